This is an optimization exercise on Yosys and OpenROAD, whose aim is small area, a short achievable clock period and few clock cycles per item, not a production implementation. RTL that was checked went through simulation tests only; none was proved equivalent to the original. Order is by start time. A run may have started before the one above it ended, and the first run may already hold edits. The series may have gaps, and a smaller design here may also do less where the tests do not look. For runs 2, 5, 12, 15, 16 and 18, only the layout was checked, not whether the RTL still works.

===== design.v =====
module yx_sha256 (
  input  wire         clk,
  input  wire         rst,       
  input  wire         start,
  input  wire         first,
  input  wire [511:0] block,     
  output wire         ready,
  output reg          done,
  output wire [255:0] digest     
);
  localparam [1:0] S_IDLE = 2'd0, S_RUN = 2'd1, S_FIN = 2'd2;
  localparam [255:0] IV = {
    32'h6a09e667, 32'hbb67ae85, 32'h3c6ef372, 32'ha54ff53a,
    32'h510e527f, 32'h9b05688c, 32'h1f83d9ab, 32'h5be0cd19
  };
  reg [1:0]  state;
  reg [5:0]  round;
  reg [31:0] h0, h1, h2, h3, h4, h5, h6, h7;    
  reg [31:0] a, b, c, d, e, f, g, h;            
  reg [31:0] w [0:15];                           
  function [31:0] rotr(input [31:0] x, input integer n);
    rotr = (x >> n) | (x << (32 - n));
  endfunction
  localparam [2047:0] K_ALL = {
    32'h428a2f98, 32'h71374491, 32'hb5c0fbcf, 32'he9b5dba5,
    32'h3956c25b, 32'h59f111f1, 32'h923f82a4, 32'hab1c5ed5,
    32'hd807aa98, 32'h12835b01, 32'h243185be, 32'h550c7dc3,
    32'h72be5d74, 32'h80deb1fe, 32'h9bdc06a7, 32'hc19bf174,
    32'he49b69c1, 32'hefbe4786, 32'h0fc19dc6, 32'h240ca1cc,
    32'h2de92c6f, 32'h4a7484aa, 32'h5cb0a9dc, 32'h76f988da,
    32'h983e5152, 32'ha831c66d, 32'hb00327c8, 32'hbf597fc7,
    32'hc6e00bf3, 32'hd5a79147, 32'h06ca6351, 32'h14292967,
    32'h27b70a85, 32'h2e1b2138, 32'h4d2c6dfc, 32'h53380d13,
    32'h650a7354, 32'h766a0abb, 32'h81c2c92e, 32'h92722c85,
    32'ha2bfe8a1, 32'ha81a664b, 32'hc24b8b70, 32'hc76c51a3,
    32'hd192e819, 32'hd6990624, 32'hf40e3585, 32'h106aa070,
    32'h19a4c116, 32'h1e376c08, 32'h2748774c, 32'h34b0bcb5,
    32'h391c0cb3, 32'h4ed8aa4a, 32'h5b9cca4f, 32'h682e6ff3,
    32'h748f82ee, 32'h78a5636f, 32'h84c87814, 32'h8cc70208,
    32'h90befffa, 32'ha4506ceb, 32'hbef9a3f7, 32'hc67178f2
  };
  wire [31:0] big_s1 = rotr(e, 6) ^ rotr(e, 11) ^ rotr(e, 25);
  wire [31:0] ch     = (e & f) ^ (~e & g);
  wire [31:0] big_s0 = rotr(a, 2) ^ rotr(a, 13) ^ rotr(a, 22);
  wire [31:0] maj    = (a & b) ^ (a & c) ^ (b & c);
  wire [31:0] t1     = h + big_s1 + ch + K_ALL[2047 - 32*round -: 32] + w[0];
  wire [31:0] t2     = big_s0 + maj;
  wire [31:0] sml_s0 = rotr(w[1], 7) ^ rotr(w[1], 18) ^ (w[1] >> 3);
  wire [31:0] sml_s1 = rotr(w[14], 17) ^ rotr(w[14], 19) ^ (w[14] >> 10);
  wire [31:0] w_next = sml_s1 + w[9] + sml_s0 + w[0];
  assign ready  = (state == S_IDLE);
  assign digest = {h0, h1, h2, h3, h4, h5, h6, h7};
  integer i;
  always @(posedge clk) begin
    if (rst) begin
      state <= S_IDLE;
      done  <= 1'b0;
      round <= 6'd0;
    end else begin
      done <= 1'b0;
      case (state)
        S_IDLE: begin
          if (start) begin
            for (i = 0; i < 16; i = i + 1)
              w[i] <= block[511 - 32*i -: 32];
            if (first) begin
              {h0, h1, h2, h3, h4, h5, h6, h7} <= IV;
              {a, b, c, d, e, f, g, h} <= IV;
            end else begin
              {a, b, c, d, e, f, g, h} <= {h0, h1, h2, h3, h4, h5, h6, h7};
            end
            round <= 6'd0;
            state <= S_RUN;
          end
        end
        S_RUN: begin
          h <= g;
          g <= f;
          f <= e;
          e <= d + t1;
          d <= c;
          c <= b;
          b <= a;
          a <= t1 + t2;
          for (i = 0; i < 15; i = i + 1)
            w[i] <= w[i + 1];
          w[15] <= w_next;
          round <= round + 6'd1;
          if (round == 6'd63)
            state <= S_FIN;
        end
        default: begin   
          h0 <= h0 + a; h1 <= h1 + b; h2 <= h2 + c; h3 <= h3 + d;
          h4 <= h4 + e; h5 <= h5 + f; h6 <= h6 + g; h7 <= h7 + h;
          done  <= 1'b1;
          state <= S_IDLE;
        end
      endcase
    end
  end
endmodule

===== config.mk =====
export PLATFORM = sky130hd
export DESIGN_NAME = yx_sha256
export DESIGN_NICKNAME = yx_sha256
export VERILOG_FILES = /design/flow/design.v
export SDC_FILE = /design/flow/constraint.sdc
export NUM_CORES = 4
export LEC_CHECK = 0
export CAP_MARGIN = 20
export CORE_MARGIN = 2
export CORE_UTILIZATION = 40
export SLEW_MARGIN = 20

===== run.sh =====
#!/bin/bash
# synth_recipe.tcl (not shown) runs the flow's synth.tcl, then flattens the netlist and writes it again
# the make line also repeats each setting of config.mk as NAME=value (left out here)
make -C /OpenROAD-flow-scripts/flow DESIGN_CONFIG=/design/flow/config.mk WORK_HOME=/design/flow/orfs CLKGATE_MAP_FILE= SYNTH_SCRIPT=/design/flow/synth_recipe.tcl finish

===== constraint.sdc =====
create_clock -name core_clock -period 8.0 [get_ports {clk}]
set_input_delay 1.6000 -clock core_clock [delete_from_list [all_inputs] [get_ports {clk}]]
set_output_delay 1.6000 -clock core_clock [all_outputs]
set_load 0.01 [all_outputs]

==> results_dict.tcl, run 1 <==
set metrics [dict create \
    status "timing/DRC/antenna clean" \
    dr.pass1.iters 6 \
    finalHoldViolCount 0 \
    grt_pass1_vias 61600 \
    required_ns 8.53 \
    design.core.area_um2 176000 \
    initial_utilization 0.403 \
    cpMostUsedCell "o21ai_0" \
    numCtsBuffers 119 \
    multiInputGateArea_um2 38300 \
    fillCellCount 16700 \
    track_usage 0.339 \
    portBuffers 773 \
    clockBufferDepth 3 \
    slew_viol_final 0 \
    worst_pin_slew_ns 1.24 \
    ys_seq_area_frac 0.435 \
    cp_max_fo 13 \
    nets 9868 \
    synth_nets 8827 \
    cp-endpoint "a[30]" \
    placementRows 154 \
    synthArstFlopShare 0 \
    seqCellArea_um2 30900 \
    cts-root-buf "clkbuf_16" \
    wire_per_inst_um 28.1 \
    startpoint_type "flop" \
    ant_nets 0 \
    avgSynthCellArea_um2 9.22 \
    grt-ovfl-total 0 \
    postLayoutCellArea_um2 89200 \
    worst-setup-path-type "flop to flop" \
    syn_area_um2 71200 \
    period_share 0.974 \
    yosysTopAreaCell "edfxtp_1" \
    antenna_found_initial 44 \
    synth.top_cell.area_share 0.432 \
    placed_area_um2 84800 \
    largest_register_ffs 512 \
    grt_max_degree 188 \
    cts_tree "done" \
    setup_viol 0 \
    holdCritPathClass "flop to flop" \
    synthTopCellsByArea "edfxtp_1, nand2_1, ha_1" \
    htreeDepth 3 \
    drc 0 \
    synth_top_flop_cell "edfxtp_1" \
    synthCells 7721 \
    synth.most_common_cell "nand2_1" \
    synth_edf_count 1024 \
    end_kind "flop" \
    dieWidth_um 426 \
    worst-r2r-setup-slack_ns 0.21 \
    vias 63700 \
    die-area_um2 181000 \
    yosys_warnings 2 \
    clock_latency_ns 0.81 \
    setup.worst_path.start "round[1]" \
    ios 774 \
    slowest_delay_ns 0.49 \
    cap_viol_max_count 0 \
    routabilityCongestion 0.991 \
    ys_top_cells_by_count "nand2_1, edfxtp_1, a21oi_1, nor2_1, o21ai_0" \
    path_clk_slew_ns 0.07 \
    fin_worst_skew_ns 0.0401 \
    reg2reg_from "round[1]" \
    area_growth_pct 25.4 \
    wirelength_um 316000 \
    drt-vias-per-instance 5.67 \
    max_freq_ghz 0.128 \
    crit_arrival_ns 8.32 \
    grt_pass1_wl_um 441000 \
    drive_above_1_share 0.0999 \
    finalSetupTns_ns 0 \
    synth-seq-cells 1033 \
    clock_sinks 1033 \
    drt_iter0_drc 6635 \
    synth.distinct_cells 88 \
    registers.top_by_ff_count "w" \
    regToRegEndpoint "a[30]" \
    hpwl_um 248000 \
    worst_r2r_path_depth 38 \
    layout_min_cycle_time_ns 7.79 \
    cp_slowest_cell "fa_1" \
    relSlewSlack 0.175 \
    die_h_um 426 \
]
==> area by class of cell <==
cell class              count  area share
repair buffers           1338       0.137
inverters                 226     0.00965
flip-flops and latches   1033       0.347
clock buffers             144      0.0347
clock inverters            74     0.00861
diodes                     26    0.000729
well taps                2340      0.0328
multi-input cells        6044       0.430
==> timing repair <==
action,4_1_cts,5_1_grt
gates cloned,0,0
setup buffers,0,3
hold buffers,0,0
setup endpoints to repair,9,27
hold endpoints to repair,0,0
pin swaps,2,36
resized for setup,17,86
==> cells by family (layout without fill, tap and decap cells) <==
kind of cell	count (synthesis)	in the layout	share of synthesized area
XOR/XNOR	564	564	0.0699
AO/OA/AOI/OAI	1766	1766	0.151
multiplexers	50	50	0.00761
buffers and inverters	644	1782	0.0340
adder cells (fa/ha/maj)	612	612	0.127
AND/OR/NAND/NOR	3052	3052	0.176
other	0	26	0
flip-flops	1033	1033	0.435
==> routing by layer <==
| layer | global-route usage | vias up | wire (um) |
|---|---|---|---|
| met5 | 0 | - | 254 |
| met4 | 0.175 | 36 | 18600 |
| met3 | 0.0682 | 600 | 24300 |
| met2 | 0.554 | 2870 | 149000 |
| met1 | 0.424 | 31000 | 123000 |
| li1 | - | 29200 | - |
==> critical path, delay by kind of cell, from the launching register on <==
kind,cells,cell delay [ns]
compound gates,17,3.12
xor+xnor,2,0.29
fa+ha+maj,6,2.00
buf+inv,6,0.79
flops,1,0.34
simple gates,7,0.94
==> through the flow <==
| stage | std cells | hold WS [ns] | setup WS [ns] | util |
|---|---|---|---|---|
| 5_1_grt | 11200 | 0.512 | -0.110 | 0.505 |
| 4_1_cts | 11200 | 0.500 | 0.0365 | 0.503 |
| 3_5_place_dp | 11000 | 0.492 | -0.178 | 0.481 |
| 3_3_place_gp | 11000 | 0.488 | -0.272 | 0.481 |
| 2_1_floorplan | 7721 | 0.484 | -5.69 | - |
| 6_report | 11200 | 0.487 | 0.207 | 0.505 |
==> worst min-delay path by stage <==
stage	startpoint	to	slack, ns	depth (start not counted)
after floorplan	w[11][0]	w[10][0]	0.48	2
after global placement	w[3][15]	w[2][15]	0.49	2
after detailed placement	w[3][10]	w[2][10]	0.49	2
after CTS	w[15][11]	w[14][11]	0.50	2
after global routing	w[15][11]	w[14][11]	0.51	2
final	w[15][12]	w[14][12]	0.49	2
==> cells in the final DEF (no fill, tap or decap), drive strengths merged, types with 32 or more instances in the layout <==
cell,count
a211oi,69
a21o,155
a21oi,571
a31oi,44
and3,32
buf,566
clkbuf,144
clkdlybuf4s50,772
clkinv,48
edfxtp,1024
fa,195
ha,395
inv,230
nand2,1984
nand2b,63
nand3,85
nor2,569
nor2b,58
nor3,130
o211ai,46
o21a,62
o21ai,526
o21bai,47
o31ai,34
or3,32
xnor2,419
xor2,144
Testbench counts, summed over its fixed seeds: cycles 52,082, blocks 789.
Power of run 1 is not shown: default switching activity piles up to over one toggle a cycle in this logic, so the estimate is an artifact.
==> run 2, diff against run 1 <==
==> design.v (replaced) <==
module yx_sha256 (
  input  wire         clk,
  input  wire         rst,       
  input  wire         start,
  input  wire         first,
  input  wire [511:0] block,     
  output wire         ready,
  output reg          done,
  output wire [255:0] digest     
);
  localparam [31:0] IV0 = 32'h6a09e667, IV1 = 32'hbb67ae85,
                    IV2 = 32'h3c6ef372, IV3 = 32'ha54ff53a,
                    IV4 = 32'h510e527f, IV5 = 32'h9b05688c,
                    IV6 = 32'h1f83d9ab, IV7 = 32'h5be0cd19;
  function [31:0] rotr(input [31:0] x, input integer n);
    rotr = (x >> n) | (x << (32 - n));
  endfunction
  function [31:0] kconst(input [5:0] t);
    case (t)
      6'd0:  kconst = 32'h428a2f98; 6'd1:  kconst = 32'h71374491;
      6'd2:  kconst = 32'hb5c0fbcf; 6'd3:  kconst = 32'he9b5dba5;
      6'd4:  kconst = 32'h3956c25b; 6'd5:  kconst = 32'h59f111f1;
      6'd6:  kconst = 32'h923f82a4; 6'd7:  kconst = 32'hab1c5ed5;
      6'd8:  kconst = 32'hd807aa98; 6'd9:  kconst = 32'h12835b01;
      6'd10: kconst = 32'h243185be; 6'd11: kconst = 32'h550c7dc3;
      6'd12: kconst = 32'h72be5d74; 6'd13: kconst = 32'h80deb1fe;
      6'd14: kconst = 32'h9bdc06a7; 6'd15: kconst = 32'hc19bf174;
      6'd16: kconst = 32'he49b69c1; 6'd17: kconst = 32'hefbe4786;
      6'd18: kconst = 32'h0fc19dc6; 6'd19: kconst = 32'h240ca1cc;
      6'd20: kconst = 32'h2de92c6f; 6'd21: kconst = 32'h4a7484aa;
      6'd22: kconst = 32'h5cb0a9dc; 6'd23: kconst = 32'h76f988da;
      6'd24: kconst = 32'h983e5152; 6'd25: kconst = 32'ha831c66d;
      6'd26: kconst = 32'hb00327c8; 6'd27: kconst = 32'hbf597fc7;
      6'd28: kconst = 32'hc6e00bf3; 6'd29: kconst = 32'hd5a79147;
      6'd30: kconst = 32'h06ca6351; 6'd31: kconst = 32'h14292967;
      6'd32: kconst = 32'h27b70a85; 6'd33: kconst = 32'h2e1b2138;
      6'd34: kconst = 32'h4d2c6dfc; 6'd35: kconst = 32'h53380d13;
      6'd36: kconst = 32'h650a7354; 6'd37: kconst = 32'h766a0abb;
      6'd38: kconst = 32'h81c2c92e; 6'd39: kconst = 32'h92722c85;
      6'd40: kconst = 32'ha2bfe8a1; 6'd41: kconst = 32'ha81a664b;
      6'd42: kconst = 32'hc24b8b70; 6'd43: kconst = 32'hc76c51a3;
      6'd44: kconst = 32'hd192e819; 6'd45: kconst = 32'hd6990624;
      6'd46: kconst = 32'hf40e3585; 6'd47: kconst = 32'h106aa070;
      6'd48: kconst = 32'h19a4c116; 6'd49: kconst = 32'h1e376c08;
      6'd50: kconst = 32'h2748774c; 6'd51: kconst = 32'h34b0bcb5;
      6'd52: kconst = 32'h391c0cb3; 6'd53: kconst = 32'h4ed8aa4a;
      6'd54: kconst = 32'h5b9cca4f; 6'd55: kconst = 32'h682e6ff3;
      6'd56: kconst = 32'h748f82ee; 6'd57: kconst = 32'h78a5636f;
      6'd58: kconst = 32'h84c87814; 6'd59: kconst = 32'h8cc70208;
      6'd60: kconst = 32'h90befffa; 6'd61: kconst = 32'ha4506ceb;
      6'd62: kconst = 32'hbef9a3f7; default: kconst = 32'hc67178f2;
    endcase
  endfunction
  reg         busy;                        
  reg         fst;                         
  reg  [5:0]  round;                       
  reg  [31:0] h0, h1, h2, h3, h4, h5, h6, h7;    
  reg  [31:0] a, b, c, e, f, g;            
  reg  [31:0] p, q;                        
  reg  [31:0] w [0:15];                    
  wire last   = busy & (round == 6'd63);
  assign ready  = ~busy | last;
  assign digest = {h0, h1, h2, h3, h4, h5, h6, h7};
  wire accept = start & ready;
  wire [31:0] big_s1 = rotr(e, 6) ^ rotr(e, 11) ^ rotr(e, 25);
  wire [31:0] ch     = (e & f) ^ (~e & g);
  wire [31:0] big_s0 = rotr(a, 2) ^ rotr(a, 13) ^ rotr(a, 22);
  wire [31:0] maj    = (a & b) ^ (a & c) ^ (b & c);
  wire [31:0] a_rnd  = big_s1 + ch + q + big_s0 + maj;    
  wire [31:0] e_rnd  = big_s1 + ch + p;                   
  wire [31:0] b0 = fst ? IV0 : h0;
  wire [31:0] b1 = fst ? IV1 : h1;
  wire [31:0] b2 = fst ? IV2 : h2;
  wire [31:0] b3 = fst ? IV3 : h3;
  wire [31:0] b4 = fst ? IV4 : h4;
  wire [31:0] b5 = fst ? IV5 : h5;
  wire [31:0] b6 = fst ? IV6 : h6;
  wire [31:0] b7 = fst ? IV7 : h7;
  wire [31:0] h0_nx = last ? a_rnd : h0;
  wire [31:0] h1_nx = last ? b1 + a : h1;
  wire [31:0] h2_nx = last ? b2 + b : h2;
  wire [31:0] h3_nx = last ? b3 + c : h3;
  wire [31:0] h4_nx = last ? e_rnd : h4;
  wire [31:0] h5_nx = last ? b5 + e : h5;
  wire [31:0] h6_nx = last ? b6 + f : h6;
  wire [31:0] h7_nx = last ? b7 + g : h7;
  wire [31:0] i0 = first ? IV0 : h0_nx;
  wire [31:0] i1 = first ? IV1 : h1_nx;
  wire [31:0] i2 = first ? IV2 : h2_nx;
  wire [31:0] i3 = first ? IV3 : h3_nx;
  wire [31:0] i4 = first ? IV4 : h4_nx;
  wire [31:0] i5 = first ? IV5 : h5_nx;
  wire [31:0] i6 = first ? IV6 : h6_nx;
  wire [31:0] i7 = first ? IV7 : h7_nx;
  wire [31:0] sml_s0 = rotr(w[1], 7) ^ rotr(w[1], 18) ^ (w[1] >> 3);
  wire [31:0] sml_s1 = rotr(w[14], 17) ^ rotr(w[14], 19) ^ (w[14] >> 10);
  wire [31:0] w_next = sml_s1 + w[9] + sml_s0 + w[0];
  wire        pre_last = (round == 6'd62);
  wire [31:0] k_nx     = kconst(round + 6'd1);
  wire [31:0] q_run    = g + k_nx + w[1] + (pre_last ? b0 : 32'd0);
  wire [31:0] p_run    = c + g + k_nx + w[1] + (pre_last ? b4 : 32'd0);
  wire [31:0] w0_in    = block[511:480];
  wire        chain    = ~first & last;
  wire [31:0] x3       = first ? IV3 : last ? b3 : h3;
  wire [31:0] x7       = first ? IV7 : last ? b7 : h7;
  wire [31:0] y3       = chain ? c : 32'd0;
  wire [31:0] y7       = chain ? g : 32'd0;
  wire [31:0] q_new    = x7 + y7 + 32'h428a2f98 + w0_in;
  wire [31:0] p_new    = x3 + y3 + x7 + y7 + 32'h428a2f98 + w0_in;
  integer i;
  always @(posedge clk) begin
    if (rst) begin
      busy  <= 1'b0;
      done  <= 1'b0;
      round <= 6'd0;
    end else begin
      done <= last;
      if (accept) begin
        busy  <= 1'b1;
        round <= 6'd0;
      end else if (busy) begin
        if (last) busy <= 1'b0;
        round <= round + 6'd1;
      end
    end
  end
  always @(posedge clk) begin
    if (last) begin
      h0 <= h0_nx; h1 <= h1_nx; h2 <= h2_nx; h3 <= h3_nx;
      h4 <= h4_nx; h5 <= h5_nx; h6 <= h6_nx; h7 <= h7_nx;
    end
    if (accept) begin
      a <= i0; b <= i1; c <= i2;
      e <= i4; f <= i5; g <= i6;
      fst <= first;
      p <= p_new;
      q <= q_new;
      for (i = 0; i < 16; i = i + 1)
        w[i] <= block[511 - 32*i -: 32];
    end else begin
      a <= a_rnd; b <= a; c <= b;
      e <= e_rnd; f <= e; g <= f;
      p <= p_run;
      q <= q_run;
      for (i = 0; i < 15; i = i + 1)
        w[i] <= w[i + 1];
      w[15] <= w_next;
    end
  end
endmodule
==> run 2 against run 1 <==
Net effect:
- still clean on timing, DRC and antenna
- count of clock-buffer cells in the layout is 33 higher
- area after synthesis grew 3.3%
- die area rose by 3.3%
- critical path type unchanged
- critical endpoint is now p[31]
- largest cell class unchanged
==> results_dict.tcl, run 2 <==
set metrics [dict create \
    status "timing/DRC/antenna clean" \
    worst-r2r-setup-slack_ns 0.59 \
    setup_viol 0 \
    use_met2 0.518 \
    worst-setup-path-type "flop to flop" \
    die-area_um2 187000 \
    rsz0062_at_grt "no" \
    antenna_found_initial 43 \
    cts-root-buf "clkbuf_16" \
    startpoint_type "flop" \
    hpwl_um 259000 \
    routabilityCongestion 1.01 \
    synth.top_cell.area_share 0.211 \
    holdCritPathClass "flop to flop" \
    cp_max_fo 17 \
    grt_pass1_wl_um 453000 \
    clockBufferDepth 3 \
    placementRows 157 \
    portBuffers 773 \
    synth-seq-cells 1033 \
    end_kind "flop" \
    use_met1 0.463 \
    nets 10900 \
    finalHoldViolCount 0 \
    drt-vias-per-instance 5.48 \
    synth_top_flop_cell "dfxtp_1" \
    cts_resized 0 \
    layout_common_cells "nand2_1, dfxtp_1, clkdlybuf4s50_1" \
    required_ns 8.64 \
    multiInputGateArea_um2 46400 \
    synthArstFlopShare 0 \
    worst_slack_ns 0.594 \
    registers.top_by_ff_count "w" \
    grt_pass1_vias 63700 \
    crit_arrival_ns 8.05 \
    avgSynthCellArea_um2 8.38 \
    synth.distinct_cells 85 \
    dr.pass1.iters 5 \
    period_share 0.926 \
    grtUsageMet3 0.0633 \
    cts_tree "done" \
    grt_busiest_layer "met2" \
    cap_viol_max_count 0 \
    hold_buffers 0 \
    ant_nets 0 \
    wire_per_inst_um 26.5 \
    clock_latency_ns 0.81 \
    clock_sinks 1033 \
    grt-ovfl-total 0 \
    fin_worst_skew_ns 0.0500 \
    initial_utilization 0.402 \
    yosys.area_share.simple 0.186 \
    synth_compound_area_frac 0.158 \
    die_h_um 433 \
    area_growth_pct 21.1 \
    synth_comb_area_leader "adder cells" \
    synth_xor_area_frac 0.0785 \
    track_usage 0.335 \
    dieWidth_um 433 \
    wirelength_um 321000 \
    ios 774 \
    synthTopCellsByArea "dfxtp_1, fa_1, nand2_1" \
    synthMuxAreaShare 0.00408 \
    largest_register_ffs 512 \
    drt_iter0_drc 6663 \
    worst_pin_slew_ns 1.23 \
    design.core.area_um2 183000 \
    grt_max_degree 223 \
    max_freq_ghz 0.135 \
    slew_viol_final 0 \
    synth.most_common_cell "nand2_1" \
    numCtsBuffers 120 \
    relSlewSlack 0.178 \
    synth_nets 10200 \
    synthCells 8775 \
    finalSetupTns_ns 0 \
    postCtsSetupBuffers 0 \
    syn_area_um2 73500 \
    layout_min_cycle_time_ns 7.41 \
    fillCellCount 17800 \
    seqCellArea_um2 23300 \
    synth_edf_count 257 \
    yosys_warnings 2 \
    path_clk_slew_ns 0.08 \
    drive_above_1_share 0.0635 \
    ys_top_cells_by_count "nand2_1, dfxtp_1, inv_1, ha_1, xnor2_1" \
    dp_slack_ns 0.153 \
    yosysTopAreaCell "dfxtp_1" \
    vias 66100 \
    final_common_cell "nand2_1" \
    htreeDepth 3 \
    ys_seq_area_frac 0.316 \
    synthAdderAreaFrac 0.203 \
    drc 0 \
]
## run 2: metal layers
| layer | routed length [um] | part of all wire |
|---|---|---|
| met2 | 141000 | 0.44 |
| met1 | 140000 | 0.44 |
| met4 | 13100 | 0.041 |
| met5 | 126 | 0.00039 |
| met3 | 26000 | 0.081 |
## run 2: through the flow
step	hold WS, ns	util	area, um2	std cells
after global placement	0.404	0.464	84800	11800
after detailed placement	0.405	0.464	84800	11800
after CTS	0.402	0.486	89000	12100
final	0.409	0.487	89000	12100
after global routing	0.429	0.487	89000	12100
after floorplan	0.399	-	73500	8775
## run 2: final timing paths
path | startpoint | end | cells past startpoint
hold / removal | w[12][26] | w[11][26] | 2
setup / recovery | round[2] | p[31] | 24
setup reg to reg | round[2] | p[31] | 24
hold reg to reg | w[12][26] | w[11][26] | 2
## run 2: worst max-delay path, stage by stage (launching register included)
cell,delay [ns]
dfxtp_1,0.54
buf_4,0.21
and2_1,0.14
buf_4,0.15
and3_1,0.27
nand3_4,0.21
nor2_4,0.46
and2_1,0.27
fa_1,0.44
fa_1,0.55
inv_1,0.05
fa_1,0.52
inv_1,0.06
ha_1,0.28
a211oi_1,0.41
o21ai_0,0.21
a31oi_1,0.46
a31oi_1,0.37
a31oi_1,0.48
o21ai_0,0.21
o41ai_1,0.44
o21ai_0,0.21
xnor2_1,0.16
nand2_1,0.06
o21ai_0,0.08
## run 2: kinds of logic (layout without fill, tap and decap cells)
kind of cell             count (synthesis)  count (layout)
adder cells (fa/ha/maj)                951             951
buffers and inverters                 1062            1885
multiplexers                            26              26
AO/OA/AOI/OAI                         1822            1822
AND/OR/NAND/NOR                       3223            3223
flip-flops                            1033            1033
XOR/XNOR                               658             658
other                                    0              18
## run 2: layout make-up
| type | instances | share of cell area |
|---|---|---|
| Tap cell | 2464 | 0.0346 |
| Clock inverter | 49 | 0.00697 |
| Inverter | 650 | 0.0276 |
| Antenna cell | 18 | 0.000506 |
| Multi-Input combinational cell | 6680 | 0.521 |
| Clock buffer | 177 | 0.0396 |
| Timing Repair Buffer | 1009 | 0.108 |
| Sequential cell | 1033 | 0.261 |
Power of run 2 is left out for the same reason.
==> run 3, diff against run 2 <==
--- a/design.v
+++ b/design.v
@@ -14,6 +14,12 @@
                     IV6 = 32'h1f83d9ab, IV7 = 32'h5be0cd19;
   function [31:0] rotr(input [31:0] x, input integer n);
     rotr = (x >> n) | (x << (32 - n));
+  endfunction
+  function [31:0] csa_s(input [31:0] x, input [31:0] y, input [31:0] z);
+    csa_s = x ^ y ^ z;
+  endfunction
+  function [31:0] csa_c(input [31:0] x, input [31:0] y, input [31:0] z);
+    csa_c = ((x & y) | (x & z) | (y & z)) << 1;
   endfunction
   function [31:0] kconst(input [5:0] t);
     case (t)
@@ -57,8 +63,11 @@
   reg  [31:0] h0, h1, h2, h3, h4, h5, h6, h7;    
   reg  [31:0] a, b, c, e, f, g;            
   reg  [31:0] p, q;                        
+  reg  [31:0] kw;                          
   reg  [31:0] w [0:15];                    
-  wire last   = busy & (round == 6'd63);
+  wire r61  = busy & (round == 6'd61);
+  wire r62  = busy & (round == 6'd62);
+  wire last = busy & (round == 6'd63);
   assign ready  = ~busy | last;
   assign digest = {h0, h1, h2, h3, h4, h5, h6, h7};
   wire accept = start & ready;
@@ -66,47 +75,36 @@
   wire [31:0] ch     = (e & f) ^ (~e & g);
   wire [31:0] big_s0 = rotr(a, 2) ^ rotr(a, 13) ^ rotr(a, 22);
   wire [31:0] maj    = (a & b) ^ (a & c) ^ (b & c);
-  wire [31:0] a_rnd  = big_s1 + ch + q + big_s0 + maj;    
-  wire [31:0] e_rnd  = big_s1 + ch + p;                   
-  wire [31:0] b0 = fst ? IV0 : h0;
-  wire [31:0] b1 = fst ? IV1 : h1;
-  wire [31:0] b2 = fst ? IV2 : h2;
-  wire [31:0] b3 = fst ? IV3 : h3;
-  wire [31:0] b4 = fst ? IV4 : h4;
-  wire [31:0] b5 = fst ? IV5 : h5;
-  wire [31:0] b6 = fst ? IV6 : h6;
-  wire [31:0] b7 = fst ? IV7 : h7;
-  wire [31:0] h0_nx = last ? a_rnd : h0;
-  wire [31:0] h1_nx = last ? b1 + a : h1;
-  wire [31:0] h2_nx = last ? b2 + b : h2;
-  wire [31:0] h3_nx = last ? b3 + c : h3;
-  wire [31:0] h4_nx = last ? e_rnd : h4;
-  wire [31:0] h5_nx = last ? b5 + e : h5;
-  wire [31:0] h6_nx = last ? b6 + f : h6;
-  wire [31:0] h7_nx = last ? b7 + g : h7;
-  wire [31:0] i0 = first ? IV0 : h0_nx;
-  wire [31:0] i1 = first ? IV1 : h1_nx;
-  wire [31:0] i2 = first ? IV2 : h2_nx;
-  wire [31:0] i3 = first ? IV3 : h3_nx;
-  wire [31:0] i4 = first ? IV4 : h4_nx;
-  wire [31:0] i5 = first ? IV5 : h5_nx;
-  wire [31:0] i6 = first ? IV6 : h6_nx;
-  wire [31:0] i7 = first ? IV7 : h7_nx;
+  wire [31:0] a_s1 = csa_s(q, ch, maj),          a_c1 = csa_c(q, ch, maj);
+  wire [31:0] a_s2 = csa_s(a_s1, a_c1, big_s0),  a_c2 = csa_c(a_s1, a_c1, big_s0);
+  wire [31:0] a_s3 = csa_s(a_s2, a_c2, big_s1),  a_c3 = csa_c(a_s2, a_c2, big_s1);
+  wire [31:0] e_s1 = csa_s(p, ch, big_s1),       e_c1 = csa_c(p, ch, big_s1);
+  wire [31:0] a_rnd = a_s3 + a_c3;                
+  wire [31:0] e_rnd = e_s1 + e_c1;                
+  wire [31:0] sel_a = fst ? (r61 ? IV3 : r62 ? IV2 : IV1) : (r61 ? h3 : r62 ? h2 : h1);
+  wire [31:0] sel_e = fst ? (r61 ? IV7 : r62 ? IV6 : IV5) : (r61 ? h7 : r62 ? h6 : h5);
+  wire [31:0] add_a = sel_a + a;
+  wire [31:0] add_e = sel_e + e;
+  wire [31:0] base0 = fst ? IV0 : h0;
+  wire [31:0] base4 = fst ? IV4 : h4;
   wire [31:0] sml_s0 = rotr(w[1], 7) ^ rotr(w[1], 18) ^ (w[1] >> 3);
   wire [31:0] sml_s1 = rotr(w[14], 17) ^ rotr(w[14], 19) ^ (w[14] >> 10);
-  wire [31:0] w_next = sml_s1 + w[9] + sml_s0 + w[0];
-  wire        pre_last = (round == 6'd62);
-  wire [31:0] k_nx     = kconst(round + 6'd1);
-  wire [31:0] q_run    = g + k_nx + w[1] + (pre_last ? b0 : 32'd0);
-  wire [31:0] p_run    = c + g + k_nx + w[1] + (pre_last ? b4 : 32'd0);
-  wire [31:0] w0_in    = block[511:480];
-  wire        chain    = ~first & last;
-  wire [31:0] x3       = first ? IV3 : last ? b3 : h3;
-  wire [31:0] x7       = first ? IV7 : last ? b7 : h7;
-  wire [31:0] y3       = chain ? c : 32'd0;
-  wire [31:0] y7       = chain ? g : 32'd0;
-  wire [31:0] q_new    = x7 + y7 + 32'h428a2f98 + w0_in;
-  wire [31:0] p_new    = x3 + y3 + x7 + y7 + 32'h428a2f98 + w0_in;
+  wire [31:0] w_s1   = csa_s(w[0], w[9], sml_s0),  w_c1 = csa_c(w[0], w[9], sml_s0);
+  wire [31:0] w_s2   = csa_s(w_s1, w_c1, sml_s1),   w_c2 = csa_c(w_s1, w_c1, sml_s1);
+  wire [31:0] w_next = w_s2 + w_c2;
+  wire [31:0] d_new = first ? IV3 : h3;
+  wire [31:0] h_new = first ? IV7 : h7;
+  wire [31:0] op_c  = ready ? d_new : c;
+  wire [31:0] op_g  = ready ? h_new : g;
+  wire [31:0] op_kw = ready ? block[511:480] : kw;
+  wire [31:0] op_q  = ready ? 32'h428a2f98 : r62 ? base0 : 32'd0;
+  wire [31:0] op_p  = ready ? 32'h428a2f98 : r62 ? base4 : 32'd0;
+  wire [31:0] q_s1  = csa_s(op_g, op_q, op_kw),  q_c1 = csa_c(op_g, op_q, op_kw);
+  wire [31:0] p_s1  = csa_s(op_g, op_p, op_c),   p_c1 = csa_c(op_g, op_p, op_c);
+  wire [31:0] p_s2  = csa_s(p_s1, p_c1, op_kw),  p_c2 = csa_c(p_s1, p_c1, op_kw);
+  wire [31:0] q_nx  = q_s1 + q_c1;
+  wire [31:0] p_nx  = p_s2 + p_c2;
+  wire [31:0] kw_nx = ready ? 32'h71374491 + block[479:448] : kconst(round + 6'd2) + w[2];
   integer i;
   always @(posedge clk) begin
     if (rst) begin
@@ -125,23 +123,28 @@
     end
   end
   always @(posedge clk) begin
+    if (r61) begin h3 <= add_a; h7 <= add_e; end
+    if (r62) begin h2 <= add_a; h6 <= add_e; end
     if (last) begin
-      h0 <= h0_nx; h1 <= h1_nx; h2 <= h2_nx; h3 <= h3_nx;
-      h4 <= h4_nx; h5 <= h5_nx; h6 <= h6_nx; h7 <= h7_nx;
+      h1 <= add_a; h5 <= add_e;
+      h0 <= a_rnd; h4 <= e_rnd;
     end
-    if (accept) begin
-      a <= i0; b <= i1; c <= i2;
-      e <= i4; f <= i5; g <= i6;
+    p  <= p_nx;
+    q  <= q_nx;
+    kw <= kw_nx;
+    if (ready) begin
       fst <= first;
-      p <= p_new;
-      q <= q_new;
+      a <= (last & ~first) ? a_rnd : first ? IV0 : h0;
+      b <= first ? IV1 : last ? add_a : h1;
+      c <= first ? IV2 : h2;
+      e <= (last & ~first) ? e_rnd : first ? IV4 : h4;
+      f <= first ? IV5 : last ? add_e : h5;
+      g <= first ? IV6 : h6;
       for (i = 0; i < 16; i = i + 1)
         w[i] <= block[511 - 32*i -: 32];
     end else begin
       a <= a_rnd; b <= a; c <= b;
       e <= e_rnd; f <= e; g <= f;
-      p <= p_run;
-      q <= q_run;
       for (i = 0; i < 15; i = i + 1)
         w[i] <= w[i + 1];
       w[15] <= w_next;
==> flow/run.sh (new file) <==
#!/bin/bash
set -euo pipefail
export BUFFER_PORTS_ARGS="-buffer_cell sky130_fd_sc_hd__buf_1"
bash standard.sh > standard_flow.log 2>&1
==> standard.sh (new file) <==
#!/bin/bash
# synth_recipe.tcl (not shown) runs the flow's synth.tcl, then flattens the netlist and writes it again
# the make line also repeats each setting of config.mk as NAME=value (left out here)
make -C /OpenROAD-flow-scripts/flow DESIGN_CONFIG=/design/flow/config.mk WORK_HOME=/design/flow/orfs CLKGATE_MAP_FILE= SYNTH_SCRIPT=/design/flow/synth_recipe.tcl "${@:-finish}"
--- a/config.mk
+++ b/config.mk
@@ -8,4 +8,5 @@
 export CAP_MARGIN = 20
 export CORE_MARGIN = 2
 export CORE_UTILIZATION = 40
+export SETUP_SLACK_MARGIN = 3.5
 export SLEW_MARGIN = 20
removed: run.sh
==> run 3 against run 2 <==
Net effect:
- still clean
- critical path depth down 7
- via count shrank 11%
- die area decreased by 16%
- cell area decreased by 12%
- register-to-register slack improved by 2.4 ns
- setup slack improved by 2.4 ns
- critical path type unchanged
- highest routed layer unchanged
==> results_dict.tcl, run 3 <==
set metrics [dict create \
    grt_pass1_wl_um 400000 \
    cpMostUsedCell "fa_1" \
    drive_above_1_share 0.159 \
    synth-seq-cells 1065 \
    synthTopCellsByArea "dfxtp_1, nand2_1, edfxtp_1" \
    fin_worst_skew_ns 0.0819 \
    portBuffers 773 \
    critPathBufInv 2 \
    required_ns 8.60 \
    reg2reg_from "a[23]" \
    drt_iter0_drc 6464 \
    synthCells 7314 \
    holdCritPathClass "flop to flop" \
    seqCellArea_um2 23400 \
    period_share 0.629 \
    clock_latency_ns 0.81 \
    crit_chain "xor2_1 -> xnor2_1 -> fa_1 -> inv_1 -> fa_1 -> ha_2 -> inv_2 -> fa_2 -> nor2b_2 -> o21ai_2 -> a21oi_2 -> a41oi_4 -> a21oi_4 -> o211ai_1 -> a31oi_2 -> mux2i_2 -> and2_1" \
    finalHoldViolCount 0 \
    cp_max_fo 6 \
    ys_seq_area_frac 0.378 \
    worst-r2r-setup-slack_ns 2.97 \
    area_growth_pct 27.7 \
    use_met2 0.540 \
    largest_register_ffs 512 \
    synth_nets 8377 \
    htreeDepth 3 \
    synth.top_cell.area_share 0.284 \
    dr.pass1.iters 6 \
    avgSynthCellArea_um2 8.42 \
    nets 9299 \
    clock_sinks 1065 \
    die_h_um 396 \
    relSlewSlack 0.224 \
    setup_viol 0 \
    grt_busiest_layer "met2" \
    status "timing/DRC/antenna clean" \
    fillCellCount 14600 \
    synth_edf_count 193 \
    layout_common_cells "nand2_1, dfxtp_1, buf_1" \
    rsz0062_at_grt "yes" \
    ant_nets 0 \
    cp_top_family "adder cells" \
    worst_slack_ns 2.97 \
    multiInputGateArea_um2 38900 \
    synth.distinct_cells 96 \
    wirelength_um 292000 \
    cts_tree "done" \
    cp_slowest_cell "dfxtp_1" \
    layout_min_cycle_time_ns 5.03 \
    path_clk_slew_ns 0.07 \
    synth.most_common_cell "nand2_1" \
    slowest_delay_ns 0.78 \
    cts-root-buf "clkbuf_16" \
    drt-vias-per-instance 5.66 \
    hpwl_um 211000 \
    track_usage 0.353 \
    ys_top_cells_by_count "nand2_1, dfxtp_1, inv_1, o21ai_0, clkbuf_1" \
    ios 774 \
    placementRows 143 \
    vias 58800 \
    grtUsageMet3 0.0705 \
    wire_per_inst_um 28.1 \
    grt_pass1_vias 55600 \
    drc 0 \
    routabilityCongestion 1.02 \
    use_met1 0.461 \
    hold_slack_ns 0.382 \
    dp_slack_ns 1.60 \
    end_kind "flop" \
    yosys_warnings 2 \
    clockBufferDepth 3 \
    slew_viol_final 0 \
    cap_viol_max_count 0 \
    yosysTopAreaCell "dfxtp_1" \
    synthArstFlopShare 0 \
    worst_pin_slew_ns 1.16 \
    antenna_found_initial 32 \
    crit_arrival_ns 5.63 \
    startpoint_type "flop" \
    design.core.area_um2 152000 \
    dieWidth_um 396 \
    worst_r2r_path_depth 17 \
    hold_depth 2 \
    postLayoutCoreUtil 0.516 \
    min_to "w[11][21]" \
    grt-ovfl-total 0 \
    die-area_um2 157000 \
    regToRegEndpoint "h0[31]" \
    finalSetupTns_ns 0 \
    grt_max_degree 222 \
    synth_top_flop_cell "dfxtp_1" \
    registers.top_by_ff_count "w" \
    final_common_cell "nand2_1" \
    worst-setup-path-type "flop to flop" \
    min_from "w[12][21]" \
    numCtsBuffers 119 \
    initial_utilization 0.404 \
    max_freq_ghz 0.199 \
    syn_area_um2 61600 \
]
[run 3: final cells by class]
cell class                      instances  area share
Multi-Input combinational cell       5396       0.495
Sequential cell                      1065       0.298
Timing Repair Buffer                 1188      0.0959
Clock buffer                          169      0.0445
Tap cell                             2030      0.0323
Inverter                              457      0.0232
Clock inverter                         55     0.00820
Timing Repair inverter                  9     0.00167
Antenna cell                           18    0.000573
[run 3: repair_timing]
action                                  CTS  global route
pin swaps                               145           245
setup buffers                           180           126
endpoints found under the setup margin  382           179
gates cloned                             31             6
endpoints found under the hold margin     0             0
gates resized for setup                 547           458
hold buffers                              0             0
[run 3: cell families after synthesis]
family,Yosys count,share of synthesized area
and+or+nand+nor,2862,0.190
AOI/OAI and AO/OA,1398,0.147
DFF,1065,0.378
buffers and inverters,853,0.0522
adders and majority gates,565,0.149
xor gates and xnor gates,496,0.0706
muxes,75,0.0138
[run 3: per-stage QoR]
stage | instance area (um2) | instances
after floorplan | 62200 | 7314
after global placement | 66700 | 9801
after detailed placement | 66700 | 9801
after CTS | 75400 | 10200
after global routing | 78600 | 10400
final | 78600 | 10400
[run 3: how the worst max path moves through the flow]
stage,from,to,depth (start not counted)
2_1_floorplan,first,p[30],19
3_3_place_gp,first,p[30],17
3_5_place_dp,first,p[30],17
4_1_cts,a[1],h0[31],19
5_1_grt,round[2],p[28],22
6_report,a[23],h0[31],17
[run 3: tightest hold or removal path, stage by stage (launching register included)]
cell	delay (ns)
dfxtp_1	0.30
nand2_1	0.04
nand2_1	0.04
[run 3: metal layers]
metal | share of wire | wire length, um
met2 | 0.44 | 129000
met4 | 0.072 | 21000
met1 | 0.40 | 116000
met3 | 0.092 | 26700
met5 | 0.00036 | 105
Testbench counts for the RTL of run 3, summed over its fixed seeds: cycles 50,512, blocks 789.
Power of run 3 is not shown: the default activity estimate is doubtful for this run.
==> run 4, diff against run 3 <==
==> run.sh (new file) <==
#!/bin/bash
# synth_recipe.tcl (not shown) runs the flow's synth.tcl, then flattens the netlist and writes it again
# the make line also repeats each setting of config.mk as NAME=value (left out here)
make -C /OpenROAD-flow-scripts/flow DESIGN_CONFIG=/design/flow/config.mk WORK_HOME=/design/flow/orfs CLKGATE_MAP_FILE= SYNTH_SCRIPT=/design/flow/synth_recipe.tcl finish
removed: flow/run.sh
removed: standard.sh
==> run 4 against run 3 <==
Net effect:
- critical endpoint is now p[28]
- wire length up 2.2%
- via count rose by 0.87%
- synthesized cell count is the same
==> results_dict.tcl, run 4 <==
set metrics [dict create \
    status "timing/DRC/antenna clean" \
    drt_iter0_drc 6693 \
    finalSetupTns_ns 0 \
    synthTopCellsByArea "dfxtp_1, nand2_1, edfxtp_1" \
    finalHoldViolCount 0 \
    clockBufferDepth 3 \
    cts-root-buf "clkbuf_16" \
    fin_worst_skew_ns 0.0454 \
    nets 9322 \
    ys_top_cells_by_count "nand2_1, dfxtp_1, inv_1, o21ai_0, clkbuf_1" \
    cp_slowest_cell "fa_1" \
    final_common_cell "nand2_1" \
    crit_chain "and4_4 -> and2_4 -> nand2_8 -> clkinv_8 -> buf_16 -> o21ai_0 -> nand2_1 -> fa_1 -> fa_1 -> ha_4 -> and2_4 -> a221oi_4 -> o211ai_1 -> o21ai_4 -> o21ai_2 -> o41a_1 -> buf_4 -> a2111oi_4 -> nor2_1" \
    end_kind "flop" \
    wire_per_inst_um 28.7 \
    relSlewSlack 0.235 \
    synth_top_flop_cell "dfxtp_1" \
    required_ns 8.64 \
    routabilityCongestion 1.02 \
    synth_edf_count 193 \
    antenna_found_initial 34 \
    postLayoutCellArea_um2 84100 \
    design.core.area_um2 152000 \
    grt_pass1_wl_um 408000 \
    clock_sinks 1065 \
    period_share 0.620 \
    drt-vias-per-instance 5.70 \
    synth.most_common_cell "nand2_1" \
    registers.top_by_ff_count "w" \
    cp_max_fo 20 \
    placementRows 143 \
    synth_nets 8377 \
    ant_nets 0 \
    dr.pass1.iters 6 \
    cap_viol_max_count 0 \
    wirelength_um 299000 \
    dieWidth_um 396 \
    seqCellArea_um2 23400 \
    grt-ovfl-total 0 \
    yosysTopAreaCell "dfxtp_1" \
    drive_above_1_share 0.163 \
    portBuffers 773 \
    yosys_warnings 2 \
    ios 774 \
    area_growth_pct 36.6 \
    multiInputGateArea_um2 39200 \
    slew_viol_final 0 \
    hpwl_um 215000 \
    track_usage 0.362 \
    synth-seq-cells 1065 \
    rsz0062_at_grt "yes" \
    synth.top_cell.area_share 0.284 \
    worst_pin_slew_ns 1.14 \
    synthArstFlopShare 0 \
    ys_seq_area_frac 0.378 \
    max_freq_ghz 0.202 \
    numCtsBuffers 116 \
    synth.distinct_cells 96 \
    layout_min_cycle_time_ns 4.96 \
    placed_area_um2 71500 \
    slowest_delay_ns 0.58 \
    worst-setup-path-type "flop to flop" \
    initial_utilization 0.404 \
    htreeDepth 3 \
    critPathBufInv 3 \
    drc 0 \
    die_h_um 396 \
    crit_arrival_ns 5.61 \
    holdCritPathClass "flop to flop" \
    fillCellCount 14000 \
    grt_max_degree 113 \
    startpoint_type "flop" \
    vias 59300 \
    die-area_um2 157000 \
    avgSynthCellArea_um2 8.42 \
    syn_area_um2 61600 \
    setup_viol 0 \
    largest_register_ffs 512 \
    cts_tree "done" \
    synthCells 7314 \
    layout_common_cells "nand2_1, dfxtp_1, clkdlybuf4s50_1" \
    cp_top_family "compound AO/OA/AOI/OAI gates" \
    grt_pass1_vias 56500 \
    path_clk_slew_ns 0.06 \
    clock_latency_ns 0.78 \
]
run 4: cell counts after synthesis:
Identical to the previous run, type by type.
run 4: area by class of cell:
cell class	instances	area share
antenna	20	0.000595
clock buffer	167	0.0407
clock inverter	49	0.00740
inverter	457	0.0218
multi-input combinational	5396	0.466
sequential	1065	0.279
tap	2030	0.0302
timing repair buffer	1216	0.153
timing repair inverter	7	0.00134
run 4: timing repair:
action / CTS / global route
setup endpoints to repair: 380 / 213
resized for setup: 630 / 420
pin swaps: 164 / 261
setup buffers: 196 / 134
hold buffers: 0 / 0
gates cloned: 38 / 9
hold endpoints to repair: 0 / 0
run 4: cells by family (layout without fill, tap and decap cells):
| logic type | count (synthesis) | after routing | synth area share |
|---|---|---|---|
| AOI/OAI and AO/OA | 1398 | 1398 | 0.147 |
| xor gates and xnor gates | 496 | 496 | 0.0706 |
| adders and majority gates | 565 | 565 | 0.149 |
| buffers and inverters | 853 | 1896 | 0.0522 |
| DFF | 1065 | 1065 | 0.378 |
| muxes | 75 | 75 | 0.0138 |
| other | 0 | 20 | 0 |
| and+or+nand+nor | 2862 | 2862 | 0.190 |
run 4: worst min-delay path, stage by stage (launching register included):
cell and delay [ns]:
dfxtp_1 0.31, nand2_1 0.04, nand2_1 0.05
run 4: final timing paths:
path | start | cells past startpoint | slack [ns] | to
setup / recovery | round[2] | 19 | 3.04 | p[28]
hold / removal | w[11][1] | 2 | 0.41 | w[10][1]
setup reg to reg | round[2] | 19 | 3.04 | p[28]
hold reg to reg | w[11][1] | 2 | 0.41 | w[10][1]
run 4: layer usage:
layer | up-vias | wire length, um | GRT usage
met5 | - | 105 | 0
met4 | 16 | 20800 | 0.206
met3 | 877 | 27900 | 0.0693
met2 | 3263 | 135000 | 0.567
met1 | 28900 | 115000 | 0.467
li1 | 26200 | - | -
run 4: per-stage QoR:
step	utilization	setup WS, ns	std cells	hold WS, ns
after floorplan	-	2.72	7314	0.392
after global placement	0.469	1.27	9794	0.397
after detailed placement	0.469	1.32	9794	0.398
after CTS	0.530	3.06	10200	0.401
after global routing	0.551	2.93	10400	0.422
final	0.552	3.04	10400	0.408
Power of run 4 is not shown: the default activity estimate is doubtful for this run.
==> run 5, diff against run 4 <==
--- a/design.v
+++ b/design.v
@@ -20,6 +20,28 @@
   endfunction
   function [31:0] csa_c(input [31:0] x, input [31:0] y, input [31:0] z);
     csa_c = ((x & y) | (x & z) | (y & z)) << 1;
+  endfunction
+  function [31:0] ks_add(input [31:0] x, input [31:0] y);
+    reg [31:0] gg, pp, gn, pn;
+    integer i, k;
+    begin
+      gg = x & y;
+      pp = x ^ y;
+      for (k = 1; k < 32; k = k * 2) begin
+        for (i = 0; i < 32; i = i + 1) begin
+          if (i >= k) begin
+            gn[i] = gg[i] | (pp[i] & gg[i-k]);
+            pn[i] = pp[i] & pp[i-k];
+          end else begin
+            gn[i] = gg[i];
+            pn[i] = pp[i];
+          end
+        end
+        gg = gn;
+        pp = pn;
+      end
+      ks_add = x ^ y ^ {gg[30:0], 1'b0};
+    end
   endfunction
   function [31:0] kconst(input [5:0] t);
     case (t)
@@ -58,6 +80,7 @@
     endcase
   endfunction
   reg         busy;                        
+  reg         nfst;                        
   reg         fst;                         
   reg  [5:0]  round;                       
   reg  [31:0] h0, h1, h2, h3, h4, h5, h6, h7;    
@@ -65,12 +88,14 @@
   reg  [31:0] p, q;                        
   reg  [31:0] kw;                          
   reg  [31:0] w [0:15];                    
-  wire r61  = busy & (round == 6'd61);
-  wire r62  = busy & (round == 6'd62);
-  wire last = busy & (round == 6'd63);
-  assign ready  = ~busy | last;
+  reg         r61, r62, last;              
+  reg         init;                        
+  reg  [5:0]  kidx;                        
+  wire idle = ~busy & ~init;
+  assign ready  = idle | r62;
   assign digest = {h0, h1, h2, h3, h4, h5, h6, h7};
   wire accept = start & ready;
+  wire chain  = last & ~nfst;              
   wire [31:0] big_s1 = rotr(e, 6) ^ rotr(e, 11) ^ rotr(e, 25);
   wire [31:0] ch     = (e & f) ^ (~e & g);
   wire [31:0] big_s0 = rotr(a, 2) ^ rotr(a, 13) ^ rotr(a, 22);
@@ -79,8 +104,8 @@
   wire [31:0] a_s2 = csa_s(a_s1, a_c1, big_s0),  a_c2 = csa_c(a_s1, a_c1, big_s0);
   wire [31:0] a_s3 = csa_s(a_s2, a_c2, big_s1),  a_c3 = csa_c(a_s2, a_c2, big_s1);
   wire [31:0] e_s1 = csa_s(p, ch, big_s1),       e_c1 = csa_c(p, ch, big_s1);
-  wire [31:0] a_rnd = a_s3 + a_c3;                
-  wire [31:0] e_rnd = e_s1 + e_c1;                
+  wire [31:0] a_rnd = ks_add(a_s3, a_c3);                
+  wire [31:0] e_rnd = ks_add(e_s1, e_c1);                
   wire [31:0] sel_a = fst ? (r61 ? IV3 : r62 ? IV2 : IV1) : (r61 ? h3 : r62 ? h2 : h1);
   wire [31:0] sel_e = fst ? (r61 ? IV7 : r62 ? IV6 : IV5) : (r61 ? h7 : r62 ? h6 : h5);
   wire [31:0] add_a = sel_a + a;
@@ -92,30 +117,45 @@
   wire [31:0] w_s1   = csa_s(w[0], w[9], sml_s0),  w_c1 = csa_c(w[0], w[9], sml_s0);
   wire [31:0] w_s2   = csa_s(w_s1, w_c1, sml_s1),   w_c2 = csa_c(w_s1, w_c1, sml_s1);
   wire [31:0] w_next = w_s2 + w_c2;
-  wire [31:0] d_new = first ? IV3 : h3;
-  wire [31:0] h_new = first ? IV7 : h7;
-  wire [31:0] op_c  = ready ? d_new : c;
-  wire [31:0] op_g  = ready ? h_new : g;
-  wire [31:0] op_kw = ready ? block[511:480] : kw;
-  wire [31:0] op_q  = ready ? 32'h428a2f98 : r62 ? base0 : 32'd0;
-  wire [31:0] op_p  = ready ? 32'h428a2f98 : r62 ? base4 : 32'd0;
+  wire [31:0] d_new = nfst ? IV3 : h3;
+  wire [31:0] h_new = nfst ? IV7 : h7;
+  wire [31:0] op_c  = init ? d_new : c;
+  wire [31:0] op_g  = init ? h_new : g;
+  wire [31:0] op_kw = init ? w[0] : kw;
+  wire [31:0] op_q  = init ? 32'h428a2f98 : r62 ? base0 : 32'd0;
+  wire [31:0] op_p  = init ? 32'h428a2f98 : r62 ? base4 : 32'd0;
   wire [31:0] q_s1  = csa_s(op_g, op_q, op_kw),  q_c1 = csa_c(op_g, op_q, op_kw);
   wire [31:0] p_s1  = csa_s(op_g, op_p, op_c),   p_c1 = csa_c(op_g, op_p, op_c);
   wire [31:0] p_s2  = csa_s(p_s1, p_c1, op_kw),  p_c2 = csa_c(p_s1, p_c1, op_kw);
   wire [31:0] q_nx  = q_s1 + q_c1;
   wire [31:0] p_nx  = p_s2 + p_c2;
-  wire [31:0] kw_nx = ready ? 32'h71374491 + block[479:448] : kconst(round + 6'd2) + w[2];
+  wire [31:0] kw_nx = kconst(kidx) + w[1];
+  wire [31:0] a_alt = nfst ? IV0 : h0;
+  wire [31:0] b_alt = nfst ? IV1 : last ? add_a : h1;
+  wire [31:0] c_alt = nfst ? IV2 : h2;
+  wire [31:0] e_alt = nfst ? IV4 : h4;
+  wire [31:0] f_alt = nfst ? IV5 : last ? add_e : h5;
+  wire [31:0] g_alt = nfst ? IV6 : h6;
+  wire        rnd_ae = ~init | chain;      
   integer i;
   always @(posedge clk) begin
     if (rst) begin
-      busy  <= 1'b0;
-      done  <= 1'b0;
-      round <= 6'd0;
+      busy    <= 1'b0;
+      done    <= 1'b0;
+      init    <= 1'b0;
+      r61     <= 1'b0;
+      r62     <= 1'b0;
+      last    <= 1'b0;
+      round   <= 6'd0;
     end else begin
       done <= last;
-      if (accept) begin
-        busy  <= 1'b1;
-        round <= 6'd0;
+      init <= accept;
+      r61  <= busy & (round == 6'd60);
+      r62  <= r61;
+      last <= r62;
+      if (init) begin
+        busy    <= 1'b1;
+        round   <= 6'd0;
       end else if (busy) begin
         if (last) busy <= 1'b0;
         round <= round + 6'd1;
@@ -123,6 +163,9 @@
     end
   end
   always @(posedge clk) begin
+    if (accept) nfst <= first;
+    kidx <= accept ? 6'd1 : kidx + 6'd1;
+    if (init)   fst  <= nfst;
     if (r61) begin h3 <= add_a; h7 <= add_e; end
     if (r62) begin h2 <= add_a; h6 <= add_e; end
     if (last) begin
@@ -132,19 +175,19 @@
     p  <= p_nx;
     q  <= q_nx;
     kw <= kw_nx;
+    a  <= rnd_ae ? a_rnd : a_alt;
+    e  <= rnd_ae ? e_rnd : e_alt;
+    if (init) begin
+      b <= b_alt; c <= c_alt;
+      f <= f_alt; g <= g_alt;
+    end else begin
+      b <= a; c <= b;
+      f <= e; g <= f;
+    end
     if (ready) begin
-      fst <= first;
-      a <= (last & ~first) ? a_rnd : first ? IV0 : h0;
-      b <= first ? IV1 : last ? add_a : h1;
-      c <= first ? IV2 : h2;
-      e <= (last & ~first) ? e_rnd : first ? IV4 : h4;
-      f <= first ? IV5 : last ? add_e : h5;
-      g <= first ? IV6 : h6;
       for (i = 0; i < 16; i = i + 1)
         w[i] <= block[511 - 32*i -: 32];
     end else begin
-      a <= a_rnd; b <= a; c <= b;
-      e <= e_rnd; f <= e; g <= f;
       for (i = 0; i < 15; i = i + 1)
         w[i] <= w[i + 1];
       w[15] <= w_next;
==> flow/run.sh (new file) <==
#!/bin/bash
set -euo pipefail
export BUFFER_PORTS_ARGS="-buffer_cell sky130_fd_sc_hd__buf_1"
bash standard.sh > standard_flow.log 2>&1
==> standard.sh (new file) <==
#!/bin/bash
# synth_recipe.tcl (not shown) runs the flow's synth.tcl, then flattens the netlist and writes it again
# the make line also repeats each setting of config.mk as NAME=value (left out here)
make -C /OpenROAD-flow-scripts/flow DESIGN_CONFIG=/design/flow/config.mk WORK_HOME=/design/flow/orfs CLKGATE_MAP_FILE= SYNTH_SCRIPT=/design/flow/synth_recipe.tcl "${@:-finish}"
removed: run.sh
==> run 5 against run 4 <==
Net effect:
- die area about the same
- area after synthesis about the same
- flip-flop and latch count is 43 higher
- via count is 7.4% lower
- synthesized cell count decreased by 5.1%
- clock skew is 0.0013 ns higher
- non-clock buffer count down 220
- wire length shrank 9.7%
- cell area shrank 11%
- hold slack better by 0.0036 ns
- register-to-register slack better by 0.31 ns
- maximum frequency grew 6.7%
- critical endpoint is now a[31]
==> results_dict.tcl, run 5 <==
set metrics [dict create \
    clock_sinks 1108 \
    path_clk_slew_ns 0.07 \
    grt-ovfl-total 0 \
    layout_min_cycle_time_ns 4.65 \
    slowest_delay_ns 0.76 \
    dieWidth_um 396 \
    clock_latency_ns 0.82 \
    synth.most_common_cell "nand2_1" \
    finalHoldViolCount 0 \
    worst-setup-path-type "flop to flop" \
    crit_arrival_ns 5.35 \
    antenna_found_initial 6 \
    final_common_cell "nand2_1" \
    end_kind "flop" \
    layout_common_cells "nand2_1, dfxtp_1, buf_1" \
    ant_nets 0 \
    required_ns 8.70 \
    synth.top_cell.area_share 0.297 \
    drt_iter0_drc 5510 \
    synthTopCellsByArea "dfxtp_1, nand2_1, edfxtp_1" \
    wirelength_um 270000 \
    wire_per_inst_um 27.5 \
    period_share 0.581 \
    initial_utilization 0.404 \
    finalSetupTns_ns 0 \
    vias 54900 \
    cp_top_family "adder cells" \
    synth_top_flop_cell "dfxtp_1" \
    avgSynthCellArea_um2 8.87 \
    clockBufferDepth 3 \
    synthCells 6943 \
    post_layout_nonfiller_instances 9827 \
    cpMostUsedCell "xnor2_1" \
    relSlewSlack 0.148 \
    fin_worst_skew_ns 0.0467 \
    routabilityCongestion 1.01 \
    status "timing/DRC/antenna clean" \
    drc 0 \
    synth-seq-cells 1108 \
    drt-vias-per-instance 5.59 \
    placementRows 143 \
    portBuffers 773 \
    die-area_um2 157000 \
    area_growth_pct 21.1 \
    crit_chain "o21ai_0 -> fa_1 -> fa_1 -> fa_1 -> xor2_1 -> xnor2_1 -> xnor2_1 -> xnor2_1 -> xnor2_1 -> xnor2_1 -> a22o_1" \
    drive_above_1_share 0.115 \
    synth_edf_count 194 \
    cp_slowest_cell "dfxtp_1" \
    hpwl_um 203000 \
    hold_slack_ns 0.412 \
    slew_viol_final 0 \
    setup_viol 0 \
    seqCellArea_um2 24300 \
    max_freq_ghz 0.215 \
    track_usage 0.335 \
    synth.distinct_cells 89 \
    postLayoutCoreUtil 0.489 \
    startpoint_type "flop" \
    worst_pin_slew_ns 1.27 \
    cts-root-buf "clkbuf_16" \
    grt_pass1_wl_um 380000 \
    yosysTopAreaCell "dfxtp_1" \
    design.core.area_um2 152000 \
    htreeDepth 4 \
    multiInputGateArea_um2 36300 \
    synth_nets 8011 \
    rsz0062_at_grt "yes" \
    nets 8760 \
    yosys_warnings 2 \
    cts_tree "done" \
    dr.pass1.iters 8 \
    grt_pass1_vias 53800 \
    ios 774 \
    holdCritPathClass "flop to flop" \
    registers.top_by_ff_count "w" \
    critPathBufInv 0 \
    ys_seq_area_frac 0.392 \
    numCtsBuffers 130 \
    synthArstFlopShare 0 \
    placedCellCount 9443 \
    die_h_um 396 \
    cp_max_fo 7 \
    syn_area_um2 61600 \
    ys_top_cells_by_count "nand2_1, dfxtp_1, inv_1, xnor2_1" \
    grt_max_degree 201 \
    largest_register_ffs 512 \
    fillCellCount 14700 \
    cap_viol_max_count 0 \
]
==> run 5: worst min-delay path: stages, from the launching register on <==
cell,delay (ns)
dfxtp_1,0.30
nand2_1,0.04
nand2_1,0.05
==> run 5: cell type report <==
| type | count | area share |
|---|---|---|
| multi-input combinational | 5048 | 0.487 |
| inverter | 408 | 0.0210 |
| clock buffer | 172 | 0.0475 |
| timing repair buffer | 996 | 0.0714 |
| tap | 2030 | 0.0341 |
| antenna | 1 | 0.0000336 |
| clock inverter | 64 | 0.0120 |
| sequential | 1108 | 0.327 |
==> run 5: worst paths after layout <==
| kind | startpoint | endpoint | cells after the start | slack [ns] |
|---|---|---|---|---|
| worst max-delay path | a[30] | a[31] | 11 | 3.35 |
| worst min-delay path | w[15][22] | w[14][22] | 2 | 0.41 |
| worst max register to register | a[30] | a[31] | 11 | 3.35 |
| worst min register to register | w[15][22] | w[14][22] | 2 | 0.41 |
==> run 5: per-layer routing <==
layer / vias up / track usage / share of wire / wire (um)
met2: 2805 / 0.536 / 0.46 / 123000
met3: 550 / 0.0705 / 0.092 / 24900
li1: 24900 / - / - / -
met5: - / 0 / 0.000067 / 18
met4: 2 / 0.179 / 0.061 / 16400
met1: 26600 / 0.422 / 0.39 / 106000
==> run 5: cell families (layout without fill, tap and decap cells) <==
logic type,Yosys count,count (layout),share of synthesized area
AOI/OAI and AO/OA,1469,1469,0.160
xor gates and xnor gates,471,471,0.0670
adders and majority gates,557,557,0.148
buffers and inverters,788,1640,0.0484
DFF,1108,1108,0.392
muxes,159,159,0.0274
other,0,1,0
and+or+nand+nor,2391,2392,0.158
==> run 5: what timing repair did <==
item,4_1_cts,5_1_grt
pin swaps,58,65
hold buffers,0,0
gates resized for setup,322,192
gates cloned,13,2
endpoints found under the setup margin,278,126
setup buffers,84,47
==> run 5: stage by stage <==
stage | instance area [um2] | setup slack, ns
after floorplan | 61800 | 3.22
after global routing | 74500 | 3.25
after CTS | 73300 | 3.34
after detailed placement | 66500 | 2.12
after global placement | 66500 | 2.16
final | 74500 | 3.35
Power of run 5 is left out: the tool's default activity adds up to more than one toggle a clock period on the data nets, which glitch-free logic cannot reach.
==> run 6, diff against run 5 <==
==> design.v (replaced) <==
module yx_sha256 (
  input  wire         clk,
  input  wire         rst,       
  input  wire         start,
  input  wire         first,
  input  wire [511:0] block,     
  output wire         ready,
  output reg          done,
  output wire [255:0] digest     
);
  localparam [31:0] IV0 = 32'h6a09e667, IV1 = 32'hbb67ae85,
                    IV2 = 32'h3c6ef372, IV3 = 32'ha54ff53a,
                    IV4 = 32'h510e527f, IV5 = 32'h9b05688c,
                    IV6 = 32'h1f83d9ab, IV7 = 32'h5be0cd19;
  function [31:0] rotr(input [31:0] x, input integer n);
    rotr = (x >> n) | (x << (32 - n));
  endfunction
  function [31:0] csa_s(input [31:0] x, input [31:0] y, input [31:0] z);
    csa_s = x ^ y ^ z;
  endfunction
  function [31:0] csa_c(input [31:0] x, input [31:0] y, input [31:0] z);
    csa_c = ((x & y) | (x & z) | (y & z)) << 1;
  endfunction
  function [31:0] ks_add(input [31:0] x, input [31:0] y);
    reg [31:0] gg, pp, gn, pn;
    integer i, k;
    begin
      gg = x & y;
      pp = x ^ y;
      for (k = 1; k < 32; k = k * 2) begin
        for (i = 0; i < 32; i = i + 1) begin
          if (i >= k) begin
            gn[i] = gg[i] | (pp[i] & gg[i-k]);
            pn[i] = pp[i] & pp[i-k];
          end else begin
            gn[i] = gg[i];
            pn[i] = pp[i];
          end
        end
        gg = gn;
        pp = pn;
      end
      ks_add = x ^ y ^ {gg[30:0], 1'b0};
    end
  endfunction
  localparam [2047:0] K_ALL = {
    32'h428a2f98, 32'h71374491, 32'hb5c0fbcf, 32'he9b5dba5,
    32'h3956c25b, 32'h59f111f1, 32'h923f82a4, 32'hab1c5ed5,
    32'hd807aa98, 32'h12835b01, 32'h243185be, 32'h550c7dc3,
    32'h72be5d74, 32'h80deb1fe, 32'h9bdc06a7, 32'hc19bf174,
    32'he49b69c1, 32'hefbe4786, 32'h0fc19dc6, 32'h240ca1cc,
    32'h2de92c6f, 32'h4a7484aa, 32'h5cb0a9dc, 32'h76f988da,
    32'h983e5152, 32'ha831c66d, 32'hb00327c8, 32'hbf597fc7,
    32'hc6e00bf3, 32'hd5a79147, 32'h06ca6351, 32'h14292967,
    32'h27b70a85, 32'h2e1b2138, 32'h4d2c6dfc, 32'h53380d13,
    32'h650a7354, 32'h766a0abb, 32'h81c2c92e, 32'h92722c85,
    32'ha2bfe8a1, 32'ha81a664b, 32'hc24b8b70, 32'hc76c51a3,
    32'hd192e819, 32'hd6990624, 32'hf40e3585, 32'h106aa070,
    32'h19a4c116, 32'h1e376c08, 32'h2748774c, 32'h34b0bcb5,
    32'h391c0cb3, 32'h4ed8aa4a, 32'h5b9cca4f, 32'h682e6ff3,
    32'h748f82ee, 32'h78a5636f, 32'h84c87814, 32'h8cc70208,
    32'h90befffa, 32'ha4506ceb, 32'hbef9a3f7, 32'hc67178f2
  };
  reg         ebusy;                       
  reg         ei, ei_iv, ei_h;             
  reg         er61, er62, er63;            
  reg  [5:0]  kidx;                        
  reg  [31:0] e, f, g;                     
  reg  [31:0] p, q;                        
  reg  [31:0] kq;                          
  reg  [31:0] kw;                          
  reg  [31:0] t1;                          
  reg  [31:0] w [0:14];                    
  reg  [31:0] w15s, w15c;                  
  reg         ai, ai_iv, ai_h;             
  reg         al61, al62, al63;            
  reg  [31:0] a, b, c;                     
  reg         fst;                         
  reg  [31:0] h0, h1, h2, h3, h4, h5, h6, h7;
  wire idle = ~ebusy & ~ei;
  assign ready  = idle | er62;
  assign digest = {h0, h1, h2, h3, h4, h5, h6, h7};
  wire accept = start & ready;
  wire [31:0] big_s1 = rotr(e, 6) ^ rotr(e, 11) ^ rotr(e, 25);
  wire [31:0] ch     = (e & f) ^ (~e & g);
  wire [31:0] e_s1 = csa_s(p, ch, big_s1),   e_c1 = csa_c(p, ch, big_s1);
  wire [31:0] t_s1 = csa_s(q, ch, big_s1),   t_c1 = csa_c(q, ch, big_s1);
  wire [31:0] e_rnd = ks_add(e_s1, e_c1);     
  wire [31:0] t_rnd = ks_add(t_s1, t_c1);     
  wire [31:0] big_s0 = rotr(a, 2) ^ rotr(a, 13) ^ rotr(a, 22);
  wire [31:0] maj    = (a & b) ^ (a & c) ^ (b & c);
  wire [31:0] a_s1 = csa_s(t1, maj, big_s0), a_c1 = csa_c(t1, maj, big_s0);
  wire [31:0] a_rnd = ks_add(a_s1, a_c1);     
  wire [31:0] sel_a = fst ? (al61 ? IV3 : al62 ? IV2 : IV1) : (al61 ? h3 : al62 ? h2 : h1);
  wire [31:0] sel_e = fst ? (er61 ? IV7 : er62 ? IV6 : IV5) : (er61 ? h7 : er62 ? h6 : h5);
  wire [31:0] add_a = sel_a + a;
  wire [31:0] add_e = sel_e + e;
  wire [31:0] base0 = fst ? IV0 : h0;
  wire [31:0] base4 = fst ? IV4 : h4;
  wire [31:0] sml_s0 = rotr(w[1], 7) ^ rotr(w[1], 18) ^ (w[1] >> 3);
  wire [31:0] sml_s1 = rotr(w[14], 17) ^ rotr(w[14], 19) ^ (w[14] >> 10);
  wire [31:0] w_s1   = csa_s(w[0], w[9], sml_s0),  w_c1 = csa_c(w[0], w[9], sml_s0);
  wire [31:0] w_s2   = csa_s(w_s1, w_c1, sml_s1),   w_c2 = csa_c(w_s1, w_c1, sml_s1);
  wire [31:0] w15    = w15s + w15c;
  wire [31:0] op_d  = ei_iv ? IV3 : ei_h ? h3 : ai_iv ? IV2 : ai_h ? h2 : b;
  wire [31:0] op_h  = ei_iv ? IV7 : ei_h ? h7 : g;
  wire [31:0] op_kw = ei ? w[0] : kw;
  wire [31:0] op_q  = ei ? 32'h428a2f98 : er62 ? base0 : 32'd0;
  wire [31:0] op_p  = ei ? 32'h428a2f98 : er62 ? base4 : 32'd0;
  wire [31:0] q_s1  = csa_s(op_h, op_q, op_kw),  q_c1 = csa_c(op_h, op_q, op_kw);
  wire [31:0] p_s1  = csa_s(op_h, op_p, op_kw),  p_c1 = csa_c(op_h, op_p, op_kw);
  wire [31:0] p_s2  = csa_s(p_s1, p_c1, op_d),   p_c2 = csa_c(p_s1, p_c1, op_d);
  wire [31:0] q_nx  = ks_add(q_s1, q_c1);
  wire [31:0] p_nx  = ks_add(p_s2, p_c2);
  wire [5:0]  kidx_nx = accept ? 6'd1 : kidx + 6'd1;
  wire [31:0] kw_nx = kq + w[1];
  wire        rnd_e = ~ei | (er63 & ei_h);     
  wire        rnd_a = ~ai | (al63 & ai_h);     
  wire [31:0] e_alt = ei_iv ? IV4 : h4;
  wire [31:0] f_alt = ei_iv ? IV5 : er63 ? add_e : h5;
  wire [31:0] g_alt = ei_iv ? IV6 : h6;
  wire [31:0] a_alt = ai_iv ? IV0 : h0;
  wire [31:0] b_alt = ai_iv ? IV1 : al63 ? add_a : h1;
  wire [31:0] c_alt = ai_iv ? IV2 : h2;
  integer i;
  always @(posedge clk) begin
    if (rst) begin
      ebusy <= 1'b0;
      ei    <= 1'b0;
      ei_iv <= 1'b0;
      ei_h  <= 1'b0;
      er61  <= 1'b0;
      er62  <= 1'b0;
      er63  <= 1'b0;
      ai    <= 1'b0;
      ai_iv <= 1'b0;
      ai_h  <= 1'b0;
      al61  <= 1'b0;
      al62  <= 1'b0;
      al63  <= 1'b0;
      done  <= 1'b0;
    end else begin
      ei    <= accept;
      ei_iv <= accept & first;
      ei_h  <= accept & ~first;
      er61  <= ebusy & (kidx == 6'd62);
      er62  <= er61;
      er63  <= er62;
      if (ei)
        ebusy <= 1'b1;
      else if (er63)
        ebusy <= 1'b0;
      ai    <= ei;
      ai_iv <= ei_iv;
      ai_h  <= ei_h;
      al61  <= er61;
      al62  <= al61;
      al63  <= al62;
      done  <= al63;
    end
  end
  always @(posedge clk) begin
    kidx <= kidx_nx;
    kq   <= K_ALL[2047 - 32*kidx_nx -: 32];
    if (ai) fst <= ai_iv;
    if (er61) h7 <= add_e;
    if (er62) h6 <= add_e;
    if (er63) begin h5 <= add_e; h4 <= e_rnd; end
    if (al61) h3 <= add_a;
    if (al62) h2 <= add_a;
    if (al63) begin h1 <= add_a; h0 <= a_rnd; end
    p  <= p_nx;
    q  <= q_nx;
    kw <= kw_nx;
    t1 <= t_rnd;
    e  <= rnd_e ? e_rnd : e_alt;
    a  <= rnd_a ? a_rnd : a_alt;
    if (ei) begin
      f <= f_alt; g <= g_alt;
    end else begin
      f <= e; g <= f;
    end
    if (ai) begin
      b <= b_alt; c <= c_alt;
    end else begin
      b <= a; c <= b;
    end
    if (ready) begin
      for (i = 0; i < 15; i = i + 1)
        w[i] <= block[511 - 32*i -: 32];
      w15s <= block[31:0];
      w15c <= 32'd0;
    end else begin
      for (i = 0; i < 14; i = i + 1)
        w[i] <= w[i + 1];
      w[14] <= w15;
      w15s  <= w_s2;
      w15c  <= w_c2;
    end
  end
endmodule
--- a/config.mk
+++ b/config.mk
@@ -7,6 +7,9 @@
 export LEC_CHECK = 0
 export CAP_MARGIN = 20
 export CORE_MARGIN = 2
-export CORE_UTILIZATION = 40
-export SETUP_SLACK_MARGIN = 3.5
+export CORE_UTILIZATION = 55
+export CTS_BUF_LIST = sky130_fd_sc_hd__clkbuf_16
+export CTS_CLUSTER_DIAMETER = 70
+export CTS_CLUSTER_SIZE = 20
+export SETUP_SLACK_MARGIN = 3.7
 export SLEW_MARGIN = 20
==> run 6 against run 5 <==
Net effect:
- flip-flop and latch count grew 62
- clock skew shrank 0.022 ns
- setup slack gained 0.25 ns
- still clean
- cell count grew 1.6%
- critical path type unchanged
- hold slack is essentially flat
- non-clock buffer count shrank 35
==> results_dict.tcl, run 6 <==
set metrics [dict create \
    largest_register_ffs 480 \
    dieWidth_um 350 \
    synth_comb_area_leader "simple AND/OR/NAND/NOR gates" \
    cp_top_family "compound AO/OA/AOI/OAI gates" \
    clock_sinks 1170 \
    final_common_cell "nand2_1" \
    initial_utilization 0.555 \
    synthArstFlopShare 0 \
    min_from "w[12][5]" \
    registers.top_by_ff_count "w" \
    area_growth_pct 14.9 \
    wirelength_um 258000 \
    grt_max_degree 234 \
    synth.top_cell.area_share 0.297 \
    use_met2 0.657 \
    cp_max_fo 24 \
    regToRegEndpoint "p[31]" \
    crit_chain "buf_8 -> mux2i_1 -> a21oi_1 -> nor2_2 -> fa_1 -> inv_1 -> ha_4 -> a21o_4 -> a21oi_2 -> o21bai_1 -> a21o_1 -> a21oi_2 -> nand3_2 -> nor3_4 -> o31ai_1 -> a21oi_1 -> xnor2_1" \
    track_usage 0.410 \
    critPathBufInv 2 \
    hpwl_um 200000 \
    yosysTopAreaCell "dfxtp_1" \
    finalSetupTns_ns 0 \
    nets 9385 \
    hold_depth 2 \
    synth.most_common_cell "nand2_1" \
    die-area_um2 122000 \
    syn_area_um2 65800 \
    grtUsageMet3 0.0800 \
    drt-vias-per-instance 5.81 \
    dr.pass1.iters 7 \
    grt-ovfl-total 0 \
    cts_tree "done" \
    startpoint_type "flop" \
    finalHoldViolCount 0 \
    design.core.area_um2 118000 \
    placedCellCount 9694 \
    slew_viol_final 0 \
    synthTopCellsByArea "dfxtp_1, nand2_1, edfxtp_1" \
    crit_arrival_ns 4.97 \
    worst_slack_ns 3.60 \
    synthCells 7670 \
    avgSynthCellArea_um2 8.57 \
    relSlewSlack 0.126 \
    synth_xor_area_frac 0.0691 \
    ios 774 \
    slowest_delay_ns 0.57 \
    drc 0 \
    fin_worst_skew_ns 0.0251 \
    synth_top_flop_cell "dfxtp_1" \
    clockBufferDepth 3 \
    drt_iter0_drc 6162 \
    ys_seq_area_frac 0.386 \
    use_met1 0.500 \
    cts-root-buf "clkbuf_16" \
    clock_latency_ns 0.71 \
    end_kind "flop" \
    required_ns 8.56 \
    ys_top_cells_by_count "nand2_1, dfxtp_1, inv_1, xnor2_1, a21oi_1" \
    vias 58100 \
    drive_above_1_share 0.0881 \
    setup_viol 0 \
    post_layout_nonfiller_instances 9987 \
    worst-r2r-setup-slack_ns 3.60 \
    wire_per_inst_um 25.9 \
    cp_slowest_cell "dfxtp_4" \
    routabilityCongestion 1.10 \
    antenna_found_initial 12 \
    postLayoutCoreUtil 0.638 \
    min_to "w[11][5]" \
    status "timing/DRC/antenna clean" \
    synth_edf_count 193 \
    max_freq_ghz 0.227 \
    synthAdderAreaFrac 0.135 \
    synth_compound_area_frac 0.145 \
    path_clk_slew_ns 0.08 \
    grt_busiest_layer "met2" \
    yosys.area_share.simple 0.177 \
    worst-setup-path-type "flop to flop" \
    reg2reg_from "ai_h" \
    portBuffers 773 \
    ant_nets 0 \
    dp_slack_ns 2.38 \
    grt_pass1_vias 55000 \
    worst_r2r_path_depth 17 \
    placementRows 126 \
    synthMuxAreaShare 0.0326 \
    rsz0062_at_grt "yes" \
    layout_common_cells "nand2_1, dfxtp_1, buf_1" \
    grt_pass1_wl_um 366000 \
    yosys_warnings 2 \
    die_h_um 350 \
    synth-seq-cells 1170 \
    synth_nets 8738 \
    worst_pin_slew_ns 1.30 \
    numCtsBuffers 83 \
    synth.distinct_cells 99 \
    layout_min_cycle_time_ns 4.40 \
    htreeDepth 3 \
    cap_viol_max_count 0 \
    period_share 0.550 \
    holdCritPathClass "flop to flop" \
]
[run 6: cell families after synthesis]
logic type	count (synthesis)
and+or+nand+nor	2796
AOI/OAI and AO/OA	1459
DFF	1170
buffers and inverters	962
adders and majority gates	561
xor gates and xnor gates	518
muxes	204
[run 6: repair_timing]
action	4_1_cts	5_1_grt
gates cloned	4	2
pin swaps	32	77
resized for setup	202	198
setup endpoints to repair	254	154
setup buffers	79	53
hold buffers	0	0
[run 6: per-stage QoR]
step	instance area [um2]	hold slack, ns
CTS	74400	0.415
finish	75600	0.412
detailed placement	69800	0.398
global route	75600	0.429
floorplan	66100	0.392
global placement	69800	0.396
[run 6: worst max path at each step]
stage,depth (start not counted),from,endpoint,slack (ns)
after floorplan,20,er62,p[30],3.61
after detailed placement,19,ei_iv,p[19],2.38
after global routing,20,ei_h,q[31],3.49
after CTS,19,ei,p[31],3.67
final,17,ai_h,p[31],3.60
after global placement,19,ei_iv,p[19],2.41
[run 6: cell type report]
type                    count  area, um2
diodes                     12       30.0
clock buffers              87       2180
clock inverters            56        543
fillers                 10400      42800
inverters                 561       2140
multi-input cells        5539      38400
flip-flops and latches   1170      25400
well taps                1600       2000
repair buffers            961       4880
repair inverters            1       8.76
[run 6: worst reg2reg max path: stages, from the launching register on]
cell	delay [ns]
dfxtp_4	0.57
buf_8	0.32
mux2i_1	0.42
a21oi_1	0.15
nor2_2	0.36
fa_1	0.47
inv_1	0.10
ha_4	0.22
a21o_4	0.23
a21oi_2	0.15
o21bai_1	0.08
a21o_1	0.19
a21oi_2	0.18
nand3_2	0.11
nor3_4	0.31
o31ai_1	0.12
a21oi_1	0.19
xnor2_1	0.09
[run 6: metal layers]
metal  up-vias  share of wire
met4         6          0.083
met1     27600           0.37
li1      26700              -
met3       746          0.093
met5         -        0.00017
met2      3061           0.45
Testbench counts for the RTL of run 6, summed over its fixed seeds: cycles 50,528, blocks 789.
Power of run 6 is left out for the same reason.
==> run 7, diff against run 6 <==
--- a/config.mk
+++ b/config.mk
@@ -7,7 +7,7 @@
 export LEC_CHECK = 0
 export CAP_MARGIN = 20
 export CORE_MARGIN = 2
-export CORE_UTILIZATION = 55
+export CORE_UTILIZATION = 40
 export CTS_BUF_LIST = sky130_fd_sc_hd__clkbuf_16
 export CTS_CLUSTER_DIAMETER = 70
 export CTS_CLUSTER_SIZE = 20
==> run 7 against run 6 <==
Net effect:
- non-clock buffer count up 80
- synthesized cell count stayed put
- cell area increased by 3.7%
- maximum frequency fell by 4.4%
- area after synthesis stayed put
- sequential share of layout area decreased by 1.2 points
- highest routed layer unchanged
==> results_dict.tcl, run 7 <==
set metrics [dict create \
    status "timing/DRC/antenna clean" \
    wirelength_um 291000 \
    synth_top_flop_cell "dfxtp_1" \
    worst-setup-path-type "flop to flop" \
    layout_common_cells "nand2_1, dfxtp_1, buf_1" \
    relSlewSlack 0.111 \
    area_growth_pct 19.3 \
    vias 58700 \
    max_freq_ghz 0.217 \
    grt_pass1_wl_um 404000 \
    grtUsageMet3 0.0603 \
    synth_nets 8738 \
    clock_sinks 1170 \
    required_ns 8.62 \
    use_met2 0.537 \
    yosys_warnings 2 \
    grt_busiest_layer "met2" \
    wire_per_inst_um 27.2 \
    numCtsBuffers 101 \
    postLayoutCellArea_um2 78400 \
    finalHoldViolCount 0 \
    dp_slack_ns 2.06 \
    initial_utilization 0.404 \
    worst_pin_slew_ns 1.32 \
    holdCritPathClass "flop to flop" \
    die-area_um2 168000 \
    dieWidth_um 409 \
    rsz0062_at_grt "yes" \
    crit_arrival_ns 5.23 \
    syn_area_um2 65800 \
    fin_worst_skew_ns 0.0710 \
    synth_edf_count 193 \
    ys_top_cells_by_count "nand2_1, dfxtp_1, inv_1, xnor2_1, a21oi_1" \
    ios 774 \
    design.core.area_um2 163000 \
    slew_viol_final 0 \
    hold_buffers 0 \
    die_h_um 409 \
    synthArstFlopShare 0 \
    portBuffers 773 \
    nets 9486 \
    startpoint_type "flop" \
    grt_pass1_vias 56400 \
    drt_iter0_drc 5902 \
    cp_max_fo 6 \
    finalSetupTns_ns 0 \
    drt-vias-per-instance 5.50 \
    yosysTopAreaCell "dfxtp_1" \
    drc 0 \
    ant_nets 0 \
    track_usage 0.332 \
    postLayoutCoreUtil 0.481 \
    grt_max_degree 231 \
    avgSynthCellArea_um2 8.57 \
    hpwl_um 225000 \
    setup_viol 0 \
    cap_viol_max_count 0 \
    clockBufferDepth 3 \
    synth.top_cell.area_share 0.297 \
    path_clk_slew_ns 0.08 \
    cts-root-buf "clkbuf_16" \
    synth.distinct_cells 99 \
    synth-seq-cells 1170 \
    largest_register_ffs 480 \
    placed_area_um2 70600 \
    synthCells 7670 \
    end_kind "flop" \
    cts_tree "done" \
    dr.pass1.iters 6 \
    synth.most_common_cell "nand2_1" \
    drive_above_1_share 0.110 \
    clock_latency_ns 0.79 \
    placementRows 148 \
    use_met1 0.430 \
    layout_min_cycle_time_ns 4.61 \
    ys_seq_area_frac 0.386 \
    worst_slack_ns 3.39 \
    period_share 0.576 \
    routabilityCongestion 1.01 \
    antenna_found_initial 8 \
    grt-ovfl-total 0 \
    synthTopCellsByArea "dfxtp_1, nand2_1, edfxtp_1" \
    htreeDepth 3 \
    registers.top_by_ff_count "w" \
    final_common_cell "nand2_1" \
]
-- run 7: cells by family after synthesis --
family	synth area share
fa+ha+maj	0.135
xor+xnor	0.0691
compound gates	0.145
flops	0.386
mux	0.0326
simple gates	0.177
buf+inv	0.0553
-- run 7: per-layer routing --
metal / up-vias / share of wire
li1: 26900 / -
met1: 28500 / 0.40
met2: 2707 / 0.46
met3: 570 / 0.079
met4: 12 / 0.056
met5: - / 0.00025
-- run 7: repair_timing --
action,CTS,global route
gates resized for setup,271,248
setup endpoints to repair,376,162
pin swaps,54,122
setup buffers,98,93
gates cloned,8,6
-- run 7: path summary, 6_finish.rpt --
kind,from,endpoint,slack [ns],cells after the start
worst min-delay path,w[11][31],w[10][31],0.41,2
worst max-delay path,ei_h,p[28],3.39,19
worst max register to register,ei_h,p[28],3.39,19
worst min register to register,w[11][31],w[10][31],0.41,2
-- run 7: stage by stage --
step           cells  hold slack, ns
2_1_floorplan   7670           0.392
3_3_place_gp   10300           0.396
3_5_place_dp   10300           0.397
4_1_cts        10600           0.415
5_1_grt        10700           0.431
6_report       10700           0.414
-- run 7: cell type report --
type                    count  area [um2]
fillers                 16000       84500
multi-input cells        5541       38800
flip-flops and latches   1170       25500
repair buffers           1041        5700
well taps                2175        2720
clock buffers             103        2580
inverters                 561        2170
clock inverters            80         916
diodes                      9        22.5
repair inverters            2        20.0
-- run 7: critical path, stage by stage (launching register included) --
cell	delay [ns]
dfxtp_4	0.44
buf_12	0.14
buf_4	0.11
mux2i_4	0.32
or2_2	0.22
inv_1	0.06
fa_1	0.47
inv_1	0.05
fa_1	0.47
inv_1	0.05
ha_2	0.39
o21a_1	0.16
and3_4	0.20
nand3_4	0.11
a2111oi_4	0.46
nand2b_4	0.20
a21o_1	0.16
a41o_1	0.23
a21oi_2	0.07
xnor2_1	0.12
Power of run 7 is left out for the same reason.
==> run 8, diff against run 7 <==
--- a/config.mk
+++ b/config.mk
@@ -7,9 +7,9 @@
 export LEC_CHECK = 0
 export CAP_MARGIN = 20
 export CORE_MARGIN = 2
-export CORE_UTILIZATION = 40
+export CORE_UTILIZATION = 55
 export CTS_BUF_LIST = sky130_fd_sc_hd__clkbuf_16
 export CTS_CLUSTER_DIAMETER = 70
 export CTS_CLUSTER_SIZE = 20
-export SETUP_SLACK_MARGIN = 3.7
+export SETUP_SLACK_MARGIN = 3.4
 export SLEW_MARGIN = 20
==> run 8 against run 7 <==
Net effect:
- register-to-register slack improved by 0.02 ns
- wire length down 10%
- maximum frequency increased by 0.41%
- cell area fell by 4.7%
- critical path depth fell by 5
==> results_dict.tcl, run 8 <==
set metrics [dict create \
    status "timing/DRC/antenna clean" \
    setup_viol 0 \
    synth_nets 8738 \
    synth.distinct_cells 99 \
    ios 774 \
    registers.top_by_ff_count "w" \
    dieWidth_um 350 \
    synth-seq-cells 1170 \
    path_clk_slew_ns 0.08 \
    layout_common_cells "nand2_1, dfxtp_1, buf_1" \
    yosys_warnings 2 \
    startpoint_type "flop" \
    wirelength_um 260000 \
    yosysTopAreaCell "dfxtp_1" \
    syn_area_um2 65800 \
    die_h_um 350 \
    cap_viol_max_count 0 \
    portBuffers 773 \
    grt_max_degree 252 \
    fin_worst_skew_ns 0.0275 \
    drive_above_1_share 0.0674 \
    holdCritPathClass "flop to flop" \
    cp_max_fo 59 \
    layout_min_cycle_time_ns 4.59 \
    synth_top_flop_cell "dfxtp_1" \
    reg2reg_from "ei" \
    worst_r2r_path_depth 14 \
    clock_sinks 1170 \
    slew_viol_final 0 \
    postLayoutCoreUtil 0.631 \
    fillCellCount 10500 \
    grt-ovfl-total 0 \
    nets 9336 \
    hold_slack_ns 0.414 \
    antenna_found_initial 21 \
    vias 58900 \
    cp-endpoint "kq[7]" \
    finalSetupTns_ns 0 \
    synth.top_cell.area_share 0.297 \
    final_common_cell "nand2_1" \
    ant_nets 0 \
    rsz0062_at_grt "yes" \
    grt_pass1_wl_um 365000 \
    synthArstFlopShare 0 \
    design.core.area_um2 118000 \
    drc 0 \
    end_kind "flop" \
    die-area_um2 122000 \
    routabilityCongestion 1.07 \
    cts-root-buf "clkbuf_16" \
    synthCells 7670 \
    largest_register_ffs 480 \
    cts_tree "done" \
    ys_seq_area_frac 0.386 \
    setup.worst_path.start "ei" \
    drt_iter0_drc 7097 \
    crit_arrival_ns 5.20 \
    worst-r2r-setup-slack_ns 3.41 \
    required_ns 8.61 \
    htreeDepth 3 \
    relSlewSlack 0.255 \
    worst-setup-path-type "flop to flop" \
    numCtsBuffers 92 \
    finalHoldViolCount 0 \
    track_usage 0.408 \
    avgSynthCellArea_um2 8.57 \
    period_share 0.573 \
    dr.pass1.iters 6 \
    regToRegEndpoint "kq[7]" \
    synth_edf_count 193 \
    worst_pin_slew_ns 1.12 \
    clock_latency_ns 0.73 \
    placementRows 126 \
    synth.most_common_cell "nand2_1" \
    grt_pass1_vias 55000 \
    drt-vias-per-instance 5.92 \
    max_freq_ghz 0.218 \
    synthTopCellsByArea "dfxtp_1, nand2_1, edfxtp_1" \
    area_growth_pct 13.6 \
    hpwl_um 199000 \
    wire_per_inst_um 26.2 \
    initial_utilization 0.555 \
    clockBufferDepth 3 \
    ys_top_cells_by_count "nand2_1, dfxtp_1, inv_1, xnor2_1, a21oi_1" \
]
[run 8: cell types whose count changed in the layout (fill, tap and decap cells not counted), sizes merged, moves of 2 or more]
cell and delta:
clkbuf -4, clkinv -10, clkinvlp -6, diode +2, buf -141
[run 8: cells by family after synthesis]
family,Yosys count,synth area share
buffers and inverters,962,0.0553
flip-flops,1170,0.386
XOR/XNOR,518,0.0691
multiplexers,204,0.0326
AO/OA/AOI/OAI,1459,0.145
AND/OR/NAND/NOR,2796,0.177
adder cells (fa/ha/maj),561,0.135
[run 8: worst min path at each step]
stage	startpoint	endpoint	slack, ns	depth (start not counted)
6_report	w[12][12]	w[11][12]	0.41	2
5_1_grt	w[4][19]	w[3][19]	0.43	2
4_1_cts	w[6][13]	w[5][13]	0.41	2
3_5_place_dp	w[10][23]	w[9][23]	0.40	2
3_3_place_gp	w[4][21]	w[3][21]	0.40	2
2_1_floorplan	w[11][0]	w[10][0]	0.39	2
[run 8: layer usage]
layer,up-vias,wire length [um],GRT usage
li1,26600,-,-
met1,27900,96600,0.511
met2,3508,118000,0.654
met3,759,25300,0.0696
met4,14,20500,0.261
met5,-,120,0
[run 8: area by class of cell]
class,count,area [um2],share of cell area
Clock inverter,67,767,0.0103
Clock buffer,94,2350,0.0315
Timing Repair Buffer,904,4430,0.0593
Inverter,561,2120,0.0284
Tap cell,1600,2000,0.0268
Sequential cell,1170,25400,0.340
Multi-Input combinational cell,5539,37600,0.503
Antenna cell,11,27.5,0.000368
[run 8: critical path, stage by stage (launching register included)]
cell	delay [ns]
dfxtp_4	0.35
buf_4	0.14
nor2_2	0.22
nor2_4	0.11
clkinv_8	0.23
and2_4	0.34
nor2_4	0.11
inv_1	0.52
ha_1	0.71
nand3_1	0.59
nand2_1	0.36
nand2_1	0.09
a21oi_1	0.19
a21oi_1	0.07
a221oi_1	0.38
[run 8: what timing repair did]
item	4_1_cts	5_1_grt
setup buffers	18	40
setup endpoints to repair	170	132
resized for setup	90	135
gates cloned	4	7
hold buffers	0	0
pin swaps	6	18
[run 8: stage by stage]
step / cells / setup slack [ns] / cell area [um2]
6_report: 9946 / 3.41 / 74700
5_1_grt: 9937 / 3.31 / 74700
4_1_cts: 9887 / 3.32 / 73600
3_5_place_dp: 9704 / 1.79 / 69700
3_3_place_gp: 9704 / 1.80 / 69700
2_1_floorplan: 7670 / 3.37 / 65800
Power of run 8 is left out for the same reason.
==> run 9, diff against run 8 <==
--- a/config.mk
+++ b/config.mk
@@ -11,5 +11,5 @@
 export CTS_BUF_LIST = sky130_fd_sc_hd__clkbuf_16
 export CTS_CLUSTER_DIAMETER = 70
 export CTS_CLUSTER_SIZE = 20
-export SETUP_SLACK_MARGIN = 3.4
+export SETUP_SLACK_MARGIN = 4.0
 export SLEW_MARGIN = 20
==> run 9 against run 8 <==
Net effect:
- hold slack got worse by 0.0054 ns
- maximum frequency increased by 3.3%
- global-route usage increased by 1.8 points
- utilization increased by 2.9 points
- die area unchanged
- cell count up 1.7%
==> results_dict.tcl, run 9 <==
set metrics [dict create \
    layout_min_cycle_time_ns 4.44 \
    hpwl_um 204000 \
    antenna_found_initial 17 \
    routabilityCongestion 1.06 \
    synth.top_cell.area_share 0.297 \
    end_kind "flop" \
    multiInputGateArea_um2 39500 \
    ios 774 \
    ant_nets 0 \
    wire_per_inst_um 26.7 \
    worst-setup-path-type "flop to flop" \
    seqCellArea_um2 25500 \
    die-area_um2 122000 \
    placementRows 126 \
    grt-ovfl-total 0 \
    cts_tree "done" \
    setup.worst_path.start "ei_h" \
    initial_utilization 0.555 \
    worst-r2r-setup-slack_ns 3.56 \
    synth_top_flop_cell "dfxtp_1" \
    synthArstFlopShare 0 \
    grt_max_degree 217 \
    drt-vias-per-instance 5.93 \
    drt_iter0_drc 6988 \
    cp_max_fo 6 \
    finalHoldViolCount 0 \
    final_common_cell "nand2_1" \
    clock_sinks 1170 \
    worst_pin_slew_ns 1.13 \
    cts-root-buf "clkbuf_16" \
    synth.most_common_cell "nand2_1" \
    synthCells 7670 \
    synth_edf_count 193 \
    drive_above_1_share 0.121 \
    design.core.area_um2 118000 \
    dr_wl_met2_um 120000 \
    max_freq_ghz 0.225 \
    yosysTopAreaCell "dfxtp_1" \
    dieWidth_um 350 \
    synth.distinct_cells 99 \
    period_share 0.555 \
    required_ns 8.64 \
    registers.top_by_ff_count "w" \
    holdCritPathClass "flop to flop" \
    area_growth_pct 18.9 \
    largest_register_ffs 480 \
    yosys_warnings 2 \
    drc 0 \
    cap_viol_max_count 0 \
    highest_layer "met5" \
    syn_area_um2 65800 \
    cp-endpoint "p[19]" \
    avgSynthCellArea_um2 8.57 \
    synth-seq-cells 1170 \
    portBuffers 773 \
    layout_common_cells "nand2_1, dfxtp_1, buf_1" \
    clockBufferDepth 3 \
    ys_seq_area_frac 0.386 \
    nets 9513 \
    slew_viol_final 0 \
    crit_arrival_ns 5.08 \
    cp_slowest_cell "fa_1" \
    rsz0062_at_grt "yes" \
    crit_chain "buf_12 -> buf_12 -> mux2i_4 -> nand2_2 -> fa_1 -> inv_1 -> fa_1 -> inv_2 -> ha_4 -> nor2b_2 -> o21ai_2 -> a21boi_2 -> o21ai_2 -> a211oi_4 -> buf_4 -> o31ai_4 -> nand2_2 -> a2111oi_4 -> a211o_1 -> xnor2_1" \
    worst_r2r_path_depth 20 \
    grt_pass1_vias 56700 \
    dr.pass1.iters 8 \
    hold_buffers 0 \
    numCtsBuffers 84 \
    status "timing/DRC/antenna clean" \
    track_usage 0.426 \
    wirelength_um 270000 \
    slowest_delay_ns 0.50 \
    die_h_um 350 \
    synth_nets 8738 \
    ys_top_cells_by_count "nand2_1, dfxtp_1, inv_1, xnor2_1, a21oi_1" \
    reg2reg_from "ei_h" \
    grt_pass1_wl_um 379000 \
    finalSetupTns_ns 0 \
    regToRegEndpoint "p[19]" \
    fillCellCount 10100 \
    wl_met1_um 98200 \
    relSlewSlack 0.237 \
    vias 60000 \
    setup_viol 0 \
    fin_worst_skew_ns 0.0352 \
    startpoint_type "flop" \
    synthTopCellsByArea "dfxtp_1, nand2_1, edfxtp_1" \
    dr_wl_met3_um 25900 \
    path_clk_slew_ns 0.09 \
    clock_latency_ns 0.75 \
    htreeDepth 3 \
]
==> run 9: cell counts after synthesis <==
Identical to the previous run, type by type.
==> run 9: area by class of cell <==
class	count	area share
Antenna cell	11	0.000352
Clock buffer	86	0.0275
Clock inverter	61	0.00885
Inverter	561	0.0275
Multi-Input combinational cell	5543	0.505
Sequential cell	1170	0.326
Tap cell	1600	0.0256
Timing Repair Buffer	1084	0.0782
Timing Repair inverter	1	0.000112
==> run 9: timing repair <==
action,CTS,global route
endpoints found under the setup margin,322,179
resized for setup,372,288
setup buffers,106,142
cloned,16,3
pin swaps,95,147
==> run 9: worst min-delay path by stage <==
stage,from,to,slack [ns],cells past startpoint
after detailed placement,w[6][18],w[5][18],0.40,2
after floorplan,w[11][0],w[10][0],0.39,2
after global routing,w[6][18],w[5][18],0.43,2
after global placement,w[3][29],w[2][29],0.40,2
final,w[7][31],w[6][31],0.41,2
after CTS,w[6][18],w[5][18],0.42,2
==> run 9: per-stage QoR <==
stage / utilization / std cells / hold slack, ns / area, um2 / setup WS [ns]
floorplan: - / 7670 / 0.392 / 66300 / 3.61
global placement: 0.590 / 9692 / 0.396 / 69900 / 2.68
detailed placement: 0.590 / 9692 / 0.397 / 69900 / 2.67
CTS: 0.639 / 9961 / 0.418 / 75600 / 3.65
global route: 0.660 / 10100 / 0.428 / 78100 / 3.46
finish: 0.660 / 10100 / 0.409 / 78200 / 3.56
==> run 9: routing by layer <==
layer / global-route usage / vias up
li1: - / 27000
met1: 0.519 / 28600
met2: 0.669 / 3505
met3: 0.0807 / 937
met4: 0.325 / 18
met5: 0 / -
==> run 9: critical path, delay by kind of cell (launching register included) <==
| kind | cells | cell delay [ns] |
|---|---|---|
| flops | 1 | 0.38 |
| compound gates | 7 | 1.41 |
| mux | 1 | 0.27 |
| xor+xnor | 1 | 0.11 |
| fa+ha+maj | 3 | 1.21 |
| simple gates | 3 | 0.41 |
| buf+inv | 5 | 0.54 |
==> run 9: logic make-up (layout without fill, tap and decap cells) <==
kind of cell               after synthesis  in the layout  synth area share
buffers and inverters                  962           1793            0.0553
AOI/OAI and AO/OA                     1459           1461             0.145
other                                    0             11                 0
muxes                                  204            204            0.0326
adders and majority gates              561            561             0.135
and+or+nand+nor                       2796           2799             0.177
DFF                                   1170           1170             0.386
xor gates and xnor gates               518            518            0.0691
Power of run 9 is left out for the same reason.
==> run 10, diff against run 9 <==
--- a/design.v
+++ b/design.v
@@ -72,6 +72,8 @@
   reg  [31:0] t1;                          
   reg  [31:0] w [0:14];                    
   reg  [31:0] w15s, w15c;                  
+  reg         pi, pi_iv, pi_h;             
+  reg         pa_iv, pa_h;                 
   reg         ai, ai_iv, ai_h;             
   reg         al61, al62, al63;            
   reg  [31:0] a, b, c;                     
@@ -102,11 +104,11 @@
   wire [31:0] w_s1   = csa_s(w[0], w[9], sml_s0),  w_c1 = csa_c(w[0], w[9], sml_s0);
   wire [31:0] w_s2   = csa_s(w_s1, w_c1, sml_s1),   w_c2 = csa_c(w_s1, w_c1, sml_s1);
   wire [31:0] w15    = w15s + w15c;
-  wire [31:0] op_d  = ei_iv ? IV3 : ei_h ? h3 : ai_iv ? IV2 : ai_h ? h2 : b;
-  wire [31:0] op_h  = ei_iv ? IV7 : ei_h ? h7 : g;
-  wire [31:0] op_kw = ei ? w[0] : kw;
-  wire [31:0] op_q  = ei ? 32'h428a2f98 : er62 ? base0 : 32'd0;
-  wire [31:0] op_p  = ei ? 32'h428a2f98 : er62 ? base4 : 32'd0;
+  wire [31:0] op_d  = pi_iv ? IV3 : pi_h ? h3 : pa_iv ? IV2 : pa_h ? h2 : b;
+  wire [31:0] op_h  = pi_iv ? IV7 : pi_h ? h7 : g;
+  wire [31:0] op_kw = pi ? w[0] : kw;
+  wire [31:0] op_q  = pi ? 32'h428a2f98 : er62 ? base0 : 32'd0;
+  wire [31:0] op_p  = pi ? 32'h428a2f98 : er62 ? base4 : 32'd0;
   wire [31:0] q_s1  = csa_s(op_h, op_q, op_kw),  q_c1 = csa_c(op_h, op_q, op_kw);
   wire [31:0] p_s1  = csa_s(op_h, op_p, op_kw),  p_c1 = csa_c(op_h, op_p, op_kw);
   wire [31:0] p_s2  = csa_s(p_s1, p_c1, op_d),   p_c2 = csa_c(p_s1, p_c1, op_d);
@@ -133,6 +135,11 @@
       er62  <= 1'b0;
       er63  <= 1'b0;
       ai    <= 1'b0;
+      pi    <= 1'b0;
+      pi_iv <= 1'b0;
+      pi_h  <= 1'b0;
+      pa_iv <= 1'b0;
+      pa_h  <= 1'b0;
       ai_iv <= 1'b0;
       ai_h  <= 1'b0;
       al61  <= 1'b0;
@@ -151,6 +158,11 @@
       else if (er63)
         ebusy <= 1'b0;
       ai    <= ei;
+      pi_iv <= first & start & ready;
+      pi_h  <= ~first & start & ready;
+      pi    <= (first & start & ready) | (~first & start & ready);
+      pa_iv <= pi_iv;
+      pa_h  <= pi_h;
       ai_iv <= ei_iv;
       ai_h  <= ei_h;
       al61  <= er61;
--- a/config.mk
+++ b/config.mk
@@ -7,9 +7,9 @@
 export LEC_CHECK = 0
 export CAP_MARGIN = 20
 export CORE_MARGIN = 2
-export CORE_UTILIZATION = 55
+export CORE_UTILIZATION = 62
 export CTS_BUF_LIST = sky130_fd_sc_hd__clkbuf_16
-export CTS_CLUSTER_DIAMETER = 70
-export CTS_CLUSTER_SIZE = 20
-export SETUP_SLACK_MARGIN = 4.0
+export CTS_CLUSTER_DIAMETER = 75
+export CTS_CLUSTER_SIZE = 24
+export SETUP_SLACK_MARGIN = 3.7
 export SLEW_MARGIN = 20
==> run 10 against run 9 <==
Net effect:
- wire length fell by 2.7%
- area after synthesis increased by 0.55%
- die area fell by 11%
- first-iteration DRC count grew 12%
- cell count fell by 4.3%
- register-to-register slack improved by 0.08 ns
- cell area fell by 5.0%
- synthesized cell count is essentially flat
- highest routed layer unchanged
- non-clock buffer count shrank 164
- hold slack about the same
- count of clock-buffer cells in the layout shrank 14
- global-route usage grew 3.7 points
==> results_dict.tcl, run 10 <==
set metrics [dict create \
    grtUsageMet3 0.108 \
    die_h_um 331 \
    yosys_warnings 2 \
    hold_slack_ns 0.409 \
    crit_arrival_ns 4.95 \
    synth_edf_count 193 \
    portBuffers 773 \
    routabilityCongestion 1.07 \
    design.core.area_um2 106000 \
    cts-root-buf "clkbuf_16" \
    grt_busiest_layer "met2" \
    relSlewSlack 0.180 \
    layout_common_cells "nand2_1, dfxtp_1, buf_1" \
    largest_register_ffs 480 \
    path_clk_slew_ns 0.09 \
    die-area_um2 109000 \
    required_ns 8.59 \
    drc 0 \
    registers.top_by_ff_count "w" \
    syn_area_um2 66100 \
    finalSetupTns_ns 0 \
    wirelength_um 263000 \
    cap_viol_max_count 0 \
    synth.top_cell.area_share 0.297 \
    synthTopCellsByArea "dfxtp_1, nand2_1, edfxtp_1" \
    max_freq_ghz 0.229 \
    nets 9313 \
    grt_max_degree 219 \
    finalHoldViolCount 0 \
    ios 774 \
    worst_pin_slew_ns 1.23 \
    hpwl_um 200000 \
    synth_top_flop_cell "dfxtp_1" \
    drt_iter0_drc 7837 \
    setup_viol 0 \
    ant_nets 0 \
    grt_pass1_wl_um 370000 \
    cp_max_fo 6 \
    ys_top_cells_by_count "nand2_1, dfxtp_1, inv_1, xnor2_1, o21ai_0" \
    holdCritPathClass "flop to flop" \
    use_met1 0.565 \
    drt-vias-per-instance 6.24 \
    worst-setup-path-type "flop to flop" \
    final_common_cell "nand2_1" \
    cts_tree "done" \
    fillCellCount 8245 \
    status "timing/DRC/antenna clean" \
    multiInputGateArea_um2 38100 \
    clock_latency_ns 0.72 \
    grt-ovfl-total 0 \
    dieWidth_um 331 \
    slew_viol_final 0 \
    wire_per_inst_um 27.1 \
    synth-seq-cells 1175 \
    yosysTopAreaCell "dfxtp_1" \
    vias 60400 \
    ys_seq_area_frac 0.385 \
    track_usage 0.462 \
    synth_nets 8731 \
    drive_above_1_share 0.0727 \
    grt_pass1_vias 56900 \
    avgSynthCellArea_um2 8.63 \
    synthArstFlopShare 0 \
    period_share 0.545 \
    startpoint_type "flop" \
    numCtsBuffers 71 \
    synth.most_common_cell "nand2_1" \
    rsz0062_at_grt "yes" \
    synthCells 7663 \
    htreeDepth 3 \
    dr.pass1.iters 8 \
    synth.distinct_cells 103 \
    use_met2 0.702 \
    placementRows 119 \
    layout_min_cycle_time_ns 4.36 \
    clock_sinks 1175 \
    seqCellArea_um2 25500 \
    area_growth_pct 12.2 \
    initial_utilization 0.626 \
    clockBufferDepth 3 \
    fin_worst_skew_ns 0.0459 \
    antenna_found_initial 16 \
    end_kind "flop" \
]
-- run 10: cell types whose count changed after synthesis, sizes merged, moves of 13 or more --
cell and change:
o21ai +32, a211o +22, a21oi -13, nor2b +14, xor2 -16, o21a +13
inv -22, xnor2 +14, nand2 -67
-- run 10: what timing repair did --
| action | in CTS | in global routing |
|---|---|---|
| setup buffers | 34 | 45 |
| gates resized for setup | 98 | 157 |
| pin swaps | 10 | 31 |
| cloned | 6 | 4 |
| hold buffers | 0 | 0 |
| setup endpoints to repair | 188 | 138 |
-- run 10: worst paths after layout --
check	slack, ns	end	from	cells past startpoint
worst max-delay path	3.64	p[29]	pi	15
worst min-delay path	0.41	w[11][25]	w[12][25]	2
worst max register to register	3.64	p[29]	pi	15
worst min register to register	0.41	w[11][25]	w[12][25]	2
-- run 10: metal layers --
layer	wire length [um]	part of all wire
met1	91900	0.35
met2	114000	0.43
met3	31100	0.12
met4	25600	0.098
met5	97	0.00037
-- run 10: cell type report --
cell class / instances / area share
Inverter: 539 / 0.0275
Timing Repair Buffer: 920 / 0.0606
Sequential cell: 1175 / 0.344
Clock inverter: 45 / 0.00646
Antenna cell: 6 / 0.000202
Tap cell: 1391 / 0.0235
Clock buffer: 72 / 0.0243
Multi-Input combinational cell: 5538 / 0.514
-- run 10: cells by family (layout without fill, tap and decap cells) --
group / after synthesis / after routing / synth area share
buffers and inverters: 951 / 1576 / 0.0548
AO/OA/AOI/OAI: 1502 / 1502 / 0.149
flip-flops: 1175 / 1175 / 0.385
XOR/XNOR: 516 / 516 / 0.0688
other: 0 / 6 / 0
AND/OR/NAND/NOR: 2758 / 2759 / 0.176
multiplexers: 200 / 200 / 0.0321
adder cells (fa/ha/maj): 561 / 561 / 0.135
-- run 10: critical path, cell delays in order, from the launching register on --
cell and delay, ns:
dfxtp_4 0.43, buf_4 0.15, mux2i_1 0.62, a21oi_1 0.19, a21oi_1 0.26, fa_1 0.50
fa_2 0.40, nor2b_4 0.13, o31a_1 0.20, o211ai_1 0.15, a21oi_2 0.28, or2_4 0.20
a31oi_4 0.11, o41ai_2 0.37, a21oi_1 0.14, xnor2_1 0.13
-- run 10: per-stage QoR --
| step | instances | area (um2) | setup slack [ns] | utilization |
|---|---|---|---|---|
| 6_report | 9686 | 74200 | 3.64 | 0.703 |
| 5_1_grt | 9684 | 74200 | 3.55 | 0.703 |
| 4_1_cts | 9631 | 73100 | 3.65 | 0.693 |
| 3_5_place_dp | 9474 | 69900 | 2.27 | 0.662 |
| 3_3_place_gp | 9474 | 69900 | 2.37 | 0.662 |
| 2_1_floorplan | 7663 | 66400 | 3.62 | - |
Testbench counts for the RTL of run 10, summed over its fixed seeds: cycles 50,528, blocks 789.
Power of run 10 is left out for the same reason.
==> run 11, diff against run 10 <==
--- a/config.mk
+++ b/config.mk
@@ -7,9 +7,9 @@
 export LEC_CHECK = 0
 export CAP_MARGIN = 20
 export CORE_MARGIN = 2
-export CORE_UTILIZATION = 62
+export CORE_UTILIZATION = 55
 export CTS_BUF_LIST = sky130_fd_sc_hd__clkbuf_16
-export CTS_CLUSTER_DIAMETER = 75
-export CTS_CLUSTER_SIZE = 24
+export CTS_CLUSTER_DIAMETER = 70
+export CTS_CLUSTER_SIZE = 20
 export SETUP_SLACK_MARGIN = 3.7
 export SLEW_MARGIN = 20
==> run 11 against run 10 <==
Net effect:
- flip-flop and latch count did not move
- critical path depth rose by 3
- clock skew fell by 0.012 ns
- area after synthesis did not move
- register-to-register slack improved by 0.05 ns
- via count fell by 3.8%
- wire length fell by 0.72%
- maximum frequency rose by 1.1%
- sequential share of layout area fell by 0.46 points
- utilization fell by 7.4 points
- largest cell class unchanged
- critical path type unchanged
==> results_dict.tcl, run 11 <==
set metrics [dict create \
    status "timing/DRC/antenna clean" \
    drc 0 \
    numCtsBuffers 86 \
    grtUsageMet3 0.0828 \
    clock_sinks 1175 \
    cp_max_fo 8 \
    ys_seq_area_frac 0.385 \
    worst_pin_slew_ns 1.24 \
    largest_register_ffs 480 \
    slew_viol_final 0 \
    required_ns 8.64 \
    synth_top_flop_cell "dfxtp_1" \
    synth_nets 8731 \
    drt_iter0_drc 6179 \
    synthArstFlopShare 0 \
    hold_slack_ns 0.411 \
    worst_r2r_path_depth 18 \
    placementRows 127 \
    dr.pass1.iters 6 \
    area_growth_pct 13.8 \
    clockBufferDepth 3 \
    startpoint_type "flop" \
    regToRegEndpoint "p[27]" \
    postLayoutCoreUtil 0.629 \
    max_freq_ghz 0.232 \
    cts_tree "done" \
    grt-ovfl-total 0 \
    initial_utilization 0.553 \
    cp_slowest_cell "fa_1" \
    synthCells 7663 \
    layout_min_cycle_time_ns 4.31 \
    ios 774 \
    wire_per_inst_um 26.2 \
    grt_pass1_wl_um 367000 \
    clock_latency_ns 0.73 \
    reg2reg_from "pi_h" \
    dieWidth_um 351 \
    hpwl_um 202000 \
    syn_area_um2 66100 \
    htreeDepth 3 \
    routabilityCongestion 1.04 \
    drive_above_1_share 0.0781 \
    die-area_um2 123000 \
    min_from "w[4][7]" \
    worst-setup-path-type "flop to flop" \
    synth_edf_count 193 \
    dp_slack_ns 2.14 \
    fin_worst_skew_ns 0.0341 \
    crit_arrival_ns 4.96 \
    worst-r2r-setup-slack_ns 3.69 \
    grt_max_degree 224 \
    setup_viol 0 \
    path_clk_slew_ns 0.08 \
    ys_top_cells_by_count "nand2_1, dfxtp_1, inv_1, xnor2_1, o21ai_0" \
    end_kind "flop" \
    vias 58200 \
    synthTopCellsByArea "dfxtp_1, nand2_1, edfxtp_1" \
    period_share 0.539 \
    hold_depth 2 \
    grt_busiest_layer "met2" \
    drt-vias-per-instance 5.85 \
    cts-root-buf "clkbuf_16" \
    synth.most_common_cell "nand2_1" \
    hold_buffers 0 \
    synth-seq-cells 1175 \
    yosysTopAreaCell "dfxtp_1" \
    rsz0062_at_grt "yes" \
    avgSynthCellArea_um2 8.63 \
    wirelength_um 261000 \
    crit_cells 18 \
    portBuffers 773 \
    layout_common_cells "nand2_1, dfxtp_1, buf_1" \
    finalSetupTns_ns 0 \
    nets 9321 \
    use_met2 0.646 \
    registers.top_by_ff_count "w" \
    min_to "w[3][7]" \
    relSlewSlack 0.166 \
    slowest_delay_ns 0.58 \
    ant_nets 0 \
    grt_pass1_vias 55300 \
    worst_slack_ns 3.69 \
    cap_viol_max_count 0 \
    synth.distinct_cells 103 \
    crit_chain "buf_12 -> mux2i_4 -> or2_4 -> inv_2 -> fa_1 -> inv_2 -> fa_1 -> fa_2 -> nor2b_4 -> o31a_1 -> o211ai_1 -> a21oi_2 -> o41ai_4 -> buf_4 -> a21oi_4 -> a21o_1 -> a21oi_2 -> xnor2_1" \
    final_common_cell "nand2_1" \
    holdCritPathClass "flop to flop" \
    critPathBufInv 4 \
    die_h_um 351 \
    yosys_warnings 2 \
    use_met1 0.501 \
    cp_top_family "compound AO/OA/AOI/OAI gates" \
    track_usage 0.409 \
    fillCellCount 10500 \
    finalHoldViolCount 0 \
    synth.top_cell.area_share 0.297 \
    design.core.area_um2 120000 \
    antenna_found_initial 8 \
]
[run 11: cell types whose count changed in the layout (fill, tap and decap cells not counted), moves of 6 or more]
cell and delta:
clkbuf_16 +13, ha_1 -9, xnor2_1 -9, xnor2_2 +9
ha_4 +7, mux2i_1 +7, clkinv_4 +6
[run 11: through the flow]
stage,area (um2),instances
CTS,74200,9895
detailed placement,70200,9693
global placement,70200,9693
finish,75300,9936
floorplan,66400,7663
global route,75300,9931
[run 11: routing by layer]
metal | vias to the layer above | wire length, um | share of wire
met2 | 3045 | 116000 | 0.45
met5 | - | 26 | 0.00010
met3 | 681 | 24400 | 0.094
met1 | 27800 | 98000 | 0.38
met4 | 4 | 21900 | 0.084
li1 | 26700 | - | -
[run 11: tightest hold or removal path: stages (launching register included)]
cell and delay (ns):
dfxtp_1 0.31, nand2_1 0.04, nand2_1 0.04
[run 11: worst max path at each step]
stage	startpoint	to	slack, ns
floorplan	er62	p[27]	3.62
global placement	start	kq[11]	2.13
detailed placement	start	kq[4]	2.14
CTS	pi_h	p[28]	3.64
global route	er62	p[29]	3.58
finish	pi_h	p[27]	3.69
[run 11: layout make-up]
type / count / area (um2) / area share
tap: 1612 / 2020 / 0.0268
timing repair inverter: 1 / 8.76 / 0.000116
clock buffer: 87 / 2180 / 0.0289
inverter: 539 / 2040 / 0.0271
clock inverter: 63 / 673 / 0.00894
sequential: 1175 / 25500 / 0.339
timing repair buffer: 911 / 4450 / 0.0592
multi-input combinational: 5539 / 38300 / 0.509
antenna: 9 / 22.5 / 0.000299
[run 11: cell families after synthesis]
logic type | Yosys count | share of synthesized area
AND/OR/NAND/NOR | 2758 | 0.176
adder cells (fa/ha/maj) | 561 | 0.135
multiplexers | 200 | 0.0321
flip-flops | 1175 | 0.385
buffers and inverters | 951 | 0.0548
AO/OA/AOI/OAI | 1502 | 0.149
XOR/XNOR | 516 | 0.0688
[run 11: timing repair]
| action | in CTS | in global routing |
|---|---|---|
| endpoints found under the setup margin | 245 | 111 |
| pin swaps | 16 | 51 |
| resized for setup | 128 | 152 |
| setup buffers | 45 | 27 |
| hold endpoints to repair | 0 | 0 |
| cloned | 7 | 5 |
Power of run 11 is left out for the same reason.
==> run 12, diff against run 11 <==
--- a/design.v
+++ b/design.v
@@ -74,6 +74,8 @@
   reg  [31:0] w15s, w15c;                  
   reg         pi, pi_iv, pi_h;             
   reg         pa_iv, pa_h;                 
+  reg         pr62;                        
+  reg         fst2;                        
   reg         ai, ai_iv, ai_h;             
   reg         al61, al62, al63;            
   reg  [31:0] a, b, c;                     
@@ -94,11 +96,11 @@
   wire [31:0] a_s1 = csa_s(t1, maj, big_s0), a_c1 = csa_c(t1, maj, big_s0);
   wire [31:0] a_rnd = ks_add(a_s1, a_c1);     
   wire [31:0] sel_a = fst ? (al61 ? IV3 : al62 ? IV2 : IV1) : (al61 ? h3 : al62 ? h2 : h1);
-  wire [31:0] sel_e = fst ? (er61 ? IV7 : er62 ? IV6 : IV5) : (er61 ? h7 : er62 ? h6 : h5);
+  wire [31:0] sel_e = fst2 ? (er61 ? IV7 : er62 ? IV6 : IV5) : (er61 ? h7 : er62 ? h6 : h5);
   wire [31:0] add_a = sel_a + a;
   wire [31:0] add_e = sel_e + e;
-  wire [31:0] base0 = fst ? IV0 : h0;
-  wire [31:0] base4 = fst ? IV4 : h4;
+  wire [31:0] base0 = fst2 ? IV0 : h0;
+  wire [31:0] base4 = fst2 ? IV4 : h4;
   wire [31:0] sml_s0 = rotr(w[1], 7) ^ rotr(w[1], 18) ^ (w[1] >> 3);
   wire [31:0] sml_s1 = rotr(w[14], 17) ^ rotr(w[14], 19) ^ (w[14] >> 10);
   wire [31:0] w_s1   = csa_s(w[0], w[9], sml_s0),  w_c1 = csa_c(w[0], w[9], sml_s0);
@@ -107,8 +109,8 @@
   wire [31:0] op_d  = pi_iv ? IV3 : pi_h ? h3 : pa_iv ? IV2 : pa_h ? h2 : b;
   wire [31:0] op_h  = pi_iv ? IV7 : pi_h ? h7 : g;
   wire [31:0] op_kw = pi ? w[0] : kw;
-  wire [31:0] op_q  = pi ? 32'h428a2f98 : er62 ? base0 : 32'd0;
-  wire [31:0] op_p  = pi ? 32'h428a2f98 : er62 ? base4 : 32'd0;
+  wire [31:0] op_q  = pi ? 32'h428a2f98 : pr62 ? base0 : 32'd0;
+  wire [31:0] op_p  = pi ? 32'h428a2f98 : pr62 ? base4 : 32'd0;
   wire [31:0] q_s1  = csa_s(op_h, op_q, op_kw),  q_c1 = csa_c(op_h, op_q, op_kw);
   wire [31:0] p_s1  = csa_s(op_h, op_p, op_kw),  p_c1 = csa_c(op_h, op_p, op_kw);
   wire [31:0] p_s2  = csa_s(p_s1, p_c1, op_d),   p_c2 = csa_c(p_s1, p_c1, op_d);
@@ -140,6 +142,7 @@
       pi_h  <= 1'b0;
       pa_iv <= 1'b0;
       pa_h  <= 1'b0;
+      pr62  <= 1'b0;
       ai_iv <= 1'b0;
       ai_h  <= 1'b0;
       al61  <= 1'b0;
@@ -163,6 +166,7 @@
       pi    <= (first & start & ready) | (~first & start & ready);
       pa_iv <= pi_iv;
       pa_h  <= pi_h;
+      pr62  <= ebusy & (kidx == 6'd63);
       ai_iv <= ei_iv;
       ai_h  <= ei_h;
       al61  <= er61;
@@ -175,6 +179,7 @@
     kidx <= kidx_nx;
     kq   <= K_ALL[2047 - 32*kidx_nx -: 32];
     if (ai) fst <= ai_iv;
+    if (ai) fst2 <= pa_iv;
     if (er61) h7 <= add_e;
     if (er62) h6 <= add_e;
     if (er63) begin h5 <= add_e; h4 <= e_rnd; end
==> run 12 against run 11 <==
Net effect:
- cell count down 1.1%
- non-clock buffer count up 54
- utilization rose by 1.0 points
- flip-flop and latch count is 2 higher
- largest cell class unchanged
- global-route usage is 1.2 points higher
- synthesized cell count decreased by 1.5%
- first-iteration DRC count rose by 11%
- cell area grew 0.32%
- wire length grew 2.6%
- die area fell by 0.91%
- still clean
==> results_dict.tcl, run 12 <==
set metrics [dict create \
    vias 58900 \
    end_kind "flop" \
    grt_max_degree 222 \
    synthTopCellsByArea "dfxtp_1, nand2_1, edfxtp_1" \
    status "timing/DRC/antenna clean" \
    cp_max_fo 32 \
    ys_seq_area_frac 0.389 \
    numCtsBuffers 87 \
    portBuffers 773 \
    antenna_found_initial 23 \
    yosysTopAreaCell "dfxtp_1" \
    drc 0 \
    die_h_um 349 \
    drive_above_1_share 0.0859 \
    synth_edf_count 194 \
    max_freq_ghz 0.218 \
    wire_per_inst_um 27.2 \
    synth-seq-cells 1177 \
    clock_latency_ns 0.74 \
    htreeDepth 3 \
    ios 774 \
    grt_pass1_vias 55200 \
    registers.top_by_ff_count "w" \
    clock_sinks 1177 \
    layout_min_cycle_time_ns 4.58 \
    fin_worst_skew_ns 0.0394 \
    routabilityCongestion 1.04 \
    synth.distinct_cells 92 \
    grt-ovfl-total 0 \
    slowest_delay_ns 0.58 \
    layout_common_cells "nand2_1, dfxtp_1, buf_1" \
    crit_chain "buf_4 -> nor2_2 -> buf_12 -> a22oi_1 -> nor2_1 -> fa_1 -> inv_2 -> ha_4 -> o21a_1 -> o31a_1 -> o31ai_4 -> a211oi_2 -> o21ai_2 -> a21oi_4 -> buf_6 -> o21ai_4 -> a21boi_2 -> buf_4 -> a311oi_2" \
    hold_buffers 0 \
    cap_viol_max_count 0 \
    cp_top_family "compound AO/OA/AOI/OAI gates" \
    path_clk_slew_ns 0.09 \
    synth.most_common_cell "nand2_1" \
    track_usage 0.421 \
    finalHoldViolCount 0 \
    rsz0062_at_grt "yes" \
    hpwl_um 206000 \
    startpoint_type "flop" \
    yosys_warnings 2 \
    wirelength_um 267000 \
    dr.pass1.iters 6 \
    dieWidth_um 349 \
    initial_utilization 0.555 \
    drt_iter0_drc 6859 \
    crit_arrival_ns 5.16 \
    synthCells 7548 \
    cpMostUsedCell "buf_4" \
    cp_slowest_cell "a22oi_1" \
    synth_nets 8617 \
    required_ns 8.58 \
    syn_area_um2 65500 \
    finalSetupTns_ns 0 \
    largest_register_ffs 480 \
    worst-setup-path-type "flop to flop" \
    drt-vias-per-instance 6.00 \
    ant_nets 0 \
    ys_top_cells_by_count "nand2_1, dfxtp_1, inv_1, xnor2_1" \
    avgSynthCellArea_um2 8.68 \
    area_growth_pct 15.2 \
    cts-root-buf "clkbuf_16" \
    period_share 0.572 \
    design.core.area_um2 118000 \
    critPathBufInv 5 \
    clockBufferDepth 3 \
    setup_viol 0 \
    grt_pass1_wl_um 374000 \
    final_common_cell "nand2_1" \
    cts_tree "done" \
    die-area_um2 122000 \
    synth.top_cell.area_share 0.300 \
    worst_pin_slew_ns 1.15 \
    synthArstFlopShare 0 \
    nets 9291 \
    synth_top_flop_cell "dfxtp_1" \
    slew_viol_final 0 \
    holdCritPathClass "flop to flop" \
    placementRows 126 \
    relSlewSlack 0.232 \
]
run 12: changes by cell type after synthesis, moves of 14 or more:
cell      delta
nand3_1     -26
xnor2_1     -16
nand2_1     -25
clkbuf_1    -26
xor2_1      +20
o21bai_1    +19
o22a_1      -14
run 12: final cells by class:
class / instances / area, um2
diodes: 10 / 25.0
clock buffers: 89 / 2230
clock inverters: 58 / 647
fillers: 10200 / 42600
inverters: 549 / 2110
multi-input cells: 5440 / 37900
flip-flops and latches: 1177 / 25600
well taps: 1536 / 1920
repair buffers: 965 / 5060
repair inverters: 2 / 22.5
run 12: path summary, 6_finish.rpt:
path	startpoint	endpoint	slack (ns)	depth (start not counted)
min	w[8][27]	w[7][27]	0.40	2
max	pi_h	p[31]	3.42	19
min reg2reg	w[8][27]	w[7][27]	0.40	2
max reg2reg	pi_h	p[31]	3.42	19
run 12: through the flow:
stage                     std cells  setup slack, ns  utilization  hold slack, ns  area (um2)
after floorplan                7548             3.65            -           0.392       65900
after global placement         9538             2.43        0.589           0.395       69600
after detailed placement       9538             2.30        0.589           0.398       69600
after CTS                      9757             3.46        0.627           0.403       74100
after global routing           9822             3.36        0.639           0.427       75500
final                          9826             3.42        0.639           0.402       75500
run 12: logic make-up after synthesis:
kind of cell | Yosys count | share of synthesized area
DFF | 1177 | 0.389
adders and majority gates | 562 | 0.136
muxes | 200 | 0.0328
AOI/OAI and AO/OA | 1480 | 0.146
xor gates and xnor gates | 518 | 0.0696
buffers and inverters | 932 | 0.0546
and+or+nand+nor | 2679 | 0.171
run 12: timing repair:
action | in CTS | in global routing
setup endpoints to repair | 255 | 140
pin swaps | 59 | 69
resized for setup | 190 | 180
gates cloned | 7 | 7
setup buffers | 65 | 51
run 12: per-layer routing:
layer  global-route usage  wire length (um)  vias up
met3               0.0795             24400      771
met5                    0               172        -
li1                     -                 -    26400
met4                0.286             22200       26
met2                0.677            122000     3439
met1                0.514             98800    28200
run 12: worst register-to-register path: stages, from the launching register on:
cell and delay, ns:
dfxtp_4 0.53, buf_4 0.19, nor2_2 0.05, buf_12 0.16
a22oi_1 0.63, nor2_1 0.15, fa_1 0.58, inv_2 0.05
ha_4 0.27, o21a_1 0.12, o31a_1 0.25, o31ai_4 0.10
a211oi_2 0.30, o21ai_2 0.13, a21oi_4 0.28, buf_6 0.15
o21ai_4 0.06, a21boi_2 0.20, buf_4 0.16, a311oi_2 0.09
Power of run 12 is left out for the same reason.
==> run 13, diff against run 12 <==
==> design.v: back to that of run 10 <==
--- a/config.mk
+++ b/config.mk
@@ -11,5 +11,5 @@
 export CTS_BUF_LIST = sky130_fd_sc_hd__clkbuf_16
 export CTS_CLUSTER_DIAMETER = 70
 export CTS_CLUSTER_SIZE = 20
-export SETUP_SLACK_MARGIN = 3.7
+export SETUP_SLACK_MARGIN = 3.8
 export SLEW_MARGIN = 20
==> run 13 against run 12 <==
Net effect:
- still clean on timing, DRC and antenna
- via count fell by 0.16%
- synthesized cell count increased by 1.5%
- wire length down 1.0%
- die area rose by 0.92%
- flip-flop and latch count decreased by 2
- sequential share of layout area shrank 0.31 points
- cell area rose by 0.81%
- critical path depth did not move
- global-route usage shrank 0.68 points
- count of clock-buffer cells in the layout shrank 2
- clock skew down 0.013 ns
- utilization down 0.33 points
==> results_dict.tcl, run 13 <==
set metrics [dict create \
    status "timing/DRC/antenna clean" \
    htreeDepth 3 \
    nets 9367 \
    layout_min_cycle_time_ns 4.27 \
    grt_pass1_wl_um 372000 \
    end_kind "flop" \
    synth.most_common_cell "nand2_1" \
    track_usage 0.415 \
    cts_tree "done" \
    drt-vias-per-instance 5.89 \
    crit_arrival_ns 4.86 \
    clockBufferDepth 3 \
    design.core.area_um2 120000 \
    placementRows 127 \
    fillCellCount 10300 \
    worst-setup-path-type "flop to flop" \
    setup_viol 0 \
    clock_latency_ns 0.72 \
    synth_edf_count 193 \
    max_freq_ghz 0.234 \
    drive_above_1_share 0.0896 \
    slew_viol_final 0 \
    synthArstFlopShare 0 \
    largest_register_ffs 480 \
    portBuffers 773 \
    numCtsBuffers 83 \
    cap_viol_max_count 0 \
    path_clk_slew_ns 0.08 \
    holdCritPathClass "flop to flop" \
    cp_max_fo 10 \
    die_h_um 351 \
    hold_buffers 0 \
    synth.distinct_cells 103 \
    yosys_warnings 2 \
    syn_area_um2 66100 \
    wirelength_um 265000 \
    startpoint_type "flop" \
    grt_pass1_vias 55500 \
    synth_nets 8731 \
    antenna_found_initial 14 \
    cts-root-buf "clkbuf_16" \
    multiInputGateArea_um2 38700 \
    area_growth_pct 15.1 \
    yosysTopAreaCell "dfxtp_1" \
    die-area_um2 123000 \
    wire_per_inst_um 26.5 \
    hold_depth 2 \
    avgSynthCellArea_um2 8.63 \
    period_share 0.533 \
    worst-r2r-setup-slack_ns 3.73 \
    synthCells 7663 \
    seqCellArea_um2 25500 \
    required_ns 8.60 \
    layout_common_cells "nand2_1, dfxtp_1, buf_1" \
    routabilityCongestion 1.06 \
    fin_worst_skew_ns 0.0262 \
    ys_top_cells_by_count "nand2_1, dfxtp_1, inv_1, xnor2_1, o21ai_0" \
    registers.top_by_ff_count "w" \
    worst_r2r_path_depth 19 \
    drt_iter0_drc 6139 \
    synth-seq-cells 1175 \
    grt-ovfl-total 0 \
    grt_max_degree 237 \
    finalHoldViolCount 0 \
    dieWidth_um 351 \
    rsz0062_at_grt "yes" \
    dr.pass1.iters 7 \
    vias 58800 \
    ios 774 \
    synthTopCellsByArea "dfxtp_1, nand2_1, edfxtp_1" \
    initial_utilization 0.553 \
    relSlewSlack 0.136 \
    worst_pin_slew_ns 1.28 \
    ys_seq_area_frac 0.385 \
    clock_sinks 1175 \
    synth.top_cell.area_share 0.297 \
    hpwl_um 203000 \
    synth_top_flop_cell "dfxtp_1" \
    finalSetupTns_ns 0 \
    final_common_cell "nand2_1" \
    ant_nets 0 \
    drc 0 \
]
-- run 13: cell types whose count changed after synthesis, moves of 10 or more --
| cell | previous run | this run |
|---|---|---|
| clkbuf_1 | 326 | 352 |
| nand3_1 | 63 | 89 |
| nand2_1 | 1815 | 1840 |
| xor2_1 | 132 | 112 |
| o21bai_1 | 47 | 28 |
| xnor2_1 | 384 | 400 |
| o22a_1 | 38 | 52 |
| a21oi_1 | 357 | 369 |
| a31oi_1 | 51 | 39 |
| or3_1 | 18 | 30 |
| buf_2 | 16 | 26 |
| o211ai_1 | 36 | 46 |
-- run 13: cell type report --
type                       count  area share
clock buffer                  87      0.0286
antenna                       11    0.000362
timing repair inverter         1    0.000115
multi-input combinational   5539       0.508
clock inverter                54     0.00781
inverter                     539      0.0268
timing repair buffer         960      0.0659
tap                         1612      0.0265
sequential                  1175       0.336
-- run 13: repair_timing --
action	in CTS	in global routing
pin swaps	36	77
gates resized for setup	178	193
endpoints found under the hold margin	0	0
cloned	10	5
endpoints found under the setup margin	276	153
setup buffers	68	51
-- run 13: cell families (layout without fill, tap and decap cells) --
logic type	count (synthesis)	count (layout)	synth area share
AO/OA/AOI/OAI	1502	1503	0.149
multiplexers	200	200	0.0321
XOR/XNOR	516	516	0.0688
buffers and inverters	951	1641	0.0548
flip-flops	1175	1175	0.385
AND/OR/NAND/NOR	2758	2759	0.176
other	0	11	0
adder cells (fa/ha/maj)	561	561	0.135
-- run 13: final timing paths --
kind | end | start
worst min-delay path | w[11][22] | w[12][22]
worst min register to register | w[11][22] | w[12][22]
worst max-delay path | p[27] | pi_h
worst max register to register | p[27] | pi_h
-- run 13: stage by stage --
stage               instances  hold slack (ns)  instance area, um2  worst slack, ns  utilization
detailed placement       9691            0.399               70200             2.36        0.587
finish                   9978            0.405               76100             3.73        0.636
global route             9968            0.425               76100             3.58        0.636
global placement         9691            0.395               70200             2.42        0.587
CTS                      9910            0.408               74700             3.66        0.624
floorplan                7663            0.392               66500             3.62            -
-- run 13: worst max-delay path, stage by stage, from the launching register on --
cell and delay (ns):
dfxtp_4 0.42, buf_12 0.16, buf_16 0.16, a211o_4 0.37
fa_1 0.51, inv_1 0.05, fa_1 0.51, inv_2 0.05
ha_4 0.25, a21oi_4 0.15, nand2_1 0.08, o211ai_1 0.29
a21oi_2 0.14, buf_4 0.17, o41ai_4 0.19, buf_4 0.20
a21oi_4 0.06, a21o_1 0.18, a21oi_2 0.14, xnor2_1 0.07
-- run 13: metal layers --
| metal | GRT usage | part of all wire | vias to the layer above | routed length [um] |
|---|---|---|---|---|
| met4 | 0.299 | 0.089 | 14 | 23500 |
| met3 | 0.0916 | 0.099 | 813 | 26200 |
| met2 | 0.653 | 0.45 | 3182 | 118000 |
| li1 | - | - | 26800 | - |
| met5 | 0 | 0.00032 | - | 85 |
| met1 | 0.502 | 0.37 | 28100 | 97100 |
Testbench counts for the RTL of run 13, summed over its fixed seeds: cycles 50,528, blocks 789.
Power of run 13 is left out for the same reason.
==> run 14, diff against run 13 <==
--- a/config.mk
+++ b/config.mk
@@ -11,5 +11,5 @@
 export CTS_BUF_LIST = sky130_fd_sc_hd__clkbuf_16
 export CTS_CLUSTER_DIAMETER = 70
 export CTS_CLUSTER_SIZE = 20
-export SETUP_SLACK_MARGIN = 3.8
+export SETUP_SLACK_MARGIN = 3.6
 export SLEW_MARGIN = 20
==> run 14 against run 13 <==
Net effect:
- clock skew is 0.0056 ns higher
- flip-flop and latch count stayed put
- sequential share of layout area is 0.61 points higher
- highest routed layer unchanged
- utilization is 1.2 points lower
- area after synthesis stayed put
- still clean on timing, DRC and antenna
- non-clock buffer count is 73 lower
- cell area is 1.9% lower
- maximum frequency is 3.3% lower
- register-to-register slack worse by 0.14 ns
- wire length is 2.2% lower
- setup slack worse by 0.14 ns
==> results_dict.tcl, run 14 <==
set metrics [dict create \
    status "timing/DRC/antenna clean" \
    synth_edf_count 193 \
    grt_pass1_wl_um 367000 \
    hold_slack_ns 0.414 \
    design.core.area_um2 120000 \
    portBuffers 773 \
    max_freq_ghz 0.227 \
    syn_area_um2 66100 \
    largest_register_ffs 480 \
    synth.distinct_cells 103 \
    synthMuxAreaShare 0.0321 \
    placementRows 127 \
    synth-seq-cells 1175 \
    synth_compound_area_frac 0.149 \
    dr.pass1.iters 7 \
    final_common_cell "nand2_1" \
    synth_comb_area_leader "simple AND/OR/NAND/NOR gates" \
    fin_worst_skew_ns 0.0318 \
    rsz0062_at_grt "yes" \
    synth_xor_area_frac 0.0688 \
    htreeDepth 3 \
    setup.worst_path.start "e[13]" \
    initial_utilization 0.553 \
    layout_common_cells "nand2_1, dfxtp_1, buf_1" \
    relSlewSlack 0.225 \
    clock_latency_ns 0.73 \
    die_h_um 351 \
    numCtsBuffers 87 \
    cp_top_family "compound AO/OA/AOI/OAI gates" \
    synth_nets 8731 \
    synthArstFlopShare 0 \
    clock_sinks 1175 \
    hpwl_um 202000 \
    worst-r2r-setup-slack_ns 3.59 \
    drt_iter0_drc 6460 \
    regToRegEndpoint "t1[30]" \
    holdCritPathClass "flop to flop" \
    crit_chain "xor2_1 -> xnor2_2 -> fa_1 -> inv_1 -> ha_1 -> a211o_1 -> a21oi_1 -> o21ai_0 -> a41o_1 -> a31o_2 -> nand2_1 -> o21ai_1 -> a211oi_1 -> xnor2_1" \
    cts-root-buf "clkbuf_16" \
    yosys_warnings 2 \
    worst_pin_slew_ns 1.15 \
    ant_nets 0 \
    ios 774 \
    placed_area_um2 70100 \
    layout_min_cycle_time_ns 4.41 \
    ys_top_cells_by_count "nand2_1, dfxtp_1, inv_1, xnor2_1, o21ai_0" \
    grt_pass1_vias 55500 \
    avgSynthCellArea_um2 8.63 \
    worst-setup-path-type "flop to flop" \
    critPathBufInv 1 \
    fillCellCount 10700 \
    cp-endpoint "t1[30]" \
    yosys.area_share.simple 0.176 \
    drc 0 \
    postLayoutCellArea_um2 74700 \
    synth.top_cell.area_share 0.297 \
    clockBufferDepth 3 \
    die-area_um2 123000 \
    nets 9295 \
    worst_r2r_path_depth 14 \
    registers.top_by_ff_count "w" \
    cp_slowest_cell "fa_1" \
    hold_depth 2 \
    finalSetupTns_ns 0 \
    ys_seq_area_frac 0.385 \
    cp_max_fo 6 \
    postLayoutCoreUtil 0.624 \
    antenna_found_initial 13 \
    period_share 0.551 \
    dieWidth_um 351 \
    synthCells 7663 \
    end_kind "flop" \
    cap_viol_max_count 0 \
    hold_buffers 0 \
    routabilityCongestion 1.05 \
    slowest_delay_ns 0.61 \
    wire_per_inst_um 26.1 \
    crit_arrival_ns 4.98 \
    crit_cells 14 \
    yosysTopAreaCell "dfxtp_1" \
    path_clk_slew_ns 0.10 \
    setup_viol 0 \
    synthAdderAreaFrac 0.135 \
    finalHoldViolCount 0 \
    grt-ovfl-total 0 \
    area_growth_pct 12.9 \
    drive_above_1_share 0.0674 \
    synth.most_common_cell "nand2_1" \
    cts_tree "done" \
    drt-vias-per-instance 5.87 \
    startpoint_type "flop" \
    synth_top_flop_cell "dfxtp_1" \
    grt_max_degree 214 \
    reg2reg_from "e[13]" \
    wirelength_um 259000 \
    required_ns 8.57 \
    slew_viol_final 0 \
    vias 58300 \
    synthTopCellsByArea "dfxtp_1, nand2_1, edfxtp_1" \
    track_usage 0.408 \
]
-- run 14: what timing repair did --
item                       in CTS  in global routing
pin swaps                      11                 18
setup endpoints to repair     176                118
setup buffers                  27                 17
gates cloned                    5                  3
resized for setup              81                120
-- run 14: cell type report --
type	instances	area [um2]	area share
multi-input cells	5537	37900	0.508
flip-flops and latches	1175	25500	0.342
repair buffers	887	4220	0.0565
clock buffers	91	2280	0.0305
inverters	539	2040	0.0273
well taps	1612	2020	0.0270
clock inverters	63	653	0.00875
diodes	12	30.0	0.000402
-- run 14: worst min path at each step --
| stage | from | endpoint | slack, ns |
|---|---|---|---|
| finish | w[4][18] | w[3][18] | 0.41 |
| global route | w[6][2] | w[5][2] | 0.43 |
| CTS | w[3][20] | w[2][20] | 0.42 |
| detailed placement | w[4][8] | w[3][8] | 0.40 |
| global placement | w[3][4] | w[2][4] | 0.39 |
| floorplan | w[11][0] | w[10][0] | 0.39 |
-- run 14: metal layers --
metal | GRT usage | vias to the layer above | routed length [um]
met5 | 0 | - | 56
met4 | 0.296 | 8 | 22200
met3 | 0.0847 | 751 | 25500
met2 | 0.636 | 3136 | 114000
met1 | 0.503 | 27700 | 96800
li1 | - | 26600 | -
-- run 14: per-stage QoR --
stage	cells	worst slack, ns
floorplan	7663	3.51
global placement	9698	2.45
detailed placement	9698	2.26
CTS	9884	3.54
global route	9909	3.45
finish	9916	3.59
-- run 14: logic make-up after synthesis --
group,count (synthesis)
adder cells (fa/ha/maj),561
AO/OA/AOI/OAI,1502
buffers and inverters,951
flip-flops,1175
multiplexers,200
AND/OR/NAND/NOR,2758
XOR/XNOR,516
-- run 14: worst reg2reg max path, stage by stage (launching register included) --
cell and delay, ns:
dfxtp_1 0.59, xor2_1 0.28, xnor2_2 0.17, fa_1 0.61
inv_1 0.07, ha_1 0.30, a211o_1 0.15, a21oi_1 0.10
o21ai_0 0.36, a41o_1 0.32, a31o_2 0.26, nand2_1 0.11
o21ai_1 0.23, a211oi_1 0.13, xnor2_1 0.56
Power of run 14 is left out for the same reason.
==> run 15, diff against run 14 <==
--- a/design.v
+++ b/design.v
@@ -20,6 +20,23 @@
   endfunction
   function [31:0] csa_c(input [31:0] x, input [31:0] y, input [31:0] z);
     csa_c = ((x & y) | (x & z) | (y & z)) << 1;
+  endfunction
+  function [31:0] sk_add(input [31:0] x, input [31:0] y);
+    reg [31:0] gg, pp;
+    integer i, k;
+    begin
+      gg = x & y;
+      pp = x ^ y;
+      for (k = 1; k < 32; k = k * 2) begin
+        for (i = 31; i >= 0; i = i - 1) begin
+          if ((i / k) % 2 == 1) begin
+            gg[i] = gg[i] | (pp[i] & gg[(i / k) * k - 1]);
+            pp[i] = pp[i] & pp[(i / k) * k - 1];
+          end
+        end
+      end
+      sk_add = x ^ y ^ {gg[30:0], 1'b0};
+    end
   endfunction
   function [31:0] ks_add(input [31:0] x, input [31:0] y);
     reg [31:0] gg, pp, gn, pn;
@@ -87,12 +104,12 @@
   wire [31:0] ch     = (e & f) ^ (~e & g);
   wire [31:0] e_s1 = csa_s(p, ch, big_s1),   e_c1 = csa_c(p, ch, big_s1);
   wire [31:0] t_s1 = csa_s(q, ch, big_s1),   t_c1 = csa_c(q, ch, big_s1);
-  wire [31:0] e_rnd = ks_add(e_s1, e_c1);     
-  wire [31:0] t_rnd = ks_add(t_s1, t_c1);     
+  wire [31:0] e_rnd = sk_add(e_s1, e_c1);     
+  wire [31:0] t_rnd = sk_add(t_s1, t_c1);     
   wire [31:0] big_s0 = rotr(a, 2) ^ rotr(a, 13) ^ rotr(a, 22);
   wire [31:0] maj    = (a & b) ^ (a & c) ^ (b & c);
   wire [31:0] a_s1 = csa_s(t1, maj, big_s0), a_c1 = csa_c(t1, maj, big_s0);
-  wire [31:0] a_rnd = ks_add(a_s1, a_c1);     
+  wire [31:0] a_rnd = sk_add(a_s1, a_c1);     
   wire [31:0] sel_a = fst ? (al61 ? IV3 : al62 ? IV2 : IV1) : (al61 ? h3 : al62 ? h2 : h1);
   wire [31:0] sel_e = fst ? (er61 ? IV7 : er62 ? IV6 : IV5) : (er61 ? h7 : er62 ? h6 : h5);
   wire [31:0] add_a = sel_a + a;
--- a/config.mk
+++ b/config.mk
@@ -11,5 +11,5 @@
 export CTS_BUF_LIST = sky130_fd_sc_hd__clkbuf_16
 export CTS_CLUSTER_DIAMETER = 70
 export CTS_CLUSTER_SIZE = 20
-export SETUP_SLACK_MARGIN = 3.6
+export SETUP_SLACK_MARGIN = 3.7
 export SLEW_MARGIN = 20
==> run 15 against run 14 <==
Net effect:
- non-clock buffer count increased by 108
- wire length up 1.6%
- maximum frequency is 0.32% higher
- die area fell by 1.9%
- global-route usage grew 0.98 points
- critical path type unchanged
- critical endpoint is now p[31]
- highest routed layer unchanged
==> results_dict.tcl, run 15 <==
set metrics [dict create \
    largest_register_ffs 480 \
    portBuffers 773 \
    registers.top_by_ff_count "w" \
    hpwl_um 200000 \
    vias 58200 \
    finalSetupTns_ns 0 \
    numCtsBuffers 83 \
    synth_nets 8506 \
    synthCells 7429 \
    clock_sinks 1175 \
    final_common_cell "nand2_1" \
    cts_tree "done" \
    cp_max_fo 6 \
    clock_latency_ns 0.72 \
    design.core.area_um2 117000 \
    status "timing/DRC/antenna clean" \
    ys_seq_area_frac 0.393 \
    die-area_um2 121000 \
    cap_viol_max_count 0 \
    fillCellCount 10100 \
    ys_top_cells_by_count "nand2_1, dfxtp_1, inv_1, xnor2_1, o21ai_0" \
    grt_pass1_wl_um 368000 \
    nets 9196 \
    die_h_um 347 \
    placementRows 125 \
    layout_min_cycle_time_ns 4.40 \
    clockBufferDepth 3 \
    grt_pass1_vias 55100 \
    setup_viol 0 \
    fin_worst_skew_ns 0.0253 \
    yosysTopAreaCell "dfxtp_1" \
    synth_edf_count 193 \
    worst_pin_slew_ns 1.32 \
    layout_common_cells "nand2_1, dfxtp_1, buf_1" \
    startpoint_type "flop" \
    synth.most_common_cell "nand2_1" \
    dieWidth_um 347 \
    synthTopCellsByArea "dfxtp_1, nand2_1, edfxtp_1" \
    grt-ovfl-total 0 \
    crit_arrival_ns 5.00 \
    synth.top_cell.area_share 0.303 \
    track_usage 0.418 \
    drt-vias-per-instance 6.00 \
    drt_iter0_drc 6580 \
    required_ns 8.60 \
    setup.worst_path.start "pi_h" \
    antenna_found_initial 21 \
    max_freq_ghz 0.227 \
    ant_nets 0 \
    rsz0062_at_grt "yes" \
    synth-seq-cells 1175 \
    routabilityCongestion 1.01 \
    initial_utilization 0.557 \
    worst-setup-path-type "flop to flop" \
    dp_slack_ns 2.69 \
    wire_per_inst_um 27.1 \
    htreeDepth 3 \
    end_kind "flop" \
    hold_buffers 0 \
    finalHoldViolCount 0 \
    min_from "w[3][11]" \
    cts-root-buf "clkbuf_16" \
    relSlewSlack 0.0927 \
    period_share 0.550 \
    synth.distinct_cells 88 \
    path_clk_slew_ns 0.08 \
    synthArstFlopShare 0 \
    worst_slack_ns 3.60 \
    drc 0 \
    holdCritPathClass "flop to flop" \
    slew_viol_final 0 \
    ios 774 \
    drive_above_1_share 0.0951 \
    yosys_warnings 2 \
    avgSynthCellArea_um2 8.73 \
    reg2reg_from "pi_h" \
    synth_top_flop_cell "dfxtp_1" \
    grt_max_degree 228 \
    wirelength_um 263000 \
    area_growth_pct 15.4 \
    syn_area_um2 64800 \
    dr.pass1.iters 6 \
]
## run 15: changes by cell type after synthesis, sizes merged, moves of 15 or more
cell / delta
nor3: +18
xor2: +30
nand3b: -16
a21oi: -34
inv: -18
nor2: -54
o21a: -23
a22oi: -15
o21ai: -34
clkbuf: -15
xnor2: -34
## run 15: timing repair
| action | 4_1_cts | 5_1_grt |
|---|---|---|
| setup endpoints to repair | 372 | 160 |
| setup buffers | 71 | 64 |
| resized for setup | 185 | 233 |
| cloned | 7 | 6 |
| endpoints found under the hold margin | 0 | 0 |
| pin swaps | 32 | 88 |
## run 15: kinds of logic (layout without fill, tap and decap cells)
kind of cell             Yosys count  count (layout)  share of synthesized area
XOR/XNOR                         512             512                     0.0692
multiplexers                     193             193                     0.0317
flip-flops                      1175            1175                      0.393
AO/OA/AOI/OAI                   1398            1398                      0.141
buffers and inverters            916            1659                     0.0534
adder cells (fa/ha/maj)          573             573                      0.141
other                              0              15                          0
AND/OR/NAND/NOR                 2662            2664                      0.172
## run 15: final timing paths
path / to / slack [ns] / cells after the start
min reg2reg: w[2][11] / 0.41 / 2
max reg2reg: p[31] / 3.60 / 18
min: w[2][11] / 0.41 / 2
max: p[31] / 3.60 / 18
## run 15: worst max-delay path, stage by stage, from the launching register on
cell and delay [ns]:
dfxtp_4 0.46, buf_16 0.18, buf_8 0.16, nor2b_1 0.06
a211o_1 0.35, inv_1 0.11, fa_1 0.45, fa_1 0.55
inv_2 0.06, ha_4 0.25, a21o_1 0.18, a21o_1 0.16
a21o_1 0.15, a21o_1 0.20, a2111oi_4 0.37, nand3_2 0.17
a31oi_1 0.19, o21bai_1 0.11, xnor2_1 0.12
## run 15: metrics by stage
step | utilization | hold slack [ns] | area (um2) | std cells
final | 0.642 | 0.411 | 74900 | 9713
after detailed placement | 0.592 | 0.399 | 69000 | 9410
after global placement | 0.592 | 0.394 | 69000 | 9409
after global routing | 0.642 | 0.422 | 74800 | 9703
after CTS | 0.629 | 0.412 | 73300 | 9628
after floorplan | - | 0.392 | 65100 | 7429
## run 15: cell type report
cell class              instances  area (um2)  area share
clock buffers                  86        2150      0.0287
diodes                         15        37.5    0.000501
clock inverters                54         557     0.00744
flip-flops and latches       1175       25600       0.342
inverters                     524        1990      0.0265
well taps                    1524        1910      0.0255
multi-input cells            5340       37400       0.500
repair buffers                995        5220      0.0697
## run 15: per-layer routing
layer / up-vias / wire, um / track usage
met3: 816 / 25700 / 0.0803
li1: 26100 / - / -
met2: 3428 / 119000 / 0.667
met4: 6 / 23100 / 0.301
met1: 27900 / 95500 / 0.506
met5: - / 27 / 0
Power of run 15 is left out for the same reason.
==> run 16, diff against run 15 <==
--- a/design.v
+++ b/design.v
@@ -129,8 +129,8 @@
   wire [31:0] q_s1  = csa_s(op_h, op_q, op_kw),  q_c1 = csa_c(op_h, op_q, op_kw);
   wire [31:0] p_s1  = csa_s(op_h, op_p, op_kw),  p_c1 = csa_c(op_h, op_p, op_kw);
   wire [31:0] p_s2  = csa_s(p_s1, p_c1, op_d),   p_c2 = csa_c(p_s1, p_c1, op_d);
-  wire [31:0] q_nx  = ks_add(q_s1, q_c1);
-  wire [31:0] p_nx  = ks_add(p_s2, p_c2);
+  wire [31:0] q_nx  = sk_add(q_s1, q_c1);
+  wire [31:0] p_nx  = sk_add(p_s2, p_c2);
   wire [5:0]  kidx_nx = accept ? 6'd1 : kidx + 6'd1;
   wire [31:0] kw_nx = kq + w[1];
   wire        rnd_e = ~ei | (er63 & ei_h);     
==> run 16 against run 15 <==
Net effect:
- largest cell class unchanged
- still clean on timing, DRC and antenna
- area after synthesis shrank 1.5%
- cell count shrank 2.2%
- synthesized cell count shrank 2.6%
==> results_dict.tcl, run 16 <==
set metrics [dict create \
    ios 774 \
    drive_above_1_share 0.0832 \
    setup_viol 0 \
    initial_utilization 0.552 \
    worst-r2r-setup-slack_ns 3.51 \
    synth_edf_count 193 \
    clock_sinks 1175 \
    clockBufferDepth 3 \
    layout_min_cycle_time_ns 4.49 \
    cts-root-buf "clkbuf_16" \
    area_growth_pct 14.8 \
    holdCritPathClass "flop to flop" \
    worst_pin_slew_ns 1.05 \
    die_h_um 345 \
    numCtsBuffers 86 \
    startpoint_type "flop" \
    track_usage 0.391 \
    worst-setup-path-type "flop to flop" \
    period_share 0.561 \
    crit_arrival_ns 5.12 \
    cp_slowest_cell "fa_1" \
    relSlewSlack 0.282 \
    wire_per_inst_um 25.3 \
    antenna_found_initial 15 \
    drt_iter0_drc 5289 \
    design.core.area_um2 116000 \
    yosysTopAreaCell "dfxtp_1" \
    synth_nets 8316 \
    avgSynthCellArea_um2 8.83 \
    grt-ovfl-total 0 \
    finalHoldViolCount 0 \
    synth.distinct_cells 91 \
    syn_area_um2 63900 \
    grt_max_degree 111 \
    ant_nets 0 \
    end_kind "flop" \
    ys_top_cells_by_count "nand2_1, dfxtp_1, inv_1, xnor2_1, nor2_1" \
    hold_slack_ns 0.418 \
    wirelength_um 241000 \
    finalSetupTns_ns 0 \
    placementRows 125 \
    synthCells 7233 \
    portBuffers 773 \
    ys_seq_area_frac 0.398 \
    hpwl_um 182000 \
    final_common_cell "nand2_1" \
    synth-seq-cells 1175 \
    cp_top_family "compound AO/OA/AOI/OAI gates" \
    registers.top_by_ff_count "w" \
    clock_latency_ns 0.71 \
    dieWidth_um 345 \
    max_freq_ghz 0.223 \
    slew_viol_final 0 \
    drc 0 \
    status "timing/DRC/antenna clean" \
    postLayoutCoreUtil 0.634 \
    slowest_delay_ns 0.53 \
    cp_max_fo 6 \
    layout_common_cells "nand2_1, dfxtp_1, buf_1" \
    largest_register_ffs 480 \
    path_clk_slew_ns 0.08 \
    die-area_um2 119000 \
    dr.pass1.iters 6 \
    vias 54300 \
    cts_tree "done" \
    rsz0062_at_grt "yes" \
    routabilityCongestion 1.02 \
    fin_worst_skew_ns 0.0245 \
    yosys_warnings 2 \
    critPathBufInv 6 \
    drt-vias-per-instance 5.72 \
    synth.most_common_cell "nand2_1" \
    synthTopCellsByArea "dfxtp_1, nand2_1, edfxtp_1" \
    htreeDepth 3 \
    synthArstFlopShare 0 \
    cap_viol_max_count 0 \
    synth_top_flop_cell "dfxtp_1" \
    grt_pass1_wl_um 339000 \
    grt_pass1_vias 52100 \
    synth.top_cell.area_share 0.308 \
    nets 8975 \
    required_ns 8.63 \
    crit_chain "buf_6 -> buf_16 -> buf_16 -> buf_8 -> nor2b_1 -> a211o_1 -> fa_1 -> inv_1 -> fa_1 -> inv_2 -> ha_4 -> a21o_1 -> nand2_2 -> o31ai_4 -> a31o_4 -> o311a_4 -> nor3_4 -> o21ai_2 -> a21o_1 -> a21oi_2 -> xnor2_1" \
]
-- run 16: cell families after synthesis --
kind of cell	synth area share
buffers and inverters	0.0536
xor gates and xnor gates	0.0681
and+or+nand+nor	0.172
muxes	0.0323
AOI/OAI and AO/OA	0.132
DFF	0.398
adders and majority gates	0.145
-- run 16: repair_timing --
item | CTS | global route
setup buffers | 62 | 38
gates cloned | 8 | 3
pin swaps | 35 | 33
hold buffers | 0 | 0
resized for setup | 164 | 133
endpoints found under the setup margin | 285 | 147
-- run 16: worst reg2reg max path: stages, from the launching register on --
cell	delay, ns
dfxtp_4	0.39
buf_6	0.11
buf_16	0.14
buf_16	0.15
buf_8	0.13
nor2b_1	0.05
a211o_1	0.38
fa_1	0.54
inv_1	0.05
fa_1	0.38
inv_2	0.09
ha_4	0.22
a21o_1	0.21
nand2_2	0.09
o31ai_4	0.09
a31o_4	0.27
o311a_4	0.33
nor3_4	0.22
o21ai_2	0.10
a21o_1	0.20
a21oi_2	0.15
xnor2_1	0.12
-- run 16: final cells by class --
cell class                 instances  area, um2
timing repair buffer             945       4830
tap                             1524       1910
inverter                         522       1980
fill                           10100      42400
clock buffer                      89       2230
clock inverter                    62        732
multi-input combinational       5162      36100
antenna                           16       40.0
sequential                      1175      25500
-- run 16: worst paths after layout --
check,cells past startpoint,startpoint,end
max,21,pi_h,p[30]
min,2,w[11][21],w[10][21]
max reg2reg,21,pi_h,p[30]
min reg2reg,2,w[11][21],w[10][21]
-- run 16: through the flow --
| stage | area [um2] | setup WS (ns) | cells |
|---|---|---|---|
| CTS | 72400 | 3.57 | 9438 |
| finish | 73400 | 3.51 | 9495 |
| floorplan | 64100 | 3.31 | 7233 |
| global route | 73300 | 3.42 | 9485 |
| global placement | 67900 | 1.81 | 9217 |
| detailed placement | 67900 | 1.75 | 9217 |
-- run 16: layer usage --
| layer | share of wire | vias to the layer above | global-route usage |
|---|---|---|---|
| met3 | 0.074 | 649 | 0.0633 |
| met4 | 0.078 | 2 | 0.259 |
| li1 | - | 25200 | - |
| met1 | 0.37 | 26100 | 0.469 |
| met2 | 0.48 | 2416 | 0.648 |
| met5 | 0.000042 | - | 0 |
Power of run 16 is not shown: the default activity estimate is doubtful for this run.
==> run 17, diff against run 16 <==
--- a/design.v
+++ b/design.v
@@ -112,15 +112,15 @@
   wire [31:0] a_rnd = sk_add(a_s1, a_c1);     
   wire [31:0] sel_a = fst ? (al61 ? IV3 : al62 ? IV2 : IV1) : (al61 ? h3 : al62 ? h2 : h1);
   wire [31:0] sel_e = fst ? (er61 ? IV7 : er62 ? IV6 : IV5) : (er61 ? h7 : er62 ? h6 : h5);
-  wire [31:0] add_a = sel_a + a;
-  wire [31:0] add_e = sel_e + e;
+  wire [31:0] add_a = sk_add(sel_a, a);
+  wire [31:0] add_e = sk_add(sel_e, e);
   wire [31:0] base0 = fst ? IV0 : h0;
   wire [31:0] base4 = fst ? IV4 : h4;
   wire [31:0] sml_s0 = rotr(w[1], 7) ^ rotr(w[1], 18) ^ (w[1] >> 3);
   wire [31:0] sml_s1 = rotr(w[14], 17) ^ rotr(w[14], 19) ^ (w[14] >> 10);
   wire [31:0] w_s1   = csa_s(w[0], w[9], sml_s0),  w_c1 = csa_c(w[0], w[9], sml_s0);
   wire [31:0] w_s2   = csa_s(w_s1, w_c1, sml_s1),   w_c2 = csa_c(w_s1, w_c1, sml_s1);
-  wire [31:0] w15    = w15s + w15c;
+  wire [31:0] w15    = sk_add(w15s, w15c);
   wire [31:0] op_d  = pi_iv ? IV3 : pi_h ? h3 : pa_iv ? IV2 : pa_h ? h2 : b;
   wire [31:0] op_h  = pi_iv ? IV7 : pi_h ? h7 : g;
   wire [31:0] op_kw = pi ? w[0] : kw;
@@ -132,7 +132,7 @@
   wire [31:0] q_nx  = sk_add(q_s1, q_c1);
   wire [31:0] p_nx  = sk_add(p_s2, p_c2);
   wire [5:0]  kidx_nx = accept ? 6'd1 : kidx + 6'd1;
-  wire [31:0] kw_nx = kq + w[1];
+  wire [31:0] kw_nx = sk_add(kq, w[1]);
   wire        rnd_e = ~ei | (er63 & ei_h);     
   wire        rnd_a = ~ai | (al63 & ai_h);     
   wire [31:0] e_alt = ei_iv ? IV4 : h4;
==> run 17 against run 16 <==
Net effect:
- utilization increased by 0.51 points
- clock skew increased by 0.0042 ns
- sequential share of layout area increased by 0.26 points
- hold slack got worse by 0.011 ns
- cell count decreased by 1.9%
- via count decreased by 1.9%
- synthesized cell count decreased by 3.0%
- flip-flop and latch count unchanged
- first-iteration DRC count decreased by 0.79%
- critical path depth decreased by 3
- critical endpoint is now p[31]
- highest routed layer unchanged
==> results_dict.tcl, run 17 <==
set metrics [dict create \
    regToRegEndpoint "p[31]" \
    worst_r2r_path_depth 18 \
    syn_area_um2 62900 \
    worst_pin_slew_ns 1.14 \
    worst-setup-path-type "flop to flop" \
    grt_pass1_wl_um 338000 \
    grt_max_degree 119 \
    synthTopCellsByArea "dfxtp_1, nand2_1, edfxtp_1" \
    vias 53300 \
    startpoint_type "flop" \
    grt-ovfl-total 0 \
    portBuffers 773 \
    synth-seq-cells 1175 \
    placementRows 124 \
    grt_pass1_vias 51600 \
    clock_sinks 1175 \
    drt-vias-per-instance 5.72 \
    hold_buffers 0 \
    crit_arrival_ns 5.04 \
    setup_viol 0 \
    avgSynthCellArea_um2 8.97 \
    relSlewSlack 0.236 \
    wire_per_inst_um 25.8 \
    initial_utilization 0.553 \
    holdCritPathClass "flop to flop" \
    fillCellCount 9986 \
    design.core.area_um2 114000 \
    max_freq_ghz 0.226 \
    drive_above_1_share 0.0862 \
    ys_top_cells_by_count "nand2_1, dfxtp_1, inv_1, xnor2_1, clkbuf_1" \
    worst-r2r-setup-slack_ns 3.57 \
    die_h_um 342 \
    finalSetupTns_ns 0 \
    clockBufferDepth 3 \
    drt_iter0_drc 5247 \
    synth.distinct_cells 81 \
    largest_register_ffs 480 \
    routabilityCongestion 0.999 \
    ios 774 \
    cts-root-buf "clkbuf_16" \
    finalHoldViolCount 0 \
    end_kind "flop" \
    fin_worst_skew_ns 0.0287 \
    slew_viol_final 0 \
    ant_nets 0 \
    path_clk_slew_ns 0.08 \
    dieWidth_um 342 \
    numCtsBuffers 85 \
    antenna_found_initial 20 \
    yosysTopAreaCell "dfxtp_1" \
    final_common_cell "nand2_1" \
    wirelength_um 240000 \
    rsz0062_at_grt "yes" \
    synth_edf_count 193 \
    synth.top_cell.area_share 0.312 \
    reg2reg_from "pi_h" \
    cts_tree "done" \
    cp-endpoint "p[31]" \
    status "timing/DRC/antenna clean" \
    track_usage 0.396 \
    nets 8842 \
    dr.pass1.iters 6 \
    layout_min_cycle_time_ns 4.43 \
    cap_viol_max_count 0 \
    clock_latency_ns 0.71 \
    registers.top_by_ff_count "w" \
    htreeDepth 3 \
    layout_common_cells "nand2_1, dfxtp_1, buf_1" \
    setup.worst_path.start "pi_h" \
    synth.most_common_cell "nand2_1" \
    synthCells 7017 \
    cp_max_fo 8 \
    area_growth_pct 15.6 \
    die-area_um2 117000 \
    required_ns 8.61 \
    synthArstFlopShare 0 \
    ys_seq_area_frac 0.404 \
    synth_top_flop_cell "dfxtp_1" \
    yosys_warnings 2 \
    period_share 0.553 \
    hpwl_um 179000 \
    drc 0 \
    synth_nets 8124 \
]
run 17: cell type report:
| cell class | count | area, um2 | share of cell area |
|---|---|---|---|
| diodes | 9 | 22.5 | 0.000309 |
| clock buffers | 89 | 2230 | 0.0306 |
| clock inverters | 59 | 621 | 0.00853 |
| inverters | 548 | 2110 | 0.0289 |
| multi-input cells | 4941 | 35300 | 0.485 |
| flip-flops and latches | 1175 | 25500 | 0.351 |
| well taps | 1512 | 1890 | 0.0260 |
| repair buffers | 984 | 5120 | 0.0704 |
run 17: metrics by stage:
step | hold slack (ns) | util | setup slack [ns] | cell area, um2 | std cells
final | 0.406 | 0.639 | 3.57 | 72800 | 9317
after global routing | 0.423 | 0.639 | 3.49 | 72800 | 9317
after CTS | 0.415 | 0.629 | 3.52 | 71600 | 9245
after detailed placement | 0.398 | 0.589 | 2.14 | 67000 | 8996
after global placement | 0.394 | 0.589 | 2.15 | 67000 | 8996
after floorplan | 0.392 | - | 3.66 | 63300 | 7017
run 17: worst min-delay path by stage:
| stage | startpoint | endpoint | slack, ns | cells after the start |
|---|---|---|---|---|
| 6_report | w[10][18] | w[9][18] | 0.41 | 2 |
| 5_1_grt | w[5][7] | w[4][7] | 0.42 | 2 |
| 4_1_cts | w[5][7] | w[4][7] | 0.42 | 2 |
| 3_5_place_dp | w[4][13] | w[3][13] | 0.40 | 2 |
| 3_3_place_gp | w[3][26] | w[2][26] | 0.39 | 2 |
| 2_1_floorplan | w[11][0] | w[10][0] | 0.39 | 2 |
run 17: timing repair:
item,in CTS,in global routing
endpoints found under the setup margin,295,136
pin swaps,36,42
setup buffers,88,59
cloned,13,4
gates resized for setup,138,132
run 17: cell families after synthesis:
family,after synthesis,synth area share
compound gates,1154,0.121
xor+xnor,483,0.0675
fa+ha+maj,603,0.154
buf+inv,907,0.0544
flops,1175,0.404
mux,189,0.0326
simple gates,2506,0.166
run 17: critical path: stages, from the launching register on:
cell and delay [ns]:
dfxtp_4 0.37, buf_12 0.15, buf_12 0.14, nor2_4 0.27, buf_6 0.21, a22oi_1 0.08
or2_2 0.31, fa_1 0.56, inv_1 0.05, ha_1 0.27, a21o_1 0.19, a21oi_4 0.17
o21ai_4 0.10, o31a_1 0.35, a32oi_2 0.27, a41oi_2 0.18, and4_1 0.26, a2111oi_4 0.22
xnor2_1 0.16
run 17: routing by layer:
layer  up-vias  wire, um  track usage
met3       697     18800       0.0615
li1      24500         -            -
met2      2441    114000        0.667
met4         6     19900        0.263
met5         -        46            0
met1     25600     87300        0.467
Testbench counts for the RTL of run 17, summed over its fixed seeds: cycles 50,528, blocks 789.
Power of run 17 is not shown: the default activity estimate is doubtful for this run.
==> run 18, diff against run 17 <==
--- a/design.v
+++ b/design.v
@@ -91,6 +91,7 @@
   reg  [31:0] w15s, w15c;                  
   reg         pi, pi_iv, pi_h;             
   reg         pa_iv, pa_h;                 
+  reg         ph_iv, ph_h;                 
   reg         ai, ai_iv, ai_h;             
   reg         al61, al62, al63;            
   reg  [31:0] a, b, c;                     
@@ -122,7 +123,7 @@
   wire [31:0] w_s2   = csa_s(w_s1, w_c1, sml_s1),   w_c2 = csa_c(w_s1, w_c1, sml_s1);
   wire [31:0] w15    = sk_add(w15s, w15c);
   wire [31:0] op_d  = pi_iv ? IV3 : pi_h ? h3 : pa_iv ? IV2 : pa_h ? h2 : b;
-  wire [31:0] op_h  = pi_iv ? IV7 : pi_h ? h7 : g;
+  wire [31:0] op_h  = ph_iv ? IV7 : ph_h ? h7 : g;
   wire [31:0] op_kw = pi ? w[0] : kw;
   wire [31:0] op_q  = pi ? 32'h428a2f98 : er62 ? base0 : 32'd0;
   wire [31:0] op_p  = pi ? 32'h428a2f98 : er62 ? base4 : 32'd0;
@@ -157,6 +158,8 @@
       pi_h  <= 1'b0;
       pa_iv <= 1'b0;
       pa_h  <= 1'b0;
+      ph_iv <= 1'b0;
+      ph_h  <= 1'b0;
       ai_iv <= 1'b0;
       ai_h  <= 1'b0;
       al61  <= 1'b0;
@@ -180,6 +183,8 @@
       pi    <= (first & start & ready) | (~first & start & ready);
       pa_iv <= pi_iv;
       pa_h  <= pi_h;
+      ph_iv <= ready & first & start;
+      ph_h  <= ready & ~first & start;
       ai_iv <= ei_iv;
       ai_h  <= ei_h;
       al61  <= er61;
==> run 18 against run 17 <==
Net effect:
- still clean
- register-to-register slack worse by 0.098 ns
- count of clock-buffer cells in the layout up 2
- sequential share of layout area rose by 0.51 points
- utilization hardly changed
- cell area decreased by 1.2%
- synthesized cell count down 1.1%
- clock skew fell by 0.0073 ns
- setup slack got worse by 0.098 ns
- maximum frequency decreased by 2.2%
- cell count decreased by 1.4%
- non-clock buffer count shrank 48
- flip-flop and latch count is 2 higher
- highest routed layer unchanged
==> results_dict.tcl, run 18 <==
set metrics [dict create \
    status "timing/DRC/antenna clean" \
    synth.most_common_cell "nand2_1" \
    syn_area_um2 62400 \
    rsz0062_at_grt "yes" \
    critPathBufInv 9 \
    drt_iter0_drc 5191 \
    grt_max_degree 234 \
    path_clk_slew_ns 0.08 \
    die_h_um 341 \
    design.core.area_um2 112000 \
    antenna_found_initial 14 \
    area_growth_pct 15.2 \
    ant_nets 0 \
    hold_slack_ns 0.411 \
    setup_viol 0 \
    die-area_um2 116000 \
    cts_tree "done" \
    clock_latency_ns 0.70 \
    required_ns 8.58 \
    dr_wl_met3_um 18700 \
    cts-root-buf "clkbuf_16" \
    dr_wl_met2_um 112000 \
    synth.top_cell.area_share 0.315 \
    crit_cells 24 \
    hold_depth 2 \
    synth_xor_area_frac 0.0677 \
    worst_r2r_path_depth 24 \
    reg2reg_from "er62" \
    initial_utilization 0.555 \
    drt-vias-per-instance 5.68 \
    grt_pass1_vias 50700 \
    ys_seq_area_frac 0.408 \
    cp_slowest_cell "fa_1" \
    dieWidth_um 341 \
    setup.worst_path.start "er62" \
    routabilityCongestion 1.05 \
    registers.top_by_ff_count "w" \
    layout_min_cycle_time_ns 4.52 \
    portBuffers 773 \
    drive_above_1_share 0.0844 \
    yosysTopAreaCell "dfxtp_1" \
    clock_sinks 1177 \
    synth_compound_area_frac 0.116 \
    crit_chain "buf_12 -> buf_8 -> buf_12 -> clkinv_8 -> nor2_4 -> buf_12 -> buf_8 -> a21o_1 -> fa_1 -> inv_1 -> fa_1 -> inv_2 -> ha_4 -> o211ai_1 -> nand2_1 -> o211ai_1 -> buf_4 -> o21ai_4 -> a31oi_4 -> o31ai_4 -> o211ai_1 -> a31oi_1 -> a21oi_1 -> xnor2_1" \
    finalHoldViolCount 0 \
    synth_comb_area_leader "simple AND/OR/NAND/NOR gates" \
    worst-setup-path-type "flop to flop" \
    synth_edf_count 193 \
    ys_top_cells_by_count "nand2_1, dfxtp_1, inv_1, xnor2_1, clkbuf_1" \
    synthMuxAreaShare 0.0343 \
    hold_buffers 0 \
    slew_viol_final 0 \
    cap_viol_max_count 0 \
    vias 52200 \
    largest_register_ffs 480 \
    placementRows 123 \
    track_usage 0.396 \
    ios 774 \
    holdCritPathClass "flop to flop" \
    wire_per_inst_um 25.8 \
    min_from "w[11][30]" \
    wirelength_um 237000 \
    worst_pin_slew_ns 1.25 \
    highest_layer "met5" \
    period_share 0.565 \
    synthCells 6942 \
    numCtsBuffers 85 \
    hpwl_um 180000 \
    fin_worst_skew_ns 0.0214 \
    final_common_cell "nand2_1" \
    crit_arrival_ns 5.10 \
    yosys_warnings 2 \
    synthTopCellsByArea "dfxtp_1, nand2_1, edfxtp_1" \
    post_layout_nonfiller_instances 9184 \
    drc 0 \
    layout_common_cells "nand2_1, dfxtp_1, buf_1" \
    dr.pass1.iters 6 \
    cp_top_family "compound AO/OA/AOI/OAI gates" \
    startpoint_type "flop" \
    synth.distinct_cells 77 \
    grt_pass1_wl_um 335000 \
    htreeDepth 3 \
    wl_met1_um 87500 \
    grt-ovfl-total 0 \
    relSlewSlack 0.162 \
    clockBufferDepth 3 \
    placedCellCount 8919 \
    yosys.area_share.simple 0.165 \
    fillCellCount 9738 \
    end_kind "flop" \
    slowest_delay_ns 0.50 \
    synth_nets 8049 \
    avgSynthCellArea_um2 9.00 \
    synthAdderAreaFrac 0.155 \
    nets 8719 \
    synthArstFlopShare 0 \
    cp_max_fo 5 \
    finalSetupTns_ns 0 \
    synth_top_flop_cell "dfxtp_1" \
    max_freq_ghz 0.221 \
    synth-seq-cells 1177 \
]
[run 18: stage by stage]
stage	area, um2	utilization	setup slack, ns
final	71900	0.639	3.48
after global routing	71900	0.639	3.32
after CTS	71000	0.631	3.50
after detailed placement	66600	0.592	2.33
after global placement	66600	0.592	2.31
after floorplan	62800	-	3.36
[run 18: per-layer routing]
layer,vias to the layer above,global-route usage
li1,24100,-
met4,6,0.260
met5,-,0
met3,643,0.0698
met1,25000,0.472
met2,2518,0.658
[run 18: logic make-up (layout without fill, tap and decap cells)]
family	count (synthesis)	count (layout)
other cells	0	10
compound gates	1113	1113
mux	197	197
flops	1177	1177
fa+ha+maj	603	603
xor+xnor	481	482
buf+inv	886	1617
simple gates	2485	2485
[run 18: repair_timing]
action / in CTS / in global routing
setup buffers: 59 / 36
cloned: 8 / 3
gates resized for setup: 157 / 134
setup endpoints to repair: 254 / 123
pin swaps: 38 / 50
[run 18: layout make-up]
| cell class | count | area [um2] | area share |
|---|---|---|---|
| tap | 1500 | 1880 | 0.0261 |
| timing repair buffer | 936 | 4710 | 0.0655 |
| clock buffer | 91 | 2280 | 0.0317 |
| timing repair inverter | 1 | 8.76 | 0.000122 |
| sequential | 1177 | 25600 | 0.356 |
| inverter | 531 | 2050 | 0.0285 |
| antenna | 10 | 25.0 | 0.000348 |
| clock inverter | 58 | 651 | 0.00905 |
| multi-input combinational | 4880 | 34700 | 0.483 |
[run 18: path summary, 6_finish.rpt]
check / end / slack [ns]
worst max-delay path: p[31] / 3.48
worst min-delay path: w[10][30] / 0.41
worst max register to register: p[31] / 3.48
worst min register to register: w[10][30] / 0.41
[run 18: worst min-delay path: stages, from the launching register on]
cell	delay (ns)
dfxtp_1	0.31
nand2_1	0.04
nand2_1	0.04
Power of run 18 is not shown: the default activity estimate is doubtful for this run.
==> run 19, diff against run 18 <==
--- a/design.v
+++ b/design.v
@@ -91,7 +91,6 @@
   reg  [31:0] w15s, w15c;                  
   reg         pi, pi_iv, pi_h;             
   reg         pa_iv, pa_h;                 
-  reg         ph_iv, ph_h;                 
   reg         ai, ai_iv, ai_h;             
   reg         al61, al62, al63;            
   reg  [31:0] a, b, c;                     
@@ -123,7 +122,7 @@
   wire [31:0] w_s2   = csa_s(w_s1, w_c1, sml_s1),   w_c2 = csa_c(w_s1, w_c1, sml_s1);
   wire [31:0] w15    = sk_add(w15s, w15c);
   wire [31:0] op_d  = pi_iv ? IV3 : pi_h ? h3 : pa_iv ? IV2 : pa_h ? h2 : b;
-  wire [31:0] op_h  = ph_iv ? IV7 : ph_h ? h7 : g;
+  wire [31:0] op_h  = pi_iv ? IV7 : pi_h ? h7 : g;
   wire [31:0] op_kw = pi ? w[0] : kw;
   wire [31:0] op_q  = pi ? 32'h428a2f98 : er62 ? base0 : 32'd0;
   wire [31:0] op_p  = pi ? 32'h428a2f98 : er62 ? base4 : 32'd0;
@@ -158,8 +157,6 @@
       pi_h  <= 1'b0;
       pa_iv <= 1'b0;
       pa_h  <= 1'b0;
-      ph_iv <= 1'b0;
-      ph_h  <= 1'b0;
       ai_iv <= 1'b0;
       ai_h  <= 1'b0;
       al61  <= 1'b0;
@@ -183,8 +180,6 @@
       pi    <= (first & start & ready) | (~first & start & ready);
       pa_iv <= pi_iv;
       pa_h  <= pi_h;
-      ph_iv <= ready & first & start;
-      ph_h  <= ready & ~first & start;
       ai_iv <= ei_iv;
       ai_h  <= ei_h;
       al61  <= er61;
--- a/config.mk
+++ b/config.mk
@@ -11,5 +11,5 @@
 export CTS_BUF_LIST = sky130_fd_sc_hd__clkbuf_16
 export CTS_CLUSTER_DIAMETER = 70
 export CTS_CLUSTER_SIZE = 20
-export SETUP_SLACK_MARGIN = 3.7
+export SETUP_SLACK_MARGIN = 3.9
 export SLEW_MARGIN = 20
==> run 19 against run 18 <==
Net effect:
- via count increased by 2.9%
- highest routed layer unchanged
- wire length rose by 2.0%
- die area grew 0.79%
- cell area rose by 2.1%
- largest cell class unchanged
- utilization is 0.54 points higher
- maximum frequency rose by 4.4%
==> results_dict.tcl, run 19 <==
set metrics [dict create \
    numCtsBuffers 84 \
    worst_r2r_path_depth 18 \
    synth_edf_count 193 \
    portBuffers 773 \
    ys_seq_area_frac 0.404 \
    die-area_um2 117000 \
    largest_register_ffs 480 \
    fin_worst_skew_ns 0.0179 \
    end_kind "flop" \
    grt_max_degree 221 \
    hpwl_um 181000 \
    layout_min_cycle_time_ns 4.33 \
    final_common_cell "nand2_1" \
    cp_max_fo 4 \
    postLayoutCellArea_um2 73400 \
    antenna_found_initial 23 \
    path_clk_slew_ns 0.09 \
    drt_iter0_drc 5186 \
    crit_arrival_ns 4.91 \
    synth.most_common_cell "nand2_1" \
    drt-vias-per-instance 5.76 \
    track_usage 0.398 \
    clock_latency_ns 0.70 \
    multiInputGateArea_um2 35700 \
    worst-r2r-setup-slack_ns 3.67 \
    registers.top_by_ff_count "w" \
    dieWidth_um 342 \
    synthTopCellsByArea "dfxtp_1, nand2_1, edfxtp_1" \
    syn_area_um2 62900 \
    rsz0062_at_grt "yes" \
    finalSetupTns_ns 0 \
    status "timing/DRC/antenna clean" \
    cts_tree "done" \
    ys_top_cells_by_count "nand2_1, dfxtp_1, inv_1, xnor2_1, clkbuf_1" \
    die_h_um 342 \
    synth_top_flop_cell "dfxtp_1" \
    area_growth_pct 16.6 \
    ant_nets 0 \
    finalHoldViolCount 0 \
    vias 53700 \
    nets 8846 \
    synth-seq-cells 1175 \
    hold_depth 2 \
    holdCritPathClass "flop to flop" \
    setup_viol 0 \
    initial_utilization 0.553 \
    startpoint_type "flop" \
    clockBufferDepth 3 \
    synthArstFlopShare 0 \
    wire_per_inst_um 25.9 \
    yosysTopAreaCell "dfxtp_1" \
    placementRows 124 \
    cap_viol_max_count 0 \
    grt_pass1_wl_um 340000 \
    synthCells 7017 \
    wirelength_um 241000 \
    required_ns 8.57 \
    max_freq_ghz 0.231 \
    htreeDepth 3 \
    drc 0 \
    cts-root-buf "clkbuf_16" \
    synth_nets 8124 \
    grt_pass1_vias 51900 \
    placed_area_um2 67200 \
    design.core.area_um2 114000 \
    layout_common_cells "nand2_1, dfxtp_1, buf_1" \
    clock_sinks 1175 \
    ios 774 \
    routabilityCongestion 1.01 \
    synth.top_cell.area_share 0.312 \
    avgSynthCellArea_um2 8.97 \
    yosys_warnings 2 \
    relSlewSlack 0.247 \
    period_share 0.541 \
    grt-ovfl-total 0 \
    slew_viol_final 0 \
    worst_pin_slew_ns 1.13 \
    dr.pass1.iters 6 \
    fillCellCount 9959 \
    hold_slack_ns 0.416 \
    synth.distinct_cells 81 \
    worst-setup-path-type "flop to flop" \
    drive_above_1_share 0.0979 \
    seqCellArea_um2 25500 \
]
==> run 19: cell count changes in the layout (fill, tap and decap cells not counted), sizes merged, moves of 9 or more <==
cell | before | now
nand2 | 1761 | 1774
inv | 553 | 581
nor3 | 85 | 76
nand3b | 11 | 23
o21ai | 288 | 308
nor2 | 302 | 269
a21oi | 239 | 226
nand3 | 54 | 69
a311oi | 11 | 24
buf | 929 | 980
==> run 19: final cells by class <==
| cell class | count | share of cell area |
|---|---|---|
| Tap cell | 1512 | 0.0258 |
| Inverter | 548 | 0.0288 |
| Timing Repair Buffer | 992 | 0.0720 |
| Antenna cell | 12 | 0.000409 |
| Timing Repair inverter | 1 | 0.000119 |
| Clock inverter | 61 | 0.00784 |
| Sequential cell | 1175 | 0.348 |
| Multi-Input combinational cell | 4937 | 0.487 |
| Clock buffer | 89 | 0.0303 |
==> run 19: per-stage QoR <==
stage,worst slack (ns),utilization,std cells
2_1_floorplan,3.66,-,7017
3_3_place_gp,2.71,0.590,9006
3_5_place_dp,2.65,0.590,9006
4_1_cts,3.74,0.633,9264
5_1_grt,3.58,0.645,9324
6_report,3.67,0.645,9327
==> run 19: timing repair <==
action | CTS | global route
cloned | 9 | 7
pin swaps | 53 | 67
hold buffers | 0 | 0
gates resized for setup | 211 | 173
setup buffers | 99 | 44
setup endpoints to repair | 304 | 142
==> run 19: final timing paths <==
path | endpoint | start
worst min-delay path | w[5][5] | w[6][5]
worst max register to register | p[31] | er62
worst min register to register | w[5][5] | w[6][5]
worst max-delay path | p[31] | er62
==> run 19: cell families after synthesis <==
kind of cell | share of synthesized area
simple gates | 0.166
xor+xnor | 0.0675
flops | 0.404
mux | 0.0326
fa+ha+maj | 0.154
buf+inv | 0.0544
compound gates | 0.121
==> run 19: layer usage <==
layer  vias to the layer above  wire (um)  track usage
li1                      24500          -            -
met1                     25900      89000        0.481
met2                      2621     114000        0.657
met3                       686      18800       0.0634
met4                        18      19400        0.267
met5                         -        122            0
==> run 19: worst max-delay path, stage by stage (launching register included) <==
cell       delay (ns)
dfxtp_4          0.45
buf_12           0.14
nor2b_4          0.24
buf_6            0.14
nor2b_4          0.16
buf_6            0.12
and2_4           0.14
fa_1             0.42
fa_1             0.49
ha_4             0.29
nand4_1          0.16
or3_1            0.41
inv_2            0.08
and3_4           0.19
a32oi_4          0.06
a41oi_2          0.24
and4_1           0.27
a2111oi_4        0.05
xnor2_1          0.14
Testbench counts for the RTL of run 19, summed over its fixed seeds: cycles 50,528, blocks 789.
Power of run 19 is not shown: the default activity estimate is doubtful for this run.
==> run 20, diff against run 19 <==
--- a/config.mk
+++ b/config.mk
@@ -11,5 +11,5 @@
 export CTS_BUF_LIST = sky130_fd_sc_hd__clkbuf_16
 export CTS_CLUSTER_DIAMETER = 70
 export CTS_CLUSTER_SIZE = 20
-export SETUP_SLACK_MARGIN = 3.9
+export SETUP_SLACK_MARGIN = 4.1
 export SLEW_MARGIN = 20
==> run 20 against run 19 <==
Net effect:
- setup slack got worse by 0.090 ns
- area after synthesis did not move
- sequential share of layout area fell by 0.84 points
- flip-flop and latch count did not move
- first-iteration DRC count rose by 1.9%
- via count rose by 1.3%
- utilization rose by 1.8 points
==> results_dict.tcl, run 20 <==
set metrics [dict create \
    synth-seq-cells 1175 \
    placedCellCount 9006 \
    dieWidth_um 342 \
    grt_pass1_wl_um 348000 \
    cts_tree "done" \
    synthCells 7017 \
    worst_pin_slew_ns 1.12 \
    hpwl_um 182000 \
    initial_utilization 0.553 \
    ant_nets 0 \
    finalSetupTns_ns 0 \
    grt_max_degree 123 \
    cp_slowest_cell "fa_1" \
    layout_common_cells "nand2_1, dfxtp_1, buf_1" \
    drive_above_1_share 0.126 \
    avgSynthCellArea_um2 8.97 \
    ys_seq_area_frac 0.404 \
    end_kind "flop" \
    wirelength_um 248000 \
    synth_top_flop_cell "dfxtp_1" \
    antenna_found_initial 11 \
    portBuffers 773 \
    yosys_warnings 2 \
    hold_buffers 0 \
    dr.pass1.iters 7 \
    worst_r2r_path_depth 18 \
    area_growth_pct 19.8 \
    cts-root-buf "clkbuf_16" \
    clockBufferDepth 3 \
    synth.distinct_cells 81 \
    rsz0062_at_grt "yes" \
    nets 8943 \
    vias 54400 \
    slowest_delay_ns 0.53 \
    finalHoldViolCount 0 \
    track_usage 0.408 \
    holdCritPathClass "flop to flop" \
    status "timing/DRC/antenna clean" \
    synth.top_cell.area_share 0.312 \
    hold_slack_ns 0.411 \
    required_ns 8.61 \
    clock_sinks 1175 \
    setup.worst_path.start "pi_h" \
    worst-setup-path-type "flop to flop" \
    placementRows 124 \
    reg2reg_from "pi_h" \
    synthArstFlopShare 0 \
    synth.most_common_cell "nand2_1" \
    synth_nets 8124 \
    cp-endpoint "p[31]" \
    drc 0 \
    max_freq_ghz 0.226 \
    die-area_um2 117000 \
    relSlewSlack 0.244 \
    ios 774 \
    path_clk_slew_ns 0.08 \
    cap_viol_max_count 0 \
    largest_register_ffs 480 \
    crit_arrival_ns 5.03 \
    period_share 0.553 \
    startpoint_type "flop" \
    slew_viol_final 0 \
    grt-ovfl-total 0 \
    syn_area_um2 62900 \
    registers.top_by_ff_count "w" \
    die_h_um 342 \
    final_common_cell "nand2_1" \
    grt_busiest_layer "met2" \
    use_met2 0.666 \
    crit_chain "buf_12 -> buf_12 -> buf_4 -> nor2b_1 -> a211o_1 -> fa_1 -> inv_1 -> fa_1 -> inv_1 -> ha_4 -> a21oi_4 -> o21ai_2 -> o31a_1 -> a32oi_2 -> a41oi_2 -> and4_4 -> a2111oi_4 -> xnor2_1" \
    wire_per_inst_um 26.4 \
    yosysTopAreaCell "dfxtp_1" \
    drt-vias-per-instance 5.78 \
    design.core.area_um2 114000 \
    clock_latency_ns 0.71 \
    synth_edf_count 193 \
    drt_iter0_drc 5283 \
    use_met1 0.489 \
    htreeDepth 3 \
    routabilityCongestion 1.01 \
    cp_max_fo 5 \
    post_layout_nonfiller_instances 9416 \
    fin_worst_skew_ns 0.0351 \
    regToRegEndpoint "p[31]" \
    grt_pass1_vias 52700 \
    layout_min_cycle_time_ns 4.42 \
    worst-r2r-setup-slack_ns 3.58 \
    grtUsageMet3 0.0602 \
    synthTopCellsByArea "dfxtp_1, nand2_1, edfxtp_1" \
    ys_top_cells_by_count "nand2_1, dfxtp_1, inv_1, xnor2_1, clkbuf_1" \
    numCtsBuffers 81 \
    setup_viol 0 \
]
run 20: cell counts after synthesis:
Identical to the previous run, type by type.
run 20: cell families after synthesis:
logic type | synth area share
buf+inv | 0.0544
flops | 0.404
fa+ha+maj | 0.154
compound gates | 0.121
simple gates | 0.166
mux | 0.0326
xor+xnor | 0.0675
run 20: stage by stage:
stage / setup slack, ns / util / instance area, um2
final: 3.58 / 0.662 / 75400
after CTS: 3.59 / 0.642 / 73100
after global routing: 3.47 / 0.662 / 75400
after floorplan: 3.67 / - / 63600
after detailed placement: 2.73 / 0.592 / 67400
after global placement: 2.80 / 0.592 / 67400
run 20: worst max-delay path, delay by kind of cell, from the launching register on:
kind,cells,cell delay [ns]
compound gates,7,1.73
xor+xnor,1,0.18
fa+ha+maj,3,1.24
buf+inv,5,0.51
flops,1,0.41
simple gates,2,0.24
run 20: worst min-delay path by stage:
stage / start / depth (start not counted) / slack, ns / endpoint
global route: w[3][5] / 2 / 0.43 / w[2][5]
detailed placement: w[6][2] / 2 / 0.40 / w[5][2]
global placement: w[7][20] / 2 / 0.40 / w[6][20]
finish: w[7][12] / 2 / 0.41 / w[6][12]
CTS: w[7][12] / 2 / 0.41 / w[6][12]
floorplan: w[11][0] / 2 / 0.39 / w[10][0]
run 20: final cells by class:
cell class,instances,area (um2)
diodes,7,17.5
multi-input cells,4939,36700
repair buffers,1091,6360
inverters,548,2120
flip-flops and latches,1175,25600
clock inverters,59,574
fillers,9477,38400
well taps,1512,1890
clock buffers,85,2130
run 20: timing repair:
item,4_1_cts,5_1_grt
pin swaps,94,145
setup buffers,141,100
setup endpoints to repair,495,288
gates resized for setup,318,318
cloned,14,4
run 20: layer usage:
metal	up-vias	routed length, um
met2	2708	116000
met4	4	22300
met5	-	27
li1	24700	-
met1	26200	91100
met3	772	18400
Power of run 20 is not shown: default switching activity piles up to over one toggle a cycle in this logic, so the estimate is an artifact.

[separate check: timing with driven ports]
In the flow no input, the clock included, has a driving cell. The finished layouts below were timed again as built, in two steps. Step 1 sets driving cells, clkbuf_16 on the clock port and buf_2 on the other inputs (assumed; they add their load-dependent delay and slew). Step 2 times the ports against the registers' clock, not the clock port: input delays grow and output delays shrink by t, the midpoint of the rising clock arrivals with the driver on. Three values: no drivers, after step 1, after step 2; two values: the first two.
run	t (ns)	setup WS [ns]	hold WS [ns]
run 1	0.881	0.207 / 0.207 / 0.207	0.487 / 0.487 / 0.487
run 2	0.871	0.594 / 0.594 / -0.091	0.409 / 0.409 / 0.409
run 3	0.847	2.969 / 2.969 / 2.258	0.382 / 0.382 / 0.382
run 4	0.834	3.039 / 2.770 / 1.936	0.408 / 0.408 / 0.408
run 5	0.867	3.353 / 3.353 / 3.121	0.412 / 0.412 / 0.412
run 6	0.776	3.598 / 3.598 / 3.222	0.412 / 0.412 / 0.412
run 7	0.838	3.395 / 3.395 / 3.147	0.414 / 0.414 / 0.414
run 8	0.804	3.414 / 3.414 / 2.848	0.414 / 0.414 / 0.414
run 9	0.811	3.562 / 3.562 / 3.411	0.409 / 0.409 / 0.409
run 10	0.785	3.639 / 3.639 / 3.183	0.409 / 0.409 / 0.409
run 11	0.793	3.687 / 3.687 / 3.084	0.411 / 0.411 / 0.411
run 12	0.788	3.420 / 3.420 / 3.198	0.402 / 0.402 / 0.402
run 13	0.792	3.734 / 3.734 / 3.068	0.405 / 0.405 / 0.405
run 14	0.798	3.589 / 3.589 / 3.067	0.414 / 0.414 / 0.414
run 15	0.788	3.603 / 3.603 / 3.135	0.411 / 0.411 / 0.411
run 16	0.786	3.512 / 3.512 / 3.115	0.418 / 0.418 / 0.418
run 17	0.770	3.575 / 3.575 / 3.025	0.406 / 0.406 / 0.406
run 18	0.774	3.477 / 3.477 / 2.909	0.411 / 0.411 / 0.411
run 19	0.780	3.669 / 3.669 / 3.256	0.416 / 0.416 / 0.416
run 20	0.780	3.579 / 3.579 / 3.408	0.411 / 0.411 / 0.411
With both steps, setup timing fails in run 2, where it was met with ideal ports. For run 4, which loses most, drivers alone change the setup slack by -0.269 ns; drivers and shift together by -1.103 ns.
